Background: an optimization exercise with open tools, aiming at small area. Do not read the settings as production practice.
Where RTL was checked, it was by simulation tests only, not by an equivalence proof against the original.
Order is by start time. A run may have started before the one above it ended, and the first run may already hold edits.
Not every run is shown, and edits may drop behaviour that the tests do not exercise.
Only the layout flow was run in runs 6, 7, 10 and 11; the RTL was not checked for function there.
No activity file was given, so power comes from the tool's default toggle rates.

### design/flow/config.mk
export PLATFORM = sky130hd
export DESIGN_NAME = pgn_sw_stage
export DESIGN_NICKNAME = pgn_sw_stage
export VERILOG_FILES = /design/flow/design.v
export SDC_FILE = /design/flow/constraint.sdc
export NUM_CORES = 4
export LEC_CHECK = 0
export CAP_MARGIN = 20
export CORE_MARGIN = 2
export CORE_UTILIZATION = 40
export SLEW_MARGIN = 20
### design/flow/constraint.sdc
create_clock -name core_clock -period 6.0 [get_ports {clk}]
set_input_delay 1.2000 -clock core_clock [delete_from_list [all_inputs] [get_ports {clk}]]
set_output_delay 1.2000 -clock core_clock [all_outputs]
set_load 0.01 [all_outputs]
### design/flow/design.v
module pgn_group (
    input  wire        clk,
    input  wire        rst,
    input  wire        fp_bnd,        
    input  wire        rel_in,        
    input  wire        flt_in,        
    input  wire        trip_in,       
    input  wire        hiz_mode,      
    input  wire        cut_scope,     
    input  wire [2:0]  edge_sel,      
    input  wire [7:0]  trip_esc,      
    input  wire        fault_clear,
    input  wire [5:0]  req_we,
    input  wire [5:0]  req_lvl,
    input  wire [15:0] t_on,
    input  wire [15:0] t_off,
    input  wire [35:0] lguard,        
    output wire [5:0]  sw_on,
    output wire [5:0]  sw_rel,
    output wire [5:0]  pend,
    output wire        latched,
    output wire [7:0]  cut_run,
    output wire        cut_now,
    output wire [2:0]  leg_conflict
);
    localparam [15:0] CNT_MAX  = 16'hFFFF;
    localparam [15:0] MIN_LEVEL = 16'd20;    
    reg        released_q;
    reg        latch_q;
    reg  [7:0] cut_run_q;
    reg        cut_seen_q;
    wire cut_act = trip_in & ~hiz_mode & ~rel_in & ~latch_q;
    wire [7:0] cut_run_inc = (cut_run_q == 8'hFF) ? 8'hFF : cut_run_q + 8'd1;
    wire [7:0] cut_run_bnd = cut_seen_q ? cut_run_inc : 8'd0;
    wire       escalate    = fp_bnd & cut_seen_q & (trip_esc != 8'd0) &
                             (cut_run_inc >= trip_esc);
    wire clear_ok  = fault_clear & ~flt_in & ~trip_in;
    wire set_latch = ~rel_in & (flt_in | (trip_in & hiz_mode) | escalate);
    wire latch_d   = set_latch | (latch_q & ~clear_ok);
    wire rel_now    = rel_in | latch_d;
    wire released_d = rel_now | (released_q & ~fp_bnd);
    wire driving    = ~released_d;
    wire [7:0] cut_run_d = clear_ok ? 8'd0 :
                           fp_bnd   ? cut_run_bnd : cut_run_q;
    wire cut_seen_d = (cut_seen_q & ~fp_bnd) | cut_act;
    always @(posedge clk) begin
        if (rst) begin
            released_q <= 1'b1;
            latch_q    <= 1'b0;
            cut_run_q  <= 8'd0;
            cut_seen_q <= 1'b0;
        end else begin
            released_q <= released_d;
            latch_q    <= latch_d;
            cut_run_q  <= cut_run_d;
            cut_seen_q <= cut_seen_d;
        end
    end
    assign latched = latch_q;
    assign cut_run = cut_run_q;
    assign cut_now = cut_seen_q;
    reg  [5:0]  app_on_q;     
    reg  [5:0]  app_rel_q;    
    reg  [5:0]  req_q;        
    reg  [5:0]  block_q;      
    reg  [15:0] cnt_q [0:5];  
    reg  [2:0]  first_q;      
    reg  [2:0]  conflict_q;
    wire [5:0] cur_on  = app_on_q;
    wire [5:0] req_cur = req_q;
    wire [5:0] new_h = req_we & req_lvl & ~req_cur;
    wire [2:0] conflict;
    wire [5:0] req_upd;
    wire [5:0] req_d;
    wire [2:0] first_d;
    genvar l;
    generate
        for (l = 0; l < 3; l = l + 1) begin : g_leg
            assign conflict[l] = driving & new_h[2*l] & new_h[2*l+1] &
                                 ~cur_on[2*l] & ~cur_on[2*l+1];
            assign req_upd[2*l]   = req_we[2*l]   ? req_lvl[2*l]   : req_cur[2*l];
            assign req_upd[2*l+1] = req_we[2*l+1] ? req_lvl[2*l+1] : req_cur[2*l+1];
            assign req_d[2*l]     = conflict[l] ? 1'b0 : req_upd[2*l];
            assign req_d[2*l+1]   = conflict[l] ? 1'b0 : req_upd[2*l+1];
            assign first_d[l] =
                (new_h[2*l] & new_h[2*l+1]) ? cur_on[2*l+1] :
                new_h[2*l]                  ? req_cur[2*l+1] :
                new_h[2*l+1]                ? ~req_cur[2*l] :
                                              first_q[l];
        end
    endgenerate
    wire [5:0] app_on_d;
    wire [5:0] app_rel_d;
    wire [5:0] block_d;
    wire [5:0] edge_d;
    genvar c;
    generate
        for (c = 0; c < 6; c = c + 1) begin : g_ch
            localparam integer P = c ^ 1;
            localparam integer L = c / 2;
            localparam [0:0]   PB = (c % 2 == 0) ? 1'b1 : 1'b0;
            wire [15:0] cnt   = cnt_q[c];
            wire [15:0] cnt_p = cnt_q[P];
            wire [11:0] lg    = lguard[12*L +: 12];
            wire in_scope  = ~cut_scope | (edge_sel == c);
            wire cut_here  = cut_act & in_scope;
            wire block_eff = (block_q[c] & ~fp_bnd) | cut_here;
            wire partner_on    = cur_on[P];
            wire partner_first = req_d[P] & ~cur_on[P] & (first_d[L] == PB);
            wire guard_ok      = (cnt_p >= {4'd0, lg});
            wire on_ok  = (cnt >= MIN_LEVEL) & (cnt >= t_off) & ~block_eff &
                          ~partner_on & ~partner_first & guard_ok;
            wire off_ok = (cnt >= MIN_LEVEL) & (cnt >= t_on);
            reg on_next;
            always @(*) begin
                on_next = cur_on[c];
                if (cut_here && cur_on[c])
                    on_next = 1'b0;                
                else if (req_d[c] && !cur_on[c] && on_ok)
                    on_next = 1'b1;
                else if (!req_d[c] && cur_on[c] && off_ok)
                    on_next = 1'b0;
            end
            assign app_on_d[c]  = driving & on_next;
            assign app_rel_d[c] = ~driving;
            assign block_d[c]   = driving & block_eff;
            assign edge_d[c]    = (app_on_d[c] != app_on_q[c]) |
                                  (app_rel_d[c] & ~app_rel_q[c]);
            always @(posedge clk) begin
                if (rst)
                    cnt_q[c] <= CNT_MAX;
                else if (edge_d[c])
                    cnt_q[c] <= 16'd1;
                else if (cnt_q[c] != CNT_MAX)
                    cnt_q[c] <= cnt_q[c] + 16'd1;
            end
        end
    endgenerate
    always @(posedge clk) begin
        if (rst) begin
            app_on_q   <= 6'b0;
            app_rel_q  <= 6'b111111;
            req_q      <= 6'b0;
            block_q    <= 6'b0;
            first_q    <= 3'b0;
            conflict_q <= 3'b0;
        end else begin
            app_on_q   <= app_on_d;
            app_rel_q  <= app_rel_d;
            req_q      <= driving ? req_d : 6'b0;
            block_q    <= block_d;
            first_q    <= driving ? first_d : 3'b0;
            conflict_q <= conflict;
        end
    end
    assign sw_on        = app_on_q;
    assign sw_rel       = app_rel_q;
    assign pend         = req_q ^ app_on_q;
    assign leg_conflict = conflict_q;
endmodule
module pgn_sw_stage (
    input  wire         clk,
    input  wire         rst,
    input  wire         fp_bnd,
    input  wire         fault_clear,
    input  wire [7:0]   rel_in,
    input  wire [7:0]   flt_in,
    input  wire [7:0]   trip_in,
    input  wire [7:0]   hiz_mode,
    input  wire [7:0]   cut_scope,
    input  wire [23:0]  edge_sel,
    input  wire [63:0]  trip_esc,
    input  wire [47:0]  req_we,
    input  wire [47:0]  req_lvl,
    input  wire [127:0] t_on,
    input  wire [127:0] t_off,
    input  wire [287:0] lguard,
    output wire [47:0]  sw_on,
    output wire [47:0]  sw_rel,
    output wire [47:0]  pend,
    output wire [7:0]   latched,
    output wire [63:0]  cut_run,
    output wire [7:0]   cut_now,
    output wire [23:0]  leg_conflict
);
    genvar g;
    generate
        for (g = 0; g < 8; g = g + 1) begin : g_grp
            pgn_group u_grp (
                .clk          (clk),
                .rst          (rst),
                .fp_bnd       (fp_bnd),
                .rel_in       (rel_in[g]),
                .flt_in       (flt_in[g]),
                .trip_in      (trip_in[g]),
                .hiz_mode     (hiz_mode[g]),
                .cut_scope    (cut_scope[g]),
                .edge_sel     (edge_sel[3*g +: 3]),
                .trip_esc     (trip_esc[8*g +: 8]),
                .fault_clear  (fault_clear),
                .req_we       (req_we[6*g +: 6]),
                .req_lvl      (req_lvl[6*g +: 6]),
                .t_on         (t_on[16*g +: 16]),
                .t_off        (t_off[16*g +: 16]),
                .lguard       (lguard[36*g +: 36]),
                .sw_on        (sw_on[6*g +: 6]),
                .sw_rel       (sw_rel[6*g +: 6]),
                .pend         (pend[6*g +: 6]),
                .latched      (latched[g]),
                .cut_run      (cut_run[8*g +: 8]),
                .cut_now      (cut_now[g]),
                .leg_conflict (leg_conflict[3*g +: 3])
            );
        end
    endgenerate
endmodule
### design/flow/run.sh
#!/bin/bash
# synth_recipe.tcl (not shown) runs the flow's synth.tcl, then flattens the netlist and writes it again
# the make line also repeats each setting of config.mk as NAME=value (left out here)
make -C /OpenROAD-flow-scripts/flow DESIGN_CONFIG=/design/flow/config.mk WORK_HOME=/design/flow/orfs CLKGATE_MAP_FILE= SYNTH_SCRIPT=/design/flow/synth_recipe.tcl finish
==> results by group, run 1 <==
Run status
  – Status: no timing/DRC/antenna violations

Worst setup path
  – Worst path required time: 6700 ps
  – R2r startpoint: g_grp[3].u_grp.cut_run_q[0]$_SDFFE_PP0P_
  – Buf/Inv on CP: 0
  – Slowest CP cell: nand2_1
  – Worst-case reg-to-reg path depth: 12
  – Delay-heaviest family, CP: simple AND/OR/NAND/NOR gates
  – Nature of the critical path endpoint: flip-flop
  – Setup slack, reg-to-reg: between 1000 and 1500 ps
  – Critical setup path kind: flip-flop to flip-flop
  – Startpoint Class: flip-flop
  – RR Endpoint: g_grp[3].u_grp.app_on_q[4]$_SDFF_PP0_
  – Max incr delay on CP: slightly below 700 ps
  – Max FO, Critical Path: 21
  – Crit path cell chain: ha_1, and3_1, nand3_1, and2_1, ha_1, nand2b_1, a2111oi_0, nor3_1, o31a_1, nor2_1, nand2_1, a221oi_1
  – Cell mode on critical path: ha_1
  – CP arrival: between 5000 and 6000 ps

Routing
  – Post-route DRC: 0
  – Vias per cell: a little under 6
  – 1st-iter DRT viols: ~9000
  – Vias: 99900
  – DRT Pass-1 Iters: 8
  – Wire length per cell: roughly 23 um
  – DRT Wirelength: 398 mm
  – Detail Route Antenna Nets: 0

Clock network
  – Num CTS Buffers: 142
  – Worst-Skew Late Latency: 820 ps
  – TritonCTS clock tree: done
  – CTS-repair resized insts: 0
  – CTS Buffer Depth: 3
  – Hold-fix buffers, CTS: 0
  – CTS clk-pin slew, worst paths: ~60 ps
  – Total setup buffers inserted after CTS: 0
  – H-tree depth: 4
  – CTS Sinks: ~1000
  – Root Driver: clkbuf_16

Worst hold path
  – Hold endpoint: g_grp[5].u_grp.block_q[5]$_SDFF_PP0_
  – Hold WC Path Type: flip-flop to flip-flop
  – WHS Path Cells: 2
  – Hold path start: g_grp[5].u_grp.block_q[5]$_SDFF_PP0_

Power
  – Sw power: 20.0 mW
  – Pleak: about 53 nW
  – Clock network power share: between 20% and 30%
  – Comb pwr share: around half
  – Int Pwr: 24.5 mW
  – Power after layout: between 40 and 50 mW
  – Sw frac: 45.0%
  – Total power per unit cell area: about 370 mW/mm^2
  – Reg power frac: a little under a third
  – Maximum VDD drop: between 200 and 300 uV

Placed design
  – Post-Place Setup Slack: approximately 840 ps
  – Placed Area: around 0.12 mm^2
  – Cell count after placement: about 17000
  – IO buf count: roughly 1000
  – GP Congestion: 0.955
  – Detail Placement HPWL: approximately 310 mm

Floorplanning
  – Die ar.: roughly 0.26 mm^2
  – Initial Utilization: around two fifths
  – Core area: 0.256 mm^2
  – IO Count: just over 1000
  – Chip height: between 500 and 600 um
  – Die W: 511 um
  – Rows: 186

Yosys
  – Synth top area share: around 28%
  – Synth unique cells: about 110
  – Adder and majority gate portion of the synthesized area: about 28%
  – Multiplexer share of the synthesized area: less than 1%
  – Yosys reg bits: 1048
  – Async S/R FF share, synth: 0%
  – Post-synthesis compound-gate area fraction: approximately 21%
  – Synth area leader: ha_1
  – Mapped Area: between 0.1 and 0.15 mm^2
  – Area contributors post-synth: ha_1, dfxtp_1, o21ai_0, a21oi_1, xor2_1
  – Main synth FF type: dfxtp_1
  – Post-synthesis sequential area ratio: 20.4%
  – Post-synth EDFFs: 0
  – Synthesized instance count: 12600
  – Main combinational cell family by area after synthesis: adder cells
  – XOR/XNOR share of the synthesized area: between 5 and 6%
  – Synth warn: 2
  – Post-synthesis simple-gate area fraction: between 10% and 20%
  – Avg Cell Area, Syn: approximately 8.2 um^2

Global routing
  – Largest net degree at the start of global routing: slightly below 200
  – First-pass GRT wire length: approximately 590 mm
  – Antenna violations before repair: 68
  – Vias in the first global route: 92400
  – Tot GR Track Use: between 20% and 30%
  – Total grt overflow: 0

STA
  – Final setup margin: around 1300 ps
  – Final Cycle Share: 77.8%
  – Tightest Pin Transition: 1090 ps
  – Max Slew Vio Count: 0
  – Max_slew headroom: a little over a quarter
  – Final min period: between 4000 and 5000 ps
  – Unrepaired setup endpoints after global routing: no
  – Clock Skew: between 40 and 50 ps
  – Final hold slack: around 500 ps
  – Hold Vio Cnt, Final: 0
  – Final setup violation count: 0
  – Fin Setup TNS: 0 ps
  – FMAX: 0.214 GHz

Layout
  – Final Core Density: 47.2%
  – Layout Nets: about 16000
  – Final Instance Count excl. Fillers: 16900
  – Area delta synth->final: 17.6%
  – Fraction of layout cells with a size suffix above 1: about 3.1%
  – Final instance area: roughly 0.12 mm^2

Flow run
  – Max-Cap Viols: 0
[logic make-up (layout without fill, tap and decap cells)]
kind of cell,Yosys count,in the layout
other cells,0,45
simple gates,3854,3854
fa+ha+maj,2280,2280
xor+xnor,658,658
flops,1048,1048
mux,85,85
compound gates,3419,3419
buf+inv,1222,2168
[power by group through the flow]
stage               registers (mW)  clock network [mW]  logic [mW]
global placement              13.9                   0        20.6
detailed placement            13.9                   0        21.0
CTS                           13.7                9.35        21.2
global route                  14.2                9.62        24.8
floorplan                     11.9                   0        16.6
finish                        13.9                9.18        21.4
[routing by layer]
layer / vias to the layer above / share of wire [%] / global-route usage [%]
met5: - / 0.031 / 0
met3: 787 / 7.9 / 5.01
met1: 46700 / 43 / 38.9
met4: 18 / 5.6 / 15.8
met2: 3886 / 43 / 45.0
li1: 48500 / - / -
[worst register-to-register path, stage by stage, from the launching register on]
cell,delay (ps)
dfxtp_1,440
ha_1,310
and3_1,220
nand3_1,220
and2_1,270
ha_1,260
nand2b_1,130
a2111oi_0,420
nor3_1,130
o31a_1,400
nor2_1,660
nand2_1,680
a221oi_1,410
[sequential cells by signal (all words and copies together), names as in the netlist, 24 cells and up]
signal	cells
g_grp.u_grp.block_q	48
g_grp.u_grp.conflict_q	24
g_grp.u_grp.cnt_q	768
g_grp.u_grp.req_q	48
g_grp.u_grp.app_on_q	48
g_grp.u_grp.first_q	24
g_grp.u_grp.cut_run_q	64
[cells in the mapped netlist (all sizes together) (181+ instances only)]
master  number
xnor2      264
clkbuf     249
inv        812
xor2       394
a211oi     181
nor2       722
ha        2280
a21o       329
nand3      605
a21oi      841
nor3       242
nand4      336
nand2b     182
o21ai     1156
dfxtp     1048
and3       185
nand2      746
[worst max path at each step]
stage,from,to,slack [ps],depth (start not counted)
after floorplan,t_off[25],g_grp[1].u_grp.cnt_q[3][11]$_SDFFE_PP1P_,2280,11
after global placement,trip_esc[4],g_grp[0].u_grp.cnt_q[4][0]$_SDFFE_PP1N_,810,11
after detailed placement,trip_esc[4],g_grp[0].u_grp.cnt_q[4][0]$_SDFFE_PP1N_,840,11
after CTS,g_grp[7].u_grp.cut_run_q[2]$_SDFFE_PP0P_,g_grp[7].u_grp.cnt_q[3][9]$_SDFFE_PP1P_,1230,15
after global routing,g_grp[0].u_grp.cut_run_q[0]$_SDFFE_PP0P_,g_grp[0].u_grp.cnt_q[4][0]$_SDFFE_PP1N_,1030,15
final,g_grp[3].u_grp.cut_run_q[0]$_SDFFE_PP0P_,g_grp[3].u_grp.app_on_q[4]$_SDFF_PP0_,1330,12
[layout make-up]
cell class / instances / area [um^2]
multi-input combinational: 10300 / 76700
fill: 25300 / 135000
sequential: 1048 / 21000
clock buffer: 202 / 4120
clock inverter: 60 / 836
inverter: 813 / 3060
tap: 3384 / 4230
timing repair buffer: 1093 / 10800
antenna: 45 / 113
[cells in the final DEF, fill, tap and decap left out, types with 336 or more instances in the layout]
cell type and n:
a21oi_1 834, clkdlybuf4s50_1 1016, dfxtp_1 1048, ha_1 2280
inv_1 811, nand2_1 745, nand3_1 604, nand4_1 336
nor2_1 721, o21ai_0 1116, xor2_1 394
==> run 2: changes to the inputs <==
--- a/design/flow/design.v
+++ b/design/flow/design.v
@@ -23,17 +23,54 @@
     output wire        cut_now,
     output wire [2:0]  leg_conflict
 );
-    localparam [15:0] CNT_MAX  = 16'hFFFF;
-    localparam [15:0] MIN_LEVEL = 16'd20;    
+    function automatic ge16(input [15:0] a, input [15:0] b);
+        integer i;
+        reg r;
+        begin
+            r = 1'b1;
+            for (i = 0; i < 16; i = i + 1)
+                r = (a[i] & ~b[i]) | ((a[i] | ~b[i]) & r);
+            ge16 = r;
+        end
+    endfunction
+    function automatic ge12(input [11:0] a, input [11:0] b);
+        integer i;
+        reg r;
+        begin
+            r = 1'b1;
+            for (i = 0; i < 12; i = i + 1)
+                r = (a[i] & ~b[i]) | ((a[i] | ~b[i]) & r);
+            ge12 = r;
+        end
+    endfunction
+    function automatic ge8(input [7:0] a, input [7:0] b);
+        integer i;
+        reg r;
+        begin
+            r = 1'b1;
+            for (i = 0; i < 8; i = i + 1)
+                r = (a[i] & ~b[i]) | ((a[i] | ~b[i]) & r);
+            ge8 = r;
+        end
+    endfunction
     reg        released_q;
     reg        latch_q;
     reg  [7:0] cut_run_q;
     reg        cut_seen_q;
     wire cut_act = trip_in & ~hiz_mode & ~rel_in & ~latch_q;
-    wire [7:0] cut_run_inc = (cut_run_q == 8'hFF) ? 8'hFF : cut_run_q + 8'd1;
+    wire [8:0] cr_c;
+    wire [7:0] cut_run_inc;
+    assign cr_c[0] = 1'b1;
+    genvar k;
+    generate
+        for (k = 0; k < 8; k = k + 1) begin : g_cr
+            assign cut_run_inc[k] = (cut_run_q[k] ^ cr_c[k]) | cr_c[8];
+            assign cr_c[k+1]      = cr_c[k] & cut_run_q[k];
+        end
+    endgenerate
     wire [7:0] cut_run_bnd = cut_seen_q ? cut_run_inc : 8'd0;
-    wire       escalate    = fp_bnd & cut_seen_q & (trip_esc != 8'd0) &
-                             (cut_run_inc >= trip_esc);
+    wire       escalate    = fp_bnd & cut_seen_q & (|trip_esc) &
+                             ge8(cut_run_inc, trip_esc);
     wire clear_ok  = fault_clear & ~flt_in & ~trip_in;
     wire set_latch = ~rel_in & (flt_in | (trip_in & hiz_mode) | escalate);
     wire latch_d   = set_latch | (latch_q & ~clear_ok);
@@ -59,8 +96,8 @@
     assign latched = latch_q;
     assign cut_run = cut_run_q;
     assign cut_now = cut_seen_q;
+    wire rel_edge = released_d & ~released_q;
     reg  [5:0]  app_on_q;     
-    reg  [5:0]  app_rel_q;    
     reg  [5:0]  req_q;        
     reg  [5:0]  block_q;      
     reg  [15:0] cnt_q [0:5];  
@@ -90,63 +127,78 @@
         end
     endgenerate
     wire [5:0] app_on_d;
-    wire [5:0] app_rel_d;
     wire [5:0] block_d;
     wire [5:0] edge_d;
+    reg  [5:0] sat_q;         
+    wire [5:0] guard_ge;      
+    wire [5:0] t_ge;          
+    genvar m;
+    generate
+        for (m = 0; m < 3; m = m + 1) begin : g_thr
+            wire [15:0] thr = (cur_on[2*m] | cur_on[2*m+1]) ? t_on : t_off;
+            assign t_ge[2*m]   = sat_q[2*m]   | ge16(cnt_q[2*m],   thr);
+            assign t_ge[2*m+1] = sat_q[2*m+1] | ge16(cnt_q[2*m+1], thr);
+        end
+    endgenerate
     genvar c;
     generate
         for (c = 0; c < 6; c = c + 1) begin : g_ch
             localparam integer P = c ^ 1;
             localparam integer L = c / 2;
             localparam [0:0]   PB = (c % 2 == 0) ? 1'b1 : 1'b0;
-            wire [15:0] cnt   = cnt_q[c];
-            wire [15:0] cnt_p = cnt_q[P];
-            wire [11:0] lg    = lguard[12*L +: 12];
+            wire [15:0] cnt = cnt_q[c];
+            assign guard_ge[c] = sat_q[c] | (|cnt[15:12]) |
+                                 ge12(cnt[11:0], lguard[12*L +: 12]);
             wire in_scope  = ~cut_scope | (edge_sel == c);
             wire cut_here  = cut_act & in_scope;
             wire block_eff = (block_q[c] & ~fp_bnd) | cut_here;
             wire partner_on    = cur_on[P];
             wire partner_first = req_d[P] & ~cur_on[P] & (first_d[L] == PB);
-            wire guard_ok      = (cnt_p >= {4'd0, lg});
-            wire on_ok  = (cnt >= MIN_LEVEL) & (cnt >= t_off) & ~block_eff &
+            wire guard_ok      = guard_ge[P];
+            wire min_ok = sat_q[c] | (|cnt[15:5]) | (cnt[4] & (cnt[3] | cnt[2]));
+            wire on_ok  = min_ok & t_ge[c] & ~block_eff &
                           ~partner_on & ~partner_first & guard_ok;
-            wire off_ok = (cnt >= MIN_LEVEL) & (cnt >= t_on);
+            wire off_ok = min_ok & t_ge[c];
             reg on_next;
             always @(*) begin
                 on_next = cur_on[c];
                 if (cut_here && cur_on[c])
-                    on_next = 1'b0;                
+                    on_next = 1'b0;
                 else if (req_d[c] && !cur_on[c] && on_ok)
                     on_next = 1'b1;
                 else if (!req_d[c] && cur_on[c] && off_ok)
                     on_next = 1'b0;
             end
             assign app_on_d[c]  = driving & on_next;
-            assign app_rel_d[c] = ~driving;
             assign block_d[c]   = driving & block_eff;
-            assign edge_d[c]    = (app_on_d[c] != app_on_q[c]) |
-                                  (app_rel_d[c] & ~app_rel_q[c]);
+            assign edge_d[c]    = (app_on_d[c] != app_on_q[c]) | rel_edge;
+            wire [16:0] cc;
+            wire [15:0] cnt_d;
+            assign cc[0] = 1'b1;
+            genvar b;
+            for (b = 0; b < 16; b = b + 1) begin : g_b
+                assign cc[b+1] = cc[b] & cnt[b];
+                if (b == 0) begin : g_b0
+                    assign cnt_d[b] = edge_d[c] | ~cnt[b];
+                end else begin : g_bn
+                    assign cnt_d[b] = ~edge_d[c] & (cnt[b] ^ cc[b]);
+                end
+            end
             always @(posedge clk) begin
-                if (rst)
-                    cnt_q[c] <= CNT_MAX;
-                else if (edge_d[c])
-                    cnt_q[c] <= 16'd1;
-                else if (cnt_q[c] != CNT_MAX)
-                    cnt_q[c] <= cnt_q[c] + 16'd1;
+                cnt_q[c] <= cnt_d;
+                sat_q[c] <= rst | (~edge_d[c] & (sat_q[c] | cc[16]));
             end
         end
     endgenerate
     always @(posedge clk) begin
         if (rst) begin
             app_on_q   <= 6'b0;
-            app_rel_q  <= 6'b111111;
             req_q      <= 6'b0;
             block_q    <= 6'b0;
             first_q    <= 3'b0;
             conflict_q <= 3'b0;
         end else begin
             app_on_q   <= app_on_d;
-            app_rel_q  <= app_rel_d;
             req_q      <= driving ? req_d : 6'b0;
             block_q    <= block_d;
             first_q    <= driving ? first_d : 3'b0;
@@ -154,7 +206,7 @@
         end
     end
     assign sw_on        = app_on_q;
-    assign sw_rel       = app_rel_q;
+    assign sw_rel       = {6{released_q}};
     assign pend         = req_q ^ app_on_q;
     assign leg_conflict = conflict_q;
 endmodule
==> run 2 against run 1 <==
Still clean; hold slack lost 73 ps; critical path depth is 4 higher; global-route usage grew 1.2 points; die area decreased by 25%; clock-buffer cell count shrank 14; critical endpoint is now g_grp[2].u_grp.cnt_q[5][2]$_DFF_P_.
==> results by group, run 2 <==
Clock network
  – TritonCTS clock tree: done (unchanged)
  – H-tree depth: 4 (unchanged)
  – Total setup buffers inserted after CTS: 0 (unchanged)
  – Num CTS Buffers: 136 (was 142)
  – CTS Sinks: 1096 (was 1048)
  – Root Driver: clkbuf_16 (unchanged)
  – CTS clk-pin slew, worst paths: 60 ps (about the same)
  – Hold-fix buffers, CTS: 0 (unchanged)
  – CTS Buffer Depth: 3 (unchanged)
  – CTS-repair resized insts: 0 (unchanged)
  – Worst-Skew Late Latency: 790 ps (was 820 ps)

Yosys
  – Yosys reg bits: 1096 (was 1048)
  – Most numerous cell in the Yosys netlist: dfxtp_1 (was ha_1)
  – Synth unique cells: 104 (was 106)
  – Main synth FF type: dfxtp_1 (unchanged)
  – Synth warn: 2 (unchanged)
  – Synthesized instance count: 9192 (was 12600)
  – Mapped Area: 0.0766 mm^2 (was 0.103 mm^2)
  – Area contributors post-synth: dfxtp_1, ha_1, and2_1, mux2i_1, maj3_1 (was ha_1, dfxtp_1, o21ai_0, a21oi_1, xor2_1)
  – Post-synthesis sequential area ratio: 28.7% (was 20.4%)
  – Avg Cell Area, Syn: 8.33 um^2 (was 8.18 um^2)
  – Synth area leader: dfxtp_1 (was ha_1)
  – Commonest cells post-synth: dfxtp_1, ha_1, nor2_1 (was ha_1, o21ai_0, dfxtp_1)
  – Async S/R FF share, synth: 0% (unchanged)
  – Post-synth EDFFs: 0 (unchanged)
  – Synth top area share: 28.7% (was 27.8%)

Routing
  – Vias per cell: 5.95 (was 5.90)
  – DRT Wirelength: 311 mm (was 398 mm)
  – Vias: 75900 (was 99900)
  – Wire length per cell: 24.4 um (was 23.5 um)
  – Post-route DRC: 0 (unchanged)
  – Detail Route Antenna Nets: 0 (unchanged)
  – 1st-iter DRT viols: 6267 (was 9035)
  – DRT Pass-1 Iters: 7 (was 8)

Worst setup path
  – CP arrival: 6040 ps (was 5370 ps)
  – Crit path capture: g_grp[2].u_grp.cnt_q[5][2]$_DFF_P_ (was g_grp[3].u_grp.app_on_q[4]$_SDFF_PP0_)
  – Cell mode on critical path: ha_1 (unchanged)
  – Critical Path Stages: 16 (was 12)
  – Crit path cell chain: ha_1, ha_1, ha_1, ha_1, ha_1, ha_1, nand2_1, nand3_1, a2111oi_0, o21ai_0, a21o_1, nor3_1, or2_2, nand2b_1, a22oi_1, and2_1 (was ha_1, and3_1, nand3_1, and2_1, ha_1, nand2b_1, a2111oi_0, nor3_1, o31a_1, nor2_1, nand2_1, a221oi_1)
  – CP Launch Point: g_grp[2].u_grp.cut_run_q[0]$_SDFFE_PP0P_ (was g_grp[3].u_grp.cut_run_q[0]$_SDFFE_PP0P_)
  – Critical setup path kind: flip-flop to flip-flop (unchanged)
  – Worst path required time: 6720 ps (was 6700 ps)
  – Delay-heaviest family, CP: simple AND/OR/NAND/NOR gates (unchanged)
  – R2r startpoint: g_grp[2].u_grp.cut_run_q[0]$_SDFFE_PP0P_ (was g_grp[3].u_grp.cut_run_q[0]$_SDFFE_PP0P_)
  – Max incr delay on CP: 830 ps (was 680 ps)
  – Slowest CP cell: nor3_1 (was nand2_1)
  – Nature of the critical path endpoint: flip-flop (unchanged)
  – Setup slack, reg-to-reg: 690 ps (was 1330 ps)
  – Buf/Inv on CP: 0 (unchanged)
  – Worst-case reg-to-reg path depth: 16 (was 12)
  – RR Endpoint: g_grp[2].u_grp.cnt_q[5][2]$_DFF_P_ (was g_grp[3].u_grp.app_on_q[4]$_SDFF_PP0_)
  – Max FO, Critical Path: 19 (was 21)
  – Startpoint Class: flip-flop (unchanged)

STA
  – Final min period: 5310 ps (was 4670 ps)
  – Tightest Pin Transition: 1060 ps (was 1090 ps)
  – Hold Vio Cnt, Final: 0 (unchanged)
  – FMAX: 0.188 GHz (was 0.214 GHz)
  – Clock Skew: 31.3 ps (was 45.5 ps)
  – Unrepaired setup endpoints after global routing: no (unchanged)
  – Max Slew Vio Count: 0 (unchanged)
  – Final setup violation count: 0 (unchanged)
  – Fin Setup TNS: 0 ps (unchanged)
  – Final Cycle Share: 88.6% (was 77.8%)
  – Max_slew headroom: 29.0% (was 27.3%)

Floorplanning
  – Die W: 441 um (was 511 um)
  – Die ar.: 0.195 mm^2 (was 0.261 mm^2)
  – IO Count: 1020 (unchanged)
  – Core area: 0.190 mm^2 (was 0.256 mm^2)
  – Chip height: 441 um (was 511 um)
  – Rows: 160 (was 186)
  – Initial Utilization: 40.3% (was 40.1%)

Layout
  – Fill count: 18400 (was 25300)
  – Number of flip-flops in the largest register: 768 (unchanged)
  – Area of the multi-input gates: 0.0506 mm^2 (was 0.0767 mm^2)
  – Commonest non-fill, non-tap cell in the layout: dfxtp_1 (was ha_1)
  – Top reg by flops: g_grp.u_grp.cnt_q (unchanged)
  – Most frequent cells in the layout: dfxtp_1, clkdlybuf4s50_1, ha_1 (was ha_1, o21ai_0, dfxtp_1)
  – Area delta synth->final: 22.0% (was 17.6%)
  – Sequential cell area: 0.0219 mm^2 (was 0.0210 mm^2)
  – Layout Nets: 11600 (was 16400)
  – Final Core Density: 49.1% (was 47.2%)
  – Top Registers: g_grp.u_grp.cnt_q (768), g_grp.u_grp.cut_run_q (64) (unchanged)
  – Final instance area: 0.0934 mm^2 (was 0.121 mm^2)
  – Fraction of layout cells with a size suffix above 1: 5.43% (was 3.14%)

Global routing
  – First-pass GRT wire length: 454 mm (was 592 mm)
  – Largest net degree at the start of global routing: 53 (was 193)
  – Vias in the first global route: 71800 (was 92400)
  – Tot GR Track Use: 30.5% (was 29.3%)
  – Antenna violations before repair: 102 (was 68)
  – Total grt overflow: 0 (unchanged)

Placed design
  – GP Congestion: 1.00 (was 0.955)
  – IO buf count: 1019 (unchanged)
  – Detail Placement HPWL: 252 mm (was 305 mm)
  – Placed Area: 0.0886 mm^2 (was 0.116 mm^2)

Run status
  – Status: no timing/DRC/antenna violations (unchanged)

Flow run
  – Max-Cap Viols: 0 (unchanged)

Power
  – Maximum VDD drop: 244 uV (was 287 uV)
  – Total power per unit cell area: 267 mW/mm^2 (was 368 mW/mm^2)
  – Pleak: 41.8 nW (was 52.5 nW)

Worst hold path
  – Hold WC Path Type: flip-flop to flip-flop (unchanged)
## run 2: changes by cell type after synthesis, sizes merged, moves of 221 or more
cell | before | now
and2 | 63 | 548
o21ai | 1156 | 492
xor2 | 394 | 48
inv | 812 | 561
a21oi | 841 | 511
a21o | 329 | 108
ha | 2280 | 768
maj3 | 0 | 273
nand4 | 336 | 54
nand3 | 605 | 175
xnor2 | 264 | 0
## run 2: report_power, final
group          switching [mW]  internal (mW)  leakage [nW]
combinational            3.31           3.26          30.6
sequential               1.55           8.30          8.93
clock                    3.50           4.99          2.24
total                    8.36           16.6          41.8
## run 2: kinds of logic (layout without fill, tap and decap cells)
family	count (synthesis)	count (layout)	synth area share [%]
AOI/OAI and AO/OA	2599	2599	23.4
xor gates and xnor gates	48	48	0.549
adders and majority gates	1041	1041	16.1
buffers and inverters	928	1906	5.23
DFF	1096	1096	28.7
muxes	311	311	4.09
other	0	73	0
and+or+nand+nor	3169	3169	22.0
## run 2: worst register-to-register path: cells and delay by family, from the launching register on
family	cells	cell delay (ps)
fa+ha+maj	6	1220
simple gates	6	1860
compound gates	4	1810
flops	1	380
## run 2: cell type report
| class | count | share of cell area (%) |
|---|---|---|
| clock inverters | 58 | 0.634 |
| inverters | 561 | 2.26 |
| repair buffers | 1099 | 11.6 |
| diodes | 73 | 0.196 |
| well taps | 2511 | 3.36 |
| multi-input cells | 7168 | 54.2 |
| clock buffers | 188 | 4.25 |
| flip-flops and latches | 1096 | 23.5 |
## run 2: worst min path at each step
stage                                         endpoint                          startpoint  cells after the start
CTS                 g_grp[4].u_grp.cnt_q[5][0]$_DFF_P_  g_grp[4].u_grp.cnt_q[5][0]$_DFF_P_                      1
floorplan           g_grp[4].u_grp.cnt_q[4][0]$_DFF_P_  g_grp[4].u_grp.cnt_q[4][0]$_DFF_P_                      1
global placement    g_grp[5].u_grp.cnt_q[0][0]$_DFF_P_  g_grp[5].u_grp.cnt_q[0][0]$_DFF_P_                      1
detailed placement  g_grp[5].u_grp.cnt_q[4][0]$_DFF_P_  g_grp[5].u_grp.cnt_q[4][0]$_DFF_P_                      1
finish              g_grp[4].u_grp.cnt_q[5][0]$_DFF_P_  g_grp[4].u_grp.cnt_q[5][0]$_DFF_P_                      1
global route        g_grp[3].u_grp.cnt_q[4][0]$_DFF_P_  g_grp[3].u_grp.cnt_q[4][0]$_DFF_P_                      1
## run 2: metal layers
metal / track usage (%) / routed length, um / part of all wire, % / vias up
met4: 20.2 / 20600 / 6.6 / 22
met1: 37.8 / 127000 / 41 / 36400
met3: 4.50 / 19900 / 6.4 / 642
li1: - / - / - / 35900
met2: 49.1 / 143000 / 46 / 2942
met5: 0 / 165 / 0.053 / -
## run 2: stage by stage
step	setup slack, ps	power (mW)	cells	hold WS [ps]
after CTS	614	25.0	12700	421
after floorplan	1840	13.8	9192	380
after detailed placement	443	16.4	12400	405
after global placement	390	16.2	12400	398
after global routing	279	26.4	12700	436
final	686	24.9	12800	413
==> run 3: changes to the inputs <==
--- a/design/flow/config.mk
+++ b/design/flow/config.mk
@@ -7,5 +7,7 @@
 export LEC_CHECK = 0
 export CAP_MARGIN = 20
 export CORE_MARGIN = 2
-export CORE_UTILIZATION = 40
+export CORE_UTILIZATION = 60
+export CTS_BUF_LIST = sky130_fd_sc_hd__clkbuf_2 sky130_fd_sc_hd__clkbuf_4
+export CTS_CLUSTER_SIZE = 30
 export SLEW_MARGIN = 20
==> run 3 against run 2 <==
Combinational power is 0.8% higher; largest cell class unchanged; still clean on timing, DRC and antenna; synthesized area is the same; critical path depth stayed put; total power down 7.0%; wire length down 7.1%; hold slack better by 7.1 ps.
==> results by group, run 3 <==
Routing
  – DRT Wirelength: 289 mm (was 311 mm)
  – 1st-iter DRT viols: 8683 (was 6267)
  – DRT Pass-1 Iters: 10 (was 7)
  – Post-route DRC: 0 (unchanged)
  – Detail Route Antenna Nets: 0 (unchanged)
  – Vias per cell: 6.52 (was 5.95)
  – Vias: 79100 (was 75900)
  – Wire length per cell: 23.8 um (was 24.4 um)

Layout
  – Most frequent cells in the layout: dfxtp_1, clkdlybuf4s50_1, ha_1 (unchanged)
  – Layout Nets: 11800 (was 11600)
  – Final Core Density: 71.7% (was 49.1%)
  – Final instance area: 0.0911 mm^2 (was 0.0934 mm^2)
  – Top Registers: g_grp.u_grp.cnt_q (768), g_grp.u_grp.cut_run_q (64) (unchanged)
  – Commonest non-fill, non-tap cell in the layout: dfxtp_1 (unchanged)
  – Top reg by flops: g_grp.u_grp.cnt_q (unchanged)
  – Final Instance Count excl. Fillers: 12100 (was 12800)
  – Area delta synth->final: 19.0% (was 22.0%)
  – Number of flip-flops in the largest register: 768 (unchanged)
  – Fraction of layout cells with a size suffix above 1: 7.22% (was 5.43%)

Yosys
  – Synth top area share: 28.7% (unchanged)
  – Mapped Area: 0.0766 mm^2 (unchanged)
  – Post-synth EDFFs: 0 (unchanged)
  – Avg Cell Area, Syn: 8.33 um^2 (unchanged)
  – Main synth FF type: dfxtp_1 (unchanged)
  – Most numerous cell in the Yosys netlist: dfxtp_1 (unchanged)
  – Synth warn: 2 (unchanged)
  – Area contributors post-synth: dfxtp_1, ha_1, and2_1, mux2i_1, maj3_1 (unchanged)
  – Synth unique cells: 104 (unchanged)
  – Synthesized instance count: 9192 (unchanged)
  – Commonest cells post-synth: dfxtp_1, ha_1, nor2_1 (unchanged)
  – Synth area leader: dfxtp_1 (unchanged)
  – Yosys reg bits: 1096 (unchanged)
  – Post-synthesis sequential area ratio: 28.7% (unchanged)
  – Async S/R FF share, synth: 0% (unchanged)

Clock network
  – Total setup buffers inserted after CTS: 0 (unchanged)
  – H-tree depth: 5 (was 4)
  – CTS-repair resized insts: 0 (unchanged)
  – Root Driver: clkbuf_4 (was clkbuf_16)
  – Worst-Skew Late Latency: 1330 ps (was 790 ps)
  – TritonCTS clock tree: done (unchanged)
  – CTS Sinks: 1096 (unchanged)
  – CTS Buffer Depth: 4 (was 3)
  – Num CTS Buffers: 319 (was 136)
  – Hold-fix buffers, CTS: 0 (unchanged)
  – CTS clk-pin slew, worst paths: 70 ps (was 60 ps)

Floorplanning
  – IO Count: 1020 (unchanged)
  – Initial Utilization: 60.3% (was 40.3%)
  – Die ar.: 0.130 mm^2 (was 0.195 mm^2)
  – Die W: 361 um (was 441 um)
  – Chip height: 361 um (was 441 um)
  – Core area: 0.127 mm^2 (was 0.190 mm^2)
  – Rows: 131 (was 160)

Global routing
  – Total grt overflow: 0 (unchanged)
  – Tot GR Track Use: 42.2% (was 30.5%)
  – First-pass GRT wire length: 432 mm (was 454 mm)
  – Antenna violations before repair: 67 (was 102)
  – Largest net degree at the start of global routing: 54 (was 53)
  – Vias in the first global route: 75500 (was 71800)

Worst setup path
  – Crit path capture: g_grp[6].u_grp.cnt_q[3][15]$_DFF_P_ (was g_grp[2].u_grp.cnt_q[5][2]$_DFF_P_)
  – Worst-case reg-to-reg path depth: 16 (unchanged)
  – Startpoint Class: flip-flop (unchanged)
  – CP Launch Point: g_grp[6].u_grp.cut_run_q[0]$_SDFFE_PP0P_ (was g_grp[2].u_grp.cut_run_q[0]$_SDFFE_PP0P_)
  – Critical setup path kind: flip-flop to flip-flop (unchanged)
  – Crit path cell chain: ha_1, ha_1, ha_1, ha_1, ha_1, ha_1, inv_1, o21ai_0, a21oi_1, nand2_1, o21ba_2, or2_2, o211ai_1, or3_1, a221oi_2, and2_1 (was ha_1, ha_1, ha_1, ha_1, ha_1, ha_1, nand2_1, nand3_1, a2111oi_0, o21ai_0, a21o_1, nor3_1, or2_2, nand2b_1, a22oi_1, and2_1)
  – Max FO, Critical Path: 17 (was 19)
  – Setup slack, reg-to-reg: 720 ps (was 690 ps)
  – Worst path required time: 7210 ps (was 6720 ps)
  – RR Endpoint: g_grp[6].u_grp.cnt_q[3][15]$_DFF_P_ (was g_grp[2].u_grp.cnt_q[5][2]$_DFF_P_)
  – Max incr delay on CP: 920 ps (was 830 ps)
  – Slowest CP cell: a21oi_1 (was nor3_1)
  – Nature of the critical path endpoint: flip-flop (unchanged)
  – CP arrival: 6490 ps (was 6040 ps)
  – Cell mode on critical path: ha_1 (unchanged)
  – R2r startpoint: g_grp[6].u_grp.cut_run_q[0]$_SDFFE_PP0P_ (was g_grp[2].u_grp.cut_run_q[0]$_SDFFE_PP0P_)

Placed design
  – IO buf count: 1019 (unchanged)
  – Placed Area: 0.0874 mm^2 (was 0.0886 mm^2)
  – Cell count after placement: 11600 (was 12400)
  – GP Congestion: 1.05 (was 1.00)
  – Detail Placement HPWL: 229 mm (was 252 mm)

Power
  – Total power per unit cell area: 254 mW/mm^2 (was 267 mW/mm^2)
  – Maximum VDD drop: 300 uV (was 244 uV)
  – Pleak: 41.6 nW (was 41.8 nW)

STA
  – Final min period: 5280 ps (was 5310 ps)
  – Hold Vio Cnt, Final: 0 (unchanged)
  – Clock Skew: 85.9 ps (was 31.3 ps)
  – Max Slew Vio Count: 0 (unchanged)
  – Final Cycle Share: 88.0% (was 88.6%)
  – FMAX: 0.189 GHz (was 0.188 GHz)
  – Max_slew headroom: 21.8% (was 29.0%)
  – Unrepaired setup endpoints after global routing: no (unchanged)
  – Final setup violation count: 0 (unchanged)
  – Final hold slack: 420 ps (was 413 ps)
  – Fin Setup TNS: 0 ps (unchanged)
  – Tightest Pin Transition: 1170 ps (was 1060 ps)

Run status
  – Status: no timing/DRC/antenna violations (unchanged)

Worst hold path
  – Hold WC Path Type: flip-flop to flip-flop (unchanged)

Flow run
  – Max-Cap Viols: 0 (unchanged)
## run 3: metal layers
metal / track usage (%) / vias up / wire [um]
li1: - / 36400 / -
met4: 28.9 / 44 / 20500
met2: 66.5 / 4546 / 127000
met5: 0.666 / - / 385
met1: 48.8 / 37100 / 106000
met3: 13.2 / 1015 / 34100
## run 3: area by class of cell
cell class / instances / area (um^2)
clock inverters: 87 / 368
multi-input cells: 7168 / 50600
repair buffers: 1073 / 10600
inverters: 561 / 2110
diodes: 49 / 123
clock buffers: 432 / 3240
flip-flops and latches: 1096 / 21900
fillers: 10100 / 35900
well taps: 1662 / 2080
## run 3: worst min path at each step
stage | endpoint | depth (start not counted) | start
after detailed placement | g_grp[4].u_grp.cnt_q[5][0]$_DFF_P_ | 1 | g_grp[4].u_grp.cnt_q[5][0]$_DFF_P_
after global routing | g_grp[0].u_grp.cut_run_q[0]$_SDFFE_PP0P_ | 3 | fp_bnd
final | g_grp[1].u_grp.cnt_q[3][0]$_DFF_P_ | 1 | g_grp[1].u_grp.cnt_q[3][0]$_DFF_P_
after CTS | g_grp[0].u_grp.cut_run_q[0]$_SDFFE_PP0P_ | 3 | fp_bnd
after floorplan | g_grp[4].u_grp.cnt_q[4][0]$_DFF_P_ | 1 | g_grp[4].u_grp.cnt_q[4][0]$_DFF_P_
after global placement | g_grp[4].u_grp.cnt_q[5][0]$_DFF_P_ | 1 | g_grp[4].u_grp.cnt_q[5][0]$_DFF_P_
## run 3: kinds of logic after synthesis
group	count (synthesis)	synth area share (%)
AND/OR/NAND/NOR	3169	22.0
flip-flops	1096	28.7
AO/OA/AOI/OAI	2599	23.4
adder cells (fa/ha/maj)	1041	16.1
buffers and inverters	928	5.23
multiplexers	311	4.09
XOR/XNOR	48	0.549
## run 3: critical path, delay by kind of cell, from the launching register on
family,cells,cell delay (ps)
adder cells (fa/ha/maj),6,1170
buffers and inverters,1,100
flip-flops,1,360
AND/OR/NAND/NOR,4,1150
AO/OA/AOI/OAI,5,2390
## run 3: report_power, final
group	switching [mW]	internal, mW	leakage [nW]	total (mW)
registers	1.53	8.30	8.93	9.83
logic	3.36	3.27	30.5	6.62
clock network	3.36	3.35	2.18	6.71
total	8.25	14.9	41.6	23.2
## run 3: metrics by stage
stage	total power [mW]	setup WS, ps
after CTS	23.0	935
after detailed placement	16.3	882
final	23.2	720
after floorplan	13.8	1840
after global placement	16.0	1010
after global routing	24.5	649
==> run 4: changes to the inputs <==
==> design/flow/config.mk (replaced) <==
export PLATFORM = sky130hd
export DESIGN_NAME = pgn_sw_stage
export DESIGN_NICKNAME = pgn_sw_stage
export VERILOG_FILES = /design/flow/design.v
export SDC_FILE = /design/flow/constraint.sdc
export NUM_CORES = 4
export LEC_CHECK = 0
export CAP_MARGIN = 20
export CORE_MARGIN = 2
export CORE_UTILIZATION = 40
export CTS_BUF_LIST = sky130_fd_sc_hd__clkbuf_4 sky130_fd_sc_hd__clkbuf_8
export SLEW_MARGIN = 20
==> run 4 against run 3 <==
Still clean; non-clock buffer count rose by 26; clock skew fell by 25 ps; cell area up 2.7%; critical path type unchanged; largest cell class unchanged; highest routed layer unchanged.
==> results by group, run 4 <==
Run status
  – Status: no timing/DRC/antenna violations (unchanged)

Worst setup path
  – Critical setup path kind: flip-flop to flip-flop (unchanged)
  – Nature of the critical path endpoint: flip-flop (unchanged)
  – Max incr delay on CP: 950 ps (was 920 ps)
  – Slowest CP cell: nor3_1 (was a21oi_1)
  – Worst path required time: 6910 ps (was 7210 ps)
  – Buf/Inv on CP: 0 (was 1)
  – Delay-heaviest family, CP: simple AND/OR/NAND/NOR gates (was compound AO/OA/AOI/OAI gates)
  – CP arrival: 6380 ps (was 6490 ps)
  – Cell mode on critical path: ha_1 (unchanged)
  – Crit path cell chain: ha_1, ha_1, ha_1, ha_1, ha_1, ha_1, nand2_1, nand3_1, a2111oi_0, o21ai_0, a21o_1, nor3_1, or2_2, nand2b_1, a22oi_1, and2_1 (was ha_1, ha_1, ha_1, ha_1, ha_1, ha_1, inv_1, o21ai_0, a21oi_1, nand2_1, o21ba_2, or2_2, o211ai_1, or3_1, a221oi_2, and2_1)
  – Max FO, Critical Path: 19 (was 17)
  – Startpoint Class: flip-flop (unchanged)

Layout
  – Most frequent cells in the layout: dfxtp_1, clkdlybuf4s50_1, ha_1 (unchanged)
  – Commonest non-fill, non-tap cell in the layout: dfxtp_1 (unchanged)
  – Area delta synth->final: 22.3% (was 19.0%)
  – Fraction of layout cells with a size suffix above 1: 6.83% (was 7.22%)
  – Fill count: 18400 (was 10100)
  – Number of flip-flops in the largest register: 768 (unchanged)
  – Top Registers: g_grp.u_grp.cnt_q (768), g_grp.u_grp.cut_run_q (64) (unchanged)
  – Layout Nets: 11700 (was 11800)
  – Final Instance Count excl. Fillers: 12900 (was 12100)
  – Top reg by flops: g_grp.u_grp.cnt_q (unchanged)
  – Final Core Density: 49.2% (was 71.7%)

Routing
  – Wire length on met2: 142 mm (was 127 mm)
  – Met3 WL: 20.8 mm (was 34.1 mm)
  – 1st-iter DRT viols: 6267 (was 8683)
  – Wire length per cell: 24.2 um (was 23.8 um)
  – Vias: 76300 (was 79100)
  – DRT Pass-1 Iters: 9 (was 10)
  – Post-route DRC: 0 (unchanged)
  – Vias per cell: 5.92 (was 6.52)
  – Top Metal Used: met5 (unchanged)
  – Wire length on met1: 127 mm (was 106 mm)
  – DRT Wirelength: 311 mm (was 289 mm)
  – Detail Route Antenna Nets: 0 (unchanged)

Power
  – Maximum VDD drop: 233 uV (was 300 uV)
  – Total power per unit cell area: 266 mW/mm^2 (was 254 mW/mm^2)
  – Pleak: 42.1 nW (was 41.6 nW)
  – Power after layout: 24.9 mW (was 23.2 mW)

Flow run
  – Max-Cap Viols: 0 (unchanged)

Yosys
  – Async S/R FF share, synth: 0% (unchanged)
  – Synthesized instance count: 9192 (unchanged)
  – Area contributors post-synth: dfxtp_1, ha_1, and2_1, mux2i_1, maj3_1 (unchanged)
  – Mapped Area: 0.0766 mm^2 (unchanged)
  – Yosys reg bits: 1096 (unchanged)
  – Synth unique cells: 104 (unchanged)
  – Most numerous cell in the Yosys netlist: dfxtp_1 (unchanged)
  – Commonest cells post-synth: dfxtp_1, ha_1, nor2_1 (unchanged)
  – Post-synthesis sequential area ratio: 28.7% (unchanged)
  – Synth top area share: 28.7% (unchanged)
  – Post-synth EDFFs: 0 (unchanged)
  – Main synth FF type: dfxtp_1 (unchanged)
  – Synth warn: 2 (unchanged)
  – Avg Cell Area, Syn: 8.33 um^2 (unchanged)
  – Synth area leader: dfxtp_1 (unchanged)

Floorplanning
  – Chip height: 441 um (was 361 um)
  – Rows: 160 (was 131)
  – Die ar.: 0.195 mm^2 (was 0.130 mm^2)
  – IO Count: 1020 (unchanged)
  – Initial Utilization: 40.3% (was 60.3%)
  – Die W: 441 um (was 361 um)
  – Core area: 0.190 mm^2 (was 0.127 mm^2)

Worst hold path
  – Hold WC Path Type: flip-flop to flip-flop (unchanged)

Placed design
  – Cell count after placement: 12400 (was 11600)
  – IO buf count: 1019 (unchanged)
  – Detail Placement HPWL: 252 mm (was 229 mm)
  – GP Congestion: 1.00 (was 1.05)

Clock network
  – TritonCTS clock tree: done (unchanged)
  – Num CTS Buffers: 204 (was 319)
  – CTS Sinks: 1096 (unchanged)
  – Total setup buffers inserted after CTS: 0 (unchanged)
  – CTS-repair resized insts: 0 (unchanged)
  – Hold-fix buffers, CTS: 0 (unchanged)
  – CTS clk-pin slew, worst paths: 60 ps (was 70 ps)
  – H-tree depth: 4 (was 5)
  – Worst-Skew Late Latency: 1000 ps (was 1330 ps)
  – CTS Buffer Depth: 3 (was 4)
  – Root Driver: clkbuf_8 (was clkbuf_4)

STA
  – Clock Skew: 61.0 ps (was 85.9 ps)
  – Final Cycle Share: 91.1% (was 88.0%)
  – Max_slew headroom: 19.4% (was 21.8%)
  – Tightest Pin Transition: 1200 ps (was 1170 ps)
  – Final setup violation count: 0 (unchanged)
  – Fin Setup TNS: 0 ps (unchanged)
  – Hold Vio Cnt, Final: 0 (unchanged)
  – FMAX: 0.183 GHz (was 0.189 GHz)
  – Unrepaired setup endpoints after global routing: no (unchanged)
  – Max Slew Vio Count: 0 (unchanged)
  – Final min period: 5470 ps (was 5280 ps)

Global routing
  – Total grt overflow: 0 (unchanged)
  – First-pass GRT wire length: 455 mm (was 432 mm)
  – Vias in the first global route: 72300 (was 75500)
  – Tot GR Track Use: 30.5% (was 42.2%)
  – Antenna violations before repair: 103 (was 67)
  – Largest net degree at the start of global routing: 53 (was 54)
## run 4: cell counts after synthesis
No cell type changed its count.
## run 4: worst paths after layout
check	start	to	slack, ps	cells past startpoint
hold / removal	g_grp[4].u_grp.cnt_q[5][0]$_DFF_P_	g_grp[4].u_grp.cnt_q[5][0]$_DFF_P_	420	1
hold reg to reg	g_grp[4].u_grp.cnt_q[5][0]$_DFF_P_	g_grp[4].u_grp.cnt_q[5][0]$_DFF_P_	420	1
setup reg to reg	g_grp[2].u_grp.cut_run_q[0]$_SDFFE_PP0P_	g_grp[2].u_grp.cnt_q[5][8]$_DFF_P_	530	16
setup / recovery	g_grp[2].u_grp.cut_run_q[0]$_SDFFE_PP0P_	g_grp[2].u_grp.cnt_q[5][8]$_DFF_P_	530	16
## run 4: power by group
part | total, mW | switching, mW | internal (mW)
Clock | 8.47 | 3.51 | 4.96
Sequential | 9.86 | 1.55 | 8.31
Combinational | 6.57 | 3.30 | 3.26
## run 4: cell families (layout without fill, tap and decap cells)
| family | count (synthesis) | after routing | share of synthesized area (%) |
|---|---|---|---|
| adders and majority gates | 1041 | 1041 | 16.1 |
| other | 0 | 74 | 0 |
| buffers and inverters | 928 | 2036 | 5.23 |
| xor gates and xnor gates | 48 | 48 | 0.549 |
| and+or+nand+nor | 3169 | 3169 | 22.0 |
| DFF | 1096 | 1096 | 28.7 |
| AOI/OAI and AO/OA | 2599 | 2599 | 23.4 |
| muxes | 311 | 311 | 4.09 |
## run 4: per-layer routing
| metal | global-route usage (%) | vias to the layer above |
|---|---|---|
| met3 | 4.94 | 697 |
| met1 | 37.5 | 36400 |
| li1 | - | 36100 |
| met4 | 20.0 | 26 |
| met2 | 49.3 | 3045 |
| met5 | 0 | - |
## run 4: cell type report
type / count / area (um^2) / share of cell area (%)
diodes: 74 / 185 / 0.198
clock buffers: 316 / 4020 / 4.30
clock inverters: 60 / 759 / 0.811
inverters: 561 / 2110 / 2.26
multi-input cells: 7168 / 50600 / 54.1
flip-flops and latches: 1096 / 21900 / 23.4
well taps: 2511 / 3140 / 3.36
repair buffers: 1099 / 10800 / 11.5
## run 4: metrics by stage
stage	setup slack, ps	area [um^2]	hold slack (ps)
CTS	634	93400	422
finish	534	93600	417
floorplan	1840	76600	380
detailed placement	443	88600	405
global route	299	93600	436
global placement	390	88600	398
==> run 5: changes to the inputs <==
==> design/flow/design.v (replaced) <==
module pgn_run_inc (
    input  wire [7:0] cr,
    input  wire [7:0] esc,
    output wire [7:0] inc,
    output wire       hit
);
    wire [8:0] cc;
    wire [7:0] sum;
    assign cc[0] = 1'b1;
    genvar i;
    generate
        for (i = 0; i < 8; i = i + 1) begin : g_i
            assign sum[i]  = cr[i] ^ cc[i];
            assign cc[i+1] = cr[i] & cc[i];
        end
    endgenerate
    assign inc = sum | {8{cc[8]}};
    reg r;
    integer k;
    always @(*) begin
        r = 1'b1;
        for (k = 0; k < 8; k = k + 1)
            r = (sum[k] & ~esc[k]) | ((sum[k] | ~esc[k]) & r);
    end
    assign hit = (|esc) & (cc[8] | r);
endmodule
module pgn_leg_cmp (
    input  wire [15:0] cnt0,
    input  wire [15:0] cnt1,
    input  wire [1:0]  sat,
    input  wire [1:0]  on,
    input  wire [15:0] t_on,
    input  wire [15:0] t_off,
    input  wire [11:0] lg,
    output wire [1:0]  tge,
    output wire [1:0]  gge
);
    function automatic ge16(input [15:0] a, input [15:0] b);
        integer i;
        reg r;
        begin
            r = 1'b1;
            for (i = 0; i < 16; i = i + 1)
                r = (a[i] & ~b[i]) | ((a[i] | ~b[i]) & r);
            ge16 = r;
        end
    endfunction
    function automatic ge12(input [11:0] a, input [11:0] b);
        integer i;
        reg r;
        begin
            r = 1'b1;
            for (i = 0; i < 12; i = i + 1)
                r = (a[i] & ~b[i]) | ((a[i] | ~b[i]) & r);
            ge12 = r;
        end
    endfunction
    function automatic min20(input [15:0] a);
        min20 = (|a[15:5]) | (a[4] & (a[3] | a[2]));
    endfunction
    wire [15:0] thr = (on[0] | on[1]) ? t_on : t_off;
    assign tge[0] = sat[0] | (min20(cnt0) & ge16(cnt0, thr));
    assign tge[1] = sat[1] | (min20(cnt1) & ge16(cnt1, thr));
    assign gge[0] = sat[0] | (|cnt0[15:12]) | ge12(cnt0[11:0], lg);
    assign gge[1] = sat[1] | (|cnt1[15:12]) | ge12(cnt1[11:0], lg);
endmodule
module pgn_leg_ctl (
    input  wire       driving,     
    input  wire       rel_edge,    
    input  wire       fp_bnd,
    input  wire [1:0] we,
    input  wire [1:0] lvl,
    input  wire [1:0] req,
    input  wire [1:0] on,
    input  wire       first,
    input  wire [1:0] block,
    input  wire [1:0] cut_here,
    input  wire [1:0] tge,
    input  wire [1:0] gge,
    output wire [1:0] on_n,
    output wire [1:0] req_n,
    output wire       first_n,
    output wire [1:0] block_n,
    output wire       conflict,
    output wire [1:0] edge_n
);
    wire [1:0] new_h = we & lvl & ~req;
    wire conf = new_h[0] & new_h[1] & ~on[0] & ~on[1];
    assign conflict = driving & conf;
    wire [1:0] req_u = (we & lvl) | (~we & req);
    wire [1:0] req_d = conf ? 2'b00 : req_u;
    wire first_d = (new_h[0] & new_h[1]) ? on[1] :
                   new_h[0]              ? req[1] :
                   new_h[1]              ? ~req[0] : first;
    wire [1:0] blk = (block & {2{~fp_bnd}}) | cut_here;
    wire pf0 = req_d[1] & ~on[1] &  first_d;
    wire pf1 = req_d[0] & ~on[0] & ~first_d;
    wire on_ok0 = tge[0] & ~blk[0] & ~on[1] & ~pf0 & gge[1];
    wire on_ok1 = tge[1] & ~blk[1] & ~on[0] & ~pf1 & gge[0];
    wire nx0 = on[0] ? ~(cut_here[0] | (~req_d[0] & tge[0])) : (req_d[0] & on_ok0);
    wire nx1 = on[1] ? ~(cut_here[1] | (~req_d[1] & tge[1])) : (req_d[1] & on_ok1);
    assign on_n    = {2{driving}} & {nx1, nx0};
    assign req_n   = {2{driving}} & req_d;
    assign first_n = driving & first_d;
    assign block_n = {2{driving}} & blk;
    assign edge_n  = (on_n ^ on) | {2{rel_edge}};
endmodule
module pgn_time_next (
    input  wire        rst,
    input  wire        edge_n,
    input  wire [15:0] cnt,
    input  wire        sat,
    output wire [15:0] cnt_n,
    output wire        sat_n
);
    wire [16:0] cc;
    assign cc[0] = 1'b1;
    genvar b;
    generate
        for (b = 0; b < 16; b = b + 1) begin : g_b
            assign cc[b+1] = cc[b] & cnt[b];
            if (b == 0) begin : g_b0
                assign cnt_n[b] = edge_n | ~cnt[b];
            end else begin : g_bn
                assign cnt_n[b] = ~edge_n & (cnt[b] ^ cc[b]);
            end
        end
    endgenerate
    assign sat_n = rst | (~edge_n & (sat | cc[16]));
endmodule
module pgn_sw_stage (
    input  wire         clk,
    input  wire         rst,
    input  wire         fp_bnd,
    input  wire         fault_clear,
    input  wire [7:0]   rel_in,
    input  wire [7:0]   flt_in,
    input  wire [7:0]   trip_in,
    input  wire [7:0]   hiz_mode,
    input  wire [7:0]   cut_scope,
    input  wire [23:0]  edge_sel,
    input  wire [63:0]  trip_esc,
    input  wire [47:0]  req_we,
    input  wire [47:0]  req_lvl,
    input  wire [127:0] t_on,
    input  wire [127:0] t_off,
    input  wire [287:0] lguard,
    output wire [47:0]  sw_on,
    output wire [47:0]  sw_rel,
    output wire [47:0]  pend,
    output wire [7:0]   latched,
    output wire [63:0]  cut_run,
    output wire [7:0]   cut_now,
    output wire [23:0]  leg_conflict
);
    reg  [7:0]  released_q;
    reg  [7:0]  latch_q;
    reg  [63:0] cut_run_q;
    reg  [7:0]  cut_seen_q;
    reg  [47:0]  on_q;        
    reg  [47:0]  req_q;       
    reg  [47:0]  block_q;     
    reg  [47:0]  sat_q;       
    reg  [767:0] cnt_q;       
    reg  [23:0]  first_q;     
    reg  [23:0]  conflict_q;
    wire [47:0]  on_d, req_d, block_d, edge_d, sat_d;
    wire [767:0] cnt_d;
    wire [23:0]  first_d, conflict_d;
    genvar g, l, c;
    generate
        for (g = 0; g < 8; g = g + 1) begin : g_grp
            wire [7:0] cr  = cut_run_q[8*g +: 8];
            wire [7:0] esc = trip_esc[8*g +: 8];
            wire cut_act = trip_in[g] & ~hiz_mode[g] & ~rel_in[g] & ~latch_q[g];
            wire [7:0] cr_inc;
            wire       esc_hit;
            pgn_run_inc u_inc (.cr(cr), .esc(esc), .inc(cr_inc), .hit(esc_hit));
            wire escalate  = fp_bnd & cut_seen_q[g] & esc_hit;
            wire clear_ok  = fault_clear & ~flt_in[g] & ~trip_in[g];
            wire set_latch = ~rel_in[g] & (flt_in[g] | (trip_in[g] & hiz_mode[g]) | escalate);
            wire latch_d   = set_latch | (latch_q[g] & ~clear_ok);
            wire rel_d     = rel_in[g] | latch_d | (released_q[g] & ~fp_bnd);
            wire driving   = ~rel_d;
            wire rel_edge  = rel_d & ~released_q[g];
            wire [7:0] cr_d = clear_ok ? 8'd0 :
                              fp_bnd   ? (cut_seen_q[g] ? cr_inc : 8'd0) : cr;
            always @(posedge clk) begin
                if (rst) begin
                    released_q[g]      <= 1'b1;
                    latch_q[g]         <= 1'b0;
                    cut_run_q[8*g +: 8] <= 8'd0;
                    cut_seen_q[g]      <= 1'b0;
                end else begin
                    released_q[g]      <= rel_d;
                    latch_q[g]         <= latch_d;
                    cut_run_q[8*g +: 8] <= cr_d;
                    cut_seen_q[g]      <= (cut_seen_q[g] & ~fp_bnd) | cut_act;
                end
            end
            wire [2:0] es = edge_sel[3*g +: 3];
            for (l = 0; l < 3; l = l + 1) begin : g_leg
                localparam integer L  = 3*g + l;    
                localparam integer C0 = 2*L;        
                wire [1:0] cut_here;
                assign cut_here[0] = cut_act & (~cut_scope[g] | (es == 2*l));
                assign cut_here[1] = cut_act & (~cut_scope[g] | (es == 2*l+1));
                wire [1:0] tge, gge;
                pgn_leg_cmp u_cmp (
                    .cnt0 (cnt_q[16*C0 +: 16]), .cnt1 (cnt_q[16*(C0+1) +: 16]),
                    .sat  (sat_q[C0 +: 2]),
                    .on   (on_q[C0 +: 2]),
                    .t_on (t_on[16*g +: 16]), .t_off (t_off[16*g +: 16]),
                    .lg   (lguard[12*L +: 12]),
                    .tge  (tge), .gge (gge));
                pgn_leg_ctl u_ctl (
                    .driving  (driving), .rel_edge (rel_edge), .fp_bnd (fp_bnd),
                    .we       (req_we[C0 +: 2]), .lvl (req_lvl[C0 +: 2]),
                    .req      (req_q[C0 +: 2]), .on (on_q[C0 +: 2]),
                    .first    (first_q[L]), .block (block_q[C0 +: 2]),
                    .cut_here (cut_here), .tge (tge), .gge (gge),
                    .on_n     (on_d[C0 +: 2]), .req_n (req_d[C0 +: 2]),
                    .first_n  (first_d[L]), .block_n (block_d[C0 +: 2]),
                    .conflict (conflict_d[L]), .edge_n (edge_d[C0 +: 2]));
            end
        end
        for (c = 0; c < 48; c = c + 1) begin : g_ch
            pgn_time_next u_time (
                .rst (rst), .edge_n (edge_d[c]),
                .cnt (cnt_q[16*c +: 16]), .sat (sat_q[c]),
                .cnt_n (cnt_d[16*c +: 16]), .sat_n (sat_d[c]));
        end
    endgenerate
    always @(posedge clk) begin
        cnt_q <= cnt_d;
        sat_q <= sat_d;
        if (rst) begin
            on_q       <= 48'd0;
            req_q      <= 48'd0;
            block_q    <= 48'd0;
            first_q    <= 24'd0;
            conflict_q <= 24'd0;
        end else begin
            on_q       <= on_d;
            req_q      <= req_d;
            block_q    <= block_d;
            first_q    <= first_d;
            conflict_q <= conflict_d;
        end
    end
    genvar k;
    generate
        for (k = 0; k < 48; k = k + 1) begin : g_out
            assign sw_rel[k] = released_q[k / 6];
        end
    endgenerate
    assign sw_on        = on_q;
    assign pend         = req_q ^ on_q;
    assign latched      = latch_q;
    assign cut_run      = cut_run_q;
    assign cut_now      = cut_seen_q;
    assign leg_conflict = conflict_q;
endmodule
==> design/flow/flow/run.sh (new file) <==
#!/bin/bash
# The standard layout (standard.sh), with one change: the buffer that
# every input and output port gets is the platform's smallest buffer,
# sky130_fd_sc_hd__buf_1, instead of the one buffer_ports picks by default.
# The layout's own logs are under orfs/logs; standard.sh's output goes to
# standard_flow.log.
set -euo pipefail
export BUFFER_PORTS_ARGS="-buffer_cell sky130_fd_sc_hd__buf_1"
bash standard.sh > standard_flow.log 2>&1
==> design/flow/standard.sh (new file) <==
#!/bin/bash
# synth_recipe.tcl (not shown) runs the flow's synth.tcl, then flattens the netlist and writes it again
# the make line also repeats each setting of config.mk as NAME=value (left out here)
make -C /OpenROAD-flow-scripts/flow DESIGN_CONFIG=/design/flow/config.mk WORK_HOME=/design/flow/orfs CLKGATE_MAP_FILE= SYNTH_SCRIPT=/design/flow/synth_recipe.tcl "${@:-finish}"
--- a/design/flow/config.mk
+++ b/design/flow/config.mk
@@ -8,5 +8,4 @@
 export CAP_MARGIN = 20
 export CORE_MARGIN = 2
 export CORE_UTILIZATION = 40
-export CTS_BUF_LIST = sky130_fd_sc_hd__clkbuf_4 sky130_fd_sc_hd__clkbuf_8
 export SLEW_MARGIN = 20
removed: design/flow/run.sh
==> run 5 against run 4 <==
Cell area down 7.1%; global-route usage down 1.7 points; total power about the same; clock skew down 25 ps; hold slack got worse by 3.5 ps; wire length fell by 6.0%; synthesized cell count down 1.6%; cell count is 2.0% lower; clock power grew 4.8%; critical endpoint is now sat_q[6]$_DFF_P_.
==> results by group, run 5 <==
Layout
  – Fill count: 18800 (was 18400)
  – Final Core Density: 46.2% (was 49.2%)
  – Top Registers: cnt_q (768), cut_run_q (64) (was g_grp.u_grp.cnt_q (768), g_grp.u_grp.cut_run_q (64))
  – Final Instance Count excl. Fillers: 12600 (was 12900)
  – Layout Nets: 11500 (was 11700)
  – Commonest non-fill, non-tap cell in the layout: dfxtp_1 (unchanged)
  – Top reg by flops: cnt_q (was g_grp.u_grp.cnt_q)
  – Number of flip-flops in the largest register: 768 (unchanged)
  – Most frequent cells in the layout: dfxtp_1, buf_1, ha_1 (was dfxtp_1, clkdlybuf4s50_1, ha_1)
  – Fraction of layout cells with a size suffix above 1: 5.19% (was 6.83%)
  – Final instance area: 0.0870 mm^2 (was 0.0936 mm^2)
  – Area delta synth->final: 14.5% (was 22.3%)

Yosys
  – Most numerous cell in the Yosys netlist: dfxtp_1 (unchanged)
  – Main synth FF type: dfxtp_1 (unchanged)
  – Mapped Area: 0.0760 mm^2 (was 0.0766 mm^2)
  – Async S/R FF share, synth: 0% (unchanged)
  – Synthesized instance count: 9046 (was 9192)
  – Avg Cell Area, Syn: 8.40 um^2 (was 8.33 um^2)
  – Commonest cells post-synth: dfxtp_1, ha_1, nor2_1 (unchanged)
  – Synth area leader: dfxtp_1 (unchanged)
  – Synth unique cells: 114 (was 104)
  – Synth warn: 3 (was 2)
  – Yosys reg bits: 1096 (unchanged)
  – Post-synthesis sequential area ratio: 28.9% (was 28.7%)
  – Synth top area share: 28.9% (was 28.7%)
  – Post-synth EDFFs: 0 (unchanged)
  – Area contributors post-synth: dfxtp_1, ha_1, and2_1, mux2i_1, maj3_1 (unchanged)

Power
  – Maximum VDD drop: 254 uV (was 233 uV)
  – Power after layout: 24.9 mW (about the same)
  – Total power per unit cell area: 286 mW/mm^2 (was 266 mW/mm^2)
  – Pleak: 39.7 nW (was 42.1 nW)

STA
  – Final setup margin: 1180 ps (was 534 ps)
  – Clock Skew: 35.6 ps (was 61.0 ps)
  – Final hold slack: 413 ps (was 417 ps)
  – Final Cycle Share: 80.3% (was 91.1%)
  – Max Slew Vio Count: 0 (unchanged)
  – FMAX: 0.208 GHz (was 0.183 GHz)
  – Unrepaired setup endpoints after global routing: no (unchanged)
  – Final min period: 4820 ps (was 5470 ps)
  – Hold Vio Cnt, Final: 0 (unchanged)
  – Tightest Pin Transition: 1100 ps (was 1200 ps)
  – Max_slew headroom: 26.0% (was 19.4%)
  – Fin Setup TNS: 0 ps (unchanged)
  – Final setup violation count: 0 (unchanged)

Placed design
  – Detail Placement HPWL: 236 mm (was 252 mm)
  – Placed Area: 0.0820 mm^2 (was 0.0886 mm^2)
  – Cell count after placement: 12300 (was 12400)
  – GP Congestion: 1.00 (about the same)
  – Post-Place Setup Slack: 1140 ps (was 443 ps)
  – IO buf count: 1019 (unchanged)

Floorplanning
  – Core area: 0.188 mm^2 (was 0.190 mm^2)
  – Initial Utilization: 40.4% (was 40.3%)
  – Rows: 159 (was 160)
  – Die W: 440 um (was 441 um)
  – Die ar.: 0.193 mm^2 (was 0.195 mm^2)
  – Chip height: 440 um (was 441 um)
  – IO Count: 1020 (unchanged)

Clock network
  – Hold-fix buffers, CTS: 0 (unchanged)
  – CTS-repair resized insts: 0 (unchanged)
  – Worst-Skew Late Latency: 790 ps (was 1000 ps)
  – Num CTS Buffers: 136 (was 204)
  – H-tree depth: 4 (unchanged)
  – Root Driver: clkbuf_16 (was clkbuf_8)
  – TritonCTS clock tree: done (unchanged)
  – Total setup buffers inserted after CTS: 0 (unchanged)
  – CTS Buffer Depth: 3 (unchanged)
  – CTS clk-pin slew, worst paths: 60 ps (about the same)
  – CTS Sinks: 1096 (unchanged)

Worst setup path
  – Cell mode on critical path: ha_1 (unchanged)
  – Max incr delay on CP: 690 ps (was 950 ps)
  – Buf/Inv on CP: 0 (unchanged)
  – Nature of the critical path endpoint: flip-flop (unchanged)
  – Critical setup path kind: flip-flop to flip-flop (unchanged)
  – Slowest CP cell: a211oi_1 (was nor3_1)
  – Max FO, Critical Path: 16 (was 19)
  – Crit path cell chain: ha_1, ha_1, ha_1, ha_1, ha_1, ha_1, ha_1, o311ai_0, a21oi_1, a211oi_1, a21boi_1, a41oi_1, and2_1, a21o_1 (was ha_1, ha_1, ha_1, ha_1, ha_1, ha_1, nand2_1, nand3_1, a2111oi_0, o21ai_0, a21o_1, nor3_1, or2_2, nand2b_1, a22oi_1, and2_1)
  – Startpoint Class: flip-flop (unchanged)
  – CP arrival: 5490 ps (was 6380 ps)
  – Worst path required time: 6670 ps (was 6910 ps)
  – Delay-heaviest family, CP: compound AO/OA/AOI/OAI gates (was simple AND/OR/NAND/NOR gates)

Routing
  – Vias per cell: 5.92 (about the same)
  – DRT Pass-1 Iters: 8 (was 9)
  – Detail Route Antenna Nets: 0 (unchanged)
  – DRT Wirelength: 293 mm (was 311 mm)
  – Vias: 74800 (was 76300)
  – Wire length per cell: 23.2 um (was 24.2 um)
  – 1st-iter DRT viols: 6287 (was 6267)
  – Post-route DRC: 0 (unchanged)

Global routing
  – Largest net degree at the start of global routing: 40 (was 53)
  – First-pass GRT wire length: 431 mm (was 455 mm)
  – Total grt overflow: 0 (unchanged)
  – Antenna violations before repair: 95 (was 103)
  – Vias in the first global route: 70400 (was 72300)
  – Tot GR Track Use: 28.8% (was 30.5%)

Flow run
  – Max-Cap Viols: 0 (unchanged)

Run status
  – Status: no timing/DRC/antenna violations (unchanged)

Worst hold path
  – Hold WC Path Type: flip-flop to flip-flop (unchanged)
## run 5: path summary, 6_finish.rpt
kind | from | to | slack, ps | depth (start not counted)
worst max register to register | cut_run_q[8]$_SDFFE_PP0P_ | sat_q[6]$_DFF_P_ | 1180 | 14
worst min register to register | cnt_q[336]$_DFF_P_ | cnt_q[336]$_DFF_P_ | 410 | 1
worst max-delay path | cut_run_q[8]$_SDFFE_PP0P_ | sat_q[6]$_DFF_P_ | 1180 | 14
worst min-delay path | cnt_q[336]$_DFF_P_ | cnt_q[336]$_DFF_P_ | 410 | 1
## run 5: layout make-up
type	count	area, um^2	share of cell area (%)
flip-flops and latches	1096	21900	25.2
well taps	2495	3120	3.59
diodes	66	165	0.190
multi-input cells	7047	50400	57.9
inverters	609	2290	2.64
repair buffers	1077	4290	4.94
clock inverters	53	830	0.954
clock buffers	188	3960	4.55
## run 5: cells by family after synthesis
group	after synthesis	share of synthesized area [%]
AND/OR/NAND/NOR	3088	21.6
XOR/XNOR	48	0.553
AO/OA/AOI/OAI	2528	23.3
multiplexers	301	3.99
flip-flops	1096	28.9
adder cells (fa/ha/maj)	1082	16.9
buffers and inverters	903	4.87
## run 5: worst reg2reg max path, stage by stage, from the launching register on
cell	delay (ps)
dfxtp_1	360
ha_1	220
ha_1	180
ha_1	180
ha_1	180
ha_1	180
ha_1	190
ha_1	290
o311ai_0	370
a21oi_1	100
a211oi_1	690
a21boi_1	580
a41oi_1	620
and2_1	410
a21o_1	150
## run 5: power breakdown
group	total [mW]	switching [mW]	internal (mW)
Combinational	6.14	3.22	2.92
Clock	8.88	3.45	5.43
Sequential	9.89	1.56	8.34
## run 5: layer usage
layer / track usage, % / up-vias / wire [um]
li1: - / 35600 / -
met1: 36.1 / 35700 / 122000
met2: 47.1 / 2790 / 135000
met3: 4.58 / 660 / 19000
met4: 16.2 / 36 / 17100
met5: 0 / - / 237
==> run 6: changes to the inputs <==
==> design/flow/design.v (replaced) <==
module pgn_maj (
    input  wire a,
    input  wire b,
    input  wire c,
    output wire y
);
    assign y = (a & b) | (a & c) | (b & c);
endmodule
module pgn_cmp2 (
    input  wire [1:0] a,
    input  wire [1:0] bn,
    input  wire       c,
    output wire       y
);
    wire m = (a[0] & bn[0]) | (a[0] & c) | (bn[0] & c);
    assign y = (a[1] & bn[1]) | (a[1] & m) | (bn[1] & m);
endmodule
module pgn_cmp3 (
    input  wire [2:0] a,
    input  wire [2:0] bn,
    input  wire       c,
    output wire       y
);
    wire m0 = (a[0] & bn[0]) | (a[0] & c)  | (bn[0] & c);
    wire m1 = (a[1] & bn[1]) | (a[1] & m0) | (bn[1] & m0);
    assign y = (a[2] & bn[2]) | (a[2] & m1) | (bn[2] & m1);
endmodule
module pgn_sw_stage (
    input  wire         clk,
    input  wire         rst,
    input  wire         fp_bnd,
    input  wire         fault_clear,
    input  wire [7:0]   rel_in,
    input  wire [7:0]   flt_in,
    input  wire [7:0]   trip_in,
    input  wire [7:0]   hiz_mode,
    input  wire [7:0]   cut_scope,
    input  wire [23:0]  edge_sel,
    input  wire [63:0]  trip_esc,
    input  wire [47:0]  req_we,
    input  wire [47:0]  req_lvl,
    input  wire [127:0] t_on,
    input  wire [127:0] t_off,
    input  wire [287:0] lguard,
    output wire [47:0]  sw_on,
    output wire [47:0]  sw_rel,
    output wire [47:0]  pend,
    output wire [7:0]   latched,
    output wire [63:0]  cut_run,
    output wire [7:0]   cut_now,
    output wire [23:0]  leg_conflict
);
    reg  [7:0]   released_q;
    reg  [7:0]   latch_q;
    reg  [63:0]  cut_run_q;
    reg  [7:0]   cut_seen_q;
    reg  [47:0]  on_q;        
    reg  [47:0]  req_q;       
    reg  [47:0]  block_q;     
    reg  [47:0]  sat_q;       
    reg  [767:0] cnt_q;       
    reg  [23:0]  first_q;     
    reg  [23:0]  conflict_q;
    wire [47:0]  on_d, req_d, block_d, edge_d;
    wire [23:0]  first_d, conflict_d;
    genvar g, l, c, i;
    generate
        for (g = 0; g < 8; g = g + 1) begin : g_grp
            wire [7:0] cr  = cut_run_q[8*g +: 8];
            wire [7:0] esc = trip_esc[8*g +: 8];
            wire cut_act = trip_in[g] & ~hiz_mode[g] & ~rel_in[g] & ~latch_q[g];
            wire [8:0] crc;
            wire [7:0] crs;
            assign crc[0] = 1'b1;
            for (i = 0; i < 8; i = i + 1) begin : g_cr
                assign crs[i]   = cr[i] ^ crc[i];
                assign crc[i+1] = cr[i] & crc[i];
            end
            wire [7:0] cr_inc = crs | {8{crc[8]}};
            wire [8:0] ec;
            assign ec[0] = 1'b1;
            for (i = 0; i < 8; i = i + 1) begin : g_ec
                assign ec[i+1] = (crs[i] & ~esc[i]) | ((crs[i] | ~esc[i]) & ec[i]);
            end
            wire esc_hit = (|esc) & (crc[8] | ec[8]);
            wire escalate  = fp_bnd & cut_seen_q[g] & esc_hit;
            wire clear_ok  = fault_clear & ~flt_in[g] & ~trip_in[g];
            wire set_latch = ~rel_in[g] & (flt_in[g] | (trip_in[g] & hiz_mode[g]) | escalate);
            wire latch_d   = set_latch | (latch_q[g] & ~clear_ok);
            wire rel_d     = rel_in[g] | latch_d | (released_q[g] & ~fp_bnd);
            wire driving   = ~rel_d;
            wire rel_edge  = rel_d & ~released_q[g];
            wire [7:0] cr_d = clear_ok ? 8'd0 :
                              fp_bnd   ? (cut_seen_q[g] ? cr_inc : 8'd0) : cr;
            always @(posedge clk) begin
                if (rst) begin
                    released_q[g]       <= 1'b1;
                    latch_q[g]          <= 1'b0;
                    cut_run_q[8*g +: 8] <= 8'd0;
                    cut_seen_q[g]       <= 1'b0;
                end else begin
                    released_q[g]       <= rel_d;
                    latch_q[g]          <= latch_d;
                    cut_run_q[8*g +: 8] <= cr_d;
                    cut_seen_q[g]       <= (cut_seen_q[g] & ~fp_bnd) | cut_act;
                end
            end
            wire [2:0]  es  = edge_sel[3*g +: 3];
            wire [15:0] ton = t_on[16*g +: 16];
            wire [15:0] tof = t_off[16*g +: 16];
            for (l = 0; l < 3; l = l + 1) begin : g_leg
                localparam integer L  = 3*g + l;    
                localparam integer C0 = 2*L;        
                wire [1:0]  on  = on_q[C0 +: 2];
                wire [1:0]  req = req_q[C0 +: 2];
                wire [1:0]  we  = req_we[C0 +: 2];
                wire [1:0]  lvl = req_lvl[C0 +: 2];
                wire [11:0] lg  = lguard[12*L +: 12];
                wire [15:0] thr_n = ~((on[0] | on[1]) ? ton : tof);
                wire [11:0] lg_n  = ~lg;
                wire [1:0] tge;     
                wire [1:0] gge;     
                for (c = 0; c < 2; c = c + 1) begin : g_c
                    wire [15:0] a = cnt_q[16*(C0+c) +: 16];
                    wire [7:0] rt;
                    assign rt[0] = 1'b1;
                    pgn_cmp3 u_t0 (.a(a[2:0]), .bn(thr_n[2:0]), .c(rt[0]), .y(rt[1]));
                    pgn_cmp3 u_t1 (.a(a[5:3]), .bn(thr_n[5:3]), .c(rt[1]), .y(rt[2]));
                    for (i = 0; i < 5; i = i + 1) begin : g_t
                        pgn_cmp2 u (.a(a[6+2*i +: 2]), .bn(thr_n[6+2*i +: 2]), .c(rt[2+i]), .y(rt[3+i]));
                    end
                    wire ge_t = rt[7];
                    wire min20 = (|a[15:5]) | (a[4] & (a[3] | a[2]));
                    assign tge[c] = sat_q[C0+c] | (min20 & ge_t);
                    wire [12:0] rg;
                    assign rg[1] = a[0] | lg_n[0];
                    for (i = 1; i < 12; i = i + 1) begin : g_g
                        pgn_maj u (.a(a[i]), .b(lg_n[i]), .c(rg[i]), .y(rg[i+1]));
                    end
                    assign gge[c] = sat_q[C0+c] | (|a[15:12]) | rg[12];
                end
                wire [1:0] new_h = we & lvl & ~req;
                wire conf = new_h[0] & new_h[1] & ~on[0] & ~on[1];
                wire [1:0] req_u = (we & lvl) | (~we & req);
                wire [1:0] rq    = conf ? 2'b00 : req_u;
                wire fst = (new_h[0] & new_h[1]) ? on[1] :
                           new_h[0]              ? req[1] :
                           new_h[1]              ? ~req[0] : first_q[L];
                wire [1:0] cut_here;
                assign cut_here[0] = cut_act & (~cut_scope[g] | (es == 2*l));
                assign cut_here[1] = cut_act & (~cut_scope[g] | (es == 2*l+1));
                wire [1:0] blk = (block_q[C0 +: 2] & {2{~fp_bnd}}) | cut_here;
                wire pf0 = rq[1] & ~on[1] &  fst;
                wire pf1 = rq[0] & ~on[0] & ~fst;
                wire on_ok0 = tge[0] & ~blk[0] & ~on[1] & ~pf0 & gge[1];
                wire on_ok1 = tge[1] & ~blk[1] & ~on[0] & ~pf1 & gge[0];
                wire nx0 = on[0] ? ~(cut_here[0] | (~rq[0] & tge[0])) : (rq[0] & on_ok0);
                wire nx1 = on[1] ? ~(cut_here[1] | (~rq[1] & tge[1])) : (rq[1] & on_ok1);
                assign on_d[C0 +: 2]    = {2{driving}} & {nx1, nx0};
                assign req_d[C0 +: 2]   = {2{driving}} & rq;
                assign block_d[C0 +: 2] = {2{driving}} & blk;
                assign first_d[L]       = driving & fst;
                assign conflict_d[L]    = driving & conf;
                assign edge_d[C0 +: 2]  = (on_d[C0 +: 2] ^ on) | {2{rel_edge}};
            end
        end
        for (c = 0; c < 48; c = c + 1) begin : g_ch
            wire [15:0] a = cnt_q[16*c +: 16];
            wire [16:0] cc;
            wire [15:0] cnt_d;
            assign cc[0] = 1'b1;
            for (i = 0; i < 16; i = i + 1) begin : g_b
                assign cc[i+1] = cc[i] & a[i];
            end
            assign cnt_d[0] = edge_d[c] | ~a[0];
            for (i = 1; i < 16; i = i + 1) begin : g_n
                assign cnt_d[i] = ~edge_d[c] & (a[i] ^ cc[i]);
            end
            always @(posedge clk) begin
                cnt_q[16*c +: 16] <= cnt_d;
                sat_q[c] <= rst | (~edge_d[c] & (sat_q[c] | cc[16]));
            end
        end
    endgenerate
    always @(posedge clk) begin
        if (rst) begin
            on_q       <= 48'd0;
            req_q      <= 48'd0;
            block_q    <= 48'd0;
            first_q    <= 24'd0;
            conflict_q <= 24'd0;
        end else begin
            on_q       <= on_d;
            req_q      <= req_d;
            block_q    <= block_d;
            first_q    <= first_d;
            conflict_q <= conflict_d;
        end
    end
    genvar k;
    generate
        for (k = 0; k < 48; k = k + 1) begin : g_out
            assign sw_rel[k] = released_q[k / 6];
        end
    endgenerate
    assign sw_on        = on_q;
    assign pend         = req_q ^ on_q;
    assign latched      = latch_q;
    assign cut_run      = cut_run_q;
    assign cut_now      = cut_seen_q;
    assign leg_conflict = conflict_q;
endmodule
--- a/design/flow/config.mk
+++ b/design/flow/config.mk
@@ -7,5 +7,10 @@
 export LEC_CHECK = 0
 export CAP_MARGIN = 20
 export CORE_MARGIN = 2
-export CORE_UTILIZATION = 40
+export CORE_UTILIZATION = 65
+export CTS_BUF_LIST = sky130_fd_sc_hd__clkbuf_8
+export CTS_CLUSTER_DIAMETER = 50
+export CTS_CLUSTER_SIZE = 16
 export SLEW_MARGIN = 20
+export SYNTH_HIERARCHICAL = 1
+export SYNTH_MINIMUM_KEEP_SIZE = 0
==> run 6 against run 5 <==
Die area decreased by 42%; critical path type unchanged; clock-buffer cell count decreased by 36; synthesized cell count fell by 11%; highest routed layer unchanged; sequential cell count is the same; total power shrank 13%; cell area decreased by 7.8%; combinational power decreased by 2%; register-to-register slack worse by 850 ps; still clean; via count fell by 9.4%; hold slack better by 22 ps; sequential share of layout area increased by 2.1 points; critical endpoint is now cnt_q[485]$_DFF_P_.
==> results by group, run 6 <==
Global routing
  – Antenna violations before repair: 88 (was 95)
  – Tot GR Track Use: 41.6% (was 28.8%)
  – Vias in the first global route: 64500 (was 70400)
  – Largest net degree at the start of global routing: 103 (was 40)
  – First-pass GRT wire length: 362 mm (was 431 mm)
  – Total grt overflow: 0 (unchanged)

Yosys
  – Synthesized instance count: 8028 (was 9046)
  – Avg Cell Area, Syn: 8.79 um^2 (was 8.40 um^2)
  – Synth warn: 7 (was 3)
  – Yosys reg bits: 1096 (unchanged)
  – Area contributors post-synth: dfxtp_1, ha_1, maj3_2, mux2i_1, a21oi_1 (was dfxtp_1, ha_1, and2_1, mux2i_1, maj3_1)
  – Post-synthesis sequential area ratio: 31.1% (was 28.9%)
  – Most numerous cell in the Yosys netlist: dfxtp_1 (unchanged)
  – Post-synth EDFFs: 0 (unchanged)
  – Synth top area share: 31.1% (was 28.9%)
  – Synth area leader: dfxtp_1 (unchanged)
  – Mapped Area: 0.0706 mm^2 (was 0.0760 mm^2)
  – Async S/R FF share, synth: 0% (unchanged)
  – Main synth FF type: dfxtp_1 (unchanged)
  – Synth unique cells: 100 (was 114)
  – Commonest cells post-synth: dfxtp_1, ha_1, nand2_1 (was dfxtp_1, ha_1, nor2_1)

STA
  – Final Cycle Share: 94.5% (was 80.3%)
  – Max Slew Vio Count: 0 (unchanged)
  – Unrepaired setup endpoints after global routing: no (unchanged)
  – FMAX: 0.176 GHz (was 0.208 GHz)
  – Final min period: 5670 ps (was 4820 ps)
  – Final setup violation count: 0 (unchanged)
  – Final hold slack: 436 ps (was 413 ps)
  – Max_slew headroom: 22.2% (was 26.0%)
  – Fin Setup TNS: 0 ps (unchanged)
  – Hold Vio Cnt, Final: 0 (unchanged)
  – Tightest Pin Transition: 1160 ps (was 1100 ps)
  – Clock Skew: 49.3 ps (was 35.6 ps)

Floorplanning
  – Rows: 120 (was 159)
  – Die ar.: 0.111 mm^2 (was 0.193 mm^2)
  – Core area: 0.107 mm^2 (was 0.188 mm^2)
  – Initial Utilization: 65.7% (was 40.4%)
  – IO Count: 1020 (unchanged)
  – Chip height: 334 um (was 440 um)
  – Die W: 334 um (was 440 um)

Worst setup path
  – Startpoint Class: flip-flop (unchanged)
  – Max FO, Critical Path: 17 (was 16)
  – Critical setup path kind: flip-flop to flip-flop (unchanged)
  – Max incr delay on CP: 420 ps (was 690 ps)
  – Nature of the critical path endpoint: flip-flop (unchanged)
  – CP Launch Point: cnt_q[496]$_DFF_P_ (was cut_run_q[8]$_SDFFE_PP0P_)
  – Cell mode on critical path: maj3_2 (was ha_1)
  – Slowest CP cell: o311ai_0 (was a211oi_1)
  – R2r startpoint: cnt_q[496]$_DFF_P_ (was cut_run_q[8]$_SDFFE_PP0P_)
  – CP arrival: 6500 ps (was 5490 ps)
  – Worst path required time: 6830 ps (was 6670 ps)
  – Crit path cell chain: nand2b_1, maj3_2, maj3_2, maj3_2, maj3_2, maj3_2, maj3_2, maj3_2, maj3_2, maj3_2, maj3_2, maj3_2, o311ai_0, a211oi_1, o22ai_1, o21ai_0, a21oi_1, buf_4, and2_1 (was ha_1, ha_1, ha_1, ha_1, ha_1, ha_1, ha_1, o311ai_0, a21oi_1, a211oi_1, a21boi_1, a41oi_1, and2_1, a21o_1)

Routing
  – DRT Pass-1 Iters: 6 (was 8)
  – 1st-iter DRT viols: 5570 (was 6287)
  – Post-route DRC: 0 (unchanged)
  – Vias: 67700 (was 74800)
  – DRT Wirelength: 242 mm (was 293 mm)
  – Wire length per cell: 22.4 um (was 23.2 um)
  – Vias per cell: 6.28 (was 5.92)
  – Detail Route Antenna Nets: 0 (unchanged)

Clock network
  – H-tree depth: 4 (unchanged)
  – CTS Buffer Depth: 3 (unchanged)
  – Num CTS Buffers: 136 (unchanged)
  – TritonCTS clock tree: done (unchanged)
  – Total setup buffers inserted after CTS: 0 (unchanged)
  – CTS clk-pin slew, worst paths: 90 ps (was 60 ps)
  – Root Driver: clkbuf_8 (was clkbuf_16)
  – Worst-Skew Late Latency: 890 ps (was 790 ps)
  – CTS-repair resized insts: 0 (unchanged)
  – CTS Sinks: 1096 (unchanged)
  – Hold-fix buffers, CTS: 0 (unchanged)

Placed design
  – Cell count after placement: 10500 (was 12300)
  – GP Congestion: 1.06 (was 1.00)
  – Detail Placement HPWL: 194 mm (was 236 mm)
  – IO buf count: 1019 (unchanged)

Layout
  – Fill count: 8251 (was 18800)
  – Most frequent cells in the layout: dfxtp_1, buf_1, ha_1 (unchanged)
  – Area of the multi-input gates: 0.0462 mm^2 (was 0.0504 mm^2)
  – Number of flip-flops in the largest register: 768 (unchanged)
  – Top Registers: cnt_q (768), cut_run_q (64) (unchanged)
  – Area delta synth->final: 13.6% (was 14.5%)
  – Top reg by flops: cnt_q (unchanged)
  – Layout Nets: 10800 (was 11500)
  – Commonest non-fill, non-tap cell in the layout: dfxtp_1 (unchanged)
  – Final Core Density: 74.7% (was 46.2%)
  – Final Instance Count excl. Fillers: 10800 (was 12600)
  – Sequential cell area: 0.0219 mm^2 (unchanged)
  – Fraction of layout cells with a size suffix above 1: 12.5% (was 5.19%)

Run status
  – Status: no timing/DRC/antenna violations (unchanged)

Flow run
  – Max-Cap Viols: 0 (unchanged)

Power
  – Sw power: 7.64 mW (was 8.22 mW)
  – Int Pwr: 14.1 mW (was 16.7 mW)
  – Power after layout: 21.7 mW (was 24.9 mW)
  – Comb pwr share: 27.6% (was 24.6%)
  – Pleak: 38.3 nW (was 39.7 nW)
  – Clock network power share: 28.2% (was 35.6%)
  – Reg power frac: 44.1% (was 39.7%)
  – Maximum VDD drop: 277 uV (was 254 uV)
  – Sw frac: 35.1% (was 33.0%)
  – Total power per unit cell area: 271 mW/mm^2 (was 286 mW/mm^2)

Worst hold path
  – Hold WC Path Type: flip-flop to flip-flop (unchanged)
  – Hold path start: cnt_q[560]$_DFF_P_ (was cnt_q[336]$_DFF_P_)
==> run 6: cell types whose count changed in the layout (fill, tap and decap cells not counted), moves of 129 or more <==
cell / change
and2_1: -227
and3_1: -150
clkbuf_16: -142
clkbuf_8: +129
inv_1: -187
maj3_1: -271
maj3_2: +610
nand2_1: +140
nor2_1: -230
o21ai_0: -264
o21ai_1: +338
o22ai_1: +217
==> run 6: kinds of logic (layout without fill, tap and decap cells) <==
logic type               after synthesis  in the layout  share of synthesized area (%)
AO/OA/AOI/OAI                       1903           1903                           16.2
XOR/XNOR                              66             66                          0.840
adder cells (fa/ha/maj)             1421           1421                           24.0
buffers and inverters                676           1870                           4.00
flip-flops                          1096           1096                           31.1
multiplexers                         396            396                           5.63
other                                  1            165                        0.00531
AND/OR/NAND/NOR                     2469           2469                           18.2
==> run 6: metrics by stage <==
stage	worst slack [ps]	instance area, um^2
2_1_floorplan	2.18	71000
3_3_place_gp	-475	77000
3_5_place_dp	-467	77000
4_1_cts	394	80000
5_1_grt	131	80200
6_report	329	80200
==> run 6: path summary, 6_finish.rpt <==
path	slack [ps]	cells past startpoint	endpoint
hold / removal	440	1	cnt_q[560]$_DFF_P_
setup reg to reg	330	19	cnt_q[485]$_DFF_P_
hold reg to reg	440	1	cnt_q[560]$_DFF_P_
setup / recovery	330	19	cnt_q[485]$_DFF_P_
==> run 6: routing by layer <==
layer  vias to the layer above  track usage (%)  part of all wire, %
met5                         -                0                 0.11
met4                        40             30.2                  7.6
met3                       836             10.6                  9.8
met2                      3294             67.3                   45
met1                     32100             47.8                   37
li1                      31500                -                    -
==> run 6: layout make-up <==
cell class	instances	area share (%)
Tap cell	1403	2.19
Clock inverter	96	1.21
Inverter	416	1.95
Multi-Input combinational cell	6351	57.6
Antenna cell	69	0.215
Timing Repair Buffer	1206	6.82
Clock buffer	152	2.61
Sequential cell	1096	27.4
==> run 6: per-module statistics from Yosys, one instance, submodules excluded <==
module        flops+latches  copies in the design
pgn_cmp2                  0                   240
pgn_cmp3                  0                    96
pgn_maj                   0                   528
pgn_sw_stage           1096                     1
==> run 6: power by group through the flow <==
stage / Clock [mW] / Sequential [mW] / Combinational (mW)
6_report: 6.14 / 9.60 / 6.01
4_1_cts: 6.16 / 9.55 / 5.95
2_1_floorplan: 0 / 9.25 / 4.42
3_3_place_gp: 0 / 9.66 / 5.60
3_5_place_dp: 0 / 9.72 / 5.89
5_1_grt: 6.43 / 9.73 / 6.71
==> run 6: worst max-delay path, delay by kind of cell, from the launching register on <==
family                   cells  cell delay, ps
buffers and inverters        1             260
AND/OR/NAND/NOR              2             310
AO/OA/AOI/OAI                5            1230
flip-flops                   1             350
adder cells (fa/ha/maj)     11            3470
==> run 7: changes to the inputs <==
--- a/design/flow/config.mk
+++ b/design/flow/config.mk
@@ -8,9 +8,9 @@
 export CAP_MARGIN = 20
 export CORE_MARGIN = 2
 export CORE_UTILIZATION = 65
-export CTS_BUF_LIST = sky130_fd_sc_hd__clkbuf_8
-export CTS_CLUSTER_DIAMETER = 50
-export CTS_CLUSTER_SIZE = 16
+export CTS_BUF_LIST = sky130_fd_sc_hd__clkbuf_16
+export CTS_CLUSTER_DIAMETER = 80
+export CTS_CLUSTER_SIZE = 24
 export SLEW_MARGIN = 20
 export SYNTH_HIERARCHICAL = 1
 export SYNTH_MINIMUM_KEEP_SIZE = 0
==> run 7 against run 6 <==
Cell count is 1.5% lower; sequential cell count stayed put; clock-buffer cell count is 93 lower; critical path type is now primary input to flip-flop.
==> results by group, run 7 <==
Clock network
  – Root Driver: clkbuf_16 (was clkbuf_8)
  – Worst-Skew Late Latency: 730 ps (was 890 ps)
  – CTS clk-pin slew, worst paths: 100 ps (was 90 ps)
  – CTS Buffer Depth: 3 (unchanged)
  – Num CTS Buffers: 58 (was 136)
  – H-tree depth: 2 (was 4)
  – CTS Sinks: 1096 (unchanged)
  – TritonCTS clock tree: done (unchanged)

Layout
  – Final Core Density: 73.5% (was 74.7%)
  – Most frequent cells in the layout: dfxtp_1, buf_1, ha_1 (unchanged)
  – Fill count: 8417 (was 8251)
  – Area delta synth->final: 11.8% (was 13.6%)
  – Layout Nets: 10700 (was 10800)
  – Commonest non-fill, non-tap cell in the layout: dfxtp_1 (unchanged)
  – Final Instance Count excl. Fillers: 10600 (was 10800)
  – Top reg by flops: cnt_q (unchanged)
  – Number of flip-flops in the largest register: 768 (unchanged)
  – Fraction of layout cells with a size suffix above 1: 10.9% (was 12.5%)
  – Top Registers: cnt_q (768), cut_run_q (64) (unchanged)

Routing
  – 1st-iter DRT viols: 5669 (was 5570)
  – DRT Pass-1 Iters: 8 (was 6)
  – Wire length per cell: 22.5 um (was 22.4 um)
  – Post-route DRC: 0 (unchanged)
  – Detail Route Antenna Nets: 0 (unchanged)
  – DRT Wirelength: 239 mm (was 242 mm)
  – Vias per cell: 6.30 (was 6.28)
  – Vias: 67000 (was 67700)

Yosys
  – Synthesized instance count: 8028 (unchanged)
  – Avg Cell Area, Syn: 8.79 um^2 (unchanged)
  – Area contributors post-synth: dfxtp_1, ha_1, maj3_2, mux2i_1, a21oi_1 (unchanged)
  – Yosys reg bits: 1096 (unchanged)
  – Synth top area share: 31.1% (unchanged)
  – Async S/R FF share, synth: 0% (unchanged)
  – Synth unique cells: 100 (unchanged)
  – Synth area leader: dfxtp_1 (unchanged)
  – Post-synthesis sequential area ratio: 31.1% (unchanged)
  – Main synth FF type: dfxtp_1 (unchanged)
  – Mapped Area: 0.0706 mm^2 (unchanged)
  – Commonest cells post-synth: dfxtp_1, ha_1, nand2_1 (unchanged)
  – Post-synth EDFFs: 0 (unchanged)
  – Most numerous cell in the Yosys netlist: dfxtp_1 (unchanged)
  – Synth warn: 7 (unchanged)

Floorplanning
  – Die W: 334 um (unchanged)
  – Chip height: 334 um (unchanged)
  – Rows: 120 (unchanged)
  – IO Count: 1020 (unchanged)
  – Core area: 0.107 mm^2 (unchanged)
  – Die ar.: 0.111 mm^2 (unchanged)
  – Initial Utilization: 65.7% (unchanged)

STA
  – Fin Setup TNS: 0 ps (unchanged)
  – Tightest Pin Transition: 1170 ps (was 1160 ps)
  – FMAX: 0.174 GHz (was 0.176 GHz)
  – Final setup margin: 258 ps (was 329 ps)
  – Final Cycle Share: 95.7% (was 94.5%)
  – Max_slew headroom: 21.7% (was 22.2%)
  – Unrepaired setup endpoints after global routing: no (unchanged)
  – Clock Skew: 27.5 ps (was 49.3 ps)
  – Max Slew Vio Count: 0 (unchanged)
  – Hold Vio Cnt, Final: 0 (unchanged)
  – Final min period: 5740 ps (was 5670 ps)
  – Final setup violation count: 0 (unchanged)

Power
  – Pleak: 37.6 nW (was 38.3 nW)
  – Total power per unit cell area: 255 mW/mm^2 (was 271 mW/mm^2)
  – Maximum VDD drop: 248 uV (was 277 uV)
  – Power after layout: 20.1 mW (was 21.7 mW)

Worst setup path
  – Delay-heaviest family, CP: adder cells (unchanged)
  – Buf/Inv on CP: 2 (was 1)
  – Startpoint Class: primary input (was flip-flop)
  – CP arrival: 6420 ps (was 6500 ps)
  – Cell mode on critical path: maj3_2 (unchanged)
  – Critical setup path kind: primary input to flip-flop (was flip-flop to flip-flop)
  – Worst path required time: 6670 ps (was 6830 ps)
  – Nature of the critical path endpoint: flip-flop (unchanged)
  – Max FO, Critical Path: 17 (unchanged)
  – Crit path cell chain: buf_1, nand2b_1, maj3_2, maj3_2, maj3_2, maj3_2, maj3_2, maj3_2, maj3_2, maj3_2, maj3_2, maj3_2, maj3_2, o311ai_1, a211oi_1, o22ai_1, o21ai_0, a21oi_1, buf_4, and2_1 (was nand2b_1, maj3_2, maj3_2, maj3_2, maj3_2, maj3_2, maj3_2, maj3_2, maj3_2, maj3_2, maj3_2, maj3_2, o311ai_0, a211oi_1, o22ai_1, o21ai_0, a21oi_1, buf_4, and2_1)
  – Max incr delay on CP: 360 ps (was 420 ps)
  – Slowest CP cell: o311ai_1 (was o311ai_0)

Global routing
  – Vias in the first global route: 63400 (was 64500)
  – M1 GR Usage: 47.9% (was 47.8%)
  – Layer with the highest usage: met2 (unchanged)
  – Antenna violations before repair: 89 (was 88)
  – Met2 Use GR: 67.0% (was 67.3%)
  – Total grt overflow: 0 (unchanged)
  – Tot GR Track Use: 41.2% (was 41.6%)
  – Largest net degree at the start of global routing: 103 (unchanged)
  – Met3 global-route usage: 9.90% (was 10.6%)
  – First-pass GRT wire length: 358 mm (was 362 mm)

Worst hold path
  – Hold WC Path Type: flip-flop to flip-flop (unchanged)

Placed design
  – GP Congestion: 1.06 (unchanged)
  – Detail Placement HPWL: 194 mm (unchanged)
  – Post-Place Setup Slack: -467 ps (unchanged)
  – IO buf count: 1019 (unchanged)
  – Cell count after placement: 10500 (unchanged)

Run status
  – Status: no timing/DRC/antenna violations (unchanged)

Flow run
  – Max-Cap Viols: 0 (unchanged)
[run 7: cell counts after synthesis]
No cell type changed its count.
[run 7: path summary, 6_finish.rpt]
kind / start / to / slack [ps] / cells after the start
setup / recovery: lguard[180] / cnt_q[489]$_DFF_P_ / 260 / 20
hold reg to reg: cnt_q[560]$_DFF_P_ / cnt_q[560]$_DFF_P_ / 440 / 1
hold / removal: cnt_q[560]$_DFF_P_ / cnt_q[560]$_DFF_P_ / 440 / 1
setup reg to reg: cnt_q[496]$_DFF_P_ / cnt_q[489]$_DFF_P_ / 370 / 19
[run 7: timing repair]
item                                    4_1_cts  5_1_grt
gates resized for setup                       0        1
hold buffers                                  0        0
setup buffers                                 0        0
endpoints found under the setup margin        0       13
[run 7: worst reg2reg max path, stage by stage (launching register included)]
cell and delay (ps):
dfxtp_1 360, nand2b_1 160, maj3_2 310, maj3_2 310, maj3_2 310, maj3_2 320, maj3_2 320, maj3_2 310
maj3_2 320, maj3_2 310, maj3_2 320, maj3_2 310, maj3_2 330, o311ai_1 360, a211oi_1 80, o22ai_1 270
o21ai_0 140, a21oi_1 300, buf_4 270, and2_1 160
[run 7: stage by stage]
stage / hold WS, ps / cell area [um^2]
6_report: 437 / 78900
5_1_grt: 453 / 78900
4_1_cts: 437 / 78700
3_5_place_dp: 418 / 77000
3_3_place_gp: 409 / 77000
2_1_floorplan: 395 / 71000
[run 7: logic make-up after synthesis]
kind of cell               share of synthesized area, %
other                                           0.00531
adders and majority gates                          24.0
buffers and inverters                              4.00
DFF                                                31.1
and+or+nand+nor                                    18.2
muxes                                              5.63
xor gates and xnor gates                          0.840
AOI/OAI and AO/OA                                  16.2
[run 7: area by class of cell]
type / instances / area (um^2) / share of cell area (%)
Multi-Input combinational cell: 6351 / 46200 / 58.6
Timing Repair Buffer: 1206 / 5470 / 6.94
Antenna cell: 71 / 178 / 0.225
Inverter: 416 / 1570 / 1.99
Sequential cell: 1096 / 21900 / 27.8
Clock inverter: 27 / 270 / 0.343
Tap cell: 1403 / 1760 / 2.22
Clock buffer: 59 / 1480 / 1.87
[run 7: power by group]
| part | internal, mW | leakage (nW) | switching [mW] |
|---|---|---|---|
| Combinational | 3.04 | 27.9 | 2.96 |
| Sequential | 8.25 | 8.92 | 1.35 |
| Clock | 1.88 | 0.855 | 2.67 |
[run 7: metal layers]
metal,wire length [um],vias to the layer above
met5,259,-
met4,18200,38
met3,24000,817
met2,108000,3177
met1,88700,31700
li1,-,31300
[run 7: Yosys stat by module (local to each module, per instance)]
| module | cells inside | cell area, um^2 | flops+latches | times used |
|---|---|---|---|---|
| pgn_sw_stage | 6060 | 56800 | 1096 | 1 |
| pgn_cmp3 | 5 | 31.3 | 0 | 96 |
| pgn_maj | 1 | 11.3 | 0 | 528 |
| pgn_cmp2 | 4 | 20.0 | 0 | 240 |
==> run 8: changes to the inputs <==
--- a/design/flow/design.v
+++ b/design/flow/design.v
@@ -1,11 +1,3 @@
-module pgn_maj (
-    input  wire a,
-    input  wire b,
-    input  wire c,
-    output wire y
-);
-    assign y = (a & b) | (a & c) | (b & c);
-endmodule
 module pgn_cmp2 (
     input  wire [1:0] a,
     input  wire [1:0] bn,
@@ -15,15 +7,46 @@
     wire m = (a[0] & bn[0]) | (a[0] & c) | (bn[0] & c);
     assign y = (a[1] & bn[1]) | (a[1] & m) | (bn[1] & m);
 endmodule
-module pgn_cmp3 (
-    input  wire [2:0] a,
-    input  wire [2:0] bn,
-    input  wire       c,
-    output wire       y
+module pgn_leg_ctl (
+    input  wire       driving,     
+    input  wire       rel_edge,    
+    input  wire       fp_bnd,
+    input  wire [1:0] we,
+    input  wire [1:0] lvl,
+    input  wire [1:0] req,
+    input  wire [1:0] on,
+    input  wire       first,
+    input  wire [1:0] block,
+    input  wire [1:0] cut_here,
+    input  wire [1:0] tge,
+    input  wire [1:0] gge,
+    output wire [1:0] on_n,
+    output wire [1:0] req_n,
+    output wire       first_n,
+    output wire [1:0] block_n,
+    output wire       conflict,
+    output wire [1:0] edge_n
 );
-    wire m0 = (a[0] & bn[0]) | (a[0] & c)  | (bn[0] & c);
-    wire m1 = (a[1] & bn[1]) | (a[1] & m0) | (bn[1] & m0);
-    assign y = (a[2] & bn[2]) | (a[2] & m1) | (bn[2] & m1);
+    wire [1:0] new_h = we & lvl & ~req;
+    wire conf = new_h[0] & new_h[1] & ~on[0] & ~on[1];
+    assign conflict = driving & conf;
+    wire [1:0] req_u = (we & lvl) | (~we & req);
+    wire [1:0] req_d = conf ? 2'b00 : req_u;
+    wire first_d = (new_h[0] & new_h[1]) ? on[1] :
+                   new_h[0]              ? req[1] :
+                   new_h[1]              ? ~req[0] : first;
+    wire [1:0] blk = (block & {2{~fp_bnd}}) | cut_here;
+    wire pf0 = req_d[1] & ~on[1] &  first_d;
+    wire pf1 = req_d[0] & ~on[0] & ~first_d;
+    wire on_ok0 = tge[0] & ~blk[0] & ~on[1] & ~pf0 & gge[1];
+    wire on_ok1 = tge[1] & ~blk[1] & ~on[0] & ~pf1 & gge[0];
+    wire nx0 = on[0] ? ~(cut_here[0] | (~req_d[0] & tge[0])) : (req_d[0] & on_ok0);
+    wire nx1 = on[1] ? ~(cut_here[1] | (~req_d[1] & tge[1])) : (req_d[1] & on_ok1);
+    assign on_n    = {2{driving}} & {nx1, nx0};
+    assign req_n   = {2{driving}} & req_d;
+    assign first_n = driving & first_d;
+    assign block_n = {2{driving}} & blk;
+    assign edge_n  = (on_n ^ on) | {2{rel_edge}};
 endmodule
 module pgn_sw_stage (
     input  wire         clk,
@@ -63,6 +86,13 @@
     reg  [23:0]  conflict_q;
     wire [47:0]  on_d, req_d, block_d, edge_d;
     wire [23:0]  first_d, conflict_d;
+    function automatic [15:0] max20(input [15:0] t);
+        reg lt;
+        begin
+            lt = ~(|t[15:5]) & ~(t[4] & (t[3] | t[2]));
+            max20 = lt ? 16'd20 : t;
+        end
+    endfunction
     genvar g, l, c, i;
     generate
         for (g = 0; g < 8; g = g + 1) begin : g_grp
@@ -106,8 +136,8 @@
                 end
             end
             wire [2:0]  es  = edge_sel[3*g +: 3];
-            wire [15:0] ton = t_on[16*g +: 16];
-            wire [15:0] tof = t_off[16*g +: 16];
+            wire [15:0] ton = max20(t_on[16*g +: 16]);
+            wire [15:0] tof = max20(t_off[16*g +: 16]);
             for (l = 0; l < 3; l = l + 1) begin : g_leg
                 localparam integer L  = 3*g + l;    
                 localparam integer C0 = 2*L;        
@@ -122,46 +152,31 @@
                 wire [1:0] gge;     
                 for (c = 0; c < 2; c = c + 1) begin : g_c
                     wire [15:0] a = cnt_q[16*(C0+c) +: 16];
-                    wire [7:0] rt;
+                    wire [8:0] rt;
                     assign rt[0] = 1'b1;
-                    pgn_cmp3 u_t0 (.a(a[2:0]), .bn(thr_n[2:0]), .c(rt[0]), .y(rt[1]));
-                    pgn_cmp3 u_t1 (.a(a[5:3]), .bn(thr_n[5:3]), .c(rt[1]), .y(rt[2]));
-                    for (i = 0; i < 5; i = i + 1) begin : g_t
-                        pgn_cmp2 u (.a(a[6+2*i +: 2]), .bn(thr_n[6+2*i +: 2]), .c(rt[2+i]), .y(rt[3+i]));
+                    for (i = 0; i < 8; i = i + 1) begin : g_t
+                        pgn_cmp2 u (.a(a[2*i +: 2]), .bn(thr_n[2*i +: 2]), .c(rt[i]), .y(rt[i+1]));
                     end
-                    wire ge_t = rt[7];
-                    wire min20 = (|a[15:5]) | (a[4] & (a[3] | a[2]));
-                    assign tge[c] = sat_q[C0+c] | (min20 & ge_t);
-                    wire [12:0] rg;
-                    assign rg[1] = a[0] | lg_n[0];
-                    for (i = 1; i < 12; i = i + 1) begin : g_g
-                        pgn_maj u (.a(a[i]), .b(lg_n[i]), .c(rg[i]), .y(rg[i+1]));
+                    wire ge_t = rt[8];
+                    assign tge[c] = sat_q[C0+c] | ge_t;
+                    wire [6:0] rg;
+                    assign rg[0] = 1'b1;
+                    for (i = 0; i < 6; i = i + 1) begin : g_g
+                        pgn_cmp2 u (.a(a[2*i +: 2]), .bn(lg_n[2*i +: 2]), .c(rg[i]), .y(rg[i+1]));
                     end
-                    assign gge[c] = sat_q[C0+c] | (|a[15:12]) | rg[12];
+                    assign gge[c] = sat_q[C0+c] | (|a[15:12]) | rg[6];
                 end
-                wire [1:0] new_h = we & lvl & ~req;
-                wire conf = new_h[0] & new_h[1] & ~on[0] & ~on[1];
-                wire [1:0] req_u = (we & lvl) | (~we & req);
-                wire [1:0] rq    = conf ? 2'b00 : req_u;
-                wire fst = (new_h[0] & new_h[1]) ? on[1] :
-                           new_h[0]              ? req[1] :
-                           new_h[1]              ? ~req[0] : first_q[L];
                 wire [1:0] cut_here;
                 assign cut_here[0] = cut_act & (~cut_scope[g] | (es == 2*l));
                 assign cut_here[1] = cut_act & (~cut_scope[g] | (es == 2*l+1));
-                wire [1:0] blk = (block_q[C0 +: 2] & {2{~fp_bnd}}) | cut_here;
-                wire pf0 = rq[1] & ~on[1] &  fst;
-                wire pf1 = rq[0] & ~on[0] & ~fst;
-                wire on_ok0 = tge[0] & ~blk[0] & ~on[1] & ~pf0 & gge[1];
-                wire on_ok1 = tge[1] & ~blk[1] & ~on[0] & ~pf1 & gge[0];
-                wire nx0 = on[0] ? ~(cut_here[0] | (~rq[0] & tge[0])) : (rq[0] & on_ok0);
-                wire nx1 = on[1] ? ~(cut_here[1] | (~rq[1] & tge[1])) : (rq[1] & on_ok1);
-                assign on_d[C0 +: 2]    = {2{driving}} & {nx1, nx0};
-                assign req_d[C0 +: 2]   = {2{driving}} & rq;
-                assign block_d[C0 +: 2] = {2{driving}} & blk;
-                assign first_d[L]       = driving & fst;
-                assign conflict_d[L]    = driving & conf;
-                assign edge_d[C0 +: 2]  = (on_d[C0 +: 2] ^ on) | {2{rel_edge}};
+                pgn_leg_ctl u_ctl (
+                    .driving  (driving), .rel_edge (rel_edge), .fp_bnd (fp_bnd),
+                    .we       (we), .lvl (lvl), .req (req), .on (on),
+                    .first    (first_q[L]), .block (block_q[C0 +: 2]),
+                    .cut_here (cut_here), .tge (tge), .gge (gge),
+                    .on_n     (on_d[C0 +: 2]), .req_n (req_d[C0 +: 2]),
+                    .first_n  (first_d[L]), .block_n (block_d[C0 +: 2]),
+                    .conflict (conflict_d[L]), .edge_n (edge_d[C0 +: 2]));
             end
         end
         for (c = 0; c < 48; c = c + 1) begin : g_ch
==> run 8 against run 7 <==
Global-route usage decreased by 0.065 points; clock power rose by 3%; sequential share of layout area decreased by 0.14 points; critical path depth is 10 higher; synthesized area is 0.41% lower; total power decreased by 1.4%; non-clock buffer count grew 20; combinational power shrank 9.0%; register-to-register slack better by 330 ps; cell area increased by 0.52%; sequential power increased by 2%; critical endpoint is now cnt_q[512]$_DFF_P_; sequential cell count is the same.
==> results by group, run 8 <==
Run status
  – Status: no timing/DRC/antenna violations (unchanged)

Global routing
  – Largest net degree at the start of global routing: 82 (was 103)
  – Vias in the first global route: 66100 (was 63400)
  – Total grt overflow: 0 (unchanged)
  – First-pass GRT wire length: 361 mm (was 358 mm)
  – Tot GR Track Use: 41.1% (was 41.2%)
  – Antenna violations before repair: 101 (was 89)

Worst setup path
  – Worst-case reg-to-reg path depth: 28 (was 19)
  – Max incr delay on CP: 380 ps (was 360 ps)
  – Critical setup path kind: primary input to flip-flop (unchanged)
  – Max FO, Critical Path: 16 (was 17)
  – Setup slack, reg-to-reg: 700 ps (was 370 ps)
  – CP arrival: 6200 ps (was 6420 ps)
  – Nature of the critical path endpoint: flip-flop (unchanged)
  – Slowest CP cell: nor4_1 (was o311ai_1)
  – Crit path capture: cnt_q[512]$_DFF_P_ (was cnt_q[489]$_DFF_P_)
  – CP Launch Point: t_on[85] (was lguard[180])
  – RR Endpoint: cnt_q[748]$_DFF_P_ (was cnt_q[489]$_DFF_P_)
  – Cell mode on critical path: o21ai_1 (was maj3_2)
  – R2r startpoint: on_q[46]$_SDFF_PP0_ (was cnt_q[496]$_DFF_P_)
  – Worst path required time: 6660 ps (was 6670 ps)
  – Startpoint Class: primary input (unchanged)

Floorplanning
  – Initial Utilization: 65.6% (was 65.7%)
  – IO Count: 1020 (unchanged)
  – Die ar.: 0.111 mm^2 (about the same)
  – Chip height: 333 um (was 334 um)
  – Die W: 333 um (was 334 um)
  – Rows: 120 (unchanged)
  – Core area: 0.107 mm^2 (about the same)

Yosys
  – Main combinational cell family by area after synthesis: compound AO/OA/AOI/OAI gates (was adder cells)
  – Synth warn: 7 (unchanged)
  – Multiplexer share of the synthesized area: 4.97% (was 5.63%)
  – Post-synth EDFFs: 0 (unchanged)
  – XOR/XNOR share of the synthesized area: 0.598% (was 0.840%)
  – Avg Cell Area, Syn: 8.04 um^2 (was 8.79 um^2)
  – Most numerous cell in the Yosys netlist: dfxtp_1 (unchanged)
  – Post-synthesis sequential area ratio: 31.2% (was 31.1%)
  – Synthesized instance count: 8739 (was 8028)
  – Adder and majority gate portion of the synthesized area: 14.1% (was 24.0%)
  – Post-synthesis simple-gate area fraction: 22.1% (was 18.2%)
  – Async S/R FF share, synth: 0% (unchanged)
  – Post-synthesis compound-gate area fraction: 23.3% (was 16.2%)
  – Synth top area share: 31.2% (was 31.1%)
  – Yosys reg bits: 1096 (unchanged)
  – Mapped Area: 0.0703 mm^2 (was 0.0706 mm^2)
  – Synth area leader: dfxtp_1 (unchanged)
  – Synth unique cells: 75 (was 100)
  – Area contributors post-synth: dfxtp_1, ha_1, nor2b_1, a21oi_1, o22ai_1 (was dfxtp_1, ha_1, maj3_2, mux2i_1, a21oi_1)
  – Main synth FF type: dfxtp_1 (unchanged)
  – Commonest cells post-synth: dfxtp_1, nand2_1, nor2b_1 (was dfxtp_1, ha_1, nand2_1)

Routing
  – DRT Wirelength: 239 mm (about the same)
  – Wire length per cell: 20.7 um (was 22.5 um)
  – Detail Route Antenna Nets: 0 (unchanged)
  – Wire length on met2: 108 mm (about the same)
  – Wire length on met1: 87.9 mm (was 88.7 mm)
  – Met3 WL: 23.7 mm (was 24.0 mm)
  – Vias per cell: 6.15 (was 6.30)
  – Post-route DRC: 0 (unchanged)
  – DRT Pass-1 Iters: 6 (was 8)
  – Top Metal Used: met5 (unchanged)
  – Vias: 70900 (was 67000)
  – 1st-iter DRT viols: 5799 (was 5669)

Clock network
  – H-tree depth: 2 (unchanged)
  – Root Driver: clkbuf_16 (unchanged)
  – CTS Buffer Depth: 3 (unchanged)
  – CTS Sinks: 1096 (unchanged)
  – Num CTS Buffers: 59 (was 58)
  – CTS clk-pin slew, worst paths: 90 ps (was 100 ps)
  – TritonCTS clock tree: done (unchanged)
  – Worst-Skew Late Latency: 720 ps (was 730 ps)
  – Hold-fix buffers, CTS: 0 (unchanged)

STA
  – Fin Setup TNS: 0 ps (unchanged)
  – Hold Vio Cnt, Final: 0 (unchanged)
  – Clock Skew: 20.8 ps (was 27.5 ps)
  – Final min period: 5540 ps (was 5740 ps)
  – Unrepaired setup endpoints after global routing: no (unchanged)
  – Final Cycle Share: 92.4% (was 95.7%)
  – Max Slew Vio Count: 0 (unchanged)
  – Max_slew headroom: 27.3% (was 21.7%)
  – FMAX: 0.180 GHz (was 0.174 GHz)
  – Tightest Pin Transition: 1090 ps (was 1170 ps)
  – Final setup violation count: 0 (unchanged)
  – Final hold slack: 473 ps (was 437 ps)

Layout
  – Top reg by flops: cnt_q (unchanged)
  – Most frequent cells in the layout: dfxtp_1, nand2_1, buf_1 (was dfxtp_1, buf_1, ha_1)
  – Final instance area: 0.0793 mm^2 (was 0.0789 mm^2)
  – Final Instance Count excl. Fillers: 11500 (was 10600)
  – Area delta synth->final: 12.8% (was 11.8%)
  – Number of flip-flops in the largest register: 768 (unchanged)
  – Fraction of layout cells with a size suffix above 1: 4.50% (was 10.9%)
  – Layout Nets: 11600 (was 10700)
  – Top Registers: cnt_q (768), cut_run_q (64) (unchanged)
  – Commonest non-fill, non-tap cell in the layout: dfxtp_1 (unchanged)

Worst hold path
  – Hold WC Path Type: flip-flop to flip-flop (unchanged)
  – Hold path start: cnt_q[176]$_DFF_P_ (was cnt_q[560]$_DFF_P_)

Power
  – Maximum VDD drop: 306 uV (was 248 uV)
  – Total power per unit cell area: 251 mW/mm^2 (was 255 mW/mm^2)
  – Power after layout: 19.9 mW (was 20.1 mW)
  – Pleak: 37.0 nW (was 37.6 nW)

Placed design
  – Detail Placement HPWL: 193 mm (was 194 mm)
  – Placed Area: 0.0772 mm^2 (was 0.0770 mm^2)
  – Cell count after placement: 11300 (was 10500)
  – IO buf count: 1019 (unchanged)
  – GP Congestion: 1.02 (was 1.06)

Flow run
  – Max-Cap Viols: 0 (unchanged)
-- run 8: power breakdown --
part / total (mW) / switching [mW] / internal, mW
sequential: 9.74 / 1.42 / 8.32
combinational: 5.46 / 2.93 / 2.53
clock: 4.68 / 2.69 / 1.98
-- run 8: worst min-delay path by stage --
stage	to	slack (ps)	depth (start not counted)
4_1_cts	cnt_q[176]$_DFF_P_	470	1
5_1_grt	cnt_q[608]$_DFF_P_	490	1
6_report	cnt_q[176]$_DFF_P_	470	1
2_1_floorplan	cnt_q[112]$_DFF_P_	420	1
3_3_place_gp	cnt_q[368]$_DFF_P_	440	1
3_5_place_dp	cnt_q[176]$_DFF_P_	450	1
-- run 8: stage by stage --
stage	util, %	setup slack (ps)
floorplan	-	325
finish	74.0	458
global placement	72.0	-171
CTS	73.7	511
global route	73.9	0.503
detailed placement	72.0	-193
-- run 8: layout make-up --
| cell class | instances | area [um^2] |
|---|---|---|
| Antenna cell | 81 | 203 |
| Tap cell | 1403 | 1760 |
| Inverter | 427 | 1610 |
| Fill cell | 8622 | 27900 |
| Clock buffer | 61 | 1530 |
| Clock inverter | 30 | 317 |
| Sequential cell | 1096 | 21900 |
| Timing Repair Buffer | 1226 | 5410 |
| Multi-Input combinational cell | 7196 | 46500 |
-- run 8: critical path: cells and delay by family --
| family | cells | cell delay, ps |
|---|---|---|
| AO/OA/AOI/OAI | 20 | 3060 |
| AND/OR/NAND/NOR | 7 | 1400 |
| buffers and inverters | 3 | 510 |
-- run 8: cells by family (layout without fill, tap and decap cells) --
| family | Yosys count | after routing |
|---|---|---|
| and+or+nand+nor | 2971 | 2971 |
| AOI/OAI and AO/OA | 2852 | 2852 |
| DFF | 1096 | 1096 |
| adders and majority gates | 791 | 791 |
| buffers and inverters | 638 | 1744 |
| muxes | 342 | 342 |
| xor gates and xnor gates | 48 | 48 |
| other | 1 | 273 |
-- run 8: Yosys stat by module, one instance, submodules excluded --
module | cell area (um^2) | flip-flops and latches
pgn_leg_ctl | 279 | 0
pgn_sw_stage | 50100 | 1096
pgn_cmp2 | 20.0 | 0
-- run 8: layer usage --
layer	up-vias	track usage, %
met3	844	11.6
li1	34100	-
met1	32700	46.1
met5	-	0
met4	44	28.9
met2	3205	67.3
-- run 8: what timing repair did --
item / CTS / global route
setup buffers: 0 / 1
setup endpoints to repair: 0 / 90
resized for setup: 0 / 6
==> run 9: changes to the inputs <==
--- a/design/flow/design.v
+++ b/design/flow/design.v
@@ -5,6 +5,14 @@
     output wire       y
 );
     wire m = (a[0] & bn[0]) | (a[0] & c) | (bn[0] & c);
+    assign y = (a[1] & bn[1]) | (a[1] & m) | (bn[1] & m);
+endmodule
+module pgn_cmp2s (
+    input  wire [1:0] a,
+    input  wire [1:0] bn,
+    output wire       y
+);
+    wire m = a[0] | bn[0];
     assign y = (a[1] & bn[1]) | (a[1] & m) | (bn[1] & m);
 endmodule
 module pgn_leg_ctl (
@@ -152,16 +160,16 @@
                 wire [1:0] gge;     
                 for (c = 0; c < 2; c = c + 1) begin : g_c
                     wire [15:0] a = cnt_q[16*(C0+c) +: 16];
-                    wire [8:0] rt;
-                    assign rt[0] = 1'b1;
-                    for (i = 0; i < 8; i = i + 1) begin : g_t
+                    wire [8:1] rt;
+                    pgn_cmp2s u_t0 (.a(a[1:0]), .bn(thr_n[1:0]), .y(rt[1]));
+                    for (i = 1; i < 8; i = i + 1) begin : g_t
                         pgn_cmp2 u (.a(a[2*i +: 2]), .bn(thr_n[2*i +: 2]), .c(rt[i]), .y(rt[i+1]));
                     end
                     wire ge_t = rt[8];
                     assign tge[c] = sat_q[C0+c] | ge_t;
-                    wire [6:0] rg;
-                    assign rg[0] = 1'b1;
-                    for (i = 0; i < 6; i = i + 1) begin : g_g
+                    wire [6:1] rg;
+                    pgn_cmp2s u_g0 (.a(a[1:0]), .bn(lg_n[1:0]), .y(rg[1]));
+                    for (i = 1; i < 6; i = i + 1) begin : g_g
                         pgn_cmp2 u (.a(a[2*i +: 2]), .bn(lg_n[2*i +: 2]), .c(rg[i]), .y(rg[i+1]));
                     end
                     assign gge[c] = sat_q[C0+c] | (|a[15:12]) | rg[6];
==> run 9 against run 8 <==
Global-route usage shrank 0.47 points; synthesized cell count shrank 0.39%; hold slack lost 14 ps; first-iteration DRC count grew 5.3%; via count shrank 0.42%; register-to-register slack lost 60 ps; still clean.
==> results by group, run 9 <==
Run status
  – Status: no timing/DRC/antenna violations (unchanged)

Power
  – Total power per unit cell area: 246 mW/mm^2 (was 251 mW/mm^2)
  – Maximum VDD drop: 255 uV (was 306 uV)
  – Pleak: 36.8 nW (was 37.0 nW)

Layout
  – Most frequent cells in the layout: dfxtp_1, nand2_1, buf_1 (unchanged)
  – Final instance area: 0.0791 mm^2 (was 0.0793 mm^2)
  – Sequential cell area: 0.0219 mm^2 (unchanged)
  – Layout Nets: 11400 (was 11600)
  – Fraction of layout cells with a size suffix above 1: 5.03% (was 4.50%)
  – Final Instance Count excl. Fillers: 11400 (was 11500)
  – Area of the multi-input gates: 0.0457 mm^2 (was 0.0465 mm^2)
  – Fill count: 8538 (was 8622)
  – Area delta synth->final: 13.2% (was 12.8%)
  – Number of flip-flops in the largest register: 768 (unchanged)
  – Top reg by flops: cnt_q (unchanged)
  – Commonest non-fill, non-tap cell in the layout: dfxtp_1 (unchanged)
  – Top Registers: cnt_q (768), cut_run_q (64) (unchanged)

Worst setup path
  – Nature of the critical path endpoint: flip-flop (unchanged)
  – Max incr delay on CP: 330 ps (was 380 ps)
  – Crit path capture: sat_q[15]$_DFF_P_ (was cnt_q[512]$_DFF_P_)
  – Max FO, Critical Path: 17 (was 16)
  – RR Endpoint: sat_q[2]$_DFF_P_ (was cnt_q[748]$_DFF_P_)
  – Critical setup path kind: primary input to flip-flop (unchanged)
  – Worst path required time: 6590 ps (was 6660 ps)
  – Worst-case reg-to-reg path depth: 29 (was 28)
  – CP Launch Point: t_on[37] (was t_on[85])
  – R2r startpoint: on_q[2]$_SDFF_PP0_ (was on_q[46]$_SDFF_PP0_)
  – Cell mode on critical path: o21ai_1 (unchanged)
  – Slowest CP cell: nor4_2 (was nor4_1)
  – CP arrival: 6220 ps (was 6200 ps)
  – Setup slack, reg-to-reg: 640 ps (was 700 ps)
  – Startpoint Class: primary input (unchanged)

Yosys
  – Mapped Area: 0.0699 mm^2 (was 0.0703 mm^2)
  – Main synth FF type: dfxtp_1 (unchanged)
  – Synth unique cells: 64 (was 75)
  – Most numerous cell in the Yosys netlist: dfxtp_1 (unchanged)
  – Commonest cells post-synth: dfxtp_1, nand2_1, nor2b_1 (unchanged)
  – Multiplexer share of the synthesized area: 4.13% (was 4.97%)
  – Synth top area share: 31.4% (was 31.2%)
  – Async S/R FF share, synth: 0% (unchanged)
  – Avg Cell Area, Syn: 8.03 um^2 (was 8.04 um^2)
  – XOR/XNOR share of the synthesized area: 0.602% (was 0.598%)
  – Main combinational cell family by area after synthesis: compound AO/OA/AOI/OAI gates (unchanged)
  – Post-synth EDFFs: 0 (unchanged)
  – Post-synthesis sequential area ratio: 31.4% (was 31.2%)
  – Area contributors post-synth: dfxtp_1, ha_1, nor2b_1, a21oi_1, nand2_1 (was dfxtp_1, ha_1, nor2b_1, a21oi_1, o22ai_1)
  – Synth area leader: dfxtp_1 (unchanged)
  – Adder and majority gate portion of the synthesized area: 14.2% (was 14.1%)
  – Synthesized instance count: 8705 (was 8739)
  – Synth warn: 7 (unchanged)
  – Post-synthesis simple-gate area fraction: 22.5% (was 22.1%)
  – Post-synthesis compound-gate area fraction: 23.6% (was 23.3%)
  – Yosys reg bits: 1096 (unchanged)

Floorplanning
  – Chip height: 332 um (was 333 um)
  – Core area: 0.107 mm^2 (about the same)
  – Die W: 332 um (was 333 um)
  – Rows: 120 (unchanged)
  – Die ar.: 0.110 mm^2 (was 0.111 mm^2)
  – IO Count: 1020 (unchanged)
  – Initial Utilization: 65.4% (was 65.6%)

Clock network
  – Num CTS Buffers: 57 (was 59)
  – Root Driver: clkbuf_16 (unchanged)
  – Total setup buffers inserted after CTS: 0 (unchanged)
  – H-tree depth: 2 (unchanged)
  – CTS Sinks: 1096 (unchanged)
  – CTS clk-pin slew, worst paths: 90 ps (about the same)
  – TritonCTS clock tree: done (unchanged)
  – CTS Buffer Depth: 3 (unchanged)
  – Worst-Skew Late Latency: 740 ps (was 720 ps)

Placed design
  – Detail Placement HPWL: 191 mm (was 193 mm)
  – IO buf count: 1019 (unchanged)
  – GP Congestion: 1.02 (about the same)
  – Cell count after placement: 11200 (was 11300)
  – Placed Area: 0.0768 mm^2 (was 0.0772 mm^2)

STA
  – Max Slew Vio Count: 0 (unchanged)
  – Max_slew headroom: 25.4% (was 27.3%)
  – Final Cycle Share: 93.8% (was 92.4%)
  – Final setup violation count: 0 (unchanged)
  – Final min period: 5630 ps (was 5540 ps)
  – Clock Skew: 56.0 ps (was 20.8 ps)
  – Final hold slack: 460 ps (was 473 ps)
  – Unrepaired setup endpoints after global routing: yes (was no)
  – Tightest Pin Transition: 1120 ps (was 1090 ps)
  – Fin Setup TNS: 0 ps (unchanged)
  – Hold Vio Cnt, Final: 0 (unchanged)
  – FMAX: 0.178 GHz (was 0.180 GHz)

Routing
  – DRT Pass-1 Iters: 6 (unchanged)
  – Vias: 70600 (was 70900)
  – Post-route DRC: 0 (unchanged)
  – 1st-iter DRT viols: 6108 (was 5799)
  – Detail Route Antenna Nets: 0 (unchanged)
  – Wire length per cell: 20.7 um (about the same)
  – DRT Wirelength: 236 mm (was 239 mm)
  – Vias per cell: 6.20 (was 6.15)

Flow run
  – Max-Cap Viols: 0 (unchanged)

Global routing
  – Total grt overflow: 0 (unchanged)
  – Vias in the first global route: 66000 (was 66100)
  – Largest net degree at the start of global routing: 76 (was 82)
  – First-pass GRT wire length: 358 mm (was 361 mm)
  – Tot GR Track Use: 40.6% (was 41.1%)
  – Antenna violations before repair: 94 (was 101)

Worst hold path
  – Hold WC Path Type: flip-flop to flip-flop (unchanged)
-- run 9: cell types whose count changed after synthesis, sizes merged, moves of 34 or more --
cell,change
a21oi,-100
o22ai,-95
clkbuf,+34
mux2,-54
nor2,+45
o31ai,+118
buf,-38
o21ai,-39
o21bai,+54
-- run 9: cells by family (layout without fill, tap and decap cells) --
logic type,Yosys count,after routing
fa+ha+maj,793,793
simple gates,3030,3030
xor+xnor,48,48
buf+inv,643,1837
compound gates,2807,2807
other cells,0,90
mux,288,288
flops,1096,1096
-- run 9: report_power, final --
| group | switching [mW] | total [mW] | leakage [nW] | internal (mW) |
|---|---|---|---|---|
| sequential | 1.30 | 9.57 | 8.92 | 8.26 |
| combinational | 2.90 | 5.33 | 27.1 | 2.43 |
| clock | 2.64 | 4.54 | 0.832 | 1.90 |
-- run 9: layout make-up --
| type | count | area share (%) |
|---|---|---|
| Antenna cell | 90 | 0.285 |
| Timing Repair Buffer | 1317 | 7.75 |
| Clock buffer | 57 | 1.80 |
| Sequential cell | 1096 | 27.7 |
| Tap cell | 1403 | 2.22 |
| Inverter | 436 | 2.07 |
| Clock inverter | 27 | 0.373 |
| Multi-Input combinational cell | 6966 | 57.8 |
-- run 9: repair_timing --
item | 4_1_cts | 5_1_grt
hold buffers | 0 | 0
resized for setup | 0 | 56
endpoints found under the setup margin | 0 | 733
-- run 9: how the worst min path moves through the flow --
stage / start / to / slack (ps) / cells past startpoint
floorplan: cnt_q[112]$_DFF_P_ / cnt_q[112]$_DFF_P_ / 420 / 1
global placement: cnt_q[704]$_DFF_P_ / cnt_q[704]$_DFF_P_ / 430 / 1
detailed placement: cnt_q[208]$_DFF_P_ / cnt_q[208]$_DFF_P_ / 440 / 1
CTS: cnt_q[704]$_DFF_P_ / cnt_q[704]$_DFF_P_ / 460 / 1
global route: cnt_q[704]$_DFF_P_ / cnt_q[704]$_DFF_P_ / 470 / 1
finish: cnt_q[704]$_DFF_P_ / cnt_q[704]$_DFF_P_ / 460 / 1
-- run 9: modules after synthesis (local to each module, per instance) --
module | flops+latches | times used | cells inside
pgn_cmp2s | 0 | 96 | 3
pgn_cmp2 | 0 | 576 | 4
pgn_leg_ctl | 0 | 24 | 46
pgn_sw_stage | 1096 | 1 | 5009
-- run 9: routing by layer --
| layer | vias to the layer above | wire length [um] | global-route usage, % |
|---|---|---|---|
| met1 | 32800 | 89800 | 46.8 |
| met3 | 793 | 22500 | 10.1 |
| met5 | - | 198 | 0 |
| li1 | 33900 | - | - |
| met2 | 3118 | 105000 | 66.2 |
| met4 | 28 | 18200 | 28.8 |
-- run 9: through the flow --
stage | setup slack, ps | utilization (%) | total power, mW
6_report | 371 | 74.0 | 19.4
5_1_grt | -41.3 | 73.9 | 20.6
4_1_cts | 221 | 73.5 | 19.3
3_5_place_dp | -507 | 71.9 | 14.9
3_3_place_gp | -368 | 71.9 | 14.5
2_1_floorplan | 135 | - | 13.1
-- run 9: critical path: cells and delay by family --
kind / cells / cell delay [ps]
AND/OR/NAND/NOR: 8 / 1300
buffers and inverters: 5 / 890
AO/OA/AOI/OAI: 19 / 2820
==> run 10: changes to the inputs <==
--- a/design/flow/design.v
+++ b/design/flow/design.v
@@ -88,6 +88,7 @@
     reg  [47:0]  on_q;        
     reg  [47:0]  req_q;       
     reg  [47:0]  block_q;     
+    reg  [47:0]  ed_q;        
     reg  [47:0]  sat_q;       
     reg  [767:0] cnt_q;       
     reg  [23:0]  first_q;     
@@ -156,6 +157,7 @@
                 wire [11:0] lg  = lguard[12*L +: 12];
                 wire [15:0] thr_n = ~((on[0] | on[1]) ? ton : tof);
                 wire [11:0] lg_n  = ~lg;
+                wire        lg_le1 = ~|lg[11:1];    
                 wire [1:0] tge;     
                 wire [1:0] gge;     
                 for (c = 0; c < 2; c = c + 1) begin : g_c
@@ -166,13 +168,13 @@
                         pgn_cmp2 u (.a(a[2*i +: 2]), .bn(thr_n[2*i +: 2]), .c(rt[i]), .y(rt[i+1]));
                     end
                     wire ge_t = rt[8];
-                    assign tge[c] = sat_q[C0+c] | ge_t;
+                    assign tge[c] = ~ed_q[C0+c] & (sat_q[C0+c] | ge_t);
                     wire [6:1] rg;
                     pgn_cmp2s u_g0 (.a(a[1:0]), .bn(lg_n[1:0]), .y(rg[1]));
                     for (i = 1; i < 6; i = i + 1) begin : g_g
                         pgn_cmp2 u (.a(a[2*i +: 2]), .bn(lg_n[2*i +: 2]), .c(rg[i]), .y(rg[i+1]));
                     end
-                    assign gge[c] = sat_q[C0+c] | (|a[15:12]) | rg[6];
+                    assign gge[c] = ed_q[C0+c] ? lg_le1 : (sat_q[C0+c] | (|a[15:12]) | rg[6]);
                 end
                 wire [1:0] cut_here;
                 assign cut_here[0] = cut_act & (~cut_scope[g] | (es == 2*l));
@@ -195,13 +197,20 @@
             for (i = 0; i < 16; i = i + 1) begin : g_b
                 assign cc[i+1] = cc[i] & a[i];
             end
-            assign cnt_d[0] = edge_d[c] | ~a[0];
-            for (i = 1; i < 16; i = i + 1) begin : g_n
-                assign cnt_d[i] = ~edge_d[c] & (a[i] ^ cc[i]);
+            assign cnt_d[0] = ~ed_q[c] & ~a[0];
+            assign cnt_d[1] = ed_q[c] | (a[1] ^ cc[1]);
+            for (i = 2; i < 16; i = i + 1) begin : g_n
+                assign cnt_d[i] = ~ed_q[c] & (a[i] ^ cc[i]);
             end
             always @(posedge clk) begin
                 cnt_q[16*c +: 16] <= cnt_d;
-                sat_q[c] <= rst | (~edge_d[c] & (sat_q[c] | cc[16]));
+                if (rst) begin
+                    ed_q[c]  <= 1'b0;
+                    sat_q[c] <= 1'b1;
+                end else begin
+                    ed_q[c]  <= edge_d[c];
+                    sat_q[c] <= ~edge_d[c] & ~ed_q[c] & (sat_q[c] | cc[16]);
+                end
             end
         end
     endgenerate
==> run 10 against run 9 <==
Non-clock buffer count down 81; via count rose by 4.1%; total power increased by 7.8%; synthesized cell count increased by 3.0%; setup slack got worse by 72 ps; sequential cell count is 48 higher; global-route usage rose by 1.7 points; hold slack gained 24 ps; cell count grew 1.8%.
==> results by group, run 10 <==
Clock network
  – H-tree depth: 2 (unchanged)
  – Num CTS Buffers: 60 (was 57)
  – Hold-fix buffers, CTS: 0 (unchanged)
  – TritonCTS clock tree: done (unchanged)
  – Worst-Skew Late Latency: 740 ps (about the same)
  – Root Driver: clkbuf_16 (unchanged)
  – CTS Buffer Depth: 3 (unchanged)
  – CTS clk-pin slew, worst paths: 100 ps (was 90 ps)
  – CTS Sinks: 1144 (was 1096)

STA
  – Final min period: 5700 ps (was 5630 ps)
  – Final Cycle Share: 95.0% (was 93.8%)
  – Final setup margin: 299 ps (was 371 ps)
  – Hold Vio Cnt, Final: 0 (unchanged)
  – Final hold slack: 483 ps (was 460 ps)
  – Tightest Pin Transition: 1130 ps (was 1120 ps)
  – Clock Skew: 27.3 ps (was 56.0 ps)
  – Max Slew Vio Count: 0 (unchanged)
  – Max_slew headroom: 25.0% (was 25.4%)
  – Unrepaired setup endpoints after global routing: yes (unchanged)
  – FMAX: 0.175 GHz (was 0.178 GHz)
  – Final setup violation count: 0 (unchanged)

Placed design
  – Post-Place Setup Slack: -420 ps (was -507 ps)
  – IO buf count: 1019 (unchanged)
  – Cell count after placement: 11400 (was 11200)
  – Placed Area: 0.0781 mm^2 (was 0.0768 mm^2)
  – Detail Placement HPWL: 201 mm (was 191 mm)
  – GP Congestion: 1.09 (was 1.02)

Global routing
  – Largest net degree at the start of global routing: 74 (was 76)
  – Tot GR Track Use: 42.3% (was 40.6%)
  – Total grt overflow: 0 (unchanged)
  – Vias in the first global route: 67800 (was 66000)
  – First-pass GRT wire length: 376 mm (was 358 mm)
  – Antenna violations before repair: 105 (was 94)

Worst setup path
  – Critical setup path kind: primary input to flip-flop (unchanged)
  – Max incr delay on CP: 340 ps (was 330 ps)
  – Critical Path Stages: 30 (was 32)
  – Crit path capture: sat_q[33]$_SDFF_PP1_ (was sat_q[15]$_DFF_P_)
  – Startpoint Class: primary input (unchanged)
  – R2r startpoint: on_q[7]$_SDFF_PP0_ (was on_q[2]$_SDFF_PP0_)
  – Worst-case reg-to-reg path depth: 28 (was 29)
  – CP Launch Point: t_on[85] (was t_on[37])
  – RR Endpoint: sat_q[6]$_SDFF_PP1_ (was sat_q[2]$_DFF_P_)
  – Delay-heaviest family, CP: compound AO/OA/AOI/OAI gates (unchanged)
  – Slowest CP cell: nor4_2 (unchanged)
  – Cell mode on critical path: o21ai_1 (unchanged)
  – Buf/Inv on CP: 4 (was 5)
  – Setup slack, reg-to-reg: 710 ps (was 640 ps)
  – Max FO, Critical Path: 8 (was 17)
  – Nature of the critical path endpoint: flip-flop (unchanged)
  – CP arrival: 6300 ps (was 6220 ps)
  – Worst path required time: 6600 ps (was 6590 ps)

Yosys
  – Avg Cell Area, Syn: 8.02 um^2 (was 8.03 um^2)
  – Commonest cells post-synth: dfxtp_1, nand2_1, nor2b_1 (unchanged)
  – Yosys reg bits: 1144 (was 1096)
  – Area contributors post-synth: dfxtp_1, ha_1, nor2b_1, a21oi_1, nand2_1 (unchanged)
  – Mapped Area: 0.0719 mm^2 (was 0.0699 mm^2)
  – Async S/R FF share, synth: 0% (unchanged)
  – Synth unique cells: 58 (was 64)
  – Synth area leader: dfxtp_1 (unchanged)
  – Post-synthesis sequential area ratio: 31.9% (was 31.4%)
  – Synth top area share: 31.9% (was 31.4%)
  – Post-synth EDFFs: 0 (unchanged)
  – Main synth FF type: dfxtp_1 (unchanged)
  – Synth warn: 7 (unchanged)
  – Most numerous cell in the Yosys netlist: dfxtp_1 (unchanged)
  – Synthesized instance count: 8962 (was 8705)

Power
  – Pleak: 37.1 nW (was 36.8 nW)
  – Maximum VDD drop: 320 uV (was 255 uV)
  – Total power per unit cell area: 260 mW/mm^2 (was 246 mW/mm^2)

Routing
  – Detail Route Antenna Nets: 0 (unchanged)
  – Post-route DRC: 0 (unchanged)
  – Wire length per cell: 21.7 um (was 20.7 um)
  – Vias per cell: 6.33 (was 6.20)
  – 1st-iter DRT viols: 7094 (was 6108)
  – Vias: 73500 (was 70600)
  – DRT Wirelength: 252 mm (was 236 mm)
  – DRT Pass-1 Iters: 8 (was 6)

Layout
  – Number of flip-flops in the largest register: 768 (unchanged)
  – Final Core Density: 73.7% (was 74.0%)
  – Area delta synth->final: 12.0% (was 13.2%)
  – Top reg by flops: cnt_q (unchanged)
  – Most frequent cells in the layout: dfxtp_1, nand2_1, buf_1 (unchanged)
  – Commonest non-fill, non-tap cell in the layout: dfxtp_1 (unchanged)
  – Fraction of layout cells with a size suffix above 1: 4.28% (was 5.03%)
  – Layout Nets: 11600 (was 11400)
  – Final instance area: 0.0805 mm^2 (was 0.0791 mm^2)
  – Final Instance Count excl. Fillers: 11600 (was 11400)
  – Top Registers: cnt_q (768), cut_run_q (64) (unchanged)

Floorplanning
  – Core area: 0.109 mm^2 (was 0.107 mm^2)
  – Die ar.: 0.113 mm^2 (was 0.110 mm^2)
  – Rows: 121 (was 120)
  – Initial Utilization: 65.8% (was 65.4%)
  – IO Count: 1020 (unchanged)
  – Die W: 337 um (was 332 um)
  – Chip height: 337 um (was 332 um)

Worst hold path
  – Hold WC Path Type: flip-flop to flip-flop (unchanged)

Flow run
  – Max-Cap Viols: 0 (unchanged)

Run status
  – Status: no timing/DRC/antenna violations (unchanged)
-- run 10: cell count changes in the layout (fill, tap and decap cells not counted), sizes merged, moves of 50 or more --
cell	before	now
nor2	370	455
buf	1315	1233
nand2b	82	23
a21oi	811	866
o31ai	121	172
nand2	1079	1029
-- run 10: cells by family (layout without fill, tap and decap cells) --
family	count (synthesis)	in the layout	share of synthesized area, %
adder cells (fa/ha/maj)	794	794	13.8
XOR/XNOR	48	48	0.585
AND/OR/NAND/NOR	3144	3144	22.7
AO/OA/AOI/OAI	2850	2850	23.2
buffers and inverters	694	1768	3.83
other	0	90	0
flip-flops	1144	1144	31.9
multiplexers	288	288	4.01
-- run 10: per-module statistics from Yosys (local to each module, per instance) --
| module | flip-flops and latches | cells inside | area [um^2] | times used |
|---|---|---|---|---|
| pgn_cmp2 | 0 | 4 | 20.0 | 576 |
| pgn_cmp2s | 0 | 3 | 16.3 | 96 |
| pgn_leg_ctl | 0 | 46 | 279 | 24 |
| pgn_sw_stage | 1144 | 5266 | 52100 | 1 |
-- run 10: per-layer routing --
| layer | part of all wire (%) | vias to the layer above | track usage, % |
|---|---|---|---|
| met5 | 0.13 | - | 0 |
| met4 | 7.6 | 42 | 29.1 |
| met3 | 11 | 903 | 12.5 |
| met2 | 44 | 3507 | 66.8 |
| met1 | 37 | 34300 | 49.4 |
| li1 | - | 34700 | - |
-- run 10: power by group --
group,internal [mW],switching (mW)
clock,2.05,2.78
sequential,8.74,1.56
combinational,2.72,3.11
total,13.5,7.45
-- run 10: metrics by stage --
step / TNS (ps) / power, mW
after CTS: 0 / 20.8
after global routing: -275 / 22.3
after global placement: -5140 / 15.6
after detailed placement: -13570 / 16.1
final: 0 / 21.0
after floorplan: 0 / 14.1
-- run 10: worst min path at each step --
stage | from | endpoint | slack (ps) | depth (start not counted)
final | cnt_q[688]$_DFF_P_ | cnt_q[688]$_DFF_P_ | 480 | 1
after floorplan | cnt_q[0]$_DFF_P_ | cnt_q[0]$_DFF_P_ | 430 | 1
after global routing | cnt_q[560]$_DFF_P_ | cnt_q[560]$_DFF_P_ | 500 | 1
after global placement | cnt_q[720]$_DFF_P_ | cnt_q[720]$_DFF_P_ | 440 | 1
after detailed placement | cnt_q[112]$_DFF_P_ | cnt_q[112]$_DFF_P_ | 460 | 1
after CTS | cnt_q[752]$_DFF_P_ | cnt_q[752]$_DFF_P_ | 480 | 1
-- run 10: cell type report --
type                            instances  area (um^2)
Clock inverter                         27          323
Antenna cell                           90          225
Tap cell                             1476         1850
Sequential cell                      1144        22900
Inverter                              443         1670
Fill cell                            8771        28800
Clock buffer                           62         1550
Multi-Input combinational cell       7124        46500
Timing Repair Buffer                 1236         5480
-- run 10: worst reg2reg max path: cells and delay by family, from the launching register on --
kind                   cells  cell delay, ps
AO/OA/AOI/OAI             20            3110
flip-flops                 1             750
buffers and inverters      2             360
AND/OR/NAND/NOR            6             890
-- run 10: what timing repair did --
action,4_1_cts,5_1_grt
setup buffers,0,1
endpoints found under the setup margin,0,70
resized for setup,0,48
==> run 11: changes to the inputs <==
--- a/design/flow/design.v
+++ b/design/flow/design.v
@@ -95,13 +95,6 @@
     reg  [23:0]  conflict_q;
     wire [47:0]  on_d, req_d, block_d, edge_d;
     wire [23:0]  first_d, conflict_d;
-    function automatic [15:0] max20(input [15:0] t);
-        reg lt;
-        begin
-            lt = ~(|t[15:5]) & ~(t[4] & (t[3] | t[2]));
-            max20 = lt ? 16'd20 : t;
-        end
-    endfunction
     genvar g, l, c, i;
     generate
         for (g = 0; g < 8; g = g + 1) begin : g_grp
@@ -145,8 +138,8 @@
                 end
             end
             wire [2:0]  es  = edge_sel[3*g +: 3];
-            wire [15:0] ton = max20(t_on[16*g +: 16]);
-            wire [15:0] tof = max20(t_off[16*g +: 16]);
+            wire [15:0] ton = t_on[16*g +: 16];
+            wire [15:0] tof = t_off[16*g +: 16];
             for (l = 0; l < 3; l = l + 1) begin : g_leg
                 localparam integer L  = 3*g + l;    
                 localparam integer C0 = 2*L;        
@@ -168,7 +161,8 @@
                         pgn_cmp2 u (.a(a[2*i +: 2]), .bn(thr_n[2*i +: 2]), .c(rt[i]), .y(rt[i+1]));
                     end
                     wire ge_t = rt[8];
-                    assign tge[c] = ~ed_q[C0+c] & (sat_q[C0+c] | ge_t);
+                    wire min20 = (|a[15:5]) | (a[4] & (a[3] | a[2]));
+                    assign tge[c] = ~ed_q[C0+c] & (sat_q[C0+c] | (min20 & ge_t));
                     wire [6:1] rg;
                     pgn_cmp2s u_g0 (.a(a[1:0]), .bn(lg_n[1:0]), .y(rg[1]));
                     for (i = 1; i < 6; i = i + 1) begin : g_g
==> run 11 against run 10 <==
Still clean; synthesized area up 0.57%; non-clock buffer count fell by 157; hold slack lost 5.9 ps; sequential share of layout area grew 0.37 points; clock power fell by 3%; clock skew fell by 1.1 ps; clock-buffer cell count shrank 1; register-to-register slack better by 110 ps; cell count down 1.8%; cell area down 1.3%; total power is 2.1% higher.
==> results by group, run 11 <==
Power
  – Maximum VDD drop: 384 uV (was 320 uV)
  – Sw frac: 36.6% (was 35.5%)
  – Total power per unit cell area: 269 mW/mm^2 (was 260 mW/mm^2)
  – Reg power frac: 49.6% (was 49.2%)
  – Comb pwr share: 28.6% (was 27.8%)
  – Pleak: 36.9 nW (was 37.1 nW)
  – Sw power: 7.83 mW (was 7.45 mW)
  – Int Pwr: 13.6 mW (was 13.5 mW)
  – Clock network power share: 21.8% (was 23.0%)

Layout
  – Layout Nets: 11300 (was 11600)
  – Final instance area: 0.0795 mm^2 (was 0.0805 mm^2)
  – Commonest non-fill, non-tap cell in the layout: dfxtp_1 (unchanged)
  – Area delta synth->final: 9.93% (was 12.0%)
  – Fraction of layout cells with a size suffix above 1: 2.49% (was 4.28%)
  – Number of flip-flops in the largest register: 768 (unchanged)
  – Top reg by flops: cnt_q (unchanged)
  – Most frequent cells in the layout: dfxtp_1, buf_1, nor2b_1 (was dfxtp_1, nand2_1, buf_1)
  – Final Instance Count excl. Fillers: 11400 (was 11600)
  – Final Core Density: 71.9% (was 73.7%)
  – Top Registers: cnt_q (768), cut_run_q (64) (unchanged)

Yosys
  – Synth unique cells: 63 (was 58)
  – Synth top area share: 31.7% (was 31.9%)
  – Most numerous cell in the Yosys netlist: dfxtp_1 (unchanged)
  – Post-synth EDFFs: 0 (unchanged)
  – Async S/R FF share, synth: 0% (unchanged)
  – Post-synthesis sequential area ratio: 31.7% (was 31.9%)
  – Area contributors post-synth: dfxtp_1, ha_1, nor2b_1, a21oi_1, mux2i_1 (was dfxtp_1, ha_1, nor2b_1, a21oi_1, nand2_1)
  – Main synth FF type: dfxtp_1 (unchanged)
  – Avg Cell Area, Syn: 8.13 um^2 (was 8.02 um^2)
  – Synth warn: 7 (unchanged)
  – Synthesized instance count: 8897 (was 8962)
  – Synth area leader: dfxtp_1 (unchanged)
  – Commonest cells post-synth: dfxtp_1, nor2b_1, nand2_1 (was dfxtp_1, nand2_1, nor2b_1)
  – Mapped Area: 0.0723 mm^2 (was 0.0719 mm^2)
  – Yosys reg bits: 1144 (unchanged)

STA
  – FMAX: 0.193 GHz (was 0.175 GHz)
  – Final Cycle Share: 86.3% (was 95.0%)
  – Max_slew headroom: 16.4% (was 25.0%)
  – Hold Vio Cnt, Final: 0 (unchanged)
  – Max Slew Vio Count: 0 (unchanged)
  – Tightest Pin Transition: 1250 ps (was 1130 ps)
  – Final min period: 5180 ps (was 5700 ps)
  – Fin Setup TNS: 0 ps (unchanged)
  – Unrepaired setup endpoints after global routing: no (was yes)
  – Clock Skew: 26.2 ps (was 27.3 ps)
  – Final setup violation count: 0 (unchanged)

Clock network
  – Worst-Skew Late Latency: 730 ps (was 740 ps)
  – Root Driver: clkbuf_16 (unchanged)
  – H-tree depth: 2 (unchanged)
  – Num CTS Buffers: 60 (unchanged)
  – CTS clk-pin slew, worst paths: 90 ps (was 100 ps)
  – TritonCTS clock tree: done (unchanged)
  – Total setup buffers inserted after CTS: 0 (unchanged)
  – CTS-repair resized insts: 0 (unchanged)
  – Hold-fix buffers, CTS: 0 (unchanged)
  – CTS Sinks: 1144 (unchanged)
  – CTS Buffer Depth: 3 (unchanged)

Worst setup path
  – Max incr delay on CP: 580 ps (was 340 ps)
  – Delay-heaviest family, CP: compound AO/OA/AOI/OAI gates (unchanged)
  – Buf/Inv on CP: 1 (was 4)
  – Critical setup path kind: flip-flop to flip-flop (was primary input to flip-flop)
  – CP arrival: 5750 ps (was 6300 ps)
  – Slowest CP cell: mux2i_1 (was nor4_2)
  – Nature of the critical path endpoint: flip-flop (unchanged)
  – Max FO, Critical Path: 16 (was 8)
  – Cell mode on critical path: o21ai_1 (unchanged)
  – Worst path required time: 6570 ps (was 6600 ps)
  – Startpoint Class: flip-flop (was primary input)

Floorplanning
  – Chip height: 337 um (about the same)
  – Initial Utilization: 65.4% (was 65.8%)
  – Die ar.: 0.114 mm^2 (was 0.113 mm^2)
  – Die W: 337 um (about the same)
  – Rows: 122 (was 121)
  – Core area: 0.111 mm^2 (was 0.109 mm^2)
  – IO Count: 1020 (unchanged)

Global routing
  – Tot GR Track Use: 41.0% (was 42.3%)
  – Largest net degree at the start of global routing: 163 (was 74)
  – First-pass GRT wire length: 366 mm (was 376 mm)
  – Vias in the first global route: 66000 (was 67800)
  – Total grt overflow: 0 (unchanged)
  – Antenna violations before repair: 119 (was 105)

Placed design
  – Cell count after placement: 11200 (was 11400)
  – GP Congestion: 1.05 (was 1.09)
  – IO buf count: 1019 (unchanged)
  – Placed Area: 0.0774 mm^2 (was 0.0781 mm^2)
  – Detail Placement HPWL: 198 mm (was 201 mm)

Routing
  – Vias per cell: 6.33 (about the same)
  – DRT Pass-1 Iters: 6 (was 8)
  – Detail Route Antenna Nets: 0 (unchanged)
  – DRT Wirelength: 246 mm (was 252 mm)
  – Post-route DRC: 0 (unchanged)
  – Wire length per cell: 21.6 um (was 21.7 um)
  – Vias: 72200 (was 73500)
  – 1st-iter DRT viols: 6391 (was 7094)

Run status
  – Status: no timing/DRC/antenna violations (unchanged)

Worst hold path
  – Hold WC Path Type: flip-flop to flip-flop (unchanged)

Flow run
  – Max-Cap Viols: 0 (unchanged)
==> run 11: cell types whose count changed after synthesis, sizes merged, moves of 42 or more <==
cell and delta:
or4 -46, nand4 +42, mux2i +120, nand2 -81, nor3 +85, nor2 -118
a31oi -78, a22oi +44
==> run 11: layout make-up <==
type                       instances  area (um^2)
sequential                      1144        22900
inverter                         420         1580
antenna                           95          238
clock buffer                      61         1530
tap                             1488         1860
multi-input combinational       7079        46800
timing repair buffer            1079         4310
clock inverter                    32          278
fill                            9118        31000
==> run 11: cell families (layout without fill, tap and decap cells) <==
| logic type | count (synthesis) | count (layout) | share of synthesized area (%) |
|---|---|---|---|
| fa+ha+maj | 804 | 804 | 13.9 |
| compound gates | 2804 | 2804 | 22.6 |
| xor+xnor | 48 | 48 | 0.582 |
| other cells | 0 | 95 | 0 |
| buf+inv | 674 | 1592 | 3.71 |
| flops | 1144 | 1144 | 31.7 |
| simple gates | 3015 | 3015 | 21.9 |
| mux | 408 | 408 | 5.65 |
==> run 11: per-module statistics from Yosys (local to each module, per instance) <==
module        area (um^2)  flops+latches
pgn_cmp2             20.0              0
pgn_cmp2s            16.3              0
pgn_leg_ctl           279              0
pgn_sw_stage        52500           1144
==> run 11: through the flow <==
step                worst slack [ps]  total power [mW]  hold WS [ps]
finish                           823              21.4           477
global route                     373              22.7           500
CTS                             1020              21.3           477
detailed placement               667              16.7           456
global placement                 776              16.3           447
floorplan                       1350              14.7           432
==> run 11: power groups by stage <==
stage / registers [mW] / logic, mW / clock network, mW
2_1_floorplan: 10.1 / 4.55 / 0
3_3_place_gp: 10.6 / 5.61 / 0
3_5_place_dp: 10.7 / 5.96 / 0
4_1_cts: 10.6 / 6.03 / 4.72
5_1_grt: 10.8 / 6.93 / 4.98
6_report: 10.6 / 6.12 / 4.67
==> run 11: worst register-to-register path, delay by kind of cell, from the launching register on <==
family	cells	cell delay [ps]
multiplexers	1	590
flip-flops	1	440
AO/OA/AOI/OAI	20	3050
buffers and inverters	1	290
AND/OR/NAND/NOR	4	680
==> run 11: worst paths after layout <==
check	start	end	slack, ps	cells after the start
min	cnt_q[352]$_DFF_P_	cnt_q[352]$_DFF_P_	480	1
max	on_q[36]$_SDFF_PP0_	sat_q[36]$_SDFF_PP1_	820	26
min reg2reg	cnt_q[352]$_DFF_P_	cnt_q[352]$_DFF_P_	480	1
max reg2reg	on_q[36]$_SDFF_PP0_	sat_q[36]$_SDFF_PP1_	820	26
==> run 11: layer usage <==
metal	GRT usage, %	wire (um)
met4	27.1	18100
met3	14.4	28000
met1	46.3	90500
met5	0.170	421
met2	65.3	109000
==> run 12: changes to the inputs <==
--- a/design/flow/design.v
+++ b/design/flow/design.v
@@ -88,7 +88,6 @@
     reg  [47:0]  on_q;        
     reg  [47:0]  req_q;       
     reg  [47:0]  block_q;     
-    reg  [47:0]  ed_q;        
     reg  [47:0]  sat_q;       
     reg  [767:0] cnt_q;       
     reg  [23:0]  first_q;     
@@ -150,7 +149,6 @@
                 wire [11:0] lg  = lguard[12*L +: 12];
                 wire [15:0] thr_n = ~((on[0] | on[1]) ? ton : tof);
                 wire [11:0] lg_n  = ~lg;
-                wire        lg_le1 = ~|lg[11:1];    
                 wire [1:0] tge;     
                 wire [1:0] gge;     
                 for (c = 0; c < 2; c = c + 1) begin : g_c
@@ -162,13 +160,13 @@
                     end
                     wire ge_t = rt[8];
                     wire min20 = (|a[15:5]) | (a[4] & (a[3] | a[2]));
-                    assign tge[c] = ~ed_q[C0+c] & (sat_q[C0+c] | (min20 & ge_t));
+                    assign tge[c] = sat_q[C0+c] | (min20 & ge_t);
                     wire [6:1] rg;
                     pgn_cmp2s u_g0 (.a(a[1:0]), .bn(lg_n[1:0]), .y(rg[1]));
                     for (i = 1; i < 6; i = i + 1) begin : g_g
                         pgn_cmp2 u (.a(a[2*i +: 2]), .bn(lg_n[2*i +: 2]), .c(rg[i]), .y(rg[i+1]));
                     end
-                    assign gge[c] = ed_q[C0+c] ? lg_le1 : (sat_q[C0+c] | (|a[15:12]) | rg[6]);
+                    assign gge[c] = sat_q[C0+c] | (|a[15:12]) | rg[6];
                 end
                 wire [1:0] cut_here;
                 assign cut_here[0] = cut_act & (~cut_scope[g] | (es == 2*l));
@@ -191,20 +189,13 @@
             for (i = 0; i < 16; i = i + 1) begin : g_b
                 assign cc[i+1] = cc[i] & a[i];
             end
-            assign cnt_d[0] = ~ed_q[c] & ~a[0];
-            assign cnt_d[1] = ed_q[c] | (a[1] ^ cc[1]);
-            for (i = 2; i < 16; i = i + 1) begin : g_n
-                assign cnt_d[i] = ~ed_q[c] & (a[i] ^ cc[i]);
+            assign cnt_d[0] = edge_d[c] | ~a[0];
+            for (i = 1; i < 16; i = i + 1) begin : g_n
+                assign cnt_d[i] = ~edge_d[c] & (a[i] ^ cc[i]);
             end
             always @(posedge clk) begin
                 cnt_q[16*c +: 16] <= cnt_d;
-                if (rst) begin
-                    ed_q[c]  <= 1'b0;
-                    sat_q[c] <= 1'b1;
-                end else begin
-                    ed_q[c]  <= edge_d[c];
-                    sat_q[c] <= ~edge_d[c] & ~ed_q[c] & (sat_q[c] | cc[16]);
-                end
+                sat_q[c] <= rst | (~edge_d[c] & (sat_q[c] | cc[16]));
             end
         end
     endgenerate
==> run 12 against run 11 <==
Still clean on timing, DRC and antenna; setup slack worse by 130 ps; synthesized cell count is 3.1% lower; global-route usage is 0.34 points lower; critical path type unchanged; largest power group unchanged; highest routed layer unchanged.
==> results by group, run 12 <==
Run status
  – Status: no timing/DRC/antenna violations (unchanged)

Clock network
  – Hold-fix buffers, CTS: 0 (unchanged)
  – TritonCTS clock tree: done (unchanged)
  – CTS Sinks: 1096 (was 1144)
  – H-tree depth: 2 (unchanged)
  – CTS Buffer Depth: 3 (unchanged)
  – Root Driver: clkbuf_16 (unchanged)
  – CTS-repair resized insts: 0 (unchanged)
  – Num CTS Buffers: 58 (was 60)
  – Worst-Skew Late Latency: 720 ps (was 730 ps)
  – CTS clk-pin slew, worst paths: 100 ps (was 90 ps)
  – Total setup buffers inserted after CTS: 0 (unchanged)

Floorplanning
  – Initial Utilization: 65.6% (was 65.4%)
  – Chip height: 333 um (was 337 um)
  – Core area: 0.107 mm^2 (was 0.111 mm^2)
  – Rows: 120 (was 122)
  – IO Count: 1020 (unchanged)
  – Die W: 333 um (was 337 um)
  – Die ar.: 0.111 mm^2 (was 0.114 mm^2)

Layout
  – Most frequent cells in the layout: dfxtp_1, buf_1, nand2_1 (was dfxtp_1, buf_1, nor2b_1)
  – Sequential cell area: 0.0219 mm^2 (was 0.0229 mm^2)
  – Fraction of layout cells with a size suffix above 1: 2.70% (was 2.49%)
  – Top Registers: cnt_q (768), cut_run_q (64) (unchanged)
  – Layout Nets: 11200 (was 11300)
  – Top reg by flops: cnt_q (unchanged)
  – Commonest non-fill, non-tap cell in the layout: dfxtp_1 (unchanged)
  – Fill count: 8626 (was 9118)
  – Number of flip-flops in the largest register: 768 (unchanged)
  – Area of the multi-input gates: 0.0458 mm^2 (was 0.0468 mm^2)
  – Area delta synth->final: 10.8% (was 9.93%)

Yosys
  – Async S/R FF share, synth: 0% (unchanged)
  – Mapped Area: 0.0702 mm^2 (was 0.0723 mm^2)
  – Most numerous cell in the Yosys netlist: dfxtp_1 (unchanged)
  – Synthesized instance count: 8624 (was 8897)
  – Commonest cells post-synth: dfxtp_1, nand2_1, nor2b_1 (was dfxtp_1, nor2b_1, nand2_1)
  – Avg Cell Area, Syn: 8.14 um^2 (was 8.13 um^2)
  – Yosys reg bits: 1096 (was 1144)
  – Synth area leader: dfxtp_1 (unchanged)
  – Area contributors post-synth: dfxtp_1, ha_1, nor2b_1, a21oi_1, mux2i_1 (unchanged)
  – Synth warn: 7 (unchanged)
  – Main synth FF type: dfxtp_1 (unchanged)
  – Post-synthesis sequential area ratio: 31.2% (was 31.7%)
  – Synth unique cells: 67 (was 63)
  – Post-synth EDFFs: 0 (unchanged)
  – Synth top area share: 31.2% (was 31.7%)

Worst setup path
  – Critical setup path kind: flip-flop to flip-flop (unchanged)
  – Buf/Inv on CP: 2 (was 1)
  – Worst-case reg-to-reg path depth: 26 (unchanged)
  – CP arrival: 5880 ps (was 5750 ps)
  – Slowest CP cell: mux2i_1 (unchanged)
  – Max FO, Critical Path: 17 (was 16)
  – Max incr delay on CP: 650 ps (was 580 ps)
  – Worst path required time: 6570 ps (about the same)
  – Nature of the critical path endpoint: flip-flop (unchanged)
  – Delay-heaviest family, CP: compound AO/OA/AOI/OAI gates (unchanged)
  – Critical Path Stages: 26 (unchanged)
  – Startpoint Class: flip-flop (unchanged)

STA
  – Final setup violation count: 0 (unchanged)
  – Max Slew Vio Count: 0 (unchanged)
  – Max_slew headroom: 21.6% (was 16.4%)
  – Unrepaired setup endpoints after global routing: no (unchanged)
  – Final min period: 5310 ps (was 5180 ps)
  – Clock Skew: 20.4 ps (was 26.2 ps)
  – Tightest Pin Transition: 1170 ps (was 1250 ps)
  – Hold Vio Cnt, Final: 0 (unchanged)
  – Final hold slack: 462 ps (was 477 ps)
  – Fin Setup TNS: 0 ps (unchanged)
  – Final setup margin: 693 ps (was 823 ps)
  – FMAX: 0.188 GHz (was 0.193 GHz)
  – Final Cycle Share: 88.4% (was 86.3%)

Flow run
  – Max-Cap Viols: 0 (unchanged)

Placed design
  – GP Congestion: 1.01 (was 1.05)
  – IO buf count: 1019 (unchanged)
  – Post-Place Setup Slack: 619 ps (was 667 ps)
  – Detail Placement HPWL: 190 mm (was 198 mm)

Routing
  – Vias: 70100 (was 72200)
  – Post-route DRC: 0 (unchanged)
  – DRT Pass-1 Iters: 8 (was 6)
  – DRT Wirelength: 236 mm (was 246 mm)
  – 1st-iter DRT viols: 5868 (was 6391)
  – Wire length per cell: 21.2 um (was 21.6 um)
  – Vias per cell: 6.29 (was 6.33)
  – Detail Route Antenna Nets: 0 (unchanged)

Global routing
  – Tot GR Track Use: 40.6% (was 41.0%)
  – First-pass GRT wire length: 356 mm (was 366 mm)
  – Antenna violations before repair: 111 (was 119)
  – Largest net degree at the start of global routing: 69 (was 163)
  – Total grt overflow: 0 (unchanged)
  – Vias in the first global route: 64600 (was 66000)

Power
  – Pleak: 36.6 nW (was 36.9 nW)
  – Maximum VDD drop: 310 uV (was 384 uV)
  – Total power per unit cell area: 258 mW/mm^2 (was 269 mW/mm^2)

Worst hold path
  – WHS Path Cells: 1 (unchanged)
  – Hold WC Path Type: flip-flop to flip-flop (unchanged)
[run 12: changes by cell type after synthesis, moves of 39 or more]
cell,change
a21oi_1,-50
dfxtp_1,-48
o31ai_1,-48
nor2_1,-46
nor4_1,-51
a21o_1,+50
nand2b_1,+51
a22oi_1,-45
nor3_1,-66
o21ai_0,+39
nand2_1,+49
clkbuf_1,-73
or2_2,-46
[run 12: path summary, 6_finish.rpt]
| check | endpoint | start | slack (ps) |
|---|---|---|---|
| hold / removal | cnt_q[752]$_DFF_P_ | cnt_q[752]$_DFF_P_ | 460 |
| setup reg to reg | sat_q[44]$_DFF_P_ | on_q[45]$_SDFF_PP0_ | 690 |
| setup / recovery | sat_q[44]$_DFF_P_ | on_q[45]$_SDFF_PP0_ | 690 |
| hold reg to reg | cnt_q[752]$_DFF_P_ | cnt_q[752]$_DFF_P_ | 460 |
[run 12: worst register-to-register path: cells and delay by family (launching register included)]
kind | cells | cell delay [ps]
AO/OA/AOI/OAI | 20 | 2870
buffers and inverters | 2 | 530
flip-flops | 1 | 510
multiplexers | 1 | 670
AND/OR/NAND/NOR | 3 | 590
[run 12: power breakdown]
part           switching (mW)  leakage, nW  internal, mW  total (mW)
registers                1.57         8.93          8.31        9.88
clock network            2.66        0.888          1.97        4.63
logic                    2.99         26.8          2.56        5.55
total                    7.21         36.6          12.8        20.1
[run 12: cells by family after synthesis]
| logic type | after synthesis | share of synthesized area, % |
|---|---|---|
| and+or+nand+nor | 2872 | 21.5 |
| AOI/OAI and AO/OA | 2780 | 23.1 |
| DFF | 1096 | 31.2 |
| adders and majority gates | 794 | 14.1 |
| buffers and inverters | 626 | 3.63 |
| muxes | 408 | 5.81 |
| xor gates and xnor gates | 48 | 0.599 |
[run 12: layout make-up]
type | count | area share [%]
multi-input cells | 6902 | 58.9
flip-flops and latches | 1096 | 28.2
repair buffers | 1126 | 5.97
well taps | 1403 | 2.26
inverters | 421 | 2.04
clock buffers | 61 | 1.96
clock inverters | 31 | 0.384
diodes | 101 | 0.325
[run 12: routing by layer]
metal | vias to the layer above | GRT usage, % | share of wire, %
li1 | 33500 | - | -
met1 | 32700 | 47.7 | 38
met2 | 3152 | 64.9 | 44
met3 | 743 | 10.4 | 9.8
met4 | 44 | 28.4 | 7.8
met5 | - | 0 | 0.12
[run 12: Yosys stat by module (local to each module, per instance)]
module	flip-flops and latches	cell area [um^2]	cells inside	copies in the design
pgn_cmp2s	0	16.3	3	96
pgn_sw_stage	1096	50400	4928	1
pgn_cmp2	0	20.0	4	576
pgn_leg_ctl	0	279	46	24
[run 12: stage by stage]
step	area, um^2	power (mW)	utilization (%)	std cells
floorplan	70200	13.6	-	8624
global placement	75700	15.1	70.8	10900
detailed placement	75700	15.4	70.8	10900
CTS	77600	20.0	72.5	11000
global route	77800	21.3	72.6	11100
finish	77800	20.1	72.7	11100
==> run 13: changes to the inputs <==
--- a/design/flow/config.mk
+++ b/design/flow/config.mk
@@ -7,7 +7,7 @@
 export LEC_CHECK = 0
 export CAP_MARGIN = 20
 export CORE_MARGIN = 2
-export CORE_UTILIZATION = 65
+export CORE_UTILIZATION = 72
 export CTS_BUF_LIST = sky130_fd_sc_hd__clkbuf_16
 export CTS_CLUSTER_DIAMETER = 80
 export CTS_CLUSTER_SIZE = 24
==> run 13 against run 12 <==
Sequential share of layout area up 0.14 points; still clean on timing, DRC and antenna; largest power group unchanged; clock skew grew 17 ps; clock power is 5.0% lower; critical path depth shrank 2; utilization grew 7.4 points.
==> results by group, run 13 <==
Layout
  – Number of flip-flops in the largest register: 768 (unchanged)
  – Fraction of layout cells with a size suffix above 1: 2.48% (was 2.70%)
  – Fill count: 6905 (was 8626)
  – Most frequent cells in the layout: dfxtp_1, buf_1, nand2_1 (unchanged)
  – Area delta synth->final: 10.3% (was 10.8%)
  – Top reg by flops: cnt_q (unchanged)
  – Commonest non-fill, non-tap cell in the layout: dfxtp_1 (unchanged)
  – Final instance area: 0.0775 mm^2 (was 0.0778 mm^2)
  – Top Registers: cnt_q (768), cut_run_q (64) (unchanged)
  – Layout Nets: 11200 (about the same)

Clock network
  – CTS-repair resized insts: 0 (unchanged)
  – Total setup buffers inserted after CTS: 0 (unchanged)
  – CTS clk-pin slew, worst paths: 100 ps (about the same)
  – Hold-fix buffers, CTS: 0 (unchanged)
  – Num CTS Buffers: 56 (was 58)
  – H-tree depth: 2 (unchanged)
  – Root Driver: clkbuf_16 (unchanged)
  – CTS Buffer Depth: 3 (unchanged)
  – CTS Sinks: 1096 (unchanged)
  – Worst-Skew Late Latency: 720 ps (about the same)
  – TritonCTS clock tree: done (unchanged)

Floorplanning
  – Rows: 114 (was 120)
  – Die W: 316 um (was 333 um)
  – Chip height: 316 um (was 333 um)
  – Initial Utilization: 72.6% (was 65.6%)
  – IO Count: 1020 (unchanged)
  – Core area: 0.0967 mm^2 (was 0.107 mm^2)
  – Die ar.: 0.100 mm^2 (was 0.111 mm^2)

Worst setup path
  – Max incr delay on CP: 770 ps (was 650 ps)
  – Delay-heaviest family, CP: compound AO/OA/AOI/OAI gates (unchanged)
  – Max FO, Critical Path: 17 (unchanged)
  – Buf/Inv on CP: 2 (unchanged)
  – Slowest CP cell: mux2i_1 (unchanged)
  – CP arrival: 6090 ps (was 5880 ps)
  – Startpoint Class: flip-flop (unchanged)
  – Crit path cell chain: nor2_1, buf_4, mux2i_1, o22ai_1, o21ai_1, o22ai_1, o21ai_1, o22ai_1, o21ai_1, o22ai_1, o21ai_1, o22ai_1, o21ai_1, o22ai_1, o21ai_1, o22ai_1, o21ai_1, a21o_1, nor4bb_1, o2111ai_1, a21o_1, a21oi_1, buf_4, o21ai_0
  – Worst path required time: 6600 ps (was 6570 ps)
  – Nature of the critical path endpoint: flip-flop (unchanged)
  – Critical setup path kind: flip-flop to flip-flop (unchanged)

Yosys
  – Mapped Area: 0.0702 mm^2 (unchanged)
  – Avg Cell Area, Syn: 8.14 um^2 (unchanged)
  – Post-synth EDFFs: 0 (unchanged)
  – Yosys reg bits: 1096 (unchanged)
  – Commonest cells post-synth: dfxtp_1, nand2_1, nor2b_1 (unchanged)
  – Synthesized instance count: 8624 (unchanged)
  – Post-synthesis compound-gate area fraction: 23.1% (unchanged)
  – Main combinational cell family by area after synthesis: compound AO/OA/AOI/OAI gates (unchanged)
  – Most numerous cell in the Yosys netlist: dfxtp_1 (unchanged)
  – XOR/XNOR share of the synthesized area: 0.599% (unchanged)
  – Adder and majority gate portion of the synthesized area: 14.1% (unchanged)
  – Synth top area share: 31.2% (unchanged)
  – Multiplexer share of the synthesized area: 5.81% (unchanged)
  – Synth unique cells: 67 (unchanged)
  – Post-synthesis sequential area ratio: 31.2% (unchanged)
  – Post-synthesis simple-gate area fraction: 21.5% (unchanged)
  – Synth area leader: dfxtp_1 (unchanged)
  – Async S/R FF share, synth: 0% (unchanged)
  – Area contributors post-synth: dfxtp_1, ha_1, nor2b_1, a21oi_1, mux2i_1 (unchanged)
  – Synth warn: 7 (unchanged)
  – Main synth FF type: dfxtp_1 (unchanged)

Routing
  – Post-route DRC: 0 (unchanged)
  – Wire length per cell: 22.3 um (was 21.2 um)
  – Vias: 72500 (was 70100)
  – DRT Wirelength: 245 mm (was 236 mm)
  – Detail Route Antenna Nets: 0 (unchanged)
  – DRT Pass-1 Iters: 8 (unchanged)
  – Vias per cell: 6.59 (was 6.29)
  – 1st-iter DRT viols: 7996 (was 5868)

STA
  – Final setup margin: 507 ps (was 693 ps)
  – Hold Vio Cnt, Final: 0 (unchanged)
  – Clock Skew: 37.3 ps (was 20.4 ps)
  – Max Slew Vio Count: 0 (unchanged)
  – Final min period: 5490 ps (was 5310 ps)
  – Max_slew headroom: 17.9% (was 21.6%)
  – Final Cycle Share: 91.5% (was 88.4%)
  – Unrepaired setup endpoints after global routing: no (unchanged)
  – Tightest Pin Transition: 1230 ps (was 1170 ps)
  – FMAX: 0.182 GHz (was 0.188 GHz)
  – Final hold slack: 465 ps (was 462 ps)
  – Fin Setup TNS: 0 ps (unchanged)
  – Final setup violation count: 0 (unchanged)

Global routing
  – Antenna violations before repair: 103 (was 111)
  – Largest net degree at the start of global routing: 155 (was 69)
  – Vias in the first global route: 67000 (was 64600)
  – Tot GR Track Use: 46.5% (was 40.6%)
  – First-pass GRT wire length: 367 mm (was 356 mm)
  – Total grt overflow: 0 (unchanged)

Power
  – Pleak: 36.5 nW (was 36.6 nW)
  – Total power per unit cell area: 259 mW/mm^2 (was 258 mW/mm^2)
  – Maximum VDD drop: 349 uV (was 310 uV)

Worst hold path
  – Hold WC Path Type: flip-flop to flip-flop (unchanged)

Flow run
  – Max-Cap Viols: 0 (unchanged)

Placed design
  – Placed Area: 0.0755 mm^2 (was 0.0757 mm^2)
  – Detail Placement HPWL: 193 mm (was 190 mm)
  – IO buf count: 1019 (unchanged)
  – Post-Place Setup Slack: 492 ps (was 619 ps)
  – GP Congestion: 1.07 (was 1.01)

Run status
  – Status: no timing/DRC/antenna violations (unchanged)
[run 13: cell counts after synthesis]
No cell type changed its count.
[run 13: per-module statistics from Yosys, one instance, submodules excluded]
| module | area (um^2) | times used | flip-flops and latches | cells |
|---|---|---|---|---|
| pgn_cmp2 | 20.0 | 576 | 0 | 4 |
| pgn_cmp2s | 16.3 | 96 | 0 | 3 |
| pgn_leg_ctl | 279 | 24 | 0 | 46 |
| pgn_sw_stage | 50400 | 1 | 1096 | 4928 |
[run 13: metrics by stage]
stage | std cells | power [mW] | utilization [%]
finish | 11000 | 20.0 | 80.1
global route | 11000 | 21.1 | 80.0
CTS | 10900 | 19.8 | 79.8
detailed placement | 10800 | 15.5 | 78.1
global placement | 10800 | 15.0 | 78.1
floorplan | 8624 | 13.6 | -
[run 13: layout make-up]
cell class / instances / area, um^2 / area share [%]
Inverter: 421 / 1580 / 2.04
Sequential cell: 1096 / 21900 / 28.3
Multi-Input combinational cell: 6902 / 45800 / 59.2
Clock buffer: 57 / 1430 / 1.84
Tap cell: 1276 / 1600 / 2.06
Antenna cell: 97 / 243 / 0.313
Timing Repair Buffer: 1117 / 4610 / 5.95
Clock inverter: 28 / 238 / 0.307
[run 13: final timing paths]
path                        from            endpoint  slack, ps  cells past startpoint
max          on_q[42]$_SDFF_PP0_   sat_q[42]$_DFF_P_        510                     24
min           cnt_q[384]$_DFF_P_  cnt_q[384]$_DFF_P_        470                      1
max reg2reg  on_q[42]$_SDFF_PP0_   sat_q[42]$_DFF_P_        510                     24
min reg2reg   cnt_q[384]$_DFF_P_  cnt_q[384]$_DFF_P_        470                      1
[run 13: kinds of logic after synthesis]
group | count (synthesis)
xor gates and xnor gates | 48
muxes | 408
buffers and inverters | 626
and+or+nand+nor | 2872
adders and majority gates | 794
DFF | 1096
AOI/OAI and AO/OA | 2780
[run 13: report_power, final]
group,leakage (nW),switching [mW],internal (mW)
clock,0.831,2.60,1.80
sequential,8.93,1.64,8.31
combinational,26.8,3.10,2.58
total,36.5,7.34,12.7
[run 13: worst register-to-register path, stage by stage (launching register included)]
cell and delay (ps):
dfxtp_1 480, nor2_1 160, buf_4 310, mux2i_1 770, o22ai_1 200, o21ai_1 210
o22ai_1 120, o21ai_1 200, o22ai_1 120, o21ai_1 250, o22ai_1 130, o21ai_1 210
o22ai_1 120, o21ai_1 170, o22ai_1 100, o21ai_1 170, o22ai_1 100, o21ai_1 160
a21o_1 200, nor4bb_1 350, o2111ai_1 170, a21o_1 190, a21oi_1 120, buf_4 240
o21ai_0 120
[run 13: routing by layer]
metal / global-route usage, % / wire [um]
met2: 71.7 / 106000
met1: 52.1 / 85100
met3: 16.1 / 30700
met5: 0.521 / 259
met4: 37.8 / 23100
==> run 14: changes to the inputs <==
==> design/flow/flow/run.sh (replaced) <==
#!/bin/bash
# The standard layout (standard.sh), with two changes:
# - the buffer that every input and output port gets is the platform's
#   smallest buffer, sky130_fd_sc_hd__buf_1, instead of the one buffer_ports
#   picks by default;
# - timing-driven global placement does not keep the buffers that its
#   intermediate repair_design runs insert at an early, spread-out placement
#   (the electrical repair after placement still fixes every net).
# The layout's own logs are under orfs/logs; standard.sh's output goes to
# standard_flow.log.
set -euo pipefail
export BUFFER_PORTS_ARGS="-buffer_cell sky130_fd_sc_hd__buf_1"
export GLOBAL_PLACEMENT_ARGS="-keep_resize_below_overflow 0"
bash standard.sh > standard_flow.log 2>&1
--- a/design/flow/config.mk
+++ b/design/flow/config.mk
@@ -7,7 +7,7 @@
 export LEC_CHECK = 0
 export CAP_MARGIN = 20
 export CORE_MARGIN = 2
-export CORE_UTILIZATION = 72
+export CORE_UTILIZATION = 65
 export CTS_BUF_LIST = sky130_fd_sc_hd__clkbuf_16
 export CTS_CLUSTER_DIAMETER = 80
 export CTS_CLUSTER_SIZE = 24
==> run 14 against run 13 <==
Critical path type unchanged; cell count rose by 0.92%; synthesized cell count unchanged; still clean on timing, DRC and antenna; setup slack worse by 130 ps; combinational power shrank 2%; global-route usage down 5.9 points; clock skew shrank 14 ps; largest cell class unchanged; clock-buffer cell count increased by 4; register-to-register slack worse by 130 ps; sequential cell count stayed put; via count shrank 2.9%; hold slack lost 1.8 ps; synthesized area did not move.
==> results by group, run 14 <==
Run status
  – Status: no timing/DRC/antenna violations (unchanged)

Yosys
  – Yosys reg bits: 1096 (unchanged)
  – Synth warn: 7 (unchanged)
  – Synth unique cells: 67 (unchanged)
  – Synth area leader: dfxtp_1 (unchanged)
  – Post-synthesis sequential area ratio: 31.2% (unchanged)
  – Post-synth EDFFs: 0 (unchanged)
  – Commonest cells post-synth: dfxtp_1, nand2_1, nor2b_1 (unchanged)
  – Area contributors post-synth: dfxtp_1, ha_1, nor2b_1, a21oi_1, mux2i_1 (unchanged)
  – Avg Cell Area, Syn: 8.14 um^2 (unchanged)
  – Synthesized instance count: 8624 (unchanged)
  – Main synth FF type: dfxtp_1 (unchanged)
  – Most numerous cell in the Yosys netlist: dfxtp_1 (unchanged)
  – Synth top area share: 31.2% (unchanged)
  – Mapped Area: 0.0702 mm^2 (unchanged)
  – Async S/R FF share, synth: 0% (unchanged)

Power
  – Total power per unit cell area: 260 mW/mm^2 (was 259 mW/mm^2)
  – Pleak: 36.6 nW (was 36.5 nW)
  – Maximum VDD drop: 257 uV (was 349 uV)
  – Power after layout: 20.3 mW (was 20.0 mW)

Routing
  – Post-route DRC: 0 (unchanged)
  – 1st-iter DRT viols: 6337 (was 7996)
  – Vias per cell: 6.34 (was 6.59)
  – DRT Pass-1 Iters: 6 (was 8)
  – DRT Wirelength: 237 mm (was 245 mm)
  – Vias: 70400 (was 72500)
  – Wire length per cell: 21.3 um (was 22.3 um)
  – Detail Route Antenna Nets: 0 (unchanged)

Placed design
  – Detail Placement HPWL: 190 mm (was 193 mm)
  – IO buf count: 1019 (unchanged)
  – GP Congestion: 1.02 (was 1.07)
  – Cell count after placement: 10900 (was 10800)
  – Post-Place Setup Slack: -134 ps (was 492 ps)

Worst setup path
  – Max FO, Critical Path: 17 (unchanged)
  – Nature of the critical path endpoint: flip-flop (unchanged)
  – Worst-case reg-to-reg path depth: 25 (was 24)
  – Crit path capture: sat_q[29]$_DFF_P_ (was sat_q[42]$_DFF_P_)
  – CP Launch Point: on_q[28]$_SDFF_PP0_ (was on_q[42]$_SDFF_PP0_)
  – Critical setup path kind: flip-flop to flip-flop (unchanged)
  – Setup slack, reg-to-reg: 380 ps (was 510 ps)
  – RR Endpoint: sat_q[29]$_DFF_P_ (was sat_q[42]$_DFF_P_)
  – CP arrival: 6200 ps (was 6090 ps)
  – Worst path required time: 6580 ps (was 6600 ps)
  – Startpoint Class: flip-flop (unchanged)
  – R2r startpoint: on_q[28]$_SDFF_PP0_ (was on_q[42]$_SDFF_PP0_)

Global routing
  – First-pass GRT wire length: 357 mm (was 367 mm)
  – Antenna violations before repair: 123 (was 103)
  – Vias in the first global route: 64900 (was 67000)
  – Largest net degree at the start of global routing: 43 (was 155)
  – Total grt overflow: 0 (unchanged)
  – Tot GR Track Use: 40.7% (was 46.5%)

STA
  – Final setup margin: 379 ps (was 507 ps)
  – Final Cycle Share: 93.7% (was 91.5%)
  – Tightest Pin Transition: 1180 ps (was 1230 ps)
  – FMAX: 0.178 GHz (was 0.182 GHz)
  – Max Slew Vio Count: 0 (unchanged)
  – Final min period: 5620 ps (was 5490 ps)
  – Final setup violation count: 0 (unchanged)
  – Max_slew headroom: 21.2% (was 17.9%)
  – Hold Vio Cnt, Final: 0 (unchanged)
  – Fin Setup TNS: 0 ps (unchanged)
  – Clock Skew: 23.0 ps (was 37.3 ps)

Layout
  – Final Instance Count excl. Fillers: 11100 (was 11000)
  – Final Core Density: 73.0% (was 80.1%)
  – Area delta synth->final: 11.2% (was 10.3%)
  – Top Registers: cnt_q (768), cut_run_q (64) (unchanged)
  – Layout Nets: 11100 (was 11200)
  – Number of flip-flops in the largest register: 768 (unchanged)
  – Commonest non-fill, non-tap cell in the layout: dfxtp_1 (unchanged)
  – Fraction of layout cells with a size suffix above 1: 2.70% (was 2.48%)
  – Top reg by flops: cnt_q (unchanged)
  – Most frequent cells in the layout: dfxtp_1, buf_1, nand2_1 (unchanged)

Clock network
  – Worst-Skew Late Latency: 720 ps (about the same)
  – CTS clk-pin slew, worst paths: 100 ps (about the same)
  – Num CTS Buffers: 58 (was 56)
  – CTS Sinks: 1096 (unchanged)
  – CTS Buffer Depth: 3 (unchanged)
  – Root Driver: clkbuf_16 (unchanged)
  – TritonCTS clock tree: done (unchanged)
  – Hold-fix buffers, CTS: 0 (unchanged)
  – H-tree depth: 2 (unchanged)

Worst hold path
  – Hold WC Path Type: flip-flop to flip-flop (unchanged)
  – Hold path start: cnt_q[240]$_DFF_P_ (was cnt_q[384]$_DFF_P_)

Flow run
  – Max-Cap Viols: 0 (unchanged)

Floorplanning
  – Chip height: 333 um (was 316 um)
  – Initial Utilization: 65.6% (was 72.6%)
  – Die W: 333 um (was 316 um)
  – Rows: 120 (was 114)
  – Die ar.: 0.111 mm^2 (was 0.100 mm^2)
  – Core area: 0.107 mm^2 (was 0.0967 mm^2)
  – IO Count: 1020 (unchanged)
[run 14: cell counts after synthesis]
Identical to the previous run, type by type.
[run 14: final cells by class]
cell class	count	area (um^2)
Antenna cell	107	268
Clock buffer	61	1530
Clock inverter	31	415
Fill cell	8642	28900
Inverter	421	1590
Multi-Input combinational cell	6902	46100
Sequential cell	1096	21900
Tap cell	1403	1760
Timing Repair Buffer	1074	4540
[run 14: per-stage QoR]
stage | cell area [um^2] | hold WS [ps]
6_report | 78100 | 463
5_1_grt | 78100 | 484
4_1_cts | 77600 | 463
3_5_place_dp | 75600 | 441
3_3_place_gp | 74800 | 431
2_1_floorplan | 70200 | 418
[run 14: layer usage]
layer  vias to the layer above  wire (um)  global-route usage, %
met3                       785      23400                   10.8
li1                      33400          -                      -
met2                      3199     106000                   65.4
met1                     33000      89900                   47.7
met5                         -        277                      0
met4                        44      17400                   26.8
[run 14: worst min path at each step]
stage	endpoint	slack, ps	depth (start not counted)
finish	cnt_q[240]$_DFF_P_	460	1
floorplan	cnt_q[112]$_DFF_P_	420	1
CTS	cnt_q[96]$_DFF_P_	460	1
global route	cnt_q[288]$_DFF_P_	480	1
global placement	cnt_q[224]$_DFF_P_	430	1
detailed placement	cnt_q[96]$_DFF_P_	440	1
[run 14: cell families after synthesis]
group                      Yosys count  share of synthesized area, %
adders and majority gates          794                          14.1
and+or+nand+nor                   2872                          21.5
DFF                               1096                          31.2
AOI/OAI and AO/OA                 2780                          23.1
xor gates and xnor gates            48                         0.599
muxes                              408                          5.81
buffers and inverters              626                          3.63
[run 14: modules after synthesis, one instance, submodules excluded]
| module | cell area, um^2 | cells inside |
|---|---|---|
| pgn_cmp2 | 20.0 | 4 |
| pgn_cmp2s | 16.3 | 3 |
| pgn_sw_stage | 50400 | 4928 |
| pgn_leg_ctl | 279 | 46 |
[run 14: what timing repair did]
action                     in CTS  in global routing
setup buffers                   0                 10
setup endpoints to repair       1                106
gates resized for setup         1                 10
hold endpoints to repair        0                  0
pin swaps                       0                  1
[run 14: power breakdown]
part	leakage [nW]	total [mW]	internal, mW	switching [mW]
sequential	8.93	9.92	8.32	1.61
combinational	26.7	5.56	2.56	3.00
clock	0.964	4.83	2.19	2.65
total	36.6	20.3	13.1	7.26
[run 14: worst max-delay path, stage by stage, from the launching register on]
cell	delay, ps
dfxtp_1	470
nor2_2	480
buf_8	230
mux2i_1	350
o21ai_0	160
nand2_1	110
o22ai_1	90
o21ai_1	190
o22ai_1	110
o21ai_1	200
o22ai_1	110
o21ai_1	250
o22ai_1	130
o21ai_1	170
o22ai_1	100
o21ai_1	200
o22ai_1	120
o21ai_1	180
o22ai_1	100
o21ai_1	150
a21o_1	210
and4b_1	240
o2111a_1	210
nand2_1	70
o21ai_2	640
o21ai_0	190
==> run 15: changes to the inputs <==
--- a/design/flow/config.mk
+++ b/design/flow/config.mk
@@ -7,7 +7,7 @@
 export LEC_CHECK = 0
 export CAP_MARGIN = 20
 export CORE_MARGIN = 2
-export CORE_UTILIZATION = 65
+export CORE_UTILIZATION = 72
 export CTS_BUF_LIST = sky130_fd_sc_hd__clkbuf_16
 export CTS_CLUSTER_DIAMETER = 80
 export CTS_CLUSTER_SIZE = 24
==> run 15 against run 14 <==
Sequential share of layout area rose by 0.21 points; non-clock buffer count is 13 lower; synthesized cell count stayed put; global-route usage grew 5.6 points; fmax shrank 1.2%; setup slack got worse by 69 ps; clock skew increased by 10 ps; die area shrank 9.6%; largest cell class unchanged; largest power group unchanged.
==> results by group, run 15 <==
Floorplanning
  – IO Count: 1020 (unchanged)
  – Die W: 316 um (was 333 um)
  – Initial Utilization: 72.6% (was 65.6%)
  – Chip height: 316 um (was 333 um)
  – Core area: 0.0967 mm^2 (was 0.107 mm^2)
  – Die ar.: 0.100 mm^2 (was 0.111 mm^2)
  – Rows: 114 (was 120)

Worst setup path
  – Max incr delay on CP: 680 ps (was 640 ps)
  – Slowest CP cell: a21oi_2 (was o21ai_2)
  – Cell mode on critical path: o21ai_1
  – CP arrival: 6250 ps (was 6200 ps)
  – Startpoint Class: flip-flop (unchanged)
  – Critical setup path kind: flip-flop to flip-flop (unchanged)
  – Nature of the critical path endpoint: flip-flop (unchanged)
  – Max FO, Critical Path: 17 (unchanged)
  – Worst path required time: 6560 ps (was 6580 ps)

Layout
  – Layout Nets: 11100 (about the same)
  – Final instance area: 0.0775 mm^2 (was 0.0781 mm^2)
  – Top Registers: cnt_q (768), cut_run_q (64) (unchanged)
  – Fill count: 6816 (was 8642)
  – Fraction of layout cells with a size suffix above 1: 2.47% (was 2.70%)
  – Area of the multi-input gates: 0.0461 mm^2 (about the same)
  – Area delta synth->final: 10.4% (was 11.2%)
  – Sequential cell area: 0.0219 mm^2 (unchanged)
  – Top reg by flops: cnt_q (unchanged)
  – Most frequent cells in the layout: dfxtp_1, buf_1, nand2_1 (unchanged)
  – Number of flip-flops in the largest register: 768 (unchanged)
  – Final Instance Count excl. Fillers: 10900 (was 11100)
  – Commonest non-fill, non-tap cell in the layout: dfxtp_1 (unchanged)
  – Final Core Density: 80.2% (was 73.0%)

STA
  – Unrepaired setup endpoints after global routing: no
  – Final setup violation count: 0 (unchanged)
  – Clock Skew: 33.2 ps (was 23.0 ps)
  – Final hold slack: 464 ps (was 463 ps)
  – Max_slew headroom: 19.2% (was 21.2%)
  – Fin Setup TNS: 0 ps (unchanged)
  – Final min period: 5690 ps (was 5620 ps)
  – Max Slew Vio Count: 0 (unchanged)
  – Tightest Pin Transition: 1210 ps (was 1180 ps)
  – Hold Vio Cnt, Final: 0 (unchanged)
  – FMAX: 0.176 GHz (was 0.178 GHz)
  – Final Cycle Share: 94.8% (was 93.7%)

Placed design
  – Detail Placement HPWL: 191 mm (was 190 mm)
  – IO buf count: 1019 (unchanged)
  – Placed Area: 0.0754 mm^2 (was 0.0756 mm^2)
  – GP Congestion: 1.07 (was 1.02)
  – Cell count after placement: 10800 (was 10900)

Clock network
  – CTS Buffer Depth: 3 (unchanged)
  – CTS clk-pin slew, worst paths: 100 ps (about the same)
  – H-tree depth: 2 (unchanged)
  – CTS Sinks: 1096 (unchanged)
  – Root Driver: clkbuf_16 (unchanged)
  – TritonCTS clock tree: done (unchanged)
  – Num CTS Buffers: 55 (was 58)
  – Worst-Skew Late Latency: 710 ps (was 720 ps)

Yosys
  – Commonest cells post-synth: dfxtp_1, nand2_1, nor2b_1 (unchanged)
  – Async S/R FF share, synth: 0% (unchanged)
  – Post-synth EDFFs: 0 (unchanged)
  – Area contributors post-synth: dfxtp_1, ha_1, nor2b_1, a21oi_1, mux2i_1 (unchanged)
  – Mapped Area: 0.0702 mm^2 (unchanged)
  – Synth area leader: dfxtp_1 (unchanged)
  – Avg Cell Area, Syn: 8.14 um^2 (unchanged)
  – Most numerous cell in the Yosys netlist: dfxtp_1 (unchanged)
  – Synthesized instance count: 8624 (unchanged)
  – Synth unique cells: 67 (unchanged)
  – Synth warn: 7 (unchanged)
  – Main synth FF type: dfxtp_1 (unchanged)
  – Synth top area share: 31.2% (unchanged)
  – Post-synthesis sequential area ratio: 31.2% (unchanged)
  – Yosys reg bits: 1096 (unchanged)

Global routing
  – Largest net degree at the start of global routing: 43 (unchanged)
  – Vias in the first global route: 66600 (was 64900)
  – Antenna violations before repair: 95 (was 123)
  – Tot GR Track Use: 46.3% (was 40.7%)
  – Total grt overflow: 0 (unchanged)
  – First-pass GRT wire length: 365 mm (was 357 mm)

Flow run
  – Max-Cap Viols: 0 (unchanged)

Power
  – Pleak: 36.4 nW (was 36.6 nW)
  – Total power per unit cell area: 259 mW/mm^2 (was 260 mW/mm^2)
  – Maximum VDD drop: 298 uV (was 257 uV)

Routing
  – DRT Wirelength: 245 mm (was 237 mm)
  – Post-route DRC: 0 (unchanged)
  – DRT Pass-1 Iters: 9 (was 6)
  – 1st-iter DRT viols: 8236 (was 6337)
  – Vias per cell: 6.62 (was 6.34)
  – Vias: 72400 (was 70400)
  – Wire length per cell: 22.4 um (was 21.3 um)
  – Detail Route Antenna Nets: 0 (unchanged)

Run status
  – Status: no timing/DRC/antenna violations (unchanged)

Worst hold path
  – Hold WC Path Type: flip-flop to flip-flop (unchanged)
## run 15: metal layers
layer / track usage [%] / part of all wire [%] / up-vias
li1: - / - / 33300
met1: 51.9 / 35 / 33800
met2: 72.9 / 44 / 4112
met3: 14.5 / 12 / 1188
met4: 36.9 / 9.2 / 34
met5: 0 / 0.097 / -
## run 15: what timing repair did
action / CTS / global route
resized for setup: 1 / 8
pin swaps: 0 / 1
setup endpoints to repair: 1 / 50
setup buffers: 0 / 0
hold endpoints to repair: 0 / 0
hold buffers: 0 / 0
## run 15: final timing paths
kind	start	to	slack [ps]	cells after the start
worst max-delay path	on_q[14]$_SDFF_PP0_	sat_q[14]$_DFF_P_	310	25
worst max register to register	on_q[14]$_SDFF_PP0_	sat_q[14]$_DFF_P_	310	25
worst min-delay path	cnt_q[160]$_DFF_P_	cnt_q[160]$_DFF_P_	460	1
worst min register to register	cnt_q[160]$_DFF_P_	cnt_q[160]$_DFF_P_	460	1
## run 15: cell families (layout without fill, tap and decap cells)
logic type | Yosys count | after routing | share of synthesized area [%]
and+or+nand+nor | 2872 | 2872 | 21.5
AOI/OAI and AO/OA | 2780 | 2780 | 23.1
DFF | 1096 | 1096 | 31.2
adders and majority gates | 794 | 794 | 14.1
buffers and inverters | 626 | 1563 | 3.63
muxes | 408 | 408 | 5.81
xor gates and xnor gates | 48 | 48 | 0.599
other | 0 | 97 | 0
## run 15: final cells by class
class	count	area share (%)
Multi-Input combinational cell	6902	59.4
Sequential cell	1096	28.3
Timing Repair Buffer	1061	5.68
Tap cell	1276	2.06
Inverter	421	2.04
Clock buffer	57	1.84
Clock inverter	24	0.324
Antenna cell	97	0.313
## run 15: Yosys stat by module, one instance, submodules excluded
module	flip-flops and latches	cell area, um^2	cells
pgn_leg_ctl	0	279	46
pgn_sw_stage	1096	50400	4928
pgn_cmp2s	0	16.3	3
pgn_cmp2	0	20.0	4
## run 15: per-stage QoR
step                power [mW]  worst slack [ps]
floorplan                 13.6              1080
global placement          15.0            -11370
detailed placement        15.5              -315
CTS                       19.8               218
global route              21.2              12.8
finish                    20.1               309
## run 15: critical path: cells and delay by family (launching register included)
| kind | cells | cell delay, ps |
|---|---|---|
| multiplexers | 1 | 350 |
| AND/OR/NAND/NOR | 3 | 760 |
| flip-flops | 1 | 460 |
| AO/OA/AOI/OAI | 20 | 3710 |
| buffers and inverters | 1 | 250 |
## run 15: report_power, final
group / internal (mW) / switching [mW] / total, mW
logic: 2.57 / 3.09 / 5.66
registers: 8.32 / 1.63 / 9.95
clock network: 1.91 / 2.54 / 4.45
==> run 16: changes to the inputs <==
==> design/flow/flow/run.sh (replaced) <==
#!/bin/bash
# The standard layout (standard.sh), with one change: the buffer that
# every input and output port gets is the platform's smallest buffer,
# sky130_fd_sc_hd__buf_1, instead of the one buffer_ports picks by default.
# The layout's own logs are under orfs/logs; standard.sh's output goes to
# standard_flow.log.
set -euo pipefail
export BUFFER_PORTS_ARGS="-buffer_cell sky130_fd_sc_hd__buf_1"
bash standard.sh > standard_flow.log 2>&1
--- a/design/flow/config.mk
+++ b/design/flow/config.mk
@@ -9,8 +9,8 @@
 export CORE_MARGIN = 2
 export CORE_UTILIZATION = 72
 export CTS_BUF_LIST = sky130_fd_sc_hd__clkbuf_16
-export CTS_CLUSTER_DIAMETER = 80
-export CTS_CLUSTER_SIZE = 24
+export CTS_CLUSTER_DIAMETER = 70
+export CTS_CLUSTER_SIZE = 30
 export SLEW_MARGIN = 20
 export SYNTH_HIERARCHICAL = 1
 export SYNTH_MINIMUM_KEEP_SIZE = 0
==> run 16 against run 15 <==
Register-to-register slack improved by 150 ps; first-iteration DRC count rose by 0.91%; sequential share of layout area down 0.32 points; largest power group unchanged; global-route usage up 1.1 points; critical path depth shrank 1; critical endpoint is now sat_q[42]$_DFF_P_; non-clock buffer count up 55.
==> results by group, run 16 <==
Floorplanning
  – Rows: 114 (unchanged)
  – Die W: 316 um (unchanged)
  – IO Count: 1020 (unchanged)
  – Chip height: 316 um (unchanged)
  – Core area: 0.0967 mm^2 (unchanged)
  – Die ar.: 0.100 mm^2 (unchanged)
  – Initial Utilization: 72.6% (unchanged)

Placed design
  – Placed Area: 0.0755 mm^2 (was 0.0754 mm^2)
  – GP Congestion: 1.07 (about the same)
  – Detail Placement HPWL: 193 mm (was 191 mm)
  – Post-Place Setup Slack: 492 ps (was -315 ps)
  – IO buf count: 1019 (unchanged)
  – Cell count after placement: 10800 (about the same)

Layout
  – Final instance area: 0.0784 mm^2 (was 0.0775 mm^2)
  – Top Registers: cnt_q (768), cut_run_q (64) (unchanged)
  – Final Instance Count excl. Fillers: 11000 (was 10900)
  – Commonest non-fill, non-tap cell in the layout: dfxtp_1 (unchanged)
  – Layout Nets: 11200 (was 11100)
  – Top reg by flops: cnt_q (unchanged)
  – Most frequent cells in the layout: dfxtp_1, buf_1, nand2_1 (unchanged)
  – Area delta synth->final: 11.6% (was 10.4%)
  – Number of flip-flops in the largest register: 768 (unchanged)
  – Fill count: 6709 (was 6816)
  – Fraction of layout cells with a size suffix above 1: 2.92% (was 2.47%)

Routing
  – Post-route DRC: 0 (unchanged)
  – Vias: 73300 (was 72400)
  – Detail Route Antenna Nets: 0 (unchanged)
  – Vias per cell: 6.64 (was 6.62)
  – 1st-iter DRT viols: 8311 (was 8236)
  – DRT Pass-1 Iters: 8 (was 9)
  – DRT Wirelength: 249 mm (was 245 mm)
  – Wire length per cell: 22.6 um (was 22.4 um)

STA
  – Max Slew Vio Count: 0 (unchanged)
  – Final setup margin: 460 ps (was 309 ps)
  – Tightest Pin Transition: 1220 ps (was 1210 ps)
  – FMAX: 0.181 GHz (was 0.176 GHz)
  – Fin Setup TNS: 0 ps (unchanged)
  – Max_slew headroom: 18.5% (was 19.2%)
  – Unrepaired setup endpoints after global routing: no (unchanged)
  – Final min period: 5540 ps (was 5690 ps)
  – Hold Vio Cnt, Final: 0 (unchanged)
  – Final setup violation count: 0 (unchanged)
  – Clock Skew: 28.0 ps (was 33.2 ps)
  – Final Cycle Share: 92.3% (was 94.8%)

Global routing
  – Layer with the highest usage: met2 (unchanged)
  – M1 GR Usage: 52.8% (was 51.9%)
  – First-pass GRT wire length: 372 mm (was 365 mm)
  – Vias in the first global route: 67700 (was 66600)
  – Tot GR Track Use: 47.4% (was 46.3%)
  – Met2 Use GR: 72.6% (was 72.9%)
  – Met3 global-route usage: 17.7% (was 14.5%)
  – Antenna violations before repair: 116 (was 95)
  – Largest net degree at the start of global routing: 155 (was 43)
  – Total grt overflow: 0 (unchanged)

Power
  – Total power per unit cell area: 272 mW/mm^2 (was 259 mW/mm^2)
  – Clock network power share: 26.6% (was 22.2%)
  – Reg power frac: 46.6% (was 49.6%)
  – Power after layout: 21.4 mW (was 20.1 mW)
  – Maximum VDD drop: 362 uV (was 298 uV)
  – Comb pwr share: 26.7% (was 28.2%)
  – Pleak: 36.9 nW (was 36.4 nW)
  – Sw frac: 36.5% (was 36.2%)
  – Int Pwr: 13.6 mW (was 12.8 mW)
  – Sw power: 7.81 mW (was 7.27 mW)

Yosys
  – Synthesized instance count: 8624 (unchanged)
  – Synth top area share: 31.2% (unchanged)
  – Commonest cells post-synth: dfxtp_1, nand2_1, nor2b_1 (unchanged)
  – Area contributors post-synth: dfxtp_1, ha_1, nor2b_1, a21oi_1, mux2i_1 (unchanged)
  – Post-synth EDFFs: 0 (unchanged)
  – Main synth FF type: dfxtp_1 (unchanged)
  – Yosys reg bits: 1096 (unchanged)
  – Synth warn: 7 (unchanged)
  – Mapped Area: 0.0702 mm^2 (unchanged)
  – Avg Cell Area, Syn: 8.14 um^2 (unchanged)
  – Most numerous cell in the Yosys netlist: dfxtp_1 (unchanged)
  – Synth area leader: dfxtp_1 (unchanged)
  – Synth unique cells: 67 (unchanged)
  – Async S/R FF share, synth: 0% (unchanged)
  – Post-synthesis sequential area ratio: 31.2% (unchanged)

Worst setup path
  – RR Endpoint: sat_q[42]$_DFF_P_ (was sat_q[14]$_DFF_P_)
  – Nature of the critical path endpoint: flip-flop (unchanged)
  – Max FO, Critical Path: 17 (unchanged)
  – CP arrival: 6120 ps (was 6250 ps)
  – Worst-case reg-to-reg path depth: 24 (was 25)
  – R2r startpoint: on_q[42]$_SDFF_PP0_ (was on_q[14]$_SDFF_PP0_)
  – Setup slack, reg-to-reg: 460 ps (was 310 ps)
  – Critical setup path kind: flip-flop to flip-flop (unchanged)
  – Startpoint Class: flip-flop (unchanged)
  – Worst path required time: 6580 ps (was 6560 ps)

Flow run
  – Max-Cap Viols: 0 (unchanged)

Worst hold path
  – Hold WC Path Type: flip-flop to flip-flop (unchanged)
  – WHS Path Cells: 1 (unchanged)
  – Hold path start: cnt_q[384]$_DFF_P_ (was cnt_q[160]$_DFF_P_)
  – Hold endpoint: cnt_q[384]$_DFF_P_ (was cnt_q[160]$_DFF_P_)

Clock network
  – CTS Sinks: 1096 (unchanged)
  – Total setup buffers inserted after CTS: 0 (unchanged)
  – Root Driver: clkbuf_16 (unchanged)
  – CTS clk-pin slew, worst paths: 110 ps (was 100 ps)
  – Num CTS Buffers: 68 (was 55)
  – TritonCTS clock tree: done (unchanged)
  – Worst-Skew Late Latency: 700 ps (was 710 ps)
  – CTS Buffer Depth: 3 (unchanged)
  – H-tree depth: 3 (was 2)

Run status
  – Status: no timing/DRC/antenna violations (unchanged)
run 16: worst max path at each step:
| stage | startpoint | slack [ps] | endpoint |
|---|---|---|---|
| 5_1_grt | on_q[44]$_SDFF_PP0_ | 70 | sat_q[44]$_DFF_P_ |
| 3_5_place_dp | t_off[112] | 490 | sat_q[44]$_DFF_P_ |
| 4_1_cts | on_q[20]$_SDFF_PP0_ | 740 | sat_q[20]$_DFF_P_ |
| 6_report | on_q[42]$_SDFF_PP0_ | 460 | sat_q[42]$_DFF_P_ |
| 3_3_place_gp | t_off[112] | 610 | sat_q[44]$_DFF_P_ |
| 2_1_floorplan | cut_run_q[0]$_SDFFE_PP0P_ | 1080 | sat_q[0]$_DFF_P_ |
run 16: through the flow:
stage	util (%)	hold WS [ps]
6_report	81.1	466
5_1_grt	81.0	476
4_1_cts	80.8	462
3_5_place_dp	78.1	441
3_3_place_gp	78.1	427
2_1_floorplan	-	418
run 16: kinds of logic after synthesis:
kind of cell / share of synthesized area (%)
xor+xnor: 0.599
fa+ha+maj: 14.1
compound gates: 23.1
flops: 31.2
mux: 5.81
simple gates: 21.5
buf+inv: 3.63
run 16: layout make-up:
type / count / area [um^2] / area share [%]
multi-input combinational: 6902 / 45800 / 58.4
sequential: 1096 / 21900 / 28.0
timing repair buffer: 1116 / 4600 / 5.86
clock buffer: 73 / 1830 / 2.33
tap: 1276 / 1600 / 2.04
inverter: 421 / 1580 / 2.02
clock inverter: 51 / 758 / 0.967
antenna: 110 / 275 / 0.351
run 16: modules after synthesis (local to each module, per instance):
| module | flip-flops and latches | area, um^2 | copies in the design | cells |
|---|---|---|---|---|
| pgn_sw_stage | 1096 | 50400 | 1 | 4928 |
| pgn_leg_ctl | 0 | 279 | 24 | 46 |
| pgn_cmp2 | 0 | 20.0 | 576 | 4 |
| pgn_cmp2s | 0 | 16.3 | 96 | 3 |
run 16: timing repair:
| item | CTS | global route |
|---|---|---|
| setup endpoints to repair | 0 | 12 |
| hold buffers | 0 | 0 |
| resized for setup | 0 | 1 |
run 16: power groups by stage:
stage / combinational (mW) / clock [mW] / sequential (mW)
4_1_cts: 5.56 / 5.70 / 9.87
5_1_grt: 6.38 / 5.94 / 10.1
6_report: 5.71 / 5.69 / 9.96
3_5_place_dp: 5.48 / 0 / 10.0
3_3_place_gp: 5.11 / 0 / 9.93
2_1_floorplan: 4.05 / 0 / 9.53
run 16: critical path: stages, from the launching register on:
cell and delay (ps):
dfxtp_1 500, nor2_1 160, buf_4 320, mux2i_1 800
o22ai_1 200, o21ai_1 210, o22ai_1 130, o21ai_1 190
o22ai_1 110, o21ai_1 230, o22ai_1 120, o21ai_1 190
o22ai_1 110, o21ai_1 170, o22ai_1 100, o21ai_1 170
o22ai_1 100, o21ai_1 170, a21o_1 210, nor4bb_1 350
o2111ai_1 170, a21o_1 200, a21oi_1 140, buf_4 250
o21ai_0 120
run 16: per-layer routing:
layer | part of all wire (%) | vias up
li1 | - | 33500
met1 | 34 | 33900
met2 | 43 | 4513
met3 | 13 | 1360
met4 | 9.8 | 38
met5 | 0.10 | -
==> run 17: changes to the inputs <==
--- a/design/flow/design.v
+++ b/design/flow/design.v
@@ -14,6 +14,15 @@
 );
     wire m = a[0] | bn[0];
     assign y = (a[1] & bn[1]) | (a[1] & m) | (bn[1] & m);
+endmodule
+module pgn_sel_n (
+    input  wire a,
+    input  wire b,
+    input  wire s,
+    input  wire sn,
+    output wire y
+);
+    assign y = ~((a | sn) & (b | s));
 endmodule
 module pgn_leg_ctl (
     input  wire       driving,     
@@ -147,7 +156,12 @@
                 wire [1:0]  we  = req_we[C0 +: 2];
                 wire [1:0]  lvl = req_lvl[C0 +: 2];
                 wire [11:0] lg  = lguard[12*L +: 12];
-                wire [15:0] thr_n = ~((on[0] | on[1]) ? ton : tof);
+                wire        leg_on  = on[0] | on[1];
+                wire        leg_off = ~leg_on;
+                wire [15:0] thr_n;
+                for (i = 0; i < 16; i = i + 1) begin : g_thr
+                    pgn_sel_n u (.a(ton[i]), .b(tof[i]), .s(leg_on), .sn(leg_off), .y(thr_n[i]));
+                end
                 wire [11:0] lg_n  = ~lg;
                 wire [1:0] tge;     
                 wire [1:0] gge;     
--- a/design/flow/config.mk
+++ b/design/flow/config.mk
@@ -9,8 +9,8 @@
 export CORE_MARGIN = 2
 export CORE_UTILIZATION = 72
 export CTS_BUF_LIST = sky130_fd_sc_hd__clkbuf_16
-export CTS_CLUSTER_DIAMETER = 70
-export CTS_CLUSTER_SIZE = 30
+export CTS_CLUSTER_DIAMETER = 80
+export CTS_CLUSTER_SIZE = 24
 export SLEW_MARGIN = 20
 export SYNTH_HIERARCHICAL = 1
 export SYNTH_MINIMUM_KEEP_SIZE = 0
==> run 17 against run 16 <==
Still clean; sequential share of layout area rose by 0.71 points; total power down 6.2%; sequential cell count unchanged; synthesized area is 1.6% lower; utilization fell by 0.60 points; cell area down 2.5%; hold slack got worse by 2.1 ps; synthesized cell count rose by 0.22%; cell count is 0.15% lower; critical endpoint is now cnt_q[344]$_DFF_P_; largest power group unchanged.
==> results by group, run 17 <==
Clock network
  – CTS Buffer Depth: 3 (unchanged)
  – H-tree depth: 2 (was 3)
  – TritonCTS clock tree: done (unchanged)
  – Root Driver: clkbuf_16 (unchanged)
  – CTS Sinks: 1096 (unchanged)
  – CTS clk-pin slew, worst paths: 100 ps (was 110 ps)
  – Hold-fix buffers, CTS: 0 (unchanged)
  – Worst-Skew Late Latency: 740 ps (was 700 ps)
  – Num CTS Buffers: 57 (was 68)
  – Total setup buffers inserted after CTS: 0 (unchanged)

Yosys
  – Yosys reg bits: 1096 (unchanged)
  – Synthesized instance count: 8643 (was 8624)
  – Commonest cells post-synth: dfxtp_1, nor2b_1, nand2_1 (was dfxtp_1, nand2_1, nor2b_1)
  – Synth unique cells: 68 (was 67)
  – Mapped Area: 0.0691 mm^2 (was 0.0702 mm^2)
  – Synth area leader: dfxtp_1 (unchanged)
  – Post-synth EDFFs: 0 (unchanged)
  – Area contributors post-synth: dfxtp_1, ha_1, nor2b_1, o22ai_1, a21oi_1 (was dfxtp_1, ha_1, nor2b_1, a21oi_1, mux2i_1)
  – Synth top area share: 31.7% (was 31.2%)
  – Most numerous cell in the Yosys netlist: dfxtp_1 (unchanged)
  – Async S/R FF share, synth: 0% (unchanged)
  – Synth warn: 7 (unchanged)
  – Main synth FF type: dfxtp_1 (unchanged)
  – Post-synthesis sequential area ratio: 31.7% (was 31.2%)
  – Avg Cell Area, Syn: 8.00 um^2 (was 8.14 um^2)

Global routing
  – Vias in the first global route: 69300 (was 67700)
  – First-pass GRT wire length: 384 mm (was 372 mm)
  – Total grt overflow: 0 (unchanged)
  – Tot GR Track Use: 49.6% (was 47.4%)
  – Antenna violations before repair: 126 (was 116)
  – Largest net degree at the start of global routing: 109 (was 155)

Layout
  – Sequential cell area: 0.0219 mm^2 (about the same)
  – Top reg by flops: cnt_q (unchanged)
  – Number of flip-flops in the largest register: 768 (unchanged)
  – Commonest non-fill, non-tap cell in the layout: dfxtp_1 (unchanged)
  – Final instance area: 0.0765 mm^2 (was 0.0784 mm^2)
  – Layout Nets: 11200 (about the same)
  – Top Registers: cnt_q (768), cut_run_q (64) (unchanged)
  – Fraction of layout cells with a size suffix above 1: 2.44% (was 2.92%)
  – Fill count: 6377 (was 6709)
  – Final Core Density: 80.5% (was 81.1%)
  – Area of the multi-input gates: 0.0448 mm^2 (was 0.0458 mm^2)
  – Most frequent cells in the layout: dfxtp_1, buf_1, nor2b_1 (was dfxtp_1, buf_1, nand2_1)
  – Area delta synth->final: 10.6% (was 11.6%)

Routing
  – 1st-iter DRT viols: 9022 (was 8311)
  – Detail Route Antenna Nets: 0 (unchanged)
  – DRT Pass-1 Iters: 9 (was 8)
  – DRT Wirelength: 258 mm (was 249 mm)
  – Vias: 75200 (was 73300)
  – Vias per cell: 6.82 (was 6.64)
  – Wire length per cell: 23.4 um (was 22.6 um)
  – Post-route DRC: 0 (unchanged)

STA
  – Max_slew headroom: 20.1% (was 18.5%)
  – Tightest Pin Transition: 1200 ps (was 1220 ps)
  – Final Cycle Share: 95.8% (was 92.3%)
  – Final setup violation count: 0 (unchanged)
  – FMAX: 0.174 GHz (was 0.181 GHz)
  – Clock Skew: 47.2 ps (was 28.0 ps)
  – Final min period: 5750 ps (was 5540 ps)
  – Hold Vio Cnt, Final: 0 (unchanged)
  – Max Slew Vio Count: 0 (unchanged)

Worst setup path
  – CP arrival: 6360 ps (was 6120 ps)
  – Max FO, Critical Path: 17 (unchanged)
  – Startpoint Class: flip-flop (unchanged)
  – R2r startpoint: on_q[21]$_SDFF_PP0_ (was on_q[42]$_SDFF_PP0_)
  – CP Launch Point: on_q[21]$_SDFF_PP0_ (was on_q[42]$_SDFF_PP0_)
  – Critical setup path kind: flip-flop to flip-flop (unchanged)
  – Worst path required time: 6610 ps (was 6580 ps)
  – Nature of the critical path endpoint: flip-flop (unchanged)

Floorplanning
  – Rows: 113 (was 114)
  – IO Count: 1020 (unchanged)
  – Die ar.: 0.0985 mm^2 (was 0.100 mm^2)
  – Initial Utilization: 72.7% (was 72.6%)
  – Chip height: 314 um (was 316 um)
  – Die W: 314 um (was 316 um)
  – Core area: 0.0950 mm^2 (was 0.0967 mm^2)

Flow run
  – Max-Cap Viols: 0 (unchanged)

Worst hold path
  – Hold path start: cnt_q[512]$_DFF_P_ (was cnt_q[384]$_DFF_P_)
  – Hold WC Path Type: flip-flop to flip-flop (unchanged)

Power
  – Pleak: 33.6 nW (was 36.9 nW)
  – Maximum VDD drop: 309 uV (was 362 uV)
  – Total power per unit cell area: 262 mW/mm^2 (was 272 mW/mm^2)

Placed design
  – GP Congestion: 1.08 (was 1.07)
  – Placed Area: 0.0744 mm^2 (was 0.0755 mm^2)
  – Detail Placement HPWL: 200 mm (was 193 mm)
  – IO buf count: 1019 (unchanged)

Run status
  – Status: no timing/DRC/antenna violations (unchanged)
[run 17: worst max-delay path, cell delays in order, from the launching register on]
cell      delay, ps
dfxtp_1         590
or2_2           400
inv_1           320
o22ai_1         560
o21ai_0         180
nand2_1         130
a21oi_1          90
o21ai_1         200
o22ai_1         110
o21ai_1         220
o22ai_1         120
o21ai_1         210
o22ai_1         130
o21ai_1         200
o22ai_1         130
o21ai_1         260
o22ai_1         130
o21ai_1         200
o22ai_1         120
o21ai_1         140
a21o_1          170
and4b_1         220
o2111a_1        230
nand2_1          60
o21ai_1         150
buf_4           250
nor2b_1          90
[run 17: path summary, 6_finish.rpt]
kind | endpoint | slack, ps | cells after the start
min reg2reg | cnt_q[512]$_DFF_P_ | 460 | 1
max reg2reg | cnt_q[344]$_DFF_P_ | 250 | 26
max | cnt_q[344]$_DFF_P_ | 250 | 26
min | cnt_q[512]$_DFF_P_ | 460 | 1
[run 17: per-stage QoR]
| stage | setup slack (ps) | hold WS [ps] | setup TNS [ps] | std cells | power, mW |
|---|---|---|---|---|---|
| floorplan | 805 | 418 | 0 | 8643 | 13.4 |
| global placement | 758 | 432 | 0 | 10800 | 14.9 |
| detailed placement | 643 | 441 | 0 | 10800 | 15.4 |
| CTS | 583 | 462 | 0 | 10900 | 19.8 |
| global route | -16.7 | 482 | -16.7 | 11000 | 21.1 |
| finish | 250 | 464 | 0 | 11000 | 20.0 |
[run 17: report_power, final]
group / total, mW / switching [mW] / leakage [nW] / internal [mW]
clock network: 4.50 / 2.64 / 0.837 / 1.86
registers: 9.81 / 1.55 / 8.92 / 8.26
logic: 5.73 / 3.22 / 23.8 / 2.50
total: 20.0 / 7.41 / 33.6 / 12.6
[run 17: per-layer routing]
metal | global-route usage [%] | share of wire, % | vias up
met4 | 43.6 | 11 | 46
met3 | 17.9 | 13 | 1527
met1 | 53.6 | 33 | 34600
met2 | 76.9 | 43 | 5005
li1 | - | - | 34000
met5 | 0 | 0.12 | -
[run 17: repair_timing]
item                                    in CTS  in global routing
gates resized for setup                      0                  5
endpoints found under the setup margin       0                 56
hold endpoints to repair                     0                  0
[run 17: area by class of cell]
class,instances,share of cell area [%]
inverter,425,2.09
timing repair buffer,1109,5.95
clock buffer,59,1.93
sequential,1096,28.7
tap,1265,2.07
multi-input combinational,6938,58.6
antenna,113,0.370
clock inverter,23,0.319
[run 17: kinds of logic after synthesis]
family,after synthesis,share of synthesized area [%]
buffers and inverters,609,3.54
AOI/OAI and AO/OA,3159,27.0
xor gates and xnor gates,48,0.608
muxes,24,0.348
adders and majority gates,793,14.3
DFF,1096,31.7
and+or+nand+nor,2914,22.4
[run 17: Yosys stat by module (local to each module, per instance)]
| module | cells inside | copies in the design | flops+latches |
|---|---|---|---|
| pgn_cmp2s | 3 | 96 | 0 |
| pgn_sw_stage | 4563 | 1 | 1096 |
| pgn_sel_n | 1 | 384 | 0 |
| pgn_cmp2 | 4 | 576 | 0 |
| pgn_leg_ctl | 46 | 24 | 0 |
==> run 18: changes to the inputs <==
--- a/design/flow/config.mk
+++ b/design/flow/config.mk
@@ -7,7 +7,7 @@
 export LEC_CHECK = 0
 export CAP_MARGIN = 20
 export CORE_MARGIN = 2
-export CORE_UTILIZATION = 72
+export CORE_UTILIZATION = 68
 export CTS_BUF_LIST = sky130_fd_sc_hd__clkbuf_16
 export CTS_CLUSTER_DIAMETER = 80
 export CTS_CLUSTER_SIZE = 24
==> run 18 against run 17 <==
Still clean on timing, DRC and antenna; via count decreased by 3.1%; sequential share of layout area decreased by 0.13 points; die area increased by 5.8%; clock skew decreased by 24 ps; cell area increased by 0.46%; setup slack improved by 110 ps; critical path depth unchanged; synthesized area unchanged; first-iteration DRC count decreased by 20%; fmax increased by 2.0%; sequential power about the same; largest cell class unchanged; largest power group unchanged.
==> results by group, run 18 <==
Run status
  – Status: no timing/DRC/antenna violations (unchanged)

Worst setup path
  – Worst-case reg-to-reg path depth: 26 (unchanged)
  – CP Launch Point: on_q[30]$_SDFF_PP0_ (was on_q[21]$_SDFF_PP0_)
  – Max FO, Critical Path: 17 (unchanged)
  – Startpoint Class: flip-flop (unchanged)
  – Delay-heaviest family, CP: compound AO/OA/AOI/OAI gates (unchanged)
  – RR Endpoint: sat_q[31]$_DFF_P_ (was cnt_q[344]$_DFF_P_)
  – Setup slack, reg-to-reg: 360 ps (was 250 ps)
  – Buf/Inv on CP: 2 (unchanged)
  – Worst path required time: 6630 ps (was 6610 ps)
  – Critical setup path kind: flip-flop to flip-flop (unchanged)
  – Max incr delay on CP: 630 ps (was 590 ps)
  – Cell mode on critical path: o21ai_1 (unchanged)
  – Nature of the critical path endpoint: flip-flop (unchanged)
  – R2r startpoint: on_q[30]$_SDFF_PP0_ (was on_q[21]$_SDFF_PP0_)
  – CP arrival: 6270 ps (was 6360 ps)
  – Slowest CP cell: dfxtp_1 (unchanged)

Global routing
  – First-pass GRT wire length: 364 mm (was 384 mm)
  – Total grt overflow: 0 (unchanged)
  – Vias in the first global route: 66600 (was 69300)
  – Largest net degree at the start of global routing: 79 (was 109)
  – Antenna violations before repair: 111 (was 126)
  – Tot GR Track Use: 44.4% (was 49.6%)

STA
  – Final hold slack: 466 ps (was 464 ps)
  – Final Cycle Share: 93.9% (was 95.8%)
  – Hold Vio Cnt, Final: 0 (unchanged)
  – Max Slew Vio Count: 0 (unchanged)
  – Unrepaired setup endpoints after global routing: no
  – Clock Skew: 22.8 ps (was 47.2 ps)
  – Max_slew headroom: 24.1% (was 20.1%)
  – Final min period: 5640 ps (was 5750 ps)
  – FMAX: 0.177 GHz (was 0.174 GHz)
  – Fin Setup TNS: 0 ps (unchanged)
  – Final setup violation count: 0 (unchanged)
  – Tightest Pin Transition: 1140 ps (was 1200 ps)

Worst hold path
  – Hold WC Path Type: flip-flop to flip-flop (unchanged)
  – WHS Path Cells: 1 (unchanged)
  – Hold path start: cnt_q[32]$_DFF_P_ (was cnt_q[512]$_DFF_P_)
  – Hold endpoint: cnt_q[32]$_DFF_P_ (was cnt_q[512]$_DFF_P_)

Power
  – Total power per unit cell area: 264 mW/mm^2 (was 262 mW/mm^2)
  – Pleak: 33.7 nW (was 33.6 nW)
  – Power after layout: 20.3 mW (was 20.0 mW)
  – Maximum VDD drop: 348 uV (was 309 uV)

Routing
  – Detail Route Antenna Nets: 0 (unchanged)
  – Vias per cell: 6.54 (was 6.82)
  – Post-route DRC: 0 (unchanged)
  – DRT Pass-1 Iters: 8 (was 9)
  – 1st-iter DRT viols: 7232 (was 9022)
  – Wire length per cell: 21.9 um (was 23.4 um)
  – DRT Wirelength: 244 mm (was 258 mm)
  – Vias: 72800 (was 75200)

Clock network
  – Root Driver: clkbuf_16 (unchanged)
  – CTS clk-pin slew, worst paths: 100 ps (about the same)
  – Worst-Skew Late Latency: 730 ps (was 740 ps)
  – Num CTS Buffers: 58 (was 57)
  – CTS Buffer Depth: 3 (unchanged)
  – TritonCTS clock tree: done (unchanged)
  – H-tree depth: 2 (unchanged)
  – CTS Sinks: 1096 (unchanged)

Yosys
  – Synthesized instance count: 8643 (unchanged)
  – Area contributors post-synth: dfxtp_1, ha_1, nor2b_1, o22ai_1, a21oi_1 (unchanged)
  – Synth top area share: 31.7% (unchanged)
  – Synth warn: 7 (unchanged)
  – Adder and majority gate portion of the synthesized area: 14.3% (unchanged)
  – Main synth FF type: dfxtp_1 (unchanged)
  – Mapped Area: 0.0691 mm^2 (unchanged)
  – XOR/XNOR share of the synthesized area: 0.608% (unchanged)
  – Post-synthesis compound-gate area fraction: 27.0% (unchanged)
  – Commonest cells post-synth: dfxtp_1, nor2b_1, nand2_1 (unchanged)
  – Synth area leader: dfxtp_1 (unchanged)
  – Yosys reg bits: 1096 (unchanged)
  – Post-synthesis simple-gate area fraction: 22.4% (unchanged)
  – Post-synthesis sequential area ratio: 31.7% (unchanged)
  – Post-synth EDFFs: 0 (unchanged)
  – Synth unique cells: 68 (unchanged)
  – Async S/R FF share, synth: 0% (unchanged)
  – Most numerous cell in the Yosys netlist: dfxtp_1 (unchanged)
  – Avg Cell Area, Syn: 8.00 um^2 (unchanged)
  – Multiplexer share of the synthesized area: 0.348% (unchanged)
  – Main combinational cell family by area after synthesis: compound AO/OA/AOI/OAI gates (unchanged)

Placed design
  – IO buf count: 1019 (unchanged)
  – GP Congestion: 1.06 (was 1.08)
  – Detail Placement HPWL: 193 mm (was 200 mm)

Flow run
  – Max-Cap Viols: 0 (unchanged)

Floorplanning
  – IO Count: 1020 (unchanged)
  – Die ar.: 0.104 mm^2 (was 0.0985 mm^2)
  – Chip height: 323 um (was 314 um)
  – Core area: 0.100 mm^2 (was 0.0950 mm^2)
  – Die W: 323 um (was 314 um)
  – Rows: 116 (was 113)
  – Initial Utilization: 68.8% (was 72.7%)

Layout
  – Fill count: 7631 (was 6377)
  – Fraction of layout cells with a size suffix above 1: 2.63% (was 2.44%)
  – Number of flip-flops in the largest register: 768 (unchanged)
  – Top Registers: cnt_q (768), cut_run_q (64) (unchanged)
  – Commonest non-fill, non-tap cell in the layout: dfxtp_1 (unchanged)
  – Top reg by flops: cnt_q (unchanged)
  – Layout Nets: 11200 (about the same)
  – Area delta synth->final: 11.1% (was 10.6%)
  – Most frequent cells in the layout: dfxtp_1, buf_1, nor2b_1 (unchanged)
-- run 18: cell count changes in the layout (fill, tap and decap cells not counted), moves of 3 or more --
cell / previous run / this run
buf_4: 87 / 96
bufinv_16: 1 / 8
clkinv_1: 4 / 1
clkinv_8: 6 / 1
diode_2: 113 / 107
inv_6: 5 / 9
-- run 18: worst max-delay path by stage --
stage                                    to  slack [ps]  cells past startpoint
final                     sat_q[31]$_DFF_P_         360                     26
after detailed placement  cnt_q[71]$_DFF_P_         610                     25
after floorplan            sat_q[0]$_DFF_P_         810                     19
after global routing      sat_q[31]$_DFF_P_          30                     26
after global placement    cnt_q[65]$_DFF_P_         750                     25
after CTS                 sat_q[38]$_DFF_P_         630                     26
-- run 18: worst reg2reg max path, cell delays in order, from the launching register on --
cell and delay, ps:
dfxtp_1 630, or2_2 390, inv_1 290, o22ai_1 550
o21ai_0 180, nand2_1 100, o22ai_1 80, o21ai_1 200
o22ai_1 130, o21ai_1 230, o22ai_1 110, o21ai_1 230
o22ai_1 130, o21ai_1 200, a21oi_1 90, o21ai_1 220
a21oi_1 100, o21ai_1 240, o22ai_1 120, o21ai_1 160
a21o_1 200, and4b_1 210, o2111a_1 230, nand2_1 60
o21ai_1 120, buf_4 250, o21bai_1 110
-- run 18: final cells by class --
cell class,instances,area (um^2),share of cell area (%)
Sequential cell,1096,21900,28.6
Multi-Input combinational cell,6938,44800,58.3
Clock buffer,61,1530,1.99
Antenna cell,107,268,0.349
Timing Repair Buffer,1116,4570,5.96
Inverter,425,1600,2.08
Clock inverter,30,427,0.555
Tap cell,1357,1700,2.21
-- run 18: power by group --
part           switching (mW)  internal (mW)
combinational            3.09           2.49
clock                    2.67           2.22
sequential               1.56           8.26
total                    7.32           13.0
-- run 18: logic make-up (layout without fill, tap and decap cells) --
| family | count (synthesis) | in the layout |
|---|---|---|
| compound gates | 3159 | 3159 |
| flops | 1096 | 1096 |
| simple gates | 2914 | 2914 |
| buf+inv | 609 | 1632 |
| mux | 24 | 24 |
| fa+ha+maj | 793 | 793 |
| xor+xnor | 48 | 48 |
| other cells | 0 | 107 |
-- run 18: modules after synthesis, one instance, submodules excluded --
module / flip-flops and latches / times used
pgn_sel_n: 0 / 384
pgn_cmp2: 0 / 576
pgn_sw_stage: 1096 / 1
pgn_cmp2s: 0 / 96
pgn_leg_ctl: 0 / 24
-- run 18: metrics by stage --
stage	util [%]	worst slack, ps	std cells	instance area (um^2)
finish	76.5	364	11100	76800
global route	76.4	29.5	11100	76800
CTS	76.2	635	11000	76500
detailed placement	74.3	614	10900	74600
global placement	74.3	746	10900	74600
floorplan	-	805	8643	69100
-- run 18: routing by layer --
layer  wire length (um)  share of wire, %  vias to the layer above  global-route usage (%)
li1                   -                 -                    34000                       -
met1              85700                35                    33700                    49.1
met2             107000                44                     4063                    69.8
met3              28800                12                     1105                    14.4
met4              22600               9.3                       28                    36.5
met5                176             0.072                        -                       0
-- run 18: what timing repair did --
item | in CTS | in global routing
hold buffers | 0 | 0
hold endpoints to repair | 0 | 0
setup endpoints to repair | 0 | 17
resized for setup | 0 | 1
setup buffers | 0 | 0
==> run 19: changes to the inputs <==
--- a/design/flow/design.v
+++ b/design/flow/design.v
@@ -23,6 +23,13 @@
     output wire y
 );
     assign y = ~((a | sn) & (b | s));
+endmodule
+module pgn_nor2 (
+    input  wire a,
+    input  wire b,
+    output wire y
+);
+    assign y = ~(a | b);
 endmodule
 module pgn_leg_ctl (
     input  wire       driving,     
@@ -157,7 +164,8 @@
                 wire [1:0]  lvl = req_lvl[C0 +: 2];
                 wire [11:0] lg  = lguard[12*L +: 12];
                 wire        leg_on  = on[0] | on[1];
-                wire        leg_off = ~leg_on;
+                wire        leg_off;
+                pgn_nor2 u_off (.a(on[0]), .b(on[1]), .y(leg_off));
                 wire [15:0] thr_n;
                 for (i = 0; i < 16; i = i + 1) begin : g_thr
                     pgn_sel_n u (.a(ton[i]), .b(tof[i]), .s(leg_on), .sn(leg_off), .y(thr_n[i]));
--- a/design/flow/config.mk
+++ b/design/flow/config.mk
@@ -7,7 +7,7 @@
 export LEC_CHECK = 0
 export CAP_MARGIN = 20
 export CORE_MARGIN = 2
-export CORE_UTILIZATION = 68
+export CORE_UTILIZATION = 72
 export CTS_BUF_LIST = sky130_fd_sc_hd__clkbuf_16
 export CTS_CLUSTER_DIAMETER = 80
 export CTS_CLUSTER_SIZE = 24
==> run 19 against run 18 <==
Combinational power up 0.7%; cell count shrank 1.3%; clock-buffer cell count decreased by 4; critical endpoint is now sat_q[10]$_DFF_P_; highest routed layer unchanged; setup slack improved by 78 ps; still clean; sequential share of layout area rose by 0.35 points.
==> results by group, run 19 <==
STA
  – Hold Vio Cnt, Final: 0 (unchanged)
  – Max_slew headroom: 24.6% (was 24.1%)
  – Final min period: 5560 ps (was 5640 ps)
  – FMAX: 0.180 GHz (was 0.177 GHz)
  – Tightest Pin Transition: 1130 ps (was 1140 ps)
  – Clock Skew: 22.9 ps (was 22.8 ps)
  – Max Slew Vio Count: 0 (unchanged)
  – Final setup violation count: 0 (unchanged)
  – Final Cycle Share: 92.6% (was 93.9%)
  – Unrepaired setup endpoints after global routing: no (unchanged)
  – Fin Setup TNS: 0 ps (unchanged)

Layout
  – Final Core Density: 80.1% (was 76.5%)
  – Layout Nets: 11200 (about the same)
  – Top Registers: cnt_q (768), cut_run_q (64) (unchanged)
  – Top reg by flops: cnt_q (unchanged)
  – Fill count: 6477 (was 7631)
  – Most frequent cells in the layout: dfxtp_1, buf_1, nand2_1 (was dfxtp_1, buf_1, nor2b_1)
  – Number of flip-flops in the largest register: 768 (unchanged)
  – Area delta synth->final: 10.5% (was 11.1%)
  – Commonest non-fill, non-tap cell in the layout: dfxtp_1 (unchanged)
  – Fraction of layout cells with a size suffix above 1: 2.30% (was 2.63%)

Global routing
  – Vias in the first global route: 69100 (was 66600)
  – Total grt overflow: 0 (unchanged)
  – Antenna violations before repair: 111 (unchanged)
  – Largest net degree at the start of global routing: 68 (was 79)
  – First-pass GRT wire length: 375 mm (was 364 mm)
  – Tot GR Track Use: 48.0% (was 44.4%)

Routing
  – DRT Wirelength: 248 mm (was 244 mm)
  – Wire length per cell: 22.6 um (was 21.9 um)
  – DRT Pass-1 Iters: 10 (was 8)
  – Detail Route Antenna Nets: 0 (unchanged)
  – Vias: 74300 (was 72800)
  – Vias per cell: 6.76 (was 6.54)
  – Post-route DRC: 0 (unchanged)
  – 1st-iter DRT viols: 9520 (was 7232)

Worst setup path
  – Max incr delay on CP: 680 ps (was 630 ps)
  – Startpoint Class: flip-flop (unchanged)
  – Worst path required time: 6560 ps (was 6630 ps)
  – Critical setup path kind: flip-flop to flip-flop (unchanged)
  – Slowest CP cell: dfxtp_1 (unchanged)
  – Nature of the critical path endpoint: flip-flop (unchanged)
  – Cell mode on critical path: o21ai_1 (unchanged)
  – CP arrival: 6120 ps (was 6270 ps)
  – Max FO, Critical Path: 17 (unchanged)

Clock network
  – CTS clk-pin slew, worst paths: 90 ps (was 100 ps)
  – TritonCTS clock tree: done (unchanged)
  – H-tree depth: 2 (unchanged)
  – CTS Buffer Depth: 3 (unchanged)
  – Worst-Skew Late Latency: 720 ps (was 730 ps)
  – CTS Sinks: 1096 (unchanged)
  – Total setup buffers inserted after CTS: 0 (unchanged)
  – Num CTS Buffers: 57 (was 58)
  – Hold-fix buffers, CTS: 0 (unchanged)
  – Root Driver: clkbuf_16 (unchanged)

Yosys
  – Mapped Area: 0.0686 mm^2 (was 0.0691 mm^2)
  – Async S/R FF share, synth: 0% (unchanged)
  – Most numerous cell in the Yosys netlist: dfxtp_1 (unchanged)
  – Post-synth EDFFs: 0 (unchanged)
  – Synth area leader: dfxtp_1 (unchanged)
  – Synthesized instance count: 8612 (was 8643)
  – Area contributors post-synth: dfxtp_1, ha_1, nor2b_1, o22ai_1, a21oi_1 (unchanged)
  – Synth unique cells: 63 (was 68)
  – Post-synthesis sequential area ratio: 32.0% (was 31.7%)
  – Commonest cells post-synth: dfxtp_1, nand2_1, nor2b_1, o22ai_1, a21oi_1 (was dfxtp_1, nor2b_1, nand2_1)
  – Yosys reg bits: 1096 (unchanged)
  – Avg Cell Area, Syn: 7.97 um^2 (was 8.00 um^2)
  – Main synth FF type: dfxtp_1 (unchanged)
  – Synth top area share: 32.0% (was 31.7%)
  – Synth warn: 7 (unchanged)

Placed design
  – GP Congestion: 1.04 (was 1.06)
  – Detail Placement HPWL: 194 mm (was 193 mm)
  – IO buf count: 1019 (unchanged)

Run status
  – Status: no timing/DRC/antenna violations (unchanged)

Power
  – Sw frac: 36.4% (was 36.1%)
  – Sw power: 7.30 mW (was 7.32 mW)
  – Int Pwr: 12.7 mW (was 13.0 mW)
  – Pleak: 33.2 nW (was 33.7 nW)
  – Total power per unit cell area: 264 mW/mm^2 (about the same)
  – Reg power frac: 49.2% (was 48.4%)
  – Clock network power share: 22.7% (was 24.1%)
  – Maximum VDD drop: 361 uV (was 348 uV)
  – Comb pwr share: 28.1% (was 27.5%)

Flow run
  – Max-Cap Viols: 0 (unchanged)

Floorplanning
  – IO Count: 1020 (unchanged)
  – Chip height: 313 um (was 323 um)
  – Rows: 113 (was 116)
  – Initial Utilization: 72.5% (was 68.8%)
  – Core area: 0.0947 mm^2 (was 0.100 mm^2)
  – Die W: 313 um (was 323 um)
  – Die ar.: 0.0978 mm^2 (was 0.104 mm^2)

Worst hold path
  – Hold WC Path Type: flip-flop to flip-flop (unchanged)
-- run 19: critical path, delay by kind of cell (launching register included) --
kind / cells / cell delay (ps)
buffers and inverters: 1 / 240
AND/OR/NAND/NOR: 3 / 790
flip-flops: 1 / 680
AO/OA/AOI/OAI: 21 / 3720
-- run 19: kinds of logic after synthesis --
group                    count (synthesis)  share of synthesized area (%)
adder cells (fa/ha/maj)                798                           14.5
XOR/XNOR                                48                          0.612
AO/OA/AOI/OAI                         3145                           26.8
multiplexers                            24                          0.350
flip-flops                            1096                           32.0
AND/OR/NAND/NOR                       2896                           22.2
buffers and inverters                  605                           3.55
-- run 19: stage by stage --
| stage | cells | hold slack [ps] | cell area, um^2 | setup slack [ps] | power [mW] |
|---|---|---|---|---|---|
| after floorplan | 8612 | 418 | 68600 | 1110 | 13.4 |
| after global placement | 10800 | 430 | 73900 | 473 | 14.8 |
| after detailed placement | 10800 | 441 | 73900 | 278 | 15.3 |
| after CTS | 10900 | 462 | 75600 | 640 | 19.8 |
| after global routing | 11000 | 486 | 75800 | 153 | 21.1 |
| final | 11000 | 463 | 75900 | 442 | 20.0 |
-- run 19: area by class of cell --
type / count / area (um^2) / share of cell area [%]
Clock inverter: 27 / 310 / 0.409
Inverter: 423 / 1590 / 2.10
Timing Repair Buffer: 1105 / 4480 / 5.90
Antenna cell: 101 / 253 / 0.333
Tap cell: 1265 / 1580 / 2.09
Sequential cell: 1096 / 21900 / 28.9
Clock buffer: 57 / 1430 / 1.88
Multi-Input combinational cell: 6911 / 44300 / 58.4
-- run 19: per-module statistics from Yosys, one instance, submodules excluded --
module,times used,flops+latches,cells inside
pgn_nor2,24,0,1
pgn_cmp2,576,0,4
pgn_sel_n,384,0,1
pgn_sw_stage,1,1096,4508
pgn_cmp2s,96,0,3
pgn_leg_ctl,24,0,46
-- run 19: power by group through the flow --
stage / combinational, mW / sequential [mW] / clock (mW)
2_1_floorplan: 3.95 / 9.47 / 0
3_3_place_gp: 4.98 / 9.87 / 0
3_5_place_dp: 5.39 / 9.95 / 0
4_1_cts: 5.46 / 9.78 / 4.53
5_1_grt: 6.29 / 10.0 / 4.79
6_report: 5.62 / 9.85 / 4.55
-- run 19: path summary, 6_finish.rpt --
kind | end | depth (start not counted) | slack, ps | start
max | sat_q[10]$_DFF_P_ | 25 | 440 | on_q[10]$_SDFF_PP0_
min | cnt_q[624]$_DFF_P_ | 1 | 460 | cnt_q[624]$_DFF_P_
max reg2reg | sat_q[10]$_DFF_P_ | 25 | 440 | on_q[10]$_SDFF_PP0_
min reg2reg | cnt_q[624]$_DFF_P_ | 1 | 460 | cnt_q[624]$_DFF_P_
-- run 19: per-layer routing --
layer  routed length [um]  vias up  track usage [%]  part of all wire, %
met1                85400    34200             54.0                   34
li1                     -    33800                -                    -
met4                22900       50             37.5                  9.2
met2               109000     4840             76.1                   44
met3                30800     1444             14.8                   12
met5                  405        -                0                 0.16
-- run 19: timing repair --
item                                    in CTS  in global routing
hold endpoints to repair                     0                  0
endpoints found under the setup margin       0                 10
gates resized for setup                      0                  1
==> run 20: changes to the inputs <==
--- a/design/flow/config.mk
+++ b/design/flow/config.mk
@@ -7,7 +7,7 @@
 export LEC_CHECK = 0
 export CAP_MARGIN = 20
 export CORE_MARGIN = 2
-export CORE_UTILIZATION = 72
+export CORE_UTILIZATION = 68
 export CTS_BUF_LIST = sky130_fd_sc_hd__clkbuf_16
 export CTS_CLUSTER_DIAMETER = 80
 export CTS_CLUSTER_SIZE = 24
==> run 20 against run 19 <==
Sequential cell count unchanged; highest routed layer unchanged; via count shrank 2.7%; synthesized cell count unchanged; sequential share of layout area decreased by 0.10 points; sequential power hardly changed; global-route usage is 3.4 points lower; critical path type unchanged.
==> results by group, run 20 <==
Run status
  – Status: no timing/DRC/antenna violations (unchanged)

Yosys
  – Synth warn: 7 (unchanged)
  – Area contributors post-synth: dfxtp_1, ha_1, nor2b_1, o22ai_1, a21oi_1 (unchanged)
  – Mapped Area: 0.0686 mm^2 (unchanged)
  – Yosys reg bits: 1096 (unchanged)
  – Synth top area share: 32.0% (unchanged)
  – Synth unique cells: 63 (unchanged)
  – Most numerous cell in the Yosys netlist: dfxtp_1 (unchanged)
  – Post-synthesis sequential area ratio: 32.0% (unchanged)
  – Synthesized instance count: 8612 (unchanged)
  – Async S/R FF share, synth: 0% (unchanged)
  – Commonest cells post-synth: dfxtp_1, nand2_1, nor2b_1, o22ai_1, a21oi_1 (unchanged)
  – Synth area leader: dfxtp_1 (unchanged)
  – Post-synth EDFFs: 0 (unchanged)
  – Avg Cell Area, Syn: 7.97 um^2 (unchanged)
  – Main synth FF type: dfxtp_1 (unchanged)

Routing
  – Post-route DRC: 0 (unchanged)
  – DRT Pass-1 Iters: 10 (unchanged)
  – Vias: 72300 (was 74300)
  – Wire length per cell: 22.0 um (was 22.6 um)
  – DRT Wirelength: 244 mm (was 248 mm)
  – Vias per cell: 6.53 (was 6.76)
  – Detail Route Antenna Nets: 0 (unchanged)
  – 1st-iter DRT viols: 7523 (was 9520)

STA
  – Unrepaired setup endpoints after global routing: no (unchanged)
  – Fin Setup TNS: 0 ps (unchanged)
  – Max Slew Vio Count: 0 (unchanged)
  – Max_slew headroom: 22.5% (was 24.6%)
  – Final Cycle Share: 90.6% (was 92.6%)
  – Hold Vio Cnt, Final: 0 (unchanged)
  – Clock Skew: 17.1 ps (was 22.9 ps)
  – Final min period: 5440 ps (was 5560 ps)
  – FMAX: 0.184 GHz (was 0.180 GHz)
  – Tightest Pin Transition: 1160 ps (was 1130 ps)
  – Final setup violation count: 0 (unchanged)

Global routing
  – Largest net degree at the start of global routing: 82 (was 68)
  – Vias in the first global route: 65900 (was 69100)
  – Tot GR Track Use: 44.6% (was 48.0%)
  – First-pass GRT wire length: 365 mm (was 375 mm)
  – Total grt overflow: 0 (unchanged)
  – Antenna violations before repair: 136 (was 111)

Layout
  – Top reg by flops: cnt_q (unchanged)
  – Fraction of layout cells with a size suffix above 1: 2.47% (was 2.30%)
  – Top Registers: cnt_q (768), cut_run_q (64) (unchanged)
  – Most frequent cells in the layout: dfxtp_1, buf_1, nand2_1 (unchanged)
  – Fill count: 7757 (was 6477)
  – Layout Nets: 11200 (about the same)
  – Commonest non-fill, non-tap cell in the layout: dfxtp_1 (unchanged)
  – Number of flip-flops in the largest register: 768 (unchanged)
  – Area delta synth->final: 10.9% (was 10.5%)

Clock network
  – CTS-repair resized insts: 0 (unchanged)
  – Hold-fix buffers, CTS: 0 (unchanged)
  – CTS Buffer Depth: 3 (unchanged)
  – H-tree depth: 2 (unchanged)
  – Root Driver: clkbuf_16 (unchanged)
  – TritonCTS clock tree: done (unchanged)
  – Num CTS Buffers: 58 (was 57)
  – CTS clk-pin slew, worst paths: 100 ps (was 90 ps)
  – Worst-Skew Late Latency: 740 ps (was 720 ps)
  – Total setup buffers inserted after CTS: 0 (unchanged)
  – CTS Sinks: 1096 (unchanged)

Floorplanning
  – Initial Utilization: 68.5% (was 72.5%)
  – Die W: 322 um (was 313 um)
  – Die ar.: 0.104 mm^2 (was 0.0978 mm^2)
  – Core area: 0.100 mm^2 (was 0.0947 mm^2)
  – Rows: 116 (was 113)
  – IO Count: 1020 (unchanged)
  – Chip height: 322 um (was 313 um)

Worst setup path
  – CP Launch Point: on_q[35]$_SDFF_PP0_ (was on_q[10]$_SDFF_PP0_)
  – Startpoint Class: flip-flop (unchanged)
  – Worst path required time: 6590 ps (was 6560 ps)
  – Critical setup path kind: flip-flop to flip-flop (unchanged)
  – R2r startpoint: on_q[35]$_SDFF_PP0_ (was on_q[10]$_SDFF_PP0_)
  – Nature of the critical path endpoint: flip-flop (unchanged)
  – CP arrival: 6030 ps (was 6120 ps)
  – Worst-case reg-to-reg path depth: 25 (unchanged)
  – Max FO, Critical Path: 17 (unchanged)

Flow run
  – Max-Cap Viols: 0 (unchanged)

Power
  – Maximum VDD drop: 294 uV (was 361 uV)
  – Pleak: 33.3 nW (was 33.2 nW)
  – Power after layout: 20.0 mW (about the same)
  – Total power per unit cell area: 262 mW/mm^2 (was 264 mW/mm^2)

Placed design
  – IO buf count: 1019 (unchanged)
  – Detail Placement HPWL: 194 mm (about the same)
  – GP Congestion: 1.03 (was 1.04)

Worst hold path
  – Hold WC Path Type: flip-flop to flip-flop (unchanged)
  – Hold path start: cnt_q[528]$_DFF_P_ (was cnt_q[624]$_DFF_P_)
  – WHS Path Cells: 1 (unchanged)
-- run 20: cell counts after synthesis --
No cell type changed its count.
-- run 20: per-module statistics from Yosys, one instance, submodules excluded --
module,flops+latches,cell area (um^2),cells inside
pgn_cmp2s,0,16.3,3
pgn_cmp2,0,20.0,4
pgn_sel_n,0,6.26,1
pgn_leg_ctl,0,279,46
pgn_sw_stage,1096,46400,4508
pgn_nor2,0,3.75,1
-- run 20: stage by stage --
stage | hold WS (ps) | setup WS (ps) | cell area [um^2] | utilization (%) | instances
CTS | 464 | 702 | 75800 | 75.7 | 10900
detailed placement | 438 | 503 | 74000 | 73.9 | 10800
floorplan | 418 | 1110 | 68600 | - | 8612
global route | 488 | 164 | 76100 | 76.0 | 11000
global placement | 430 | 633 | 74000 | 73.9 | 10800
finish | 463 | 562 | 76100 | 76.0 | 11100
-- run 20: worst paths after layout --
check / end / slack (ps)
setup / recovery: sat_q[34]$_DFF_P_ / 560
hold / removal: cnt_q[528]$_DFF_P_ / 460
setup reg to reg: sat_q[34]$_DFF_P_ / 560
hold reg to reg: cnt_q[528]$_DFF_P_ / 460
-- run 20: routing by layer --
layer / vias to the layer above / wire, um / GRT usage [%]
met5: - / 632 / 1.75
met4: 58 / 19600 / 32.0
met3: 1003 / 28200 / 15.1
met2: 3871 / 106000 / 69.5
met1: 33500 / 89100 / 51.1
li1: 33800 / - / -
-- run 20: cells by family (layout without fill, tap and decap cells) --
kind of cell    after synthesis  after routing  share of synthesized area, %
compound gates             3145           3145                          26.8
simple gates               2896           2896                          22.2
flops                      1096           1096                          32.0
fa+ha+maj                   798            798                          14.5
buf+inv                     605           1632                          3.55
xor+xnor                     48             48                         0.612
mux                          24             24                         0.350
other cells                   0            126                             0
-- run 20: final cells by class --
| cell class | instances | area [um^2] | area share, % |
|---|---|---|---|
| Timing Repair Buffer | 1121 | 4610 | 6.06 |
| Clock inverter | 29 | 300 | 0.394 |
| Clock buffer | 59 | 1480 | 1.94 |
| Inverter | 423 | 1590 | 2.09 |
| Multi-Input combinational cell | 6911 | 44300 | 58.2 |
| Sequential cell | 1096 | 21900 | 28.8 |
| Antenna cell | 126 | 315 | 0.414 |
| Tap cell | 1298 | 1620 | 2.13 |
-- run 20: critical path, stage by stage, from the launching register on --
cell       delay [ps]
dfxtp_1           720
nor2_1            410
o22ai_1           510
o21ai_0           170
nand2_1           100
a21oi_1            80
o21ai_1           180
o22ai_1           100
o21ai_1           180
o22ai_1           100
o21ai_1           180
o22ai_1           100
o21ai_1           180
o22ai_1           100
o21ai_1           180
o22ai_1           110
o21ai_1           200
o22ai_1           110
o21ai_1           140
a21o_1            170
nor4bb_1          370
o2111ai_1         170
a21o_1            190
a21oi_1           170
buf_4             250
o21ai_1           100
-- run 20: power breakdown --
group          total, mW  switching, mW  internal (mW)
Clock               4.62           2.69           1.92
Sequential          9.83           1.55           8.29
Combinational       5.51           3.01           2.50

what the ideal ports hide:
The results above use ideal ports. As a check the final layouts listed here were re-extracted and re-timed, cells and wires unchanged. Step 1: set_driving_cell puts a clkbuf_16 on clk and a buf_2 on each other input, an assumption about the parent block. Step 2 adds t to the input delays and takes it off the output delays; t is the mean of the earliest and latest rising clock arrival at the registers after step 1. Input paths then give back, and output paths get back, about the clock's delay inside the block. Slacks: no drivers / after step 1 / after step 2; pairs: no drivers / after step 1.
| run | t, ns | slack for setup (ns) | hold WS [ns] | slew at the worst register clock pin (ns) | cell pins on the clock port's net |
|---|---|---|---|---|---|
| run 1 | 0.901 | 1.334 / 1.334 / 0.697 | 0.486 / 0.486 / 0.486 | 0.07 / 0.07 | 1 |
| run 2 | 0.867 | 0.686 / 0.686 / 0.455 | 0.413 / 0.413 / 0.413 | 0.07 / 0.07 | 1 |
| run 3 | 1.355 | 0.720 / 0.720 / 0.610 | 0.420 / 0.420 / 0.420 | 0.08 / 0.08 | 1 |
| run 4 | 1.051 | 0.534 / 0.534 / 0.287 | 0.417 / 0.417 / 0.417 | 0.08 / 0.08 | 1 |
| run 5 | 0.851 | 1.181 / 1.181 / 1.141 | 0.413 / 0.413 / 0.413 | 0.07 / 0.07 | 1 |
| run 6 | 0.940 | 0.329 / 0.329 / -0.586 | 0.436 / 0.436 / 0.436 | 0.10 / 0.10 | 1 |
| run 7 | 0.795 | 0.258 / 0.278 / -0.517 | 0.437 / 0.437 / 0.437 | 0.11 / 0.11 | 1 |
| run 8 | 0.791 | 0.458 / 0.517 / -0.274 | 0.473 / 0.473 / 0.473 | 0.10 / 0.10 | 1 |
| run 9 | 0.796 | 0.371 / 0.437 / -0.359 | 0.460 / 0.460 / 0.460 | 0.11 / 0.11 | 1 |
| run 10 | 0.809 | 0.299 / 0.363 / -0.447 | 0.483 / 0.483 / 0.483 | 0.10 / 0.10 | 1 |
| run 11 | 0.800 | 0.823 / 0.823 / 0.464 | 0.477 / 0.477 / 0.477 | 0.11 / 0.11 | 1 |
| run 12 | 0.794 | 0.693 / 0.693 / 0.334 | 0.462 / 0.462 / 0.462 | 0.10 / 0.10 | 1 |
| run 13 | 0.772 | 0.507 / 0.507 / 0.199 | 0.465 / 0.465 / 0.465 | 0.10 / 0.10 | 1 |
| run 14 | 0.792 | 0.379 / 0.379 / -0.086 | 0.463 / 0.463 / 0.463 | 0.10 / 0.10 | 1 |
| run 15 | 0.778 | 0.309 / 0.309 / -0.026 | 0.464 / 0.464 / 0.464 | 0.10 / 0.10 | 1 |
| run 16 | 0.762 | 0.460 / 0.460 / 0.153 | 0.466 / 0.466 / 0.466 | 0.11 / 0.11 | 1 |
| run 17 | 0.783 | 0.250 / 0.250 / 0.250 | 0.464 / 0.464 / 0.464 | 0.10 / 0.10 | 1 |
| run 18 | 0.801 | 0.364 / 0.364 / 0.364 | 0.466 / 0.466 / 0.466 | 0.10 / 0.10 | 1 |
| run 19 | 0.786 | 0.442 / 0.442 / -0.009 | 0.463 / 0.463 / 0.463 | 0.11 / 0.11 | 1 |
| run 20 | 0.806 | 0.562 / 0.562 / 0.279 | 0.463 / 0.463 / 0.463 | 0.10 / 0.10 | 1 |
Met with ideal ports but missed after step 2: setup timing in 8 of these runs. For run 6, which loses most, drivers alone change the setup slack by 0.000 ns; drivers and shift together by -0.915 ns.
